Source: an optimization exercise on an open RTL-to-GDS flow (aim: small area, a short achievable clock period and few clock cycles per item). Production flows keep margins and buffers that such runs may drop. Where RTL was checked, it was by simulation tests only, not by an equivalence proof against the original. Order is by start time. A run may have started before the one above it ended, and the first run may already hold edits. Some runs may be left out. An edit can pass the tests and still lose a function that they never use. The RTL of runs 3 and 4 was laid out without a check of its function.

`flow/config.mk`:
```
export PLATFORM = sky130hd
export DESIGN_NAME = fp8_dot_exact
export DESIGN_NICKNAME = fp8_dot_exact
export VERILOG_FILES = /design/flow/design.v
export SDC_FILE = /design/flow/constraint.sdc
export NUM_CORES = 4
export LEC_CHECK = 0
export CAP_MARGIN = 20
export CORE_MARGIN = 2
export CORE_UTILIZATION = 40
export SLEW_MARGIN = 20
```
`flow/constraint.sdc`:
```
create_clock -name core_clock -period 25.0 [get_ports {clk}]
set_input_delay 5.0000 -clock core_clock [delete_from_list [all_inputs] [get_ports {clk}]]
set_output_delay 5.0000 -clock core_clock [all_outputs]
set_load 0.01 [all_outputs]
```
`flow/design.v`:
```
module fp8_decode (
    input  wire [7:0] x,
    input  wire       e5,       
    output reg        sign,
    output reg  [3:0] mant,
    output reg  [4:0] sh,
    output reg        is_zero,
    output reg        is_inf,
    output reg        is_nan
);
    always @* begin
        sign    = x[7];
        mant    = 4'd0;
        sh      = 5'd0;
        is_zero = 1'b0;
        is_inf  = 1'b0;
        is_nan  = 1'b0;
        if (!e5) begin
            if (x[6:0] == 7'h7F) begin
                is_nan = 1'b1;
            end else if (x[6:3] == 4'd0) begin
                mant    = {1'b0, x[2:0]};      
                sh      = 5'd7;
                is_zero = (x[2:0] == 3'd0);
            end else begin
                mant = {1'b1, x[2:0]};         
                sh   = {1'b0, x[6:3]} + 5'd6;
            end
        end else begin
            if (x[6:2] == 5'd31) begin
                is_inf = (x[1:0] == 2'd0);
                is_nan = (x[1:0] != 2'd0);
            end else if (x[6:2] == 5'd0) begin
                mant    = {2'b00, x[1:0]};     
                sh      = 5'd0;
                is_zero = (x[1:0] == 2'd0);
            end else begin
                mant = {2'b01, x[1:0]};        
                sh   = x[6:2] - 5'd1;
            end
        end
    end
endmodule
module fp8_mul_lane (
    input  wire [7:0]  a,
    input  wire        a_e5,
    input  wire [7:0]  b,
    input  wire        b_e5,
    output wire [64:0] prod,     
    output wire        nan,
    output wire        pinf,
    output wire        ninf
);
    wire       sa, sb, za, zb, ia, ib, na, nb;
    wire [3:0] ma, mb;
    wire [4:0] sha, shb;
    fp8_decode dec_a (.x(a), .e5(a_e5), .sign(sa), .mant(ma), .sh(sha),
                      .is_zero(za), .is_inf(ia), .is_nan(na));
    fp8_decode dec_b (.x(b), .e5(b_e5), .sign(sb), .mant(mb), .sh(shb),
                      .is_zero(zb), .is_inf(ib), .is_nan(nb));
    wire       neg     = sa ^ sb;
    wire       special = ia | ib | na | nb;
    wire [7:0] pm      = ma * mb;
    wire [5:0] psh     = sha + shb;
    wire [63:0] mag    = special ? 64'd0 : ({56'd0, pm} << psh);
    assign prod = neg ? -{1'b0, mag} : {1'b0, mag};
    assign nan  = na | nb | (ia & zb) | (ib & za);
    assign pinf = !nan & (ia | ib) & !neg;
    assign ninf = !nan & (ia | ib) & neg;
endmodule
module acc_convert (
    input  wire [95:0] acc,
    input  wire        f_nan,
    input  wire        f_pinf,
    input  wire        f_ninf,
    input  wire [2:0]  fmt,      
    input  wire [1:0]  mode,     
    input  wire        sat,
    input  wire [31:0] rword,
    output reg  [31:0] res
);
    integer    P, EMIN, EMAX, BIAS;
    reg        HAS_INF, IS_E4M3;
    reg [31:0] SGN, NANC, INFC, MAXC;
    always @* begin
        P = 24; EMIN = -126; EMAX = 127; BIAS = 127; HAS_INF = 1'b1; IS_E4M3 = 1'b0;
        SGN = 32'h8000_0000; NANC = 32'h7FC0_0000; INFC = 32'h7F80_0000; MAXC = 32'h7F7F_FFFF;
        case (fmt)
            3'd1: begin
                P = 8; EMIN = -126; EMAX = 127; BIAS = 127;
                SGN = 32'h8000; NANC = 32'h7FC0; INFC = 32'h7F80; MAXC = 32'h7F7F;
            end
            3'd2: begin
                P = 11; EMIN = -14; EMAX = 15; BIAS = 15;
                SGN = 32'h8000; NANC = 32'h7E00; INFC = 32'h7C00; MAXC = 32'h7BFF;
            end
            3'd3: begin
                P = 4; EMIN = -6; EMAX = 8; BIAS = 7; HAS_INF = 1'b0; IS_E4M3 = 1'b1;
                SGN = 32'h80; NANC = 32'h7F; INFC = 32'h7E; MAXC = 32'h7E;
            end
            3'd4: begin
                P = 3; EMIN = -14; EMAX = 15; BIAS = 15;
                SGN = 32'h80; NANC = 32'h7E; INFC = 32'h7C; MAXC = 32'h7B;
            end
            default: ;
        endcase
    end
    wire        neg = acc[95];
    wire [95:0] mag = neg ? -acc : acc;
    integer     lead, i;
    always @* begin
        lead = 0;
        for (i = 0; i < 96; i = i + 1)
            if (mag[i]) lead = i;
    end
    integer     e, q, c, n, eres, biased;
    reg [151:0] wide;
    reg [95:0]  lomask;
    reg [24:0]  m, m2;
    reg [31:0]  frac, wsh;
    reg [32:0]  srsum;
    reg         sticky, up, over;
    reg [31:0]  body;
    always @* begin
        e = lead - 32;                           
        q = ((e > EMIN) ? e : EMIN) - (P - 1);   
        c = q + 32;                              
        wide   = {mag, 56'd0} >> (c + 24);
        m      = {1'b0, wide[55:32]};
        frac   = wide[31:0];
        lomask = (c > 32) ? ((96'd1 << (c - 32)) - 96'd1) : 96'd0;
        sticky = |(mag & lomask);
        up = 1'b0;
        if (c > 0) begin
            case (mode)
                2'd0: up = frac[31] & ((|frac[30:0]) | sticky | m[0]);
                2'd2: begin
                    n     = (c > 32) ? 32 : c;
                    wsh   = rword << (32 - n);
                    srsum = {1'b0, frac} + {1'b0, wsh};
                    up    = srsum[32];
                end
                default: up = 1'b0;
            endcase
        end
        m2 = m + {24'd0, up};
        if (m2[P]) begin
            m2 = m2 >> 1;
            q  = q + 1;
        end
        eres = q + P - 1;
        over = m2[P-1] && ((eres > EMAX) ||
                           (IS_E4M3 && eres == EMAX && m2[3:0] == 4'hF));
        biased = m2[P-1] ? (eres + BIAS) : 0;
        body   = (biased << (P - 1)) | (m2 & ((25'd1 << (P - 1)) - 25'd1));
        if (f_nan || (f_pinf && f_ninf))
            res = NANC;
        else if (f_pinf || f_ninf)
            res = (f_ninf ? SGN : 32'd0) | (HAS_INF ? INFC : MAXC);
        else if (mag == 96'd0)
            res = 32'd0;
        else if (over)
            res = (neg ? SGN : 32'd0) |
                  ((HAS_INF && !sat && mode != 2'd1) ? INFC : MAXC);
        else
            res = (neg ? SGN : 32'd0) | body;
    end
endmodule
module fp8_dot_exact #(
    parameter LANES = 8
) (
    input  wire                 clk,
    input  wire                 rst,
    input  wire                 in_valid,
    output wire                 in_ready,
    input  wire                 in_last,
    input  wire                 a_e5,
    input  wire                 b_e5,
    input  wire [8*LANES-1:0]   a,
    input  wire [8*LANES-1:0]   b,
    input  wire [2:0]           out_fmt,
    input  wire [1:0]           rnd_mode,
    input  wire                 sat,
    input  wire [31:0]          rword,
    output reg                  out_valid,
    output reg  [31:0]          out_data
);
    assign in_ready = 1'b1;
    wire accept = in_valid & in_ready;
    wire [65*LANES-1:0] prods;
    wire [LANES-1:0]    l_nan, l_pinf, l_ninf;
    genvar g;
    generate
        for (g = 0; g < LANES; g = g + 1) begin : lane
            fp8_mul_lane mul (
                .a(a[8*g +: 8]), .a_e5(a_e5),
                .b(b[8*g +: 8]), .b_e5(b_e5),
                .prod(prods[65*g +: 65]),
                .nan(l_nan[g]), .pinf(l_pinf[g]), .ninf(l_ninf[g])
            );
        end
    endgenerate
    reg [95:0] beat_sum;
    integer k;
    always @* begin
        beat_sum = 96'd0;
        for (k = 0; k < LANES; k = k + 1)
            beat_sum = beat_sum + {{31{prods[65*k+64]}}, prods[65*k +: 65]};
    end
    reg [95:0] acc;
    reg        f_nan, f_pinf, f_ninf;
    wire [95:0] acc_next  = acc + beat_sum;
    wire        nan_next  = f_nan  | (|l_nan);
    wire        pinf_next = f_pinf | (|l_pinf);
    wire        ninf_next = f_ninf | (|l_ninf);
    reg        cv_valid;
    reg [95:0] cv_acc;
    reg        cv_nan, cv_pinf, cv_ninf;
    reg [2:0]  cv_fmt;
    reg [1:0]  cv_mode;
    reg        cv_sat;
    reg [31:0] cv_rword;
    always @(posedge clk) begin
        if (rst) begin
            acc      <= 96'd0;
            f_nan    <= 1'b0;
            f_pinf   <= 1'b0;
            f_ninf   <= 1'b0;
            cv_valid <= 1'b0;
        end else begin
            cv_valid <= accept & in_last;
            if (accept) begin
                if (in_last) begin
                    acc    <= 96'd0;
                    f_nan  <= 1'b0;
                    f_pinf <= 1'b0;
                    f_ninf <= 1'b0;
                end else begin
                    acc    <= acc_next;
                    f_nan  <= nan_next;
                    f_pinf <= pinf_next;
                    f_ninf <= ninf_next;
                end
            end
        end
    end
    always @(posedge clk) begin
        if (accept & in_last) begin
            cv_acc   <= acc_next;
            cv_nan   <= nan_next;
            cv_pinf  <= pinf_next;
            cv_ninf  <= ninf_next;
            cv_fmt   <= out_fmt;
            cv_mode  <= rnd_mode;
            cv_sat   <= sat;
            cv_rword <= rword;
        end
    end
    wire [31:0] conv_res;
    acc_convert conv (
        .acc(cv_acc), .f_nan(cv_nan), .f_pinf(cv_pinf), .f_ninf(cv_ninf),
        .fmt(cv_fmt), .mode(cv_mode), .sat(cv_sat), .rword(cv_rword),
        .res(conv_res)
    );
    always @(posedge clk) begin
        if (rst)
            out_valid <= 1'b0;
        else
            out_valid <= cv_valid;
        out_data <= conv_res;
    end
endmodule
```
`flow/run.sh`:
```
#!/bin/bash
# synth_recipe.tcl (not shown) runs the flow's synth.tcl, then flattens the netlist and writes it again
# the make line also repeats each setting of config.mk as NAME=value (left out here)
make -C /OpenROAD-flow-scripts/flow DESIGN_CONFIG=/design/flow/config.mk WORK_HOME=/design/flow/orfs CLKGATE_MAP_FILE= SYNTH_SCRIPT=/design/flow/synth_recipe.tcl finish
```
==> results of run 1 <==
==> critical path, delay by kind of cell, from the launching register on <==
family                   cells  cell delay (ns)
XOR/XNOR                     2             0.39
buffers and inverters        8             1.22
AND/OR/NAND/NOR             32             8.52
AO/OA/AOI/OAI               48            10.04
flip-flops                   1             0.43
adder cells (fa/ha/maj)      8             2.67
multiplexers                 2             0.66
==> layout by cell type, fill, tap and decap left out, types with 34 or more instances in the layout <==
cell and instances:
a211oi_1 111, a21o_1 152, a21oi_1 1122, a22oi_1 49
a31oi_1 164, and2_1 133, and3_1 115, buf_4 430
clkdlybuf4s50_1 200, dfxtp_1 133, edfxtp_1 137, fa_1 444
ha_1 475, inv_1 443, mux2_2 65, mux2i_1 364
mux4_2 34, nand2_1 1238, nand2b_1 106, nand3_1 242
nand4_1 83, nor2_1 1446, nor2b_1 195, nor3_1 240
nor4_1 89, o211ai_1 66, o21a_1 64, o21ai_0 678
o21ai_1 43, o21bai_1 61, o22a_1 37, o22ai_1 184
o31ai_1 98, o32ai_1 68, o41ai_1 34, or2_2 130
or3_1 112, or4_1 41, xnor2_1 550, xor2_1 296
==> state kept, by name (all words and copies together) (netlist names) <==
register / flops
cv_acc: 96
out_valid: 1
f_ninf: 1
cv_nan: 1
cv_pinf: 1
cv_mode: 2
cv_sat: 1
cv_fmt: 3
cv_rword: 32
out_data: 32
f_nan: 1
cv_valid: 1
f_pinf: 1
cv_ninf: 1
acc: 96
==> metrics by stage <==
step	instances	hold WS (ns)	instance area [µm²]	setup WS (ns)
after CTS	14000	0.465	87200	0.0527
after global routing	14000	0.475	87600	-0.0375
after detailed placement	13900	0.456	86100	-0.0908
after floorplan	11200	0.414	79700	0.235
final	14000	0.465	87600	0.849
after global placement	13900	0.423	86100	0.276
==> how the worst max path moves through the flow <==
stage,cells past startpoint,from,end,slack (ns)
2_1_floorplan,126,cv_acc[95],out_data[22],0.24
3_3_place_gp,117,cv_acc[0],out_data[6],0.28
3_5_place_dp,115,cv_acc[0],out_data[6],-0.09
4_1_cts,115,cv_acc[0],out_data[6],0.05
5_1_grt,123,cv_acc[0],out_data[6],-0.04
6_report,100,cv_acc[41],out_data[6],0.85
==> per-layer routing <==
metal / track usage [%] / share of wire (%)
met1: 46.4 / 38
met2: 64.5 / 46
met3: 3.92 / 6.5
met4: 29.9 / 9.4
met5: 0 / 0.0065
==> final cells by class <==
type                    count  area [µm²]
multi-input cells        9929       69400
diodes                     20        50.0
flip-flops and latches    270        6780
well taps                2640        3300
clock inverters            19         278
repair buffers            634        5290
inverters                 457        1720
clock buffers              35         758
fillers                 20400      110000
==> cells by family (layout without fill, tap and decap cells) <==
family	after synthesis	in the layout	synth area share (%)
xor+xnor	873	873	9.62
simple gates	4334	4334	25.4
compound gates	3325	3325	26.1
buf+inv	1046	1145	5.08
mux	463	463	6.45
flops	270	270	8.51
other cells	1	21	0.00471
fa+ha+maj	933	933	18.8
==> repair_timing <==
| action | in CTS | in global routing |
|---|---|---|
| setup buffers | 0 | 12 |
| resized for setup | 4 | 60 |
| hold buffers | 0 | 0 |
| endpoints found under the setup margin | 10 | 32 |
| endpoints found under the hold margin | 0 | 0 |
| pin swaps | 0 | 5 |
==> results by group, run 1 <==
Yosys
  • Number of synthesized register bits: 270
  • Commonest cells in the synthesized netlist: 1,447 x nor2_1, 1,238 x nand2_1, 1,129 x a21oi_1, 690 x o21ai_0, 564 x xnor2_1
  • Synth top area cells: fa_1 11%, ha_1 7.6%, a21oi_1 7.1%
  • Synth Instances: 11,200
  • Syn. warnings: 3
  • Syn Std Cell Area: 0.0797 mm²
  • Dominant cell type by area after synthesis: fa_1
  • Ys async rst share: 0%
  • Count leader, synth: nor2_1
  • Post-synth cell types: 119
  • Register area share after synthesis: 8.51%
  • Syn Area/Cell: 7.08 µm²
  • Number of synthesized flops with an enable pin: 137
  • Synth top area share: 11.2%
  • Synth Flop Type: edfxtp_1

Run status
  • Status: timing/DRC/antenna clean

Place
  • I/O Buffers: 204
  • HPWL Detailed: 345,000 µm
  • Gpl congestion: 1.13

Floorplanning
  • Initial core utilization: 40.3%
  • I/O pin cnt: 206
  • DIE WIDTH: 450 µm
  • Std-Cell Rows: 163
  • CORE AREA: 0.198 mm²
  • Die Y: 450 µm
  • Die area: 0.203 mm²

Worst setup path
  • Reg2reg setup slack: 0.85 ns
  • CP required: 25.47 ns
  • Crit path largest cell delay: 0.79 ns
  • Worst R2R Start: cv_acc[41]
  • Element type at the critical path start: flip-flop
  • Critical Path Most Common Cell: a21oi_1
  • CP max-delay cell: o21ai_1
  • Critical Path AT: 24.62 ns
  • WS Path Type: reg -> reg
  • R2R Path End: out_data[6]
  • Nature of the critical path endpoint: flip-flop
  • CP Max Fanout: 12
  • Reg2Reg Depth: 100

STA
  • Fin crit share: 96.6%
  • TNS Setup: 0 ns
  • Final Hold Violating Endpoints: 0
  • Post-layout min period: 24.15 ns
  • Final clock skew: 0.0564 ns
  • Worst-Margin Slew: 1.19 ns
  • Peak Freq: 41.4 MHz
  • Worst slew margin: 19.8%
  • Finish-stage setup viols: 0
  • Max-slew violations: 0

Finish
  • Final nets: 12,400
  • Area growth syn-to-layout: 9.98%
  • Post-layout util: 44.3%
  • Share of cells above drive strength 1: 8.01%

CTS
  • Root Buffer: clkbuf_16
  • Worst skew pair latency: 0.67 ns
  • Clock-pin slew on the worst setup and hold paths: 0.06 ns
  • CTS max path bufs: 3
  • Clk sink count: 270
  • CTS tree: done
  • CTS buffer count: 29
  • H-tree levels: 1

Drt
  • Pre-antenna DRT Iters: 6
  • # DRC: 0
  • Via density: 6.35
  • Vias after detailed routing: 88,900
  • Drt initial violations: 10,400
  • DRT Wirelength: 413,000 µm
  • Routed Antenna Nets: 0
  • Avg WL per Cell: 29.5 µm

Worst hold path
  • Hold Crit Class: reg -> reg
  • Hold Path Origin: cv_valid
  • Hold depth: 1
  • WHS Endpoint: out_valid

Flow run
  • Max Cap Viol: 0

Global routing
  • Vias in the first global route: 83,600
  • Antenna violations before repair: 21
  • Overflow after GRT: 0
  • All-Layer GR Usage: 38.9%
  • First-pass GRT wire length: 589,000 µm
  • Largest net degree at the start of global routing: 105
Testbench counts, summed over its fixed seeds: cycles 36,756, beats 36,740.
Power of run 1 is not shown: default switching activity piles up to over one toggle a cycle in this logic, so the estimate is an artifact.
==> inputs of run 2 (changes only) <==
==> flow/design.v (replaced) <==
module fp8_decode (
    input  wire [7:0] x,
    input  wire       e5,       
    output wire [3:0] mant,
    output wire [4:0] sh,
    output wire       is_zero,
    output wire       is_inf,
    output wire       is_nan
);
    wire       n4    = |x[6:3];
    wire       nan4  = &x[6:0];
    wire [4:0] sh4   = n4 ? ({1'b0, x[6:3]} + 5'd7) : 5'd8;
    wire       n5    = |x[6:2];
    wire       top5  = &x[6:2];
    wire [4:0] sh5   = n5 ? (x[6:2] - 5'd1) : 5'd0;
    assign is_nan  = e5 ? (top5 & |x[1:0]) : nan4;
    assign is_inf  = e5 & top5 & ~|x[1:0];
    assign is_zero = e5 ? ~|x[6:0] : ~|x[6:0];
    assign mant    = e5 ? (top5 ? 4'd0 : {n5, x[1:0], 1'b0})
                        : (nan4 ? 4'd0 : {n4, x[2:0]});
    assign sh      = e5 ? sh5 : sh4;
endmodule
module fp8_mul_lane (
    input  wire [7:0]  a,
    input  wire        a_e5,
    input  wire [7:0]  b,
    input  wire        b_e5,
    output wire [64:0] row,
    output wire        neg,
    output wire        nan,
    output wire        pinf,
    output wire        ninf
);
    wire       za, zb, ia, ib, na, nb;
    wire [3:0] ma, mb;
    wire [4:0] sha, shb;
    fp8_decode dec_a (.x(a), .e5(a_e5), .mant(ma), .sh(sha),
                      .is_zero(za), .is_inf(ia), .is_nan(na));
    fp8_decode dec_b (.x(b), .e5(b_e5), .mant(mb), .sh(shb),
                      .is_zero(zb), .is_inf(ib), .is_nan(nb));
    assign neg = a[7] ^ b[7];
    wire [7:0]  pm  = ma * mb;
    wire [5:0]  psh = sha + shb;
    wire [65:0] sft = {58'd0, pm} << psh;
    wire [63:0] mag = sft[65:2];
    assign row  = {~neg, mag ^ {64{neg}}};
    assign nan  = na | nb | (ia & zb) | (ib & za);
    assign pinf = !nan & (ia | ib) & !neg;
    assign ninf = !nan & (ia | ib) & neg;
endmodule
module acc_convert (
    input  wire        clk,
    input  wire        rst,
    input  wire        in_v,
    input  wire [88:0] acc,
    input  wire        f_nan,
    input  wire        f_pinf,
    input  wire        f_ninf,
    input  wire [2:0]  fmt,      
    input  wire [1:0]  mode,     
    input  wire        sat,
    input  wire [31:0] rword,
    output reg         out_v,
    output reg  [31:0] res
);
    wire        s = acc[88];
    wire [87:0] G = acc[87:0] ^ {88{s}};
    wire [127:0] gp = {40'd0, G};
    wire [63:0]  v1;  wire [63:0]  p1;
    wire [31:0]  v2;  wire [63:0]  p2;
    wire [15:0]  v3;  wire [47:0]  p3;
    wire [7:0]   v4;  wire [31:0]  p4;
    wire [3:0]   v5;  wire [19:0]  p5;
    wire [1:0]   v6;  wire [11:0]  p6;
    genvar i;
    generate
        for (i = 0; i < 64; i = i + 1) begin : l1
            assign v1[i] = gp[2*i+1] | gp[2*i];
            assign p1[i] = gp[2*i+1];
        end
        for (i = 0; i < 32; i = i + 1) begin : l2
            assign v2[i] = v1[2*i+1] | v1[2*i];
            assign p2[2*i +: 2] = v1[2*i+1] ? {1'b1, p1[2*i+1]} : {1'b0, p1[2*i]};
        end
        for (i = 0; i < 16; i = i + 1) begin : l3
            assign v3[i] = v2[2*i+1] | v2[2*i];
            assign p3[3*i +: 3] = v2[2*i+1] ? {1'b1, p2[2*(2*i+1) +: 2]} : {1'b0, p2[2*(2*i) +: 2]};
        end
        for (i = 0; i < 8; i = i + 1) begin : l4
            assign v4[i] = v3[2*i+1] | v3[2*i];
            assign p4[4*i +: 4] = v3[2*i+1] ? {1'b1, p3[3*(2*i+1) +: 3]} : {1'b0, p3[3*(2*i) +: 3]};
        end
        for (i = 0; i < 4; i = i + 1) begin : l5
            assign v5[i] = v4[2*i+1] | v4[2*i];
            assign p5[5*i +: 5] = v4[2*i+1] ? {1'b1, p4[4*(2*i+1) +: 4]} : {1'b0, p4[4*(2*i) +: 4]};
        end
        for (i = 0; i < 2; i = i + 1) begin : l6
            assign v6[i] = v5[2*i+1] | v5[2*i];
            assign p6[6*i +: 6] = v5[2*i+1] ? {1'b1, p5[5*(2*i+1) +: 5]} : {1'b0, p5[5*(2*i) +: 5]};
        end
    endgenerate
    wire [6:0] L = v6[1] ? {1'b1, p6[11:6]} : {1'b0, p6[5:0]};
    wire       gz = ~(v6[1] | v6[0]);
    reg [6:0] EM;
    reg [4:0] SA;
    reg [7:0] EB;
    always @* begin
        case (fmt)
            3'd1:    begin EM = 7'd0;  SA = 5'd16; EB = 8'd94;  end
            3'd2:    begin EM = 7'd18; SA = 5'd13; EB = -8'd18; end
            3'd3:    begin EM = 7'd26; SA = 5'd20; EB = -8'd26; end
            3'd4:    begin EM = 7'd18; SA = 5'd21; EB = -8'd18; end
            default: begin EM = 7'd0;  SA = 5'd0;  EB = 8'd94;  end
        endcase
    end
    wire [6:0] E  = (L > EM) ? L : EM;
    wire [6:0] sa = E + {2'd0, SA};            
    wire [7:0] eb = {1'b0, E} + EB;            
    wire [6:0] rsub = 7'd55 - sa;
    wire [4:0] rot  = (sa >= 7'd55) ? 5'd0 : rsub[4:0];
    wire [31:0] rsh = rword << rot;
    reg        a_v, a_s, a_zero, a_nan, a_inf, a_ineg, a_sat;
    reg [87:0] a_G;
    reg [6:0]  a_sa;
    reg [7:0]  a_eb;
    reg [31:0] a_rsh;
    reg [2:0]  a_fmt;
    reg [1:0]  a_mode;
    always @(posedge clk) begin
        a_v    <= in_v & ~rst;
        a_s    <= s;
        a_zero <= ~s & gz;
        a_nan  <= f_nan | (f_pinf & f_ninf);
        a_inf  <= f_pinf | f_ninf;
        a_ineg <= f_ninf;
        a_sat  <= sat;
        a_G    <= G;
        a_sa   <= sa;
        a_eb   <= eb;
        a_rsh  <= rsh;
        a_fmt  <= fmt;
        a_mode <= mode;
    end
    wire [142:0] X  = {a_G, {55{a_s}}};
    wire [142:0] XS = X >> a_sa;
    wire [56:0]  W  = XS[56:0];
    wire [24:0]  m_raw = W[56:32];
    wire [31:0]  cut   = W[31:0];
    wire [87:0]  F = a_G ^ {88{a_s}};
    reg  [87:0]  lowmask;
    integer j;
    always @* begin
        for (j = 0; j < 88; j = j + 1)
            lowmask[j] = ({1'b0, a_sa} > (j + 55));
    end
    wire sticky = |(F & lowmask);
    wire cin    = a_s & ~sticky;
    reg [31:0] radd;
    always @* begin
        case (a_mode)
            2'd0:    radd = (sticky | m_raw[0]) ? 32'h8000_0000 : 32'h7FFF_FFFF;
            2'd2:    radd = a_rsh;
            default: radd = 32'd0;
        endcase
    end
    wire [32:0] rsum = {1'b0, cut} + {1'b0, radd} + {32'd0, cin};
    wire        inc  = rsum[32];
    reg [30:0] ebs;
    always @* begin
        case (a_fmt)
            3'd1:    ebs = {16'd0, a_eb, 7'd0};
            3'd2:    ebs = {13'd0, a_eb, 10'd0};
            3'd3:    ebs = {20'd0, a_eb, 3'd0};
            3'd4:    ebs = {21'd0, a_eb, 2'd0};
            default: ebs = {a_eb, 23'd0};
        endcase
    end
    wire [30:0] body0 = ebs + {6'd0, m_raw};
    reg        b_v, b_s, b_zero, b_nan, b_inf, b_ineg, b_inc, b_ovinf;
    reg [30:0] b_body0;
    reg [2:0]  b_fmt;
    always @(posedge clk) begin
        b_v     <= a_v & ~rst;
        b_s     <= a_s;
        b_zero  <= a_zero;
        b_nan   <= a_nan;
        b_inf   <= a_inf;
        b_ineg  <= a_ineg;
        b_inc   <= inc;
        b_ovinf <= ~a_sat & (a_mode != 2'd1);
        b_body0 <= body0;
        b_fmt   <= a_fmt;
    end
    wire [30:0] body = b_body0 + {30'd0, b_inc};
    reg [31:0] SGN, NANC, INFC, MAXC;
    reg        HAS_INF;
    reg        over;
    always @* begin
        SGN = 32'h8000_0000; NANC = 32'h7FC0_0000; INFC = 32'h7F80_0000;
        MAXC = 32'h7F7F_FFFF; HAS_INF = 1'b1; over = 1'b0;
        case (b_fmt)
            3'd1: begin
                SGN = 32'h8000; NANC = 32'h7FC0; INFC = 32'h7F80; MAXC = 32'h7F7F;
            end
            3'd2: begin
                SGN = 32'h8000; NANC = 32'h7E00; INFC = 32'h7C00; MAXC = 32'h7BFF;
                over = body > 31'h7BFF;
            end
            3'd3: begin
                SGN = 32'h80; NANC = 32'h7F; INFC = 32'h7E; MAXC = 32'h7E; HAS_INF = 1'b0;
                over = body > 31'h7E;
            end
            3'd4: begin
                SGN = 32'h80; NANC = 32'h7E; INFC = 32'h7C; MAXC = 32'h7B;
                over = body > 31'h7B;
            end
            default: ;
        endcase
    end
    reg [31:0] r;
    always @* begin
        if (b_nan)
            r = NANC;
        else if (b_inf)
            r = (b_ineg ? SGN : 32'd0) | (HAS_INF ? INFC : MAXC);
        else if (b_zero)
            r = 32'd0;
        else if (over)
            r = (b_s ? SGN : 32'd0) | ((HAS_INF && b_ovinf) ? INFC : MAXC);
        else
            r = (b_s ? SGN : 32'd0) | {1'b0, body};
    end
    always @(posedge clk) begin
        out_v <= b_v & ~rst;
        res   <= r;
    end
endmodule
module fp8_dot_exact #(
    parameter LANES = 8
) (
    input  wire                 clk,
    input  wire                 rst,
    input  wire                 in_valid,
    output wire                 in_ready,
    input  wire                 in_last,
    input  wire                 a_e5,
    input  wire                 b_e5,
    input  wire [8*LANES-1:0]   a,
    input  wire [8*LANES-1:0]   b,
    input  wire [2:0]           out_fmt,
    input  wire [1:0]           rnd_mode,
    input  wire                 sat,
    input  wire [31:0]          rword,
    output wire                 out_valid,
    output wire [31:0]          out_data
);
    assign in_ready = 1'b1;
    reg                r0_v, r0_last, r0_ae5, r0_be5;
    reg [8*LANES-1:0]  r0_a, r0_b;
    reg [2:0]          r0_fmt;
    reg [1:0]          r0_mode;
    reg                r0_sat;
    reg [31:0]         r0_rword;
    always @(posedge clk) begin
        r0_v     <= in_valid & ~rst;
        r0_last  <= in_last;
        r0_ae5   <= a_e5;
        r0_be5   <= b_e5;
        r0_a     <= a;
        r0_b     <= b;
        r0_fmt   <= out_fmt;
        r0_mode  <= rnd_mode;
        r0_sat   <= sat;
        r0_rword <= rword;
    end
    wire [65*LANES-1:0] rows;
    wire [LANES-1:0]    l_neg, l_nan, l_pinf, l_ninf;
    genvar g;
    generate
        for (g = 0; g < LANES; g = g + 1) begin : lane
            fp8_mul_lane mul (
                .a(r0_a[8*g +: 8]), .a_e5(r0_ae5),
                .b(r0_b[8*g +: 8]), .b_e5(r0_be5),
                .row(rows[65*g +: 65]), .neg(l_neg[g]),
                .nan(l_nan[g]), .pinf(l_pinf[g]), .ninf(l_ninf[g])
            );
        end
    endgenerate
    reg [3:0] nneg;
    integer k;
    always @* begin
        nneg = 4'd0;
        for (k = 0; k < LANES; k = k + 1)
            nneg = nneg + {3'd0, l_neg[k]};
    end
    wire [67:0] x0 = {3'd0, rows[  0 +: 65]};
    wire [67:0] x1 = {3'd0, rows[ 65 +: 65]};
    wire [67:0] x2 = {3'd0, rows[130 +: 65]};
    wire [67:0] x3 = {3'd0, rows[195 +: 65]};
    wire [67:0] x4 = {3'd0, rows[260 +: 65]};
    wire [67:0] x5 = {3'd0, rows[325 +: 65]};
    wire [67:0] x6 = {3'd0, rows[390 +: 65]};
    wire [67:0] x7 = {3'd0, rows[455 +: 65]};
    wire [67:0] x8 = {64'd0, nneg};
    wire [67:0] s0 = x0 ^ x1 ^ x2;
    wire [67:0] c0 = {((x0 & x1) | (x0 & x2) | (x1 & x2)), 1'b0};
    wire [67:0] s1 = x3 ^ x4 ^ x5;
    wire [67:0] c1 = {((x3 & x4) | (x3 & x5) | (x4 & x5)), 1'b0};
    wire [67:0] s2 = x6 ^ x7 ^ x8;
    wire [67:0] c2 = {((x6 & x7) | (x6 & x8) | (x7 & x8)), 1'b0};
    wire [67:0] s3 = s0 ^ c0 ^ s1;
    wire [67:0] c3 = {((s0 & c0) | (s0 & s1) | (c0 & s1)), 1'b0};
    wire [67:0] s4 = c1 ^ s2 ^ c2;
    wire [67:0] c4 = {((c1 & s2) | (c1 & c2) | (s2 & c2)), 1'b0};
    wire [67:0] s5 = s3 ^ c3 ^ s4;
    wire [67:0] c5 = {((s3 & c3) | (s3 & s4) | (c3 & s4)), 1'b0};
    wire [67:0] s6 = s5 ^ c5 ^ c4;
    wire [67:0] c6 = {((s5 & c5) | (s5 & c4) | (c5 & c4)), 1'b0};
    reg        r1_v, r1_last;
    reg [67:0] r1_s, r1_c;
    reg        r1_nan, r1_pinf, r1_ninf;
    reg [2:0]  r1_fmt;
    reg [1:0]  r1_mode;
    reg        r1_sat;
    reg [31:0] r1_rword;
    always @(posedge clk) begin
        r1_v     <= r0_v & ~rst;
        r1_last  <= r0_last;
        r1_s     <= s6;
        r1_c     <= c6;
        r1_nan   <= |l_nan;
        r1_pinf  <= |l_pinf;
        r1_ninf  <= |l_ninf;
        r1_fmt   <= r0_fmt;
        r1_mode  <= r0_mode;
        r1_sat   <= r0_sat;
        r1_rword <= r0_rword;
    end
    reg        fresh;
    reg [88:0] acc;
    reg        f_nan, f_pinf, f_ninf;
    wire [88:0] acc_in = fresh ? 89'd0 : acc;
    wire [88:0] ys = {21'd0, r1_s};
    wire [88:0] yc = {21'd0, r1_c};
    wire [88:0] t1s = acc_in ^ ys ^ yc;
    wire [88:0] t1c = {((acc_in & ys) | (acc_in & yc) | (ys & yc)), 1'b0};
    wire [88:0] kk  = {22'h3FFFFF, 67'd0};
    wire [88:0] t2s = t1s ^ t1c ^ kk;
    wire [88:0] t2c = {((t1s & t1c) | (t1s & kk) | (t1c & kk)), 1'b0};
    wire [88:0] acc_next = t2s + t2c;
    reg        fin_v;
    reg [2:0]  fin_fmt;
    reg [1:0]  fin_mode;
    reg        fin_sat;
    reg [31:0] fin_rword;
    always @(posedge clk) begin
        if (rst) begin
            fresh <= 1'b1;
        end else if (r1_v) begin
            fresh <= r1_last;
        end
        if (r1_v) begin
            acc    <= acc_next;
            f_nan  <= (~fresh & f_nan)  | r1_nan;
            f_pinf <= (~fresh & f_pinf) | r1_pinf;
            f_ninf <= (~fresh & f_ninf) | r1_ninf;
        end
        fin_v     <= r1_v & r1_last & ~rst;
        fin_fmt   <= r1_fmt;
        fin_mode  <= r1_mode;
        fin_sat   <= r1_sat;
        fin_rword <= r1_rword;
    end
    acc_convert conv (
        .clk(clk), .rst(rst),
        .in_v(fin_v), .acc(acc), .f_nan(f_nan), .f_pinf(f_pinf), .f_ninf(f_ninf),
        .fmt(fin_fmt), .mode(fin_mode), .sat(fin_sat), .rword(fin_rword),
        .out_v(out_valid), .res(out_data)
    );
endmodule
==> results by group, run 2 <==
Drt
  • Uppermost layer routed: met4
  • Met1 WL: 104,000 µm (-34%)
  • DRT Wirelength: 257,000 µm (-38%)
  • Vias after detailed routing: 61,500 (-31%)
  • Met3 wire length: 16,100 µm (-40%)
  • Via density: 5.59 (-12%)
  • # DRC: 0 (unchanged)
  • Avg WL per Cell: 23.3 µm (-21%)
  • Drt initial violations: 5,490 (-47%)
  • Wire length on met2: 114,000 µm (-40%)
  • Pre-antenna DRT Iters: 6 (unchanged)
  • Routed Antenna Nets: 0 (unchanged)

Yosys
  • Synth top area share: 17.0% (+5.8 points)
  • Number of synthesized register bits: 700 (+160%)
  • Number of synthesized flops with an enable pin: 92 (-33%)
  • Post-synth cell types: 112 (-5.9%)
  • Synth top area cells: dfxtp_1 17%, fa_1 14%, xnor2_1 8.7%
  • Syn Std Cell Area: 0.0717 mm² (-10%)
  • Count leader, synth: nand2_1
  • Ys async rst share: 0% (unchanged)
  • Commonest cells in the synthesized netlist: 930 x nand2_1, 877 x nor2_1, 836 x inv_1, 712 x xnor2_1, 608 x dfxtp_1
  • Syn. warnings: 2 (-1)
  • Synth Flop Type: dfxtp_1
  • Register area share after synthesis: 20.8% (+12 points)
  • Synth Instances: 8,640 (-23%)
  • Dominant cell type by area after synthesis: dfxtp_1
  • Syn Area/Cell: 8.30 µm² (+17%)

Worst setup path
  • Worst R2R Start: acc[88]
  • Element type at the critical path start: flip-flop
  • CP required: 25.59 ns (+0.12 ns)
  • WS Path Type: reg -> reg
  • Buffers and inverters on the worst path: 5 (-3)
  • Crit path largest cell delay: 0.85 ns (+0.06 ns)
  • Crit. path cell count: 27 (-73%)
  • Reg2Reg Depth: 27 (-73%)
  • CP max-delay cell: buf_4
  • Crit path max-delay family: compound AO/OA/AOI/OAI gates
  • R2R Path End: conv.a_rsh[28]
  • Nature of the critical path endpoint: flip-flop
  • Reg2reg setup slack: 15.80 ns (+14.96 ns)
  • Crit path launch: acc[88]
  • Critical Path AT: 9.79 ns (-14.83 ns)
  • Setup crit end: conv.a_rsh[28]
  • CP Max Fanout: 81 (+69)

STA
  • Setup WS post-layout: 15.80 ns (+14.96 ns)
  • Finish-stage setup viols: 0 (unchanged)
  • Worst slew margin: 16.6% (-3.2 points)
  • TNS Setup: 0 ns (unchanged)
  • RSZ-0062 raised after global routing: no
  • Worst-Margin Slew: 1.25 ns (+0.0529 ns)
  • Final clock skew: 0.0602 ns (+0.00372 ns)
  • Fin crit share: 36.8% (-60 points)
  • Post-layout min period: 9.20 ns (-14.96 ns)
  • Max-slew violations: 0 (unchanged)
  • Final Hold Violating Endpoints: 0 (unchanged)
  • Peak Freq: 109 MHz (+160%)

Floorplanning
  • CORE AREA: 0.178 mm² (-9.8%)
  • Std-Cell Rows: 155 (-4.9%)
  • Die Y: 427 µm (-5.1%)
  • Initial core utilization: 40.2% (-0.061 points)
  • DIE WIDTH: 427 µm (-5.1%)
  • I/O pin cnt: 206 (unchanged)
  • Die area: 0.183 mm² (-9.9%)

CTS
  • Clock-pin slew on the worst setup and hold paths: 0.07 ns (about the same)
  • H-tree levels: 3 (+2)
  • Worst skew pair latency: 0.74 ns (+0.07 ns)
  • Root Buffer: clkbuf_16
  • Clk sink count: 700 (+160%)
  • Hold buffer count at CTS: 0 (unchanged)
  • CTS buffer count: 80 (+180%)
  • Post-cts resize count: 0 (-4)
  • Setup repair bufs after CTS: 0 (unchanged)
  • CTS max path bufs: 3 (unchanged)
  • CTS tree: done

Finish
  • Most frequent cells in the layout: 930 x nand2_1, 876 x nor2_1, 834 x inv_1
  • Final nets: 9,752 (-21%)
  • Max reg flops: 89
  • Fillers: 17,700 (-13%)
  • Commonest non-fill, non-tap cell in the layout: nand2_1
  • Share of cells above drive strength 1: 5.72% (-2.3 points)
  • Most flops, register: acc
  • Largest regs: acc (89), conv.a_G (88), r1_s (67)
  • Area growth syn-to-layout: 9.67%

Global routing
  • Vias in the first global route: 59,900 (-28%)
  • Antenna violations before repair: 7 (-67%)
  • First-pass GRT wire length: 380,000 µm (-35%)
  • All-Layer GR Usage: 27.7% (-11 points)
  • Largest net degree at the start of global routing: 82 (-22%)
  • Overflow after GRT: 0 (unchanged)

Flow run
  • Max Cap Viol: 0 (unchanged)

Worst hold path
  • Hold Crit Class: reg -> reg

Place
  • Gpl congestion: 1.07 (-5.0%)
  • I/O Buffers: 204 (unchanged)
  • Post-Place Worst Slack: 15.99 ns (+16.08 ns)
  • HPWL Detailed: 211,000 µm (-39%)

Run status
  • Status: timing/DRC/antenna clean
[run 2: through the flow]
stage	utilization [%]	instance area, µm²	hold WS, ns	instances
after floorplan	-	71700	0.310	8640
after global placement	42.6	75800	0.310	10900
after detailed placement	42.6	75900	0.312	10900
after CTS	44.1	78600	0.324	11000
after global routing	44.1	78700	0.330	11000
final	44.1	78700	0.324	11000
[run 2: how the worst min path moves through the flow]
stage,start,endpoint,cells past startpoint
2_1_floorplan,fin_mode[0],conv.a_mode[0],0
3_3_place_gp,r1_rword[4],fin_rword[4],0
3_5_place_dp,r1_rword[24],fin_rword[24],0
4_1_cts,r0_rword[30],r1_rword[30],0
5_1_grt,r0_last,r1_last,0
6_report,r1_rword[7],fin_rword[7],0
[run 2: logic make-up after synthesis]
kind of cell / share of synthesized area (%)
mux: 6.44
fa+ha+maj: 22.6
flops: 20.8
xor+xnor: 10.9
other cells: 0.00523
simple gates: 17.3
compound gates: 15.2
buf+inv: 6.74
[run 2: layout make-up]
cell class,instances,area [µm²],area share (%)
Multi-Input combinational cell,6675,52200,66.3
Sequential cell,700,15000,19.0
Inverter,850,3190,4.06
Tap cell,2355,2950,3.75
Timing Repair Buffer,279,2610,3.31
Clock buffer,103,2290,2.92
Clock inverter,42,475,0.604
Antenna cell,3,7.51,0.00954
[run 2: metal layers]
metal	global-route usage [%]	vias up
met5	0	-
met4	19.7	0
met2	44.1	2395
met1	34.5	29400
li1	-	29100
met3	3.57	575
[run 2: worst register-to-register path: cells and delay by family, from the launching register on]
family / cells / cell delay (ns)
DFF: 1 / 0.83
adders and majority gates: 2 / 0.52
and+or+nand+nor: 9 / 2.46
buffers and inverters: 5 / 2.34
AOI/OAI and AO/OA: 11 / 2.94
Testbench counts for the RTL of run 2, summed over its fixed seeds: cycles 36,788, beats 36,740.
Power of run 2 is not shown: the default activity estimate is doubtful for this run.
==> inputs of run 3 (changes only) <==
--- a/flow/design.v
+++ b/flow/design.v
@@ -1,30 +1,31 @@
 module fp8_decode (
     input  wire [7:0] x,
     input  wire       e5,       
+    input  wire       kill,
     output wire [3:0] mant,
     output wire [4:0] sh,
     output wire       is_zero,
     output wire       is_inf,
     output wire       is_nan
 );
-    wire       n4    = |x[6:3];
-    wire       nan4  = &x[6:0];
-    wire [4:0] sh4   = n4 ? ({1'b0, x[6:3]} + 5'd7) : 5'd8;
-    wire       n5    = |x[6:2];
-    wire       top5  = &x[6:2];
-    wire [4:0] sh5   = n5 ? (x[6:2] - 5'd1) : 5'd0;
+    wire n4   = |x[6:3];
+    wire nan4 = &x[6:0];            
+    wire n5   = |x[6:2];
+    wire top5 = &x[6:2];            
     assign is_nan  = e5 ? (top5 & |x[1:0]) : nan4;
     assign is_inf  = e5 & top5 & ~|x[1:0];
-    assign is_zero = e5 ? ~|x[6:0] : ~|x[6:0];
-    assign mant    = e5 ? (top5 ? 4'd0 : {n5, x[1:0], 1'b0})
-                        : (nan4 ? 4'd0 : {n4, x[2:0]});
-    assign sh      = e5 ? sh5 : sh4;
+    assign is_zero = ~|x[6:0];
+    assign mant    = (kill | (e5 ? top5 : nan4)) ? 4'd0
+                   : (e5 ? {n5, x[1:0], 1'b0} : {n4, x[2:0]});
+    assign sh      = e5 ? {x[6:3], x[2] | ~n5}
+                        : {x[6], ~x[6], x[5:4], x[3] | ~n4};
 endmodule
 module fp8_mul_lane (
     input  wire [7:0]  a,
     input  wire        a_e5,
     input  wire [7:0]  b,
     input  wire        b_e5,
+    input  wire        kill,
     output wire [64:0] row,
     output wire        neg,
     output wire        nan,
@@ -34,19 +35,41 @@
     wire       za, zb, ia, ib, na, nb;
     wire [3:0] ma, mb;
     wire [4:0] sha, shb;
-    fp8_decode dec_a (.x(a), .e5(a_e5), .mant(ma), .sh(sha),
+    fp8_decode dec_a (.x(a), .e5(a_e5), .kill(kill), .mant(ma), .sh(sha),
                       .is_zero(za), .is_inf(ia), .is_nan(na));
-    fp8_decode dec_b (.x(b), .e5(b_e5), .mant(mb), .sh(shb),
+    fp8_decode dec_b (.x(b), .e5(b_e5), .kill(kill), .mant(mb), .sh(shb),
                       .is_zero(zb), .is_inf(ib), .is_nan(nb));
     assign neg = a[7] ^ b[7];
-    wire [7:0]  pm  = ma * mb;
-    wire [5:0]  psh = sha + shb;
-    wire [65:0] sft = {58'd0, pm} << psh;
-    wire [63:0] mag = sft[65:2];
-    assign row  = {~neg, mag ^ {64{neg}}};
-    assign nan  = na | nb | (ia & zb) | (ib & za);
-    assign pinf = !nan & (ia | ib) & !neg;
-    assign ninf = !nan & (ia | ib) & neg;
+    wire [7:0] pm  = ma * mb;
+    wire [5:0] psh = sha + shb;     
+    wire [14:0] f0 = {{7{neg}}, pm ^ {8{neg}}};
+    wire [14:0] f1 = psh[0] ? {f0[13:0], neg} : f0;
+    wire [14:0] f2 = psh[1] ? {f1[12:0], {2{neg}}} : f1;
+    wire [14:0] f3 = psh[2] ? {f2[10:0], {4{neg}}} : f2;
+    wire [7:0]  dh;
+    wire [71:0] full;
+    genvar k, j;
+    generate
+        for (k = 0; k < 8; k = k + 1) begin : dec
+            assign dh[k] = (psh[5:3] == k);
+        end
+        for (k = 0; k < 9; k = k + 1) begin : byt
+            wire dk  = (k < 8) ? dh[k] : 1'b0;
+            wire dk1 = (k > 0) ? dh[k-1] : 1'b0;
+            wire nk  = neg & ~(dk | dk1);
+            for (j = 0; j < 8; j = j + 1) begin : bt
+                if (j < 7)
+                    assign full[8*k+j] = (dk & f3[j]) | (dk1 & f3[j+8]) | nk;
+                else
+                    assign full[8*k+j] = (dk & f3[j]) | (neg & ~dk);
+            end
+        end
+    endgenerate
+    assign row = {~neg, full[67:4]};
+    wire   nn  = na | nb | (ia & zb) | (ib & za);
+    assign nan  = nn & ~kill;
+    assign pinf = ~nn & (ia | ib) & ~neg & ~kill;
+    assign ninf = ~nn & (ia | ib) & neg & ~kill;
 endmodule
 module acc_convert (
     input  wire        clk,
@@ -99,8 +122,15 @@
             assign p6[6*i +: 6] = v5[2*i+1] ? {1'b1, p5[5*(2*i+1) +: 5]} : {1'b0, p5[5*(2*i) +: 5]};
         end
     endgenerate
-    wire [6:0] L = v6[1] ? {1'b1, p6[11:6]} : {1'b0, p6[5:0]};
+    wire [6:0] L  = v6[1] ? {1'b1, p6[11:6]} : {1'b0, p6[5:0]};
     wire       gz = ~(v6[1] | v6[0]);
+    reg [6:0] tz;
+    integer q;
+    always @* begin
+        tz = 7'd0;
+        for (q = 87; q >= 0; q = q - 1)
+            if (acc[q]) tz = q;
+    end
     reg [6:0] EM;
     reg [4:0] SA;
     reg [7:0] EB;
@@ -113,125 +143,121 @@
             default: begin EM = 7'd0;  SA = 5'd0;  EB = 8'd94;  end
         endcase
     end
-    wire [6:0] E  = (L > EM) ? L : EM;
-    wire [6:0] sa = E + {2'd0, SA};            
-    wire [7:0] eb = {1'b0, E} + EB;            
-    wire [6:0] rsub = 7'd55 - sa;
-    wire [4:0] rot  = (sa >= 7'd55) ? 5'd0 : rsub[4:0];
-    wire [31:0] rsh = rword << rot;
-    reg        a_v, a_s, a_zero, a_nan, a_inf, a_ineg, a_sat;
-    reg [87:0] a_G;
-    reg [6:0]  a_sa;
+    wire       lbig = L > EM;
+    wire [6:0] sa   = lbig ? (L + {2'd0, SA}) : (EM + {2'd0, SA});
+    wire [7:0] eb   = lbig ? ({1'b0, L} + EB) : ({1'b0, EM} + EB);    
+    wire sticky = ({1'b0, tz} + 8'd55) < {1'b0, sa};
+    wire [31:0] srs;
+    wire        srco;
+    bk_add #(.N(32)) sradd (.a(G[31:0]), .b(rword), .cin(s), .y(srs), .cout(srco));
+    wire [32:0] cv   = {srco, srs ^ G[31:0] ^ rword};    
+    wire [63:0] cvt  = {8'd0, cv[32:1], 24'd0};           
+    wire        inc_lo = cvt[sa[5:0]];
+    wire        use_lo = (mode == 2'd2) & (sa >= 7'd24) & (sa <= 7'd55);
+    wire [142:0] X  = {G, {55{s}}};
+    wire [120:0] x6 = sa[6] ? {42'd0, X[142:64]} : X[120:0];
+    wire [88:0]  x5 = sa[5] ? x6[120:32] : x6[88:0];
+    wire [71:0]  x4 = sa[4] ? x5[87:16] : x5[71:0];
+    reg        a_v, a_s, a_zero, a_nan, a_inf, a_ineg, a_ovinf, a_sticky;
+    reg        a_inclo, a_uselo, a_rne, a_sr;
+    reg [71:0] a_x;
+    reg [3:0]  a_sh;
     reg [7:0]  a_eb;
-    reg [31:0] a_rsh;
+    reg [31:0] a_rword;
     reg [2:0]  a_fmt;
-    reg [1:0]  a_mode;
     always @(posedge clk) begin
-        a_v    <= in_v & ~rst;
-        a_s    <= s;
-        a_zero <= ~s & gz;
-        a_nan  <= f_nan | (f_pinf & f_ninf);
-        a_inf  <= f_pinf | f_ninf;
-        a_ineg <= f_ninf;
-        a_sat  <= sat;
-        a_G    <= G;
-        a_sa   <= sa;
-        a_eb   <= eb;
-        a_rsh  <= rsh;
-        a_fmt  <= fmt;
-        a_mode <= mode;
-    end
-    wire [142:0] X  = {a_G, {55{a_s}}};
-    wire [142:0] XS = X >> a_sa;
-    wire [56:0]  W  = XS[56:0];
-    wire [24:0]  m_raw = W[56:32];
-    wire [31:0]  cut   = W[31:0];
-    wire [87:0]  F = a_G ^ {88{a_s}};
-    reg  [87:0]  lowmask;
-    integer j;
-    always @* begin
-        for (j = 0; j < 88; j = j + 1)
-            lowmask[j] = ({1'b0, a_sa} > (j + 55));
-    end
-    wire sticky = |(F & lowmask);
-    wire cin    = a_s & ~sticky;
-    reg [31:0] radd;
-    always @* begin
-        case (a_mode)
-            2'd0:    radd = (sticky | m_raw[0]) ? 32'h8000_0000 : 32'h7FFF_FFFF;
-            2'd2:    radd = a_rsh;
-            default: radd = 32'd0;
-        endcase
-    end
-    wire [32:0] rsum = {1'b0, cut} + {1'b0, radd} + {32'd0, cin};
-    wire        inc  = rsum[32];
-    reg [30:0] ebs;
+        a_v      <= in_v & ~rst;
+        a_s      <= s;
+        a_zero   <= ~s & gz;
+        a_nan    <= f_nan | (f_pinf & f_ninf);
+        a_inf    <= f_pinf | f_ninf;
+        a_ineg   <= f_ninf;
+        a_ovinf  <= ~sat & (mode != 2'd1);
+        a_sticky <= sticky;
+        a_inclo  <= inc_lo;
+        a_uselo  <= use_lo;
+        a_rne    <= (mode == 2'd0);
+        a_sr     <= (mode == 2'd2);
+        a_x      <= x4;
+        a_sh     <= sa[3:0];
+        a_eb     <= eb;
+        a_rword  <= rword;
+        a_fmt    <= fmt;
+    end
+    wire [71:0] x3 = a_sh[3] ? {8'd0, a_x[71:8]} : a_x;
+    wire [71:0] x2 = a_sh[2] ? {4'd0, x3[71:4]} : x3;
+    wire [71:0] x1 = a_sh[1] ? {2'd0, x2[71:2]} : x2;
+    wire [56:0] W  = a_sh[0] ? x1[57:1] : x1[56:0];
+    wire [24:0] m_raw = W[56:32];
+    wire [31:0] cut   = W[31:0];
+    wire cin = a_s & ~a_sticky;
+    wire [31:0] radd = a_rne ? ((a_sticky | m_raw[0]) ? 32'h8000_0000 : 32'h7FFF_FFFF)
+                     : a_sr  ? a_rword : 32'd0;
+    wire inc_hi;
+    bk_add #(.N(32)) rnd (.a(cut), .b(radd), .cin(cin), .y(), .cout(inc_hi));
+    wire inc = a_uselo ? a_inclo : inc_hi;
+    wire [24:0] m_one = m_raw + 25'd1;
+    reg  [1:0]  h0, h1;
     always @* begin
         case (a_fmt)
-            3'd1:    ebs = {16'd0, a_eb, 7'd0};
-            3'd2:    ebs = {13'd0, a_eb, 10'd0};
-            3'd3:    ebs = {20'd0, a_eb, 3'd0};
-            3'd4:    ebs = {21'd0, a_eb, 2'd0};
-            default: ebs = {a_eb, 23'd0};
+            3'd1:    begin h0 = {1'b0, m_raw[7]};  h1 = m_one[8:7];   end
+            3'd2:    begin h0 = {1'b0, m_raw[10]}; h1 = m_one[11:10]; end
+            3'd3:    begin h0 = {1'b0, m_raw[3]};  h1 = m_one[4:3];   end
+            3'd4:    begin h0 = {1'b0, m_raw[2]};  h1 = m_one[3:2];   end
+            default: begin h0 = {1'b0, m_raw[23]}; h1 = m_one[24:23]; end
         endcase
     end
-    wire [30:0] body0 = ebs + {6'd0, m_raw};
-    reg        b_v, b_s, b_zero, b_nan, b_inf, b_ineg, b_inc, b_ovinf;
-    reg [30:0] b_body0;
-    reg [2:0]  b_fmt;
-    always @(posedge clk) begin
-        b_v     <= a_v & ~rst;
-        b_s     <= a_s;
-        b_zero  <= a_zero;
-        b_nan   <= a_nan;
-        b_inf   <= a_inf;
-        b_ineg  <= a_ineg;
-        b_inc   <= inc;
-        b_ovinf <= ~a_sat & (a_mode != 2'd1);
-        b_body0 <= body0;
-        b_fmt   <= a_fmt;
-    end
-    wire [30:0] body = b_body0 + {30'd0, b_inc};
-    reg [31:0] SGN, NANC, INFC, MAXC;
+    wire [7:0]  e0 = a_eb + {6'd0, h0};
+    wire [7:0]  e1 = a_eb + {6'd0, h1};
+    wire        is16 = (a_fmt == 3'd2), is43 = (a_fmt == 3'd3), is52 = (a_fmt == 3'd4);
+    wire over0 = ((is16 | is52) & (e0 >= 8'd31)) |
+                 (is43 & ((e0 > 8'd15) | ((e0 == 8'd15) & (&m_raw[2:0]))));
+    wire over1 = ((is16 | is52) & (e1 >= 8'd31)) |
+                 (is43 & ((e1 > 8'd15) | ((e1 == 8'd15) & (&m_one[2:0]))));
+    wire [7:0]  ee   = inc ? e1 : e0;
+    wire [24:0] mm   = inc ? m_one : m_raw;
+    wire        over = inc ? over1 : over0;
+    reg [31:0] SGN, NANC, INFC, MAXC, body;
     reg        HAS_INF;
-    reg        over;
     always @* begin
         SGN = 32'h8000_0000; NANC = 32'h7FC0_0000; INFC = 32'h7F80_0000;
-        MAXC = 32'h7F7F_FFFF; HAS_INF = 1'b1; over = 1'b0;
-        case (b_fmt)
+        MAXC = 32'h7F7F_FFFF; HAS_INF = 1'b1;
+        body = {1'b0, ee, mm[22:0]};
+        case (a_fmt)
             3'd1: begin
                 SGN = 32'h8000; NANC = 32'h7FC0; INFC = 32'h7F80; MAXC = 32'h7F7F;
+                body = {17'd0, ee, mm[6:0]};
             end
             3'd2: begin
                 SGN = 32'h8000; NANC = 32'h7E00; INFC = 32'h7C00; MAXC = 32'h7BFF;
-                over = body > 31'h7BFF;
+                body = {17'd0, ee[4:0], mm[9:0]};
             end
             3'd3: begin
                 SGN = 32'h80; NANC = 32'h7F; INFC = 32'h7E; MAXC = 32'h7E; HAS_INF = 1'b0;
-                over = body > 31'h7E;
+                body = {25'd0, ee[3:0], mm[2:0]};
             end
             3'd4: begin
                 SGN = 32'h80; NANC = 32'h7E; INFC = 32'h7C; MAXC = 32'h7B;
-                over = body > 31'h7B;
+                body = {25'd0, ee[4:0], mm[1:0]};
             end
             default: ;
         endcase
     end
     reg [31:0] r;
     always @* begin
-        if (b_nan)
+        if (a_nan)
             r = NANC;
-        else if (b_inf)
-            r = (b_ineg ? SGN : 32'd0) | (HAS_INF ? INFC : MAXC);
-        else if (b_zero)
+        else if (a_inf)
+            r = (a_ineg ? SGN : 32'd0) | (HAS_INF ? INFC : MAXC);
+        else if (a_zero)
             r = 32'd0;
         else if (over)
-            r = (b_s ? SGN : 32'd0) | ((HAS_INF && b_ovinf) ? INFC : MAXC);
+            r = (a_s ? SGN : 32'd0) | ((HAS_INF && a_ovinf) ? INFC : MAXC);
         else
-            r = (b_s ? SGN : 32'd0) | {1'b0, body};
+            r = (a_s ? SGN : 32'd0) | body;
     end
     always @(posedge clk) begin
-        out_v <= b_v & ~rst;
+        out_v <= a_v & ~rst;
         res   <= r;
     end
 endmodule
@@ -281,6 +307,7 @@
             fp8_mul_lane mul (
                 .a(r0_a[8*g +: 8]), .a_e5(r0_ae5),
                 .b(r0_b[8*g +: 8]), .b_e5(r0_be5),
+                .kill(~r0_v),
                 .row(rows[65*g +: 65]), .neg(l_neg[g]),
                 .nan(l_nan[g]), .pinf(l_pinf[g]), .ninf(l_ninf[g])
             );
@@ -347,7 +374,8 @@
     wire [88:0] kk  = {22'h3FFFFF, 67'd0};
     wire [88:0] t2s = t1s ^ t1c ^ kk;
     wire [88:0] t2c = {((t1s & t1c) | (t1s & kk) | (t1c & kk)), 1'b0};
-    wire [88:0] acc_next = t2s + t2c;
+    wire [88:0] acc_next;
+    bk_add #(.N(89)) add (.a(t2s), .b(t2c), .cin(1'b0), .y(acc_next), .cout());
     reg        fin_v;
     reg [2:0]  fin_fmt;
     reg [1:0]  fin_mode;
@@ -359,12 +387,10 @@
         end else if (r1_v) begin
             fresh <= r1_last;
         end
-        if (r1_v) begin
-            acc    <= acc_next;
-            f_nan  <= (~fresh & f_nan)  | r1_nan;
-            f_pinf <= (~fresh & f_pinf) | r1_pinf;
-            f_ninf <= (~fresh & f_ninf) | r1_ninf;
-        end
+        acc    <= acc_next;
+        f_nan  <= (~fresh & f_nan)  | r1_nan;
+        f_pinf <= (~fresh & f_pinf) | r1_pinf;
+        f_ninf <= (~fresh & f_ninf) | r1_ninf;
         fin_v     <= r1_v & r1_last & ~rst;
         fin_fmt   <= r1_fmt;
         fin_mode  <= r1_mode;
@@ -378,3 +404,33 @@
         .out_v(out_valid), .res(out_data)
     );
 endmodule
+module bk_add #(
+    parameter N = 89
+) (
+    input  wire [N-1:0] a,
+    input  wire [N-1:0] b,
+    input  wire         cin,
+    output wire [N-1:0] y,
+    output wire         cout
+);
+    reg [N-1:0] p, G, P;
+    integer i, d;
+    always @* begin
+        p = a ^ b;
+        G = a & b;
+        P = p;
+        G[0] = G[0] | (P[0] & cin);
+        for (d = 1; d < N; d = d * 2)
+            for (i = 2*d - 1; i < N; i = i + 2*d) begin
+                G[i] = G[i] | (P[i] & G[i-d]);
+                P[i] = P[i] & P[i-d];
+            end
+        for (d = 64; d >= 1; d = d / 2)
+            for (i = 3*d - 1; i < N; i = i + 2*d) begin
+                G[i] = G[i] | (P[i] & G[i-d]);
+                P[i] = P[i] & P[i-d];
+            end
+    end
+    assign y    = p ^ {G[N-2:0], cin};
+    assign cout = G[N-1];
+endmodule
==> results by group, run 3 <==
Run status
  • Status: timing/DRC/antenna clean

Floorplanning
  • Initial core utilization: 40.3% (+0.065 points)
  • Die Y: 401 µm (-6.2%)
  • Std-Cell Rows: 145 (-6.5%)
  • I/O pin cnt: 206 (unchanged)
  • CORE AREA: 0.156 mm² (-12%)
  • DIE WIDTH: 401 µm (-6.2%)
  • Die area: 0.161 mm² (-12%)

Drt
  • Pre-antenna DRT Iters: 8 (+2)
  • Avg WL per Cell: 27.0 µm (+16%)
  • Vias after detailed routing: 55,600 (-9.6%)
  • Routed Antenna Nets: 0 (unchanged)
  • Drt initial violations: 5,338 (-2.8%)
  • DRT Wirelength: 252,000 µm (-1.8%)
  • Via density: 5.95 (+6.4%)
  • # DRC: 0 (unchanged)

CTS
  • H-tree levels: 3 (unchanged)
  • CTS buffer count: 79 (-1.3%)
  • CTS tree: done
  • Hold buffer count at CTS: 0 (unchanged)
  • Root Buffer: clkbuf_16
  • CTS max path bufs: 3 (unchanged)
  • Clock-pin slew on the worst setup and hold paths: 0.06 ns (about the same)
  • Setup repair bufs after CTS: 0 (unchanged)
  • Worst skew pair latency: 0.74 ns (about the same)
  • Clk sink count: 642 (-8.3%)
  • Post-cts resize count: 0 (unchanged)

Flow run
  • Max Cap Viol: 0 (unchanged)

Worst setup path
  • Critical Path Most Common Cell: fa_1
  • Reg2Reg Depth: 24 (-11%)
  • Crit path largest cell delay: 0.94 ns (+0.09 ns)
  • Setup crit end: r1_s[10]
  • Reg2reg setup slack: 16.88 ns (+1.08 ns)
  • Element type at the critical path start: flip-flop
  • Worst R2R Start: r0_be5
  • WS Path Type: reg -> reg
  • Critical Path AT: 8.69 ns (-1.10 ns)
  • Crit path launch: r0_be5
  • Worst path cell trace: buf_4 -> nand2_1 -> a21oi_1 -> o21ai_0 -> or2_2 -> fa_1 -> fa_1 -> inv_1 -> ha_1 -> a21o_1 -> a21oi_1 -> o21bai_1 -> a21oi_1 -> xnor2_1 -> o21ai_0 -> nand2_1 -> o21ai_0 -> o21ai_1 -> a221oi_1 -> fa_1 -> fa_1 -> fa_1 -> inv_1 -> fa_1
  • R2R Path End: r1_s[10]
  • CP Max Fanout: 57 (-30%)
  • CP required: 25.58 ns (about the same)
  • CP max-delay cell: o21ai_1
  • Nature of the critical path endpoint: flip-flop

STA
  • Worst slew margin: 18.7% (+2.1 points)
  • Final clock skew: 0.0710 ns (+0.0108 ns)
  • Final Hold Violating Endpoints: 0 (unchanged)
  • Post-layout min period: 8.12 ns (-1.08 ns)
  • Worst-Margin Slew: 1.22 ns (-0.0260 ns)
  • Max-slew violations: 0 (unchanged)
  • Peak Freq: 123 MHz (+13%)
  • TNS Setup: 0 ns (unchanged)
  • Fin crit share: 32.5% (-4.3 points)
  • RSZ-0062 raised after global routing: no
  • Finish-stage setup viols: 0 (unchanged)

Place
  • I/O Buffers: 204 (unchanged)
  • HPWL Detailed: 204,000 µm (-3.2%)
  • Gpl congestion: 1.10 (+2.3%)

Finish
  • Largest regs: acc (89), conv.a_x (72), r1_s (67)
  • Share of cells above drive strength 1: 7.22% (+1.5 points)
  • Fillers: 15,300 (-13%)
  • Footprint of the multi-input gates: 0.0460 mm² (-12%)
  • Most frequent cells in the layout: 727 x inv_1, 635 x dfxtp_1, 561 x fa_1
  • Most flops, register: acc
  • Final nets: 8,404 (-14%)
  • Max reg flops: 89 (unchanged)
  • Commonest non-fill, non-tap cell in the layout: inv_1
  • Seq. cell area: 0.0129 mm² (-14%)
  • Area growth syn-to-layout: 11.2%

Yosys
  • Syn Area/Cell: 8.77 µm² (+5.6%)
  • Post-synth cell types: 102 (-8.9%)
  • Synth Flop Type: dfxtp_1
  • Number of synthesized flops with an enable pin: 0 (-100%)
  • Synth top area share: 20.4% (+3.4 points)
  • Ys async rst share: 0% (unchanged)
  • Dominant cell type by area after synthesis: dfxtp_1
  • Synth Instances: 7,184 (-17%)
  • Commonest cells in the synthesized netlist: 729 x inv_1, 642 x dfxtp_1, 561 x fa_1, 533 x nor2_1, 526 x nand2_1
  • Register area share after synthesis: 20.4% (-0.41 points)
  • Count leader, synth: inv_1
  • Number of synthesized register bits: 642 (-8.3%)
  • Syn Std Cell Area: 0.0630 mm² (-12%)
  • Syn. warnings: 4 (+2)
  • Synth top area cells: dfxtp_1 20%, fa_1 18%, ha_1 8.9%

Global routing
  • All-Layer GR Usage: 30.7% (+3.0 points)
  • First-pass GRT wire length: 367,000 µm (-3.4%)
  • Antenna violations before repair: 5 (-2)
  • Overflow after GRT: 0 (unchanged)
  • Largest net degree at the start of global routing: 71 (-13%)
  • Vias in the first global route: 54,400 (-9.2%)

Worst hold path
  • Hold Crit Class: reg -> reg
-- run 3: cell types whose count changed after synthesis, moves of 65 or more --
| cell | before | now |
|---|---|---|
| o21ai_1 | 7 | 72 |
| nor2_1 | 877 | 533 |
| inv_1 | 836 | 729 |
| edfxtp_1 | 92 | 0 |
| xor2_1 | 177 | 90 |
| xnor2_1 | 712 | 361 |
| nand2_1 | 930 | 526 |
| nor2b_1 | 151 | 70 |
| a221oi_1 | 12 | 286 |
-- run 3: final cells by class --
| type | instances | share of cell area, % |
|---|---|---|
| diodes | 4 | 0.0143 |
| well taps | 2058 | 3.68 |
| clock inverters | 49 | 1.01 |
| multi-input cells | 5428 | 65.7 |
| flip-flops and latches | 642 | 18.4 |
| clock buffers | 94 | 3.05 |
| repair buffers | 323 | 4.19 |
| inverters | 747 | 4.01 |
-- run 3: how the worst min path moves through the flow --
stage                             from            to  slack (ns)  depth (start not counted)
after floorplan              r1_fmt[0]    fin_fmt[0]        0.31                          0
after global placement       r1_fmt[2]    fin_fmt[2]        0.31                          0
after detailed placement     r1_fmt[2]    fin_fmt[2]        0.31                          0
after CTS                    r1_fmt[2]    fin_fmt[2]        0.32                          0
after global routing         r1_fmt[2]    fin_fmt[2]        0.33                          0
final                     r0_rword[20]  r1_rword[20]        0.32                          0
-- run 3: critical path: cells and delay by family (launching register included) --
kind | cells | cell delay, ns
buffers and inverters | 3 | 0.69
and+or+nand+nor | 3 | 0.60
adders and majority gates | 7 | 3.30
DFF | 1 | 0.57
AOI/OAI and AO/OA | 10 | 2.57
xor gates and xnor gates | 1 | 0.17
-- run 3: per-layer routing --
metal	wire length, µm	GRT usage (%)
met5	0	0
met4	22200	22.4
met3	16800	5.27
met2	114000	49.5
met1	98700	36.9
-- run 3: per-stage QoR --
step / instances / worst slack (ns) / hold WS [ns] / cell area [µm²] / util [%]
after floorplan: 7184 / 17.96 / 0.310 / 63000 / -
after detailed placement: 9194 / 17.03 / 0.312 / 67100 / 42.9
after CTS: 9337 / 17.00 / 0.325 / 69900 / 44.8
after global routing: 9341 / 16.30 / 0.327 / 70000 / 44.8
final: 9345 / 16.88 / 0.324 / 70000 / 44.8
after global placement: 9190 / 17.06 / 0.313 / 67000 / 42.9
-- run 3: logic make-up after synthesis --
kind of cell / Yosys count / synth area share, %
flip-flops: 642 / 20.4
buffers and inverters: 1114 / 6.87
multiplexers: 351 / 6.97
XOR/XNOR: 451 / 6.27
adder cells (fa/ha/maj): 1012 / 26.8
AO/OA/AOI/OAI: 1870 / 19.8
other: 1 / 0.00596
AND/OR/NAND/NOR: 1743 / 12.8
Power of run 3 is not shown: the default activity estimate is doubtful for this run.
==> inputs of run 4 (changes only) <==
--- a/flow/config.mk
+++ b/flow/config.mk
@@ -5,7 +5,7 @@
 export SDC_FILE = /design/flow/constraint.sdc
 export NUM_CORES = 4
 export LEC_CHECK = 0
-export CAP_MARGIN = 20
+export CAP_MARGIN = 50
 export CORE_MARGIN = 2
 export CORE_UTILIZATION = 40
-export SLEW_MARGIN = 20
+export SLEW_MARGIN = 60
==> results by group, run 4 <==
Finish
  • Most flops, register: acc
  • Area growth syn-to-layout: 14.0%
  • Final nets: 8,426 (+0.26%)
  • Max reg flops: 89 (unchanged)
  • Most frequent cells in the layout: 725 x inv_1, 590 x dfxtp_1, 556 x fa_1
  • Share of cells above drive strength 1: 10.9% (+3.7 points)
  • Largest regs: acc (89), conv.a_x (72), r1_s (67)
  • Post-layout util: 45.9% (+1.1 points)
  • Commonest non-fill, non-tap cell in the layout: inv_1
  • Fillers: 15,100 (-1.2%)

STA
  • TNS Setup: 0 ns (unchanged)
  • Post-layout min period: 7.86 ns (-0.254 ns)
  • Peak Freq: 127 MHz (+3.2%)
  • Setup WS post-layout: 17.14 ns (+0.254 ns)
  • Finish-stage setup viols: 0 (unchanged)
  • Worst slew margin: 56.0% (+37 points)
  • Max-slew violations: 0 (unchanged)
  • Fin crit share: 31.5% (-1.0 points)
  • Worst-Margin Slew: 0.657 ns (-0.562 ns)
  • Final clock skew: 0.0607 ns (-0.0103 ns)
  • RSZ-0062 raised after global routing: no
  • Final Hold Violating Endpoints: 0 (unchanged)

Yosys
  • Register area share after synthesis: 20.4% (unchanged)
  • Number of synthesized register bits: 642 (unchanged)
  • Synth Flop Type: dfxtp_1
  • Syn Area/Cell: 8.77 µm² (unchanged)
  • Commonest cells in the synthesized netlist: 729 x inv_1, 642 x dfxtp_1, 561 x fa_1, 533 x nor2_1, 526 x nand2_1
  • Synth top area share: 20.4% (unchanged)
  • Synth top area cells: dfxtp_1 20%, fa_1 18%, ha_1 8.9%
  • Post-synth cell types: 102 (unchanged)
  • Syn Std Cell Area: 0.0630 mm² (unchanged)
  • Syn. warnings: 4 (unchanged)
  • Dominant cell type by area after synthesis: dfxtp_1
  • Synth Instances: 7,184 (unchanged)
  • Ys async rst share: 0% (unchanged)
  • Number of synthesized flops with an enable pin: 0 (unchanged)
  • Count leader, synth: inv_1

Place
  • I/O Buffers: 204 (unchanged)
  • Post-Place Worst Slack: 17.16 ns (+0.133 ns)
  • Gpl congestion: 1.10 (unchanged)
  • HPWL Detailed: 205,000 µm (+0.37%)

Global routing
  • Vias in the first global route: 54,700 (+0.56%)
  • Largest net degree at the start of global routing: 71 (unchanged)
  • Antenna violations before repair: 6 (+1)
  • Overflow after GRT: 0 (unchanged)
  • First-pass GRT wire length: 368,000 µm (+0.36%)
  • All-Layer GR Usage: 30.8% (+0.086 points)

Drt
  • Drt initial violations: 5,219 (-2.2%)
  • Routed Antenna Nets: 0 (unchanged)
  • Via density: 5.94 (-0.16%)
  • # DRC: 0 (unchanged)
  • DRT Wirelength: 252,000 µm (+0.23%)
  • Vias after detailed routing: 55,600 (+0.099%)
  • Avg WL per Cell: 26.9 µm (about the same)
  • Pre-antenna DRT Iters: 7 (-1)

Floorplanning
  • DIE WIDTH: 401 µm (unchanged)
  • Std-Cell Rows: 145 (unchanged)
  • I/O pin cnt: 206 (unchanged)
  • Die area: 0.161 mm² (unchanged)
  • Die Y: 401 µm (unchanged)
  • Initial core utilization: 40.3% (unchanged)
  • CORE AREA: 0.156 mm² (unchanged)

CTS
  • Worst skew pair latency: 0.74 ns (about the same)
  • Post-cts resize count: 0 (unchanged)
  • Clk sink count: 642 (unchanged)
  • Setup repair bufs after CTS: 0 (unchanged)
  • Clock-pin slew on the worst setup and hold paths: 0.06 ns (about the same)
  • H-tree levels: 3 (unchanged)
  • CTS buffer count: 80 (+1.3%)
  • Hold buffer count at CTS: 0 (unchanged)
  • CTS tree: done
  • Root Buffer: clkbuf_16
  • CTS max path bufs: 3 (unchanged)

Worst hold path
  • Hold Crit Class: reg -> reg

Run status
  • Status: timing/DRC/antenna clean

Worst setup path
  • Element type at the critical path start: flip-flop
  • CP Max Fanout: 14 (-75%)
  • CP required: 25.58 ns (about the same)
  • Nature of the critical path endpoint: flip-flop
  • WS Path Type: reg -> reg
  • Critical Path AT: 8.44 ns (-0.25 ns)

Flow run
  • Max Cap Viol: 0 (unchanged)
## run 4: worst max-delay path: stages (launching register included)
cell	delay [ns]
dfxtp_2	0.51
clkinv_1	0.38
nor2_1	0.24
buf_4	0.26
nand3_1	0.20
or2_2	0.33
fa_1	0.45
fa_1	0.55
inv_1	0.06
ha_1	0.27
a21o_1	0.18
a21oi_1	0.22
o21bai_1	0.09
a21oi_1	0.17
xnor2_1	0.19
nor2_1	0.07
a21oi_1	0.26
inv_1	0.07
mux2i_1	0.35
o21ai_2	0.27
a221oi_1	0.48
fa_1	0.62
fa_1	0.55
fa_1	0.49
inv_1	0.05
fa_1	0.42
## run 4: worst paths after layout
kind / cells after the start / start / slack, ns / endpoint
worst max-delay path: 25 / r0_v / 17.14 / r1_s[55]
worst min-delay path: 0 / r1_rword[5] / 0.32 / fin_rword[5]
worst max register to register: 25 / r0_v / 17.14 / r1_s[55]
worst min register to register: 0 / r1_rword[5] / 0.32 / fin_rword[5]
## run 4: area by class of cell
cell class,count,area (µm²),area share [%]
Clock inverter,43,628,0.875
Clock buffer,105,2200,3.06
Sequential cell,642,12900,18.0
Timing Repair Buffer,344,3140,4.37
Antenna cell,2,5.00,0.00697
Inverter,747,2830,3.94
Multi-Input combinational cell,5428,47500,66.2
Tap cell,2058,2570,3.59
## run 4: logic make-up after synthesis
kind of cell	count (synthesis)	synth area share, %
adders and majority gates	1012	26.8
xor gates and xnor gates	451	6.27
other	1	0.00596
muxes	351	6.97
AOI/OAI and AO/OA	1870	19.8
and+or+nand+nor	1743	12.8
buffers and inverters	1114	6.87
DFF	642	20.4
## run 4: per-stage QoR
step,std cells,hold slack [ns],cell area (µm²)
after global routing,9367,0.325,71800
final,9369,0.320,71800
after detailed placement,9214,0.312,68600
after global placement,9190,0.313,67000
after CTS,9362,0.318,71400
after floorplan,7184,0.310,63000
## run 4: layer usage
metal	global-route usage, %	routed length, µm
met5	0	0
met4	21.4	21800
met2	50.4	115000
met3	4.78	16000
met1	37.1	99200
Power of run 4 is not shown: the default activity estimate is doubtful for this run.
==> inputs of run 5 (changes only) <==
--- a/flow/design.v
+++ b/flow/design.v
@@ -20,28 +20,41 @@
     assign sh      = e5 ? {x[6:3], x[2] | ~n5}
                         : {x[6], ~x[6], x[5:4], x[3] | ~n4};
 endmodule
-module fp8_mul_lane (
-    input  wire [7:0]  a,
-    input  wire        a_e5,
-    input  wire [7:0]  b,
-    input  wire        b_e5,
-    input  wire        kill,
-    output wire [64:0] row,
-    output wire        neg,
-    output wire        nan,
-    output wire        pinf,
-    output wire        ninf
+module fp8_lane_dec (
+    input  wire [7:0] a,
+    input  wire       a_e5,
+    input  wire [7:0] b,
+    input  wire       b_e5,
+    input  wire       kill,
+    output wire [3:0] ma,
+    output wire [3:0] mb,
+    output wire [5:0] psh,
+    output wire       neg,
+    output wire       nan,
+    output wire       pinf,
+    output wire       ninf
 );
     wire       za, zb, ia, ib, na, nb;
-    wire [3:0] ma, mb;
     wire [4:0] sha, shb;
     fp8_decode dec_a (.x(a), .e5(a_e5), .kill(kill), .mant(ma), .sh(sha),
                       .is_zero(za), .is_inf(ia), .is_nan(na));
     fp8_decode dec_b (.x(b), .e5(b_e5), .kill(kill), .mant(mb), .sh(shb),
                       .is_zero(zb), .is_inf(ib), .is_nan(nb));
-    assign neg = a[7] ^ b[7];
-    wire [7:0] pm  = ma * mb;
-    wire [5:0] psh = sha + shb;     
+    assign neg  = a[7] ^ b[7];
+    assign psh  = sha + shb;
+    wire   nn   = na | nb | (ia & zb) | (ib & za);
+    assign nan  = nn & ~kill;
+    assign pinf = ~nn & (ia | ib) & ~neg & ~kill;
+    assign ninf = ~nn & (ia | ib) & neg & ~kill;
+endmodule
+module fp8_mul_lane (
+    input  wire [3:0]  ma,
+    input  wire [3:0]  mb,
+    input  wire [5:0]  psh,      
+    input  wire        neg,
+    output wire [64:0] row
+);
+    wire [7:0] pm = ma * mb;
     wire [14:0] f0 = {{7{neg}}, pm ^ {8{neg}}};
     wire [14:0] f1 = psh[0] ? {f0[13:0], neg} : f0;
     wire [14:0] f2 = psh[1] ? {f1[12:0], {2{neg}}} : f1;
@@ -66,10 +79,6 @@
         end
     endgenerate
     assign row = {~neg, full[67:4]};
-    wire   nn  = na | nb | (ia & zb) | (ib & za);
-    assign nan  = nn & ~kill;
-    assign pinf = ~nn & (ia | ib) & ~neg & ~kill;
-    assign ninf = ~nn & (ia | ib) & neg & ~kill;
 endmodule
 module acc_convert (
     input  wire        clk,
@@ -87,8 +96,8 @@
     output reg  [31:0] res
 );
     wire        s = acc[88];
-    wire [87:0] G = acc[87:0] ^ {88{s}};
-    wire [127:0] gp = {40'd0, G};
+    wire [87:0] D = acc[87:0] ^ acc[88:1];
+    wire [127:0] gp = {40'd0, D};
     wire [63:0]  v1;  wire [63:0]  p1;
     wire [31:0]  v2;  wire [63:0]  p2;
     wire [15:0]  v3;  wire [47:0]  p3;
@@ -147,21 +156,10 @@
     wire [6:0] sa   = lbig ? (L + {2'd0, SA}) : (EM + {2'd0, SA});
     wire [7:0] eb   = lbig ? ({1'b0, L} + EB) : ({1'b0, EM} + EB);    
     wire sticky = ({1'b0, tz} + 8'd55) < {1'b0, sa};
-    wire [31:0] srs;
-    wire        srco;
-    bk_add #(.N(32)) sradd (.a(G[31:0]), .b(rword), .cin(s), .y(srs), .cout(srco));
-    wire [32:0] cv   = {srco, srs ^ G[31:0] ^ rword};    
-    wire [63:0] cvt  = {8'd0, cv[32:1], 24'd0};           
-    wire        inc_lo = cvt[sa[5:0]];
-    wire        use_lo = (mode == 2'd2) & (sa >= 7'd24) & (sa <= 7'd55);
-    wire [142:0] X  = {G, {55{s}}};
-    wire [120:0] x6 = sa[6] ? {42'd0, X[142:64]} : X[120:0];
-    wire [88:0]  x5 = sa[5] ? x6[120:32] : x6[88:0];
-    wire [71:0]  x4 = sa[4] ? x5[87:16] : x5[71:0];
     reg        a_v, a_s, a_zero, a_nan, a_inf, a_ineg, a_ovinf, a_sticky;
-    reg        a_inclo, a_uselo, a_rne, a_sr;
-    reg [71:0] a_x;
-    reg [3:0]  a_sh;
+    reg        a_rne, a_sr;
+    reg [87:0] a_f;
+    reg [6:0]  a_sa;
     reg [7:0]  a_eb;
     reg [31:0] a_rword;
     reg [2:0]  a_fmt;
@@ -174,56 +172,75 @@
         a_ineg   <= f_ninf;
         a_ovinf  <= ~sat & (mode != 2'd1);
         a_sticky <= sticky;
-        a_inclo  <= inc_lo;
-        a_uselo  <= use_lo;
         a_rne    <= (mode == 2'd0);
         a_sr     <= (mode == 2'd2);
-        a_x      <= x4;
-        a_sh     <= sa[3:0];
+        a_f      <= acc[87:0];
+        a_sa     <= sa;
         a_eb     <= eb;
         a_rword  <= rword;
         a_fmt    <= fmt;
     end
-    wire [71:0] x3 = a_sh[3] ? {8'd0, a_x[71:8]} : a_x;
-    wire [71:0] x2 = a_sh[2] ? {4'd0, x3[71:4]} : x3;
-    wire [71:0] x1 = a_sh[1] ? {2'd0, x2[71:2]} : x2;
-    wire [56:0] W  = a_sh[0] ? x1[57:1] : x1[56:0];
-    wire [24:0] m_raw = W[56:32];
-    wire [31:0] cut   = W[31:0];
+    wire [142:0] X  = {a_f, 55'd0};
+    wire [120:0] x6 = a_sa[6] ? {42'd0, X[142:64]} : X[120:0];
+    wire [88:0]  x5 = a_sa[5] ? x6[120:32] : x6[88:0];
+    wire [72:0]  x4 = a_sa[4] ? x5[88:16] : x5[72:0];
+    wire [64:0]  x3 = a_sa[3] ? x4[72:8] : x4[64:0];
+    wire [60:0]  x2 = a_sa[2] ? x3[64:4] : x3[60:0];
+    wire [58:0]  x1 = a_sa[1] ? x2[60:2] : x2[58:0];
+    wire [56:0]  W  = (a_sa[0] ? x1[57:1] : x1[56:0]) ^ {57{a_s}};
+    wire [24:0]  m_raw = W[56:32];
+    wire [31:0]  cut   = W[31:0];
     wire cin = a_s & ~a_sticky;
     wire [31:0] radd = a_rne ? ((a_sticky | m_raw[0]) ? 32'h8000_0000 : 32'h7FFF_FFFF)
                      : a_sr  ? a_rword : 32'd0;
     wire inc_hi;
     bk_add #(.N(32)) rnd (.a(cut), .b(radd), .cin(cin), .y(), .cout(inc_hi));
-    wire inc = a_uselo ? a_inclo : inc_hi;
-    wire [24:0] m_one = m_raw + 25'd1;
-    reg  [1:0]  h0, h1;
+    wire [31:0] g32 = a_f[31:0] ^ {32{a_s}};
+    wire [31:0] srs;
+    wire        srco;
+    bk_add #(.N(32)) sradd (.a(g32), .b(a_rword), .cin(a_s), .y(srs), .cout(srco));
+    wire [32:0] cv     = {srco, srs ^ g32 ^ a_rword};       
+    wire [63:0] cvt    = {8'd0, cv[32:1], 24'd0};           
+    wire        use_lo = a_sr & (a_sa >= 7'd24) & (a_sa <= 7'd55);
+    wire        inc    = use_lo ? cvt[a_sa[5:0]] : inc_hi;
+    reg        b_v, b_s, b_zero, b_nan, b_inf, b_ineg, b_ovinf, b_inc;
+    reg [24:0] b_m;
+    reg [7:0]  b_eb;
+    reg [2:0]  b_fmt;
+    always @(posedge clk) begin
+        b_v     <= a_v & ~rst;
+        b_s     <= a_s;
+        b_zero  <= a_zero;
+        b_nan   <= a_nan;
+        b_inf   <= a_inf;
+        b_ineg  <= a_ineg;
+        b_ovinf <= a_ovinf;
+        b_inc   <= inc;
+        b_m     <= m_raw;
+        b_eb    <= a_eb;
+        b_fmt   <= a_fmt;
+    end
+    wire [24:0] mm = b_m + {24'd0, b_inc};
+    reg  [1:0]  hh;
     always @* begin
-        case (a_fmt)
-            3'd1:    begin h0 = {1'b0, m_raw[7]};  h1 = m_one[8:7];   end
-            3'd2:    begin h0 = {1'b0, m_raw[10]}; h1 = m_one[11:10]; end
-            3'd3:    begin h0 = {1'b0, m_raw[3]};  h1 = m_one[4:3];   end
-            3'd4:    begin h0 = {1'b0, m_raw[2]};  h1 = m_one[3:2];   end
-            default: begin h0 = {1'b0, m_raw[23]}; h1 = m_one[24:23]; end
+        case (b_fmt)
+            3'd1:    hh = mm[8:7];
+            3'd2:    hh = mm[11:10];
+            3'd3:    hh = mm[4:3];
+            3'd4:    hh = mm[3:2];
+            default: hh = mm[24:23];
         endcase
     end
-    wire [7:0]  e0 = a_eb + {6'd0, h0};
-    wire [7:0]  e1 = a_eb + {6'd0, h1};
-    wire        is16 = (a_fmt == 3'd2), is43 = (a_fmt == 3'd3), is52 = (a_fmt == 3'd4);
-    wire over0 = ((is16 | is52) & (e0 >= 8'd31)) |
-                 (is43 & ((e0 > 8'd15) | ((e0 == 8'd15) & (&m_raw[2:0]))));
-    wire over1 = ((is16 | is52) & (e1 >= 8'd31)) |
-                 (is43 & ((e1 > 8'd15) | ((e1 == 8'd15) & (&m_one[2:0]))));
-    wire [7:0]  ee   = inc ? e1 : e0;
-    wire [24:0] mm   = inc ? m_one : m_raw;
-    wire        over = inc ? over1 : over0;
+    wire [7:0] ee = b_eb + {6'd0, hh};
+    wire over = (((b_fmt == 3'd2) | (b_fmt == 3'd4)) & (ee >= 8'd31)) |
+                ((b_fmt == 3'd3) & ((ee > 8'd15) | ((ee == 8'd15) & (&mm[2:0]))));
     reg [31:0] SGN, NANC, INFC, MAXC, body;
     reg        HAS_INF;
     always @* begin
         SGN = 32'h8000_0000; NANC = 32'h7FC0_0000; INFC = 32'h7F80_0000;
         MAXC = 32'h7F7F_FFFF; HAS_INF = 1'b1;
         body = {1'b0, ee, mm[22:0]};
-        case (a_fmt)
+        case (b_fmt)
             3'd1: begin
                 SGN = 32'h8000; NANC = 32'h7FC0; INFC = 32'h7F80; MAXC = 32'h7F7F;
                 body = {17'd0, ee, mm[6:0]};
@@ -245,19 +262,19 @@
     end
     reg [31:0] r;
     always @* begin
-        if (a_nan)
+        if (b_nan)
             r = NANC;
-        else if (a_inf)
-            r = (a_ineg ? SGN : 32'd0) | (HAS_INF ? INFC : MAXC);
-        else if (a_zero)
+        else if (b_inf)
+            r = (b_ineg ? SGN : 32'd0) | (HAS_INF ? INFC : MAXC);
+        else if (b_zero)
             r = 32'd0;
         else if (over)
-            r = (a_s ? SGN : 32'd0) | ((HAS_INF && a_ovinf) ? INFC : MAXC);
+            r = (b_s ? SGN : 32'd0) | ((HAS_INF && b_ovinf) ? INFC : MAXC);
         else
-            r = (a_s ? SGN : 32'd0) | body;
+            r = (b_s ? SGN : 32'd0) | body;
     end
     always @(posedge clk) begin
-        out_v <= a_v & ~rst;
+        out_v <= b_v & ~rst;
         res   <= r;
     end
 endmodule
@@ -281,8 +298,25 @@
     output wire [31:0]          out_data
 );
     assign in_ready = 1'b1;
-    reg                r0_v, r0_last, r0_ae5, r0_be5;
-    reg [8*LANES-1:0]  r0_a, r0_b;
+    wire [4*LANES-1:0] d_ma, d_mb;
+    wire [6*LANES-1:0] d_psh;
+    wire [LANES-1:0]   d_neg, d_nan, d_pinf, d_ninf;
+    genvar g;
+    generate
+        for (g = 0; g < LANES; g = g + 1) begin : ldec
+            fp8_lane_dec dec (
+                .a(a[8*g +: 8]), .a_e5(a_e5), .b(b[8*g +: 8]), .b_e5(b_e5),
+                .kill(~in_valid),
+                .ma(d_ma[4*g +: 4]), .mb(d_mb[4*g +: 4]), .psh(d_psh[6*g +: 6]),
+                .neg(d_neg[g]), .nan(d_nan[g]), .pinf(d_pinf[g]), .ninf(d_ninf[g])
+            );
+        end
+    endgenerate
+    reg                r0_v, r0_last;
+    reg [4*LANES-1:0]  r0_ma, r0_mb;
+    reg [6*LANES-1:0]  r0_psh;
+    reg [LANES-1:0]    r0_neg;
+    reg                r0_nan, r0_pinf, r0_ninf;
     reg [2:0]          r0_fmt;
     reg [1:0]          r0_mode;
     reg                r0_sat;
@@ -290,26 +324,25 @@
     always @(posedge clk) begin
         r0_v     <= in_valid & ~rst;
         r0_last  <= in_last;
-        r0_ae5   <= a_e5;
-        r0_be5   <= b_e5;
-        r0_a     <= a;
-        r0_b     <= b;
+        r0_ma    <= d_ma;
+        r0_mb    <= d_mb;
+        r0_psh   <= d_psh;
+        r0_neg   <= d_neg;
+        r0_nan   <= |d_nan;
+        r0_pinf  <= |d_pinf;
+        r0_ninf  <= |d_ninf;
         r0_fmt   <= out_fmt;
         r0_mode  <= rnd_mode;
         r0_sat   <= sat;
         r0_rword <= rword;
     end
     wire [65*LANES-1:0] rows;
-    wire [LANES-1:0]    l_neg, l_nan, l_pinf, l_ninf;
-    genvar g;
+    wire [LANES-1:0]    l_neg = r0_neg;
     generate
         for (g = 0; g < LANES; g = g + 1) begin : lane
             fp8_mul_lane mul (
-                .a(r0_a[8*g +: 8]), .a_e5(r0_ae5),
-                .b(r0_b[8*g +: 8]), .b_e5(r0_be5),
-                .kill(~r0_v),
-                .row(rows[65*g +: 65]), .neg(l_neg[g]),
-                .nan(l_nan[g]), .pinf(l_pinf[g]), .ninf(l_ninf[g])
+                .ma(r0_ma[4*g +: 4]), .mb(r0_mb[4*g +: 4]), .psh(r0_psh[6*g +: 6]),
+                .neg(r0_neg[g]), .row(rows[65*g +: 65])
             );
         end
     endgenerate
@@ -355,9 +388,9 @@
         r1_last  <= r0_last;
         r1_s     <= s6;
         r1_c     <= c6;
-        r1_nan   <= |l_nan;
-        r1_pinf  <= |l_pinf;
-        r1_ninf  <= |l_ninf;
+        r1_nan   <= r0_nan;
+        r1_pinf  <= r0_pinf;
+        r1_ninf  <= r0_ninf;
         r1_fmt   <= r0_fmt;
         r1_mode  <= r0_mode;
         r1_sat   <= r0_sat;
--- a/flow/config.mk
+++ b/flow/config.mk
@@ -5,7 +5,7 @@
 export SDC_FILE = /design/flow/constraint.sdc
 export NUM_CORES = 4
 export LEC_CHECK = 0
-export CAP_MARGIN = 50
+export CAP_MARGIN = 20
 export CORE_MARGIN = 2
 export CORE_UTILIZATION = 40
-export SLEW_MARGIN = 60
+export SLEW_MARGIN = 20
==> results by group, run 5 <==
Run status
  • Status: timing/DRC/antenna clean

STA
  • RSZ-0062 raised after global routing: no
  • Worst-Margin Slew: 1.17 ns (+0.512 ns)
  • Finish-stage setup viols: 0 (unchanged)
  • TNS Setup: 0 ns (unchanged)
  • Final clock skew: 0.0563 ns (-0.00435 ns)
  • Final Hold Violating Endpoints: 0 (unchanged)
  • Peak Freq: 141 MHz (+11%)
  • Post-layout min period: 7.07 ns (-0.790 ns)
  • Worst slew margin: 19.8% (-36 points)
  • Fin crit share: 28.3% (-3.2 points)
  • Max-slew violations: 0 (unchanged)

Global routing
  • Overflow after GRT: 0 (unchanged)
  • First-pass GRT wire length: 327,000 µm (-11%)
  • All-Layer GR Usage: 26.7% (-4.1 points)
  • Antenna violations before repair: 5 (-1)
  • Largest net degree at the start of global routing: 73 (+2.8%)
  • Vias in the first global route: 52,900 (-3.4%)

Worst setup path
  • Worst R2R Start: r0_ma[4]
  • Reg2reg setup slack: 17.93 ns (+0.79 ns)
  • R2R Path End: r1_s[4]
  • WS Path Type: reg -> reg
  • CP Max Fanout: 5 (-9)
  • Critical Path AT: 7.65 ns (-0.79 ns)
  • Element type at the critical path start: flip-flop
  • Nature of the critical path endpoint: flip-flop
  • Reg2Reg Depth: 20 (-20%)
  • CP required: 25.58 ns (about the same)

CTS
  • CTS buffer count: 79 (-1.3%)
  • Root Buffer: clkbuf_16
  • CTS tree: done
  • Clock-pin slew on the worst setup and hold paths: 0.06 ns (about the same)
  • H-tree levels: 3 (unchanged)
  • Post-cts resize count: 0 (unchanged)
  • CTS max path bufs: 3 (unchanged)
  • Clk sink count: 696 (+8.4%)
  • Setup repair bufs after CTS: 0 (unchanged)
  • Hold buffer count at CTS: 0 (unchanged)
  • Worst skew pair latency: 0.72 ns (-0.02 ns)

Worst hold path
  • Hold depth: 0 (unchanged)
  • Hold Path Origin: r0_rword[4]
  • Hold Crit Class: reg -> reg
  • WHS Endpoint: r1_rword[4]

Drt
  • DRT Wirelength: 220,000 µm (-13%)
  • Wire length on met2: 98,800 µm (-14%)
  • Pre-antenna DRT Iters: 6 (-1)
  • Avg WL per Cell: 23.3 µm (-13%)
  • Met3 wire length: 15,000 µm (-6.3%)
  • Routed Antenna Nets: 0 (unchanged)
  • Uppermost layer routed: met5
  • Via density: 5.66 (-4.6%)
  • # DRC: 0 (unchanged)
  • Drt initial violations: 4,691 (-10%)
  • Met1 WL: 86,100 µm (-13%)
  • Vias after detailed routing: 53,500 (-3.9%)

Finish
  • Most flops, register: acc
  • Footprint of the multi-input gates: 0.0452 mm² (-4.7%)
  • Antenna fix cells: 0 (-2)
  • Final nets: 8,493 (+0.80%)
  • Max reg flops: 89 (unchanged)
  • Share of cells above drive strength 1: 5.03% (-5.9 points)
  • Largest regs: acc (89), conv.a_f (88), r1_s (67)
  • Most frequent cells in the layout: 750 x inv_1, 687 x dfxtp_1, 584 x o21ai_0
  • Seq. cell area: 0.0139 mm² (+7.9%)
  • Area growth syn-to-layout: 10.6%
  • Commonest non-fill, non-tap cell in the layout: inv_1
  • Fillers: 15,600 (+2.9%)

Yosys
  • Count leader, synth: inv_1
  • Commonest cells in the synthesized netlist: 750 x inv_1, 696 x dfxtp_1, 586 x o21ai_0, 561 x fa_1, 543 x a21oi_1
  • Syn. warnings: 4 (unchanged)
  • Syn Std Cell Area: 0.0634 mm² (+0.68%)
  • Number of synthesized register bits: 696 (+8.4%)
  • Synth top area share: 22.0% (+1.6 points)
  • Dominant cell type by area after synthesis: dfxtp_1
  • Register area share after synthesis: 22.0% (+1.6 points)
  • Post-synth cell types: 90 (-12%)
  • Synth top area cells: dfxtp_1 22%, fa_1 18%, ha_1 8.9%
  • Syn Area/Cell: 8.67 µm² (-1.1%)
  • Number of synthesized flops with an enable pin: 0 (unchanged)
  • Synth Flop Type: dfxtp_1
  • Ys async rst share: 0% (unchanged)
  • Synth Instances: 7,315 (+1.8%)

Place
  • Gpl congestion: 1.14 (+3.9%)
  • HPWL Detailed: 179,000 µm (-12%)
  • I/O Buffers: 204 (unchanged)

Floorplanning
  • Die Y: 402 µm (+0.34%)
  • Std-Cell Rows: 146 (+0.69%)
  • DIE WIDTH: 402 µm (+0.34%)
  • CORE AREA: 0.158 mm² (+1.0%)
  • Die area: 0.162 mm² (+0.68%)
  • Initial core utilization: 40.2% (-0.14 points)
  • I/O pin cnt: 206 (unchanged)

Flow run
  • Max Cap Viol: 0 (unchanged)
==> run 5: kinds of logic after synthesis <==
group,after synthesis,share of synthesized area [%]
xor gates and xnor gates,431,5.95
DFF,696,22.0
buffers and inverters,1117,6.67
adders and majority gates,1012,26.6
muxes,449,7.42
AOI/OAI and AO/OA,1879,18.2
and+or+nand+nor,1730,13.1
other,1,0.00591
==> run 5: metal layers <==
metal  track usage (%)  vias up
met4              21.1        4
met1              31.5    25400
met2              42.9     2337
met3              4.81      662
li1                  -    25100
met5                 0        -
==> run 5: critical path, stage by stage (launching register included) <==
cell and delay [ns]:
dfxtp_1 0.40, nand2_1 0.10, fa_1 0.46, fa_1 0.55, inv_1 0.06, ha_1 0.27, a21o_1 0.19, a21oi_1 0.22
o21bai_1 0.09, a21oi_1 0.20, xnor2_1 0.18, mux2_2 0.21, mux2i_1 0.11, mux2_2 0.39, o21ai_0 0.76, o21ai_0 0.29
fa_1 0.92, fa_1 0.59, fa_1 0.51, inv_1 0.05, fa_1 0.42
==> run 5: worst max path at each step <==
stage | cells after the start | from | slack, ns | end
after global routing | 20 | r0_ma[4] | 17.74 | r1_s[4]
after global placement | 10 | a_e5 | 17.48 | r0_psh[23]
after CTS | 21 | r0_ma[8] | 18.07 | r1_s[7]
after floorplan | 12 | a_e5 | 17.48 | r0_psh[11]
after detailed placement | 10 | a_e5 | 17.47 | r0_psh[47]
final | 20 | r0_ma[4] | 17.93 | r1_s[4]
==> run 5: stage by stage <==
step / area, µm² / setup slack (ns) / hold WS, ns / util [%] / instances
2_1_floorplan: 63400 / 17.48 / 0.310 / - / 7315
3_3_place_gp: 67200 / 17.48 / 0.312 / 42.5 / 9300
3_5_place_dp: 67200 / 17.47 / 0.312 / 42.5 / 9300
4_1_cts: 70100 / 18.07 / 0.324 / 44.4 / 9445
5_1_grt: 70100 / 17.74 / 0.327 / 44.4 / 9445
6_report: 70100 / 17.93 / 0.321 / 44.4 / 9445
==> run 5: cell type report <==
| cell class | instances | share of cell area, % |
|---|---|---|
| Inverter | 765 | 4.10 |
| Timing Repair Buffer | 265 | 3.55 |
| Clock buffer | 96 | 3.08 |
| Clock inverter | 49 | 1.13 |
| Sequential cell | 696 | 19.9 |
| Multi-Input combinational cell | 5502 | 64.5 |
| Tap cell | 2072 | 3.70 |
Testbench counts for the RTL of run 5, summed over its fixed seeds: cycles 36,788, beats 36,740.
Power of run 5 is not shown: the default activity estimate is doubtful for this run.
==> inputs of run 6 (changes only) <==
--- a/flow/config.mk
+++ b/flow/config.mk
@@ -7,5 +7,6 @@
 export LEC_CHECK = 0
 export CAP_MARGIN = 20
 export CORE_MARGIN = 2
-export CORE_UTILIZATION = 40
+export CORE_UTILIZATION = 65
+export PLACE_DENSITY = 0.75
 export SLEW_MARGIN = 20
==> results by group, run 6 <==
Finish
  • Finished Cell Area: 0.0688 mm² (-1.9%)
  • Largest regs: acc (89), conv.a_f (88), r1_s (67)
  • Area growth syn-to-layout: 8.52%
  • Footprint of the multi-input gates: 0.0453 mm² (about the same)
  • Fillers: 7,208 (-54%)
  • Max reg flops: 89 (unchanged)
  • Seq. cell area: 0.0139 mm² (about the same)
  • Final nets: 8,490 (-0.035%)
  • Most frequent cells in the layout: 750 x inv_1, 688 x dfxtp_1, 585 x o21ai_0
  • Most flops, register: acc
  • Commonest non-fill, non-tap cell in the layout: inv_1
  • Share of cells above drive strength 1: 4.92% (-0.12 points)

Global routing
  • Vias in the first global route: 55,500 (+5.0%)
  • Largest net degree at the start of global routing: 75 (+2.7%)
  • First-pass GRT wire length: 336,000 µm (+2.9%)
  • Overflow after GRT: 0 (unchanged)
  • All-Layer GR Usage: 45.2% (+19 points)
  • Antenna violations before repair: 9 (+4)

CTS
  • CTS max path bufs: 3 (unchanged)
  • Clk sink count: 696 (unchanged)
  • CTS tree: done
  • Hold buffer count at CTS: 0 (unchanged)
  • Worst skew pair latency: 0.69 ns (-0.03 ns)
  • Root Buffer: clkbuf_16
  • Post-cts resize count: 0 (unchanged)
  • CTS buffer count: 75 (-5.1%)
  • H-tree levels: 3 (unchanged)
  • Clock-pin slew on the worst setup and hold paths: 0.06 ns (about the same)
  • Setup repair bufs after CTS: 0 (unchanged)

Floorplanning
  • Initial core utilization: 65.6% (+25 points)
  • DIE WIDTH: 316 µm (-21%)
  • CORE AREA: 0.0967 mm² (-39%)
  • Die Y: 316 µm (-21%)
  • Std-Cell Rows: 114 (-22%)
  • I/O pin cnt: 206 (unchanged)
  • Die area: 0.100 mm² (-38%)

STA
  • Post-layout min period: 7.30 ns (+0.227 ns)
  • Worst slew margin: 10.1% (-9.7 points)
  • TNS Setup: 0 ns (unchanged)
  • Peak Freq: 137 MHz (-3.1%)
  • Worst-Margin Slew: 1.33 ns (+0.165 ns)
  • Finish-stage setup viols: 0 (unchanged)
  • Final clock skew: 0.0534 ns (-0.00297 ns)
  • Final Hold Violating Endpoints: 0 (unchanged)
  • Fin crit share: 29.2% (+0.91 points)
  • RSZ-0062 raised after global routing: no
  • Max-slew violations: 0 (unchanged)

Worst setup path
  • Critical Path AT: 7.78 ns (+0.13 ns)
  • Reg2reg setup slack: 17.70 ns (-0.23 ns)
  • WS Path Type: reg -> reg
  • CP Max Fanout: 52 (+47)
  • CP required: 25.48 ns (-0.10 ns)
  • Element type at the critical path start: flip-flop
  • Nature of the critical path endpoint: flip-flop

Drt
  • # DRC: 0 (unchanged)
  • Pre-antenna DRT Iters: 9 (+3)
  • Via density: 6.50 (+15%)
  • DRT Wirelength: 228,000 µm (+3.2%)
  • Vias after detailed routing: 56,200 (+5.1%)
  • Avg WL per Cell: 26.3 µm (+13%)
  • Drt initial violations: 6,247 (+33%)
  • Routed Antenna Nets: 0 (unchanged)

Place
  • DP Area: 0.0662 mm² (-1.5%)
  • I/O Buffers: 204 (unchanged)
  • HPWL Detailed: 175,000 µm (-2.4%)
  • Gpl congestion: 1.11 (-2.3%)

Yosys
  • Syn Std Cell Area: 0.0634 mm² (unchanged)
  • Number of synthesized flops with an enable pin: 0 (unchanged)
  • Syn Area/Cell: 8.67 µm² (unchanged)
  • Count leader, synth: inv_1
  • Synth top area share: 22.0% (unchanged)
  • Syn. warnings: 4 (unchanged)
  • Post-synth cell types: 90 (unchanged)
  • Ys async rst share: 0% (unchanged)
  • Synth Instances: 7,315 (unchanged)
  • Synth top area cells: dfxtp_1 22%, fa_1 18%, ha_1 8.9%
  • Dominant cell type by area after synthesis: dfxtp_1
  • Synth Flop Type: dfxtp_1
  • Commonest cells in the synthesized netlist: 750 x inv_1, 696 x dfxtp_1, 586 x o21ai_0, 561 x fa_1, 543 x a21oi_1
  • Number of synthesized register bits: 696 (unchanged)
  • Register area share after synthesis: 22.0% (unchanged)

Run status
  • Status: timing/DRC/antenna clean

Flow run
  • Max Cap Viol: 0 (unchanged)

Worst hold path
  • Hold Crit Class: reg -> reg
==> run 6: cell count changes in the layout (fill, tap and decap cells not counted), moves of 2 or more <==
cell        previous run  this run
clkbuf_1               5         8
clkinvlp_4             6         9
clkbuf_16             79        76
diode_2                0         6
bufinv_16             14         5
clkinv_8               1         3
clkinv_2              10         8
==> run 6: worst paths after layout <==
kind | depth (start not counted) | start | endpoint
hold reg to reg | 0 | r1_rword[11] | fin_rword[11]
setup reg to reg | 24 | conv.a_sa[5] | conv.b_inc
setup / recovery | 24 | conv.a_sa[5] | conv.b_inc
hold / removal | 0 | r1_rword[11] | fin_rword[11]
==> run 6: area by class of cell <==
type | instances | area share, %
Clock inverter | 41 | 0.762
Inverter | 765 | 4.17
Timing Repair Buffer | 266 | 3.63
Clock buffer | 95 | 3.03
Multi-Input combinational cell | 5502 | 65.8
Antenna cell | 6 | 0.0218
Sequential cell | 696 | 20.3
Tap cell | 1276 | 2.32
==> run 6: through the flow <==
step / worst slack, ns / utilization [%] / cells / hold slack (ns)
final: 17.70 / 71.1 / 8647 / 0.311
after global routing: 17.62 / 71.1 / 8642 / 0.313
after CTS: 17.98 / 71.1 / 8639 / 0.302
after detailed placement: 17.43 / 68.4 / 8503 / 0.312
after global placement: 17.48 / 68.4 / 8502 / 0.310
after floorplan: 17.48 / - / 7315 / 0.310
==> run 6: critical path, cell delays in order, from the launching register on <==
cell       delay (ns)
dfxtp_2          0.34
buf_4            0.54
inv_1            0.65
o21ai_0          0.48
mux2i_1          0.16
mux2i_1          0.29
mux2i_1          0.16
mux2i_1          0.24
mux2i_1          0.13
xnor2_1          0.51
nor3b_2          0.09
buf_4            0.26
a21o_1           0.23
ha_1             0.28
and3b_1          0.16
o21a_1           0.16
o21a_1           0.17
o21a_1           0.17
o21ai_0          0.30
a21oi_1          0.16
o21ai_0          0.21
a211oi_1         0.12
a2111oi_0        0.71
o31a_1           0.25
o21ai_0          0.24
==> run 6: kinds of logic (layout without fill, tap and decap cells) <==
kind of cell | count (synthesis) | in the layout | share of synthesized area (%)
other cells | 1 | 7 | 0.00591
compound gates | 1879 | 1879 | 18.2
buf+inv | 1117 | 1167 | 6.67
simple gates | 1730 | 1730 | 13.1
mux | 449 | 449 | 7.42
fa+ha+maj | 1012 | 1012 | 26.6
flops | 696 | 696 | 22.0
xor+xnor | 431 | 431 | 5.95
==> run 6: per-layer routing <==
layer / track usage, % / vias to the layer above / share of wire (%)
met2: 70.9 / 3503 / 44
li1: - / 25100 / -
met3: 12.3 / 1133 / 9.9
met4: 45.8 / 0 / 13
met5: 0 / - / 0
met1: 48.5 / 26400 / 34
Power of run 6 is not shown: the default activity estimate is doubtful for this run.
==> inputs of run 7 (changes only) <==
--- a/flow/design.v
+++ b/flow/design.v
@@ -54,7 +54,15 @@
     input  wire        neg,
     output wire [64:0] row
 );
-    wire [7:0] pm = ma * mb;
+    wire [7:0] q0 = {4'd0, ma & {4{mb[0]}}};
+    wire [7:0] q1 = {3'd0, ma & {4{mb[1]}}, 1'd0};
+    wire [7:0] q2 = {2'd0, ma & {4{mb[2]}}, 2'd0};
+    wire [7:0] q3 = {1'd0, ma & {4{mb[3]}}, 3'd0};
+    wire [7:0] u1 = q0 ^ q1 ^ q2;
+    wire [7:0] v1 = {((q0 & q1) | (q0 & q2) | (q1 & q2)), 1'b0};
+    wire [7:0] u2 = u1 ^ v1 ^ q3;
+    wire [7:0] v2 = {((u1 & v1) | (u1 & q3) | (v1 & q3)), 1'b0};
+    wire [7:0] pm = u2 + v2;
     wire [14:0] f0 = {{7{neg}}, pm ^ {8{neg}}};
     wire [14:0] f1 = psh[0] ? {f0[13:0], neg} : f0;
     wire [14:0] f2 = psh[1] ? {f1[12:0], {2{neg}}} : f1;
@@ -195,14 +203,14 @@
                      : a_sr  ? a_rword : 32'd0;
     wire inc_hi;
     bk_add #(.N(32)) rnd (.a(cut), .b(radd), .cin(cin), .y(), .cout(inc_hi));
-    wire [31:0] g32 = a_f[31:0] ^ {32{a_s}};
-    wire [31:0] srs;
-    wire        srco;
-    bk_add #(.N(32)) sradd (.a(g32), .b(a_rword), .cin(a_s), .y(srs), .cout(srco));
-    wire [32:0] cv     = {srco, srs ^ g32 ^ a_rword};       
-    wire [63:0] cvt    = {8'd0, cv[32:1], 24'd0};           
+    wire [4:0]  ct     = a_sa[4:0] - 5'd24;                 
+    wire [31:0] cmask  = ~(32'hFFFF_FFFE << ct);           
+    wire [31:0] g32    = a_f[31:0] ^ {32{a_s}};
+    wire        inc_lo;
+    bk_add #(.N(32)) sradd (.a(g32 | ~cmask), .b(a_rword & cmask), .cin(a_s),
+                            .y(), .cout(inc_lo));
     wire        use_lo = a_sr & (a_sa >= 7'd24) & (a_sa <= 7'd55);
-    wire        inc    = use_lo ? cvt[a_sa[5:0]] : inc_hi;
+    wire        inc    = use_lo ? inc_lo : inc_hi;
     reg        b_v, b_s, b_zero, b_nan, b_inf, b_ineg, b_ovinf, b_inc;
     reg [24:0] b_m;
     reg [7:0]  b_eb;
==> results by group, run 7 <==
STA
  • TNS Setup: 0 ns (unchanged)
  • Peak Freq: 141 MHz (+3.1%)
  • Final Hold Violating Endpoints: 0 (unchanged)
  • Worst slew margin: 18.7% (+8.6 points)
  • Post-layout min period: 7.08 ns (-0.222 ns)
  • Final clock skew: 0.0485 ns (-0.00490 ns)
  • Fin crit share: 28.3% (-0.89 points)
  • RSZ-0062 raised after global routing: no
  • Worst-Margin Slew: 1.18 ns (-0.149 ns)
  • Finish-stage setup viols: 0 (unchanged)
  • Max-slew violations: 0 (unchanged)

Floorplanning
  • Die Y: 313 µm (-0.93%)
  • Die area: 0.0982 mm² (-1.9%)
  • DIE WIDTH: 313 µm (-0.93%)
  • CORE AREA: 0.0949 mm² (-1.9%)
  • Std-Cell Rows: 113 (-0.88%)
  • I/O pin cnt: 206 (unchanged)
  • Initial core utilization: 65.6% (about the same)

Yosys
  • Number of synthesized flops with an enable pin: 0 (unchanged)
  • Synth top area share: 22.4% (+0.42 points)
  • Synth Instances: 7,247 (-0.93%)
  • Synth Flop Type: dfxtp_1
  • Commonest cells in the synthesized netlist: 710 x inv_1, 696 x dfxtp_1, 565 x o21ai_0, 561 x fa_1, 543 x a21oi_1
  • Number of synthesized register bits: 696 (unchanged)
  • Post-synth cell types: 98 (+8.9%)
  • Syn Area/Cell: 8.58 µm² (-0.96%)
  • Synth top area cells: dfxtp_1 22%, fa_1 18%, ha_1 8.3%
  • Syn. warnings: 4 (unchanged)
  • Dominant cell type by area after synthesis: dfxtp_1
  • Syn Std Cell Area: 0.0622 mm² (-1.9%)
  • Ys async rst share: 0% (unchanged)
  • Register area share after synthesis: 22.4% (+0.42 points)
  • Count leader, synth: inv_1

Finish
  • Footprint of the multi-input gates: 0.0441 mm² (-2.6%)
  • Final nets: 8,345 (-1.7%)
  • Seq. cell area: 0.0140 mm² (about the same)
  • Largest regs: acc (89), conv.a_f (88), r1_s (67)
  • Fillers: 7,083 (-1.7%)
  • Area growth syn-to-layout: 8.43% (about the same)
  • Most flops, register: acc
  • Share of cells above drive strength 1: 4.22% (-0.70 points)
  • Commonest non-fill, non-tap cell in the layout: inv_1
  • Max reg flops: 89 (unchanged)
  • Most frequent cells in the layout: 710 x inv_1, 684 x dfxtp_1, 564 x o21ai_0

CTS
  • Clock-pin slew on the worst setup and hold paths: 0.08 ns (+0.02 ns)
  • Worst skew pair latency: 0.70 ns (about the same)
  • Clk sink count: 696 (unchanged)
  • Setup repair bufs after CTS: 0 (unchanged)
  • Hold buffer count at CTS: 0 (unchanged)
  • Post-cts resize count: 0 (unchanged)
  • CTS buffer count: 73 (-2.7%)
  • CTS tree: done
  • CTS max path bufs: 3 (unchanged)
  • Root Buffer: clkbuf_16
  • H-tree levels: 3 (unchanged)

Drt
  • DRT Wirelength: 229,000 µm (+0.78%)
  • Routed Antenna Nets: 0 (unchanged)
  • Uppermost layer routed: met5
  • Met1 WL: 77,800 µm (+1.6%)
  • Pre-antenna DRT Iters: 10 (+1)
  • Drt initial violations: 7,157 (+15%)
  • # DRC: 0 (unchanged)
  • Avg WL per Cell: 26.9 µm (+2.2%)
  • Met3 wire length: 22,300 µm (-0.53%)
  • Wire length on met2: 101,000 µm (+1.4%)
  • Vias after detailed routing: 56,400 (+0.33%)
  • Via density: 6.61 (+1.7%)

Global routing
  • Vias in the first global route: 55,200 (-0.52%)
  • Antenna violations before repair: 13 (+4)
  • First-pass GRT wire length: 338,000 µm (+0.60%)
  • Overflow after GRT: 0 (unchanged)
  • Largest net degree at the start of global routing: 79 (+5.3%)
  • All-Layer GR Usage: 46.2% (+0.97 points)

Worst hold path
  • Hold Crit Class: reg -> reg
  • WHS Endpoint: conv.a_rword[30]
  • Hold depth: 0 (unchanged)
  • Hold Path Origin: fin_rword[30]

Worst setup path
  • Critical Path AT: 7.64 ns (-0.14 ns)
  • Reg2Reg Depth: 19 (-21%)
  • CP Max Fanout: 5 (-90%)
  • Reg2reg setup slack: 17.92 ns (+0.22 ns)
  • Worst R2R Start: r0_mb[10]
  • Nature of the critical path endpoint: flip-flop
  • CP required: 25.57 ns (+0.09 ns)
  • Element type at the critical path start: flip-flop
  • WS Path Type: reg -> reg
  • R2R Path End: r1_s[5]

Run status
  • Status: timing/DRC/antenna clean

Place
  • Gpl congestion: 1.16 (+4.4%)
  • HPWL Detailed: 173,000 µm (-0.84%)
  • I/O Buffers: 204 (unchanged)

Flow run
  • Max Cap Viol: 0 (unchanged)
[run 7: changes by cell type after synthesis, moves of 20 or more]
cell      change
xor2_1       -20
nor2_1       +52
nand2_1      +36
mux2_2       -41
buf_1        -20
a21boi_0     -20
inv_1        -40
a221oi_1     +22
a211oi_1     +23
ha_1         -36
xnor2_1      -78
clkbuf_1     +56
o21ai_0      -21
[run 7: area by class of cell]
cell class / count / area share [%]
Clock inverter: 43 / 0.890
Tap cell: 1265 / 2.35
Antenna cell: 9 / 0.0334
Multi-Input combinational cell: 5438 / 65.4
Timing Repair Buffer: 264 / 3.69
Inverter: 724 / 4.03
Clock buffer: 91 / 2.94
Sequential cell: 696 / 20.7
[run 7: how the worst max path moves through the flow]
stage	endpoint	depth (start not counted)	slack, ns	from
final	r1_s[5]	19	17.92	r0_mb[10]
after global routing	r1_s[4]	19	17.56	r0_mb[10]
after CTS	r1_s[5]	18	18.10	r0_mb[5]
after detailed placement	r0_psh[17]	10	17.43	a_e5
after global placement	r0_psh[11]	10	17.50	a_e5
after floorplan	r0_psh[29]	11	17.38	b_e5
[run 7: worst max-delay path, cell delays in order (launching register included)]
cell and delay [ns]:
dfxtp_1 0.36, nand2_1 0.09, fa_1 0.50, fa_1 0.49, inv_1 0.04, ha_1 0.22
fa_1 0.46, a21o_1 0.17, a21oi_1 0.18, xnor2_1 0.14, a211oi_1 0.28, a21oi_1 0.09
o21ai_0 0.69, o21ai_0 0.43, o21ai_0 0.36, fa_1 0.77, fa_1 0.63, fa_1 0.53
inv_1 0.07, fa_1 0.45
[run 7: metrics by stage]
| stage | area [µm²] | util, % | hold WS, ns | instances | setup WS [ns] |
|---|---|---|---|---|---|
| after floorplan | 62200 | - | 0.310 | 7247 | 17.38 |
| after global placement | 64800 | 68.3 | 0.310 | 8387 | 17.50 |
| after detailed placement | 64800 | 68.3 | 0.312 | 8387 | 17.43 |
| after CTS | 67400 | 71.0 | 0.296 | 8521 | 18.10 |
| after global routing | 67400 | 71.1 | 0.296 | 8521 | 17.56 |
| final | 67400 | 71.1 | 0.296 | 8530 | 17.92 |
[run 7: layer usage]
metal / global-route usage [%] / up-vias
met5: 0.290 / -
met4: 44.7 / 4
met3: 12.3 / 1197
met2: 72.8 / 3760
met1: 50.2 / 26600
li1: - / 24900
[run 7: cells by family (layout without fill, tap and decap cells)]
logic type / count (synthesis) / in the layout / share of synthesized area (%)
other cells: 1 / 10 / 0.00603
xor+xnor: 333 / 333 / 4.69
mux: 399 / 399 / 6.62
buf+inv: 1113 / 1122 / 6.77
fa+ha+maj: 977 / 977 / 26.4
simple gates: 1856 / 1856 / 14.3
flops: 696 / 696 / 22.4
compound gates: 1872 / 1872 / 18.8
Testbench counts for the RTL of run 7, summed over its fixed seeds: cycles 36,788, beats 36,740.
Power of run 7 is not shown: the default activity estimate is doubtful for this run.
==> inputs of run 8 (changes only) <==
--- a/flow/design.v
+++ b/flow/design.v
@@ -28,32 +28,31 @@
     input  wire       kill,
     output wire [3:0] ma,
     output wire [3:0] mb,
-    output wire [5:0] psh,
+    output wire [4:0] sha,
+    output wire [4:0] shb,
     output wire       neg,
     output wire       nan,
-    output wire       pinf,
-    output wire       ninf
+    output wire       inf
 );
     wire       za, zb, ia, ib, na, nb;
-    wire [4:0] sha, shb;
     fp8_decode dec_a (.x(a), .e5(a_e5), .kill(kill), .mant(ma), .sh(sha),
                       .is_zero(za), .is_inf(ia), .is_nan(na));
     fp8_decode dec_b (.x(b), .e5(b_e5), .kill(kill), .mant(mb), .sh(shb),
                       .is_zero(zb), .is_inf(ib), .is_nan(nb));
     assign neg  = a[7] ^ b[7];
-    assign psh  = sha + shb;
     wire   nn   = na | nb | (ia & zb) | (ib & za);
     assign nan  = nn & ~kill;
-    assign pinf = ~nn & (ia | ib) & ~neg & ~kill;
-    assign ninf = ~nn & (ia | ib) & neg & ~kill;
+    assign inf  = ~nn & (ia | ib) & ~kill;
 endmodule
 module fp8_mul_lane (
     input  wire [3:0]  ma,
     input  wire [3:0]  mb,
-    input  wire [5:0]  psh,      
+    input  wire [4:0]  sha,
+    input  wire [4:0]  shb,
     input  wire        neg,
     output wire [64:0] row
 );
+    wire [5:0] psh = sha + shb;    
     wire [7:0] q0 = {4'd0, ma & {4{mb[0]}}};
     wire [7:0] q1 = {3'd0, ma & {4{mb[1]}}, 1'd0};
     wire [7:0] q2 = {2'd0, ma & {4{mb[2]}}, 2'd0};
@@ -104,6 +103,7 @@
     output reg  [31:0] res
 );
     wire        s = acc[88];
+    wire [87:0] G = acc[87:0] ^ {88{s}};
     wire [87:0] D = acc[87:0] ^ acc[88:1];
     wire [127:0] gp = {40'd0, D};
     wire [63:0]  v1;  wire [63:0]  p1;
@@ -166,7 +166,7 @@
     wire sticky = ({1'b0, tz} + 8'd55) < {1'b0, sa};
     reg        a_v, a_s, a_zero, a_nan, a_inf, a_ineg, a_ovinf, a_sticky;
     reg        a_rne, a_sr;
-    reg [87:0] a_f;
+    reg [87:0] a_g;
     reg [6:0]  a_sa;
     reg [7:0]  a_eb;
     reg [31:0] a_rword;
@@ -182,32 +182,35 @@
         a_sticky <= sticky;
         a_rne    <= (mode == 2'd0);
         a_sr     <= (mode == 2'd2);
-        a_f      <= acc[87:0];
+        a_g      <= G;
         a_sa     <= sa;
         a_eb     <= eb;
         a_rword  <= rword;
         a_fmt    <= fmt;
     end
-    wire [142:0] X  = {a_f, 55'd0};
+    wire [142:0] X  = {a_g, {55{a_s}}};
     wire [120:0] x6 = a_sa[6] ? {42'd0, X[142:64]} : X[120:0];
     wire [88:0]  x5 = a_sa[5] ? x6[120:32] : x6[88:0];
     wire [72:0]  x4 = a_sa[4] ? x5[88:16] : x5[72:0];
     wire [64:0]  x3 = a_sa[3] ? x4[72:8] : x4[64:0];
     wire [60:0]  x2 = a_sa[2] ? x3[64:4] : x3[60:0];
     wire [58:0]  x1 = a_sa[1] ? x2[60:2] : x2[58:0];
-    wire [56:0]  W  = (a_sa[0] ? x1[57:1] : x1[56:0]) ^ {57{a_s}};
+    wire [56:0]  W  = a_sa[0] ? x1[57:1] : x1[56:0];
     wire [24:0]  m_raw = W[56:32];
     wire [31:0]  cut   = W[31:0];
-    wire cin = a_s & ~a_sticky;
-    wire [31:0] radd = a_rne ? ((a_sticky | m_raw[0]) ? 32'h8000_0000 : 32'h7FFF_FFFF)
-                     : a_sr  ? a_rword : 32'd0;
-    wire inc_hi;
-    bk_add #(.N(32)) rnd (.a(cut), .b(radd), .cin(cin), .y(), .cout(inc_hi));
+    wire cin    = a_s & ~a_sticky;
+    wire lo_any = |cut[30:0];
+    wire lo_all = &cut[30:0];
+    wire co     = cin & cut[31] & lo_all;
+    wire half   = (cut[31] & ~lo_any & ~cin) | (~cut[31] & lo_all & cin);
+    wire up_rne = (cut[31] & (lo_any | cin)) | ((a_sticky | m_raw[0]) & half);
+    wire up_sr;
+    bk_add #(.N(32)) rnd (.a(cut), .b(a_rword), .cin(cin), .y(), .cout(up_sr));
+    wire inc_hi = a_rne ? up_rne : a_sr ? up_sr : co;
     wire [4:0]  ct     = a_sa[4:0] - 5'd24;                 
     wire [31:0] cmask  = ~(32'hFFFF_FFFE << ct);           
-    wire [31:0] g32    = a_f[31:0] ^ {32{a_s}};
     wire        inc_lo;
-    bk_add #(.N(32)) sradd (.a(g32 | ~cmask), .b(a_rword & cmask), .cin(a_s),
+    bk_add #(.N(32)) sradd (.a(a_g[31:0] | ~cmask), .b(a_rword & cmask), .cin(a_s),
                             .y(), .cout(inc_lo));
     wire        use_lo = a_sr & (a_sa >= 7'd24) & (a_sa <= 7'd55);
     wire        inc    = use_lo ? inc_lo : inc_hi;
@@ -307,24 +310,25 @@
 );
     assign in_ready = 1'b1;
     wire [4*LANES-1:0] d_ma, d_mb;
-    wire [6*LANES-1:0] d_psh;
-    wire [LANES-1:0]   d_neg, d_nan, d_pinf, d_ninf;
+    wire [5*LANES-1:0] d_sha, d_shb;
+    wire [LANES-1:0]   d_neg, d_nan, d_inf;
     genvar g;
     generate
         for (g = 0; g < LANES; g = g + 1) begin : ldec
             fp8_lane_dec dec (
                 .a(a[8*g +: 8]), .a_e5(a_e5), .b(b[8*g +: 8]), .b_e5(b_e5),
                 .kill(~in_valid),
-                .ma(d_ma[4*g +: 4]), .mb(d_mb[4*g +: 4]), .psh(d_psh[6*g +: 6]),
-                .neg(d_neg[g]), .nan(d_nan[g]), .pinf(d_pinf[g]), .ninf(d_ninf[g])
+                .ma(d_ma[4*g +: 4]), .mb(d_mb[4*g +: 4]),
+                .sha(d_sha[5*g +: 5]), .shb(d_shb[5*g +: 5]),
+                .neg(d_neg[g]), .nan(d_nan[g]), .inf(d_inf[g])
             );
         end
     endgenerate
     reg                r0_v, r0_last;
     reg [4*LANES-1:0]  r0_ma, r0_mb;
-    reg [6*LANES-1:0]  r0_psh;
-    reg [LANES-1:0]    r0_neg;
-    reg                r0_nan, r0_pinf, r0_ninf;
+    reg [5*LANES-1:0]  r0_sha, r0_shb;
+    reg [LANES-1:0]    r0_neg, r0_inf;
+    reg                r0_nan;
     reg [2:0]          r0_fmt;
     reg [1:0]          r0_mode;
     reg                r0_sat;
@@ -334,11 +338,11 @@
         r0_last  <= in_last;
         r0_ma    <= d_ma;
         r0_mb    <= d_mb;
-        r0_psh   <= d_psh;
+        r0_sha   <= d_sha;
+        r0_shb   <= d_shb;
         r0_neg   <= d_neg;
+        r0_inf   <= d_inf;
         r0_nan   <= |d_nan;
-        r0_pinf  <= |d_pinf;
-        r0_ninf  <= |d_ninf;
         r0_fmt   <= out_fmt;
         r0_mode  <= rnd_mode;
         r0_sat   <= sat;
@@ -349,7 +353,8 @@
     generate
         for (g = 0; g < LANES; g = g + 1) begin : lane
             fp8_mul_lane mul (
-                .ma(r0_ma[4*g +: 4]), .mb(r0_mb[4*g +: 4]), .psh(r0_psh[6*g +: 6]),
+                .ma(r0_ma[4*g +: 4]), .mb(r0_mb[4*g +: 4]),
+                .sha(r0_sha[5*g +: 5]), .shb(r0_shb[5*g +: 5]),
                 .neg(r0_neg[g]), .row(rows[65*g +: 65])
             );
         end
@@ -382,10 +387,8 @@
     wire [67:0] c4 = {((c1 & s2) | (c1 & c2) | (s2 & c2)), 1'b0};
     wire [67:0] s5 = s3 ^ c3 ^ s4;
     wire [67:0] c5 = {((s3 & c3) | (s3 & s4) | (c3 & s4)), 1'b0};
-    wire [67:0] s6 = s5 ^ c5 ^ c4;
-    wire [67:0] c6 = {((s5 & c5) | (s5 & c4) | (c5 & c4)), 1'b0};
     reg        r1_v, r1_last;
-    reg [67:0] r1_s, r1_c;
+    reg [67:0] r1_s, r1_c, r1_d;
     reg        r1_nan, r1_pinf, r1_ninf;
     reg [2:0]  r1_fmt;
     reg [1:0]  r1_mode;
@@ -394,11 +397,12 @@
     always @(posedge clk) begin
         r1_v     <= r0_v & ~rst;
         r1_last  <= r0_last;
-        r1_s     <= s6;
-        r1_c     <= c6;
+        r1_s     <= s5;
+        r1_c     <= c5;
+        r1_d     <= c4;
         r1_nan   <= r0_nan;
-        r1_pinf  <= r0_pinf;
-        r1_ninf  <= r0_ninf;
+        r1_pinf  <= |(r0_inf & ~r0_neg);
+        r1_ninf  <= |(r0_inf & r0_neg);
         r1_fmt   <= r0_fmt;
         r1_mode  <= r0_mode;
         r1_sat   <= r0_sat;
@@ -410,13 +414,17 @@
     wire [88:0] acc_in = fresh ? 89'd0 : acc;
     wire [88:0] ys = {21'd0, r1_s};
     wire [88:0] yc = {21'd0, r1_c};
+    wire [88:0] yd = {21'd0, r1_d};
     wire [88:0] t1s = acc_in ^ ys ^ yc;
     wire [88:0] t1c = {((acc_in & ys) | (acc_in & yc) | (ys & yc)), 1'b0};
-    wire [88:0] kk  = {22'h3FFFFF, 67'd0};
-    wire [88:0] t2s = t1s ^ t1c ^ kk;
-    wire [88:0] t2c = {((t1s & t1c) | (t1s & kk) | (t1c & kk)), 1'b0};
+    wire [88:0] t2s = t1s ^ t1c ^ yd;
+    wire [88:0] t2c = {((t1s & t1c) | (t1s & yd) | (t1c & yd)), 1'b0};
+    wire [21:0] k3s = ~(t2s[88:67] ^ t2c[88:67]);
+    wire [21:0] k3c = t2s[88:67] | t2c[88:67];
+    wire [88:0] t3s = {k3s, t2s[66:0]};
+    wire [88:0] t3c = {k3c[20:0], 1'b0, t2c[66:0]};
     wire [88:0] acc_next;
-    bk_add #(.N(89)) add (.a(t2s), .b(t2c), .cin(1'b0), .y(acc_next), .cout());
+    bk_add #(.N(89)) add (.a(t3s), .b(t3c), .cin(1'b0), .y(acc_next), .cout());
     reg        fin_v;
     reg [2:0]  fin_fmt;
     reg [1:0]  fin_mode;
==> results by group, run 8 <==
CTS
  • CTS max path bufs: 3 (unchanged)
  • CTS buffer count: 83 (+14%)
  • Setup repair bufs after CTS: 0 (unchanged)
  • H-tree levels: 3 (unchanged)
  • Root Buffer: clkbuf_16
  • Clock-pin slew on the worst setup and hold paths: 0.06 ns (-0.02 ns)
  • Worst skew pair latency: 0.72 ns (+0.02 ns)
  • Clk sink count: 798 (+15%)
  • Hold buffer count at CTS: 0 (unchanged)
  • Post-cts resize count: 0 (unchanged)
  • CTS tree: done

Worst setup path
  • Critical Path AT: 7.79 ns (+0.15 ns)
  • CP required: 25.52 ns (-0.05 ns)
  • WS Path Type: reg -> reg
  • Element type at the critical path start: flip-flop
  • Nature of the critical path endpoint: flip-flop
  • CP Max Fanout: 58 (+53)

STA
  • Final clock skew: 0.0492 ns (+0.000788 ns)
  • Final Hold Violating Endpoints: 0 (unchanged)
  • Finish-stage setup viols: 0 (unchanged)
  • Worst slew margin: 7.00% (-12 points)
  • Worst-Margin Slew: 1.40 ns (+0.210 ns)
  • RSZ-0062 raised after global routing: no
  • Fin crit share: 29.1% (+0.78 points)
  • Post-layout min period: 7.27 ns (+0.195 ns)
  • TNS Setup: 0 ns (unchanged)
  • Max-slew violations: 0 (unchanged)
  • Peak Freq: 138 MHz (-2.7%)
  • Final hold slack: 0.298 ns (+0.00212 ns)

Floorplanning
  • CORE AREA: 0.0963 mm² (+1.5%)
  • Std-Cell Rows: 114 (+0.88%)
  • Die Y: 315 µm (+0.60%)
  • Die area: 0.0994 mm² (+1.2%)
  • I/O pin cnt: 206 (unchanged)
  • Initial core utilization: 65.4% (-0.17 points)
  • DIE WIDTH: 315 µm (+0.60%)

Worst hold path
  • Hold Crit Class: reg -> reg

Yosys
  • Dominant cell type by area after synthesis: dfxtp_1
  • Count leader, synth: dfxtp_1
  • Register area share after synthesis: 25.4% (+3.0 points)
  • Synth Instances: 6,799 (-6.2%)
  • Syn. warnings: 4 (unchanged)
  • Synth top area share: 25.4% (+3.0 points)
  • Syn Area/Cell: 9.26 µm² (+7.9%)
  • Commonest cells in the synthesized netlist: 798 x dfxtp_1, 576 x nand2_1, 562 x fa_1, 552 x nor2_1, 483 x inv_1
  • Number of synthesized register bits: 798 (+15%)
  • Syn Std Cell Area: 0.0630 mm² (+1.2%)
  • Synth top area cells: dfxtp_1 25%, fa_1 18%, ha_1 6.9%
  • Ys async rst share: 0% (unchanged)
  • Synth Flop Type: dfxtp_1
  • Post-synth cell types: 88 (-10%)
  • Number of synthesized flops with an enable pin: 0 (unchanged)

Flow run
  • Max Cap Viol: 0 (unchanged)

Global routing
  • Grt met2 use: 72.9% (+0.12 points)
  • Antenna violations before repair: 15 (+2)
  • All-Layer GR Usage: 47.6% (+1.4 points)
  • Overflow after GRT: 0 (unchanged)
  • First-pass GRT wire length: 349,000 µm (+3.0%)
  • Largest net degree at the start of global routing: 71 (-10%)
  • M3 GR Usage: 15.4% (+3.1 points)
  • Met1 usage: 53.1% (+2.9 points)
  • Grt peak-use layer: met2
  • Vias in the first global route: 55,000 (-0.47%)

Finish
  • Largest regs: acc (89), conv.a_g (88)
  • Most flops, register: acc
  • Max reg flops: 89 (unchanged)
  • Post-layout util: 71.3% (+0.21 points)
  • Most frequent cells in the layout: 789 x dfxtp_1, 576 x nand2_1, 562 x fa_1
  • Area growth syn-to-layout: 9.04%
  • Finished Cell Area: 0.0687 mm² (+1.8%)
  • Commonest non-fill, non-tap cell in the layout: dfxtp_1
  • Final nets: 7,876 (-5.6%)
  • Share of cells above drive strength 1: 6.72% (+2.5 points)

Place
  • Gpl congestion: 1.13 (-3.0%)
  • HPWL Detailed: 183,000 µm (+5.6%)
  • DP Area: 0.0656 mm² (+1.3%)
  • I/O Buffers: 204 (unchanged)

Drt
  • # DRC: 0 (unchanged)
  • Pre-antenna DRT Iters: 12 (+2)
  • Vias after detailed routing: 55,900 (-0.88%)
  • Via density: 6.87 (+3.8%)
  • Routed Antenna Nets: 0 (unchanged)
  • Avg WL per Cell: 29.2 µm (+8.7%)
  • Drt initial violations: 7,598 (+6.2%)
  • DRT Wirelength: 238,000 µm (+3.7%)

Run status
  • Status: timing/DRC/antenna clean
-- run 8: metrics by stage --
step / instances / setup WS [ns]
floorplan: 6799 / 18.57
global placement: 7979 / 17.43
detailed placement: 7980 / 17.35
CTS: 8128 / 18.07
global route: 8138 / 17.36
finish: 8142 / 17.73
-- run 8: cell type report --
| class | instances | area [µm²] |
|---|---|---|
| Fill cell | 6825 | 27600 |
| Inverter | 494 | 1860 |
| Antenna cell | 9 | 22.5 |
| Multi-Input combinational cell | 5141 | 43700 |
| Clock inverter | 39 | 566 |
| Sequential cell | 798 | 16000 |
| Timing Repair Buffer | 276 | 2580 |
| Tap cell | 1276 | 1600 |
| Clock buffer | 109 | 2340 |
-- run 8: cell families after synthesis --
family          count (synthesis)  share of synthesized area (%)
mux                           425                           8.42
fa+ha+maj                     910                           24.8
xor+xnor                      356                           4.95
buf+inv                       860                           5.33
compound gates               1567                           17.2
flops                         798                           25.4
simple gates                 1882                           13.9
other cells                     1                        0.00596
-- run 8: worst max-delay path: stages, from the launching register on --
cell and delay [ns]:
dfxtp_4 0.74, buf_4 0.74, mux4_2 0.65, inv_1 0.11, o21ai_0 0.15, mux4_2 0.54, mux2i_1 0.35, mux2i_1 0.29
nor4_1 0.47, nand4_1 0.69, or4_1 0.75, a21oi_1 0.93, o21ai_1 0.22, and4_1 0.42
-- run 8: routing by layer --
layer  vias up  part of all wire (%)
li1      24100                     -
met1     26600                    34
met2      3985                    44
met3      1179                    11
met4         4                    11
met5         -                 0.038
-- run 8: final timing paths --
kind                                   start            end  slack [ns]  depth (start not counted)
worst max-delay path            conv.a_sa[6]     conv.b_inc       17.73                         13
worst min-delay path            r1_rword[19]  fin_rword[19]        0.30                          0
worst min register to register  r1_rword[19]  fin_rword[19]        0.30                          0
worst max register to register  conv.a_sa[6]     conv.b_inc       17.73                         13
Testbench counts for the RTL of run 8, summed over its fixed seeds: cycles 36,788, beats 36,740.
Power of run 8 is not shown: the default activity estimate is doubtful for this run.
==> inputs of run 9 (changes only) <==
--- a/flow/design.v
+++ b/flow/design.v
@@ -40,9 +40,8 @@
     fp8_decode dec_b (.x(b), .e5(b_e5), .kill(kill), .mant(mb), .sh(shb),
                       .is_zero(zb), .is_inf(ib), .is_nan(nb));
     assign neg  = a[7] ^ b[7];
-    wire   nn   = na | nb | (ia & zb) | (ib & za);
-    assign nan  = nn & ~kill;
-    assign inf  = ~nn & (ia | ib) & ~kill;
+    assign nan  = (na | nb | (ia & zb) | (ib & za)) & ~kill;
+    assign inf  = (ia | ib) & ~kill;
 endmodule
 module fp8_mul_lane (
     input  wire [3:0]  ma,
@@ -163,11 +162,12 @@
     wire       lbig = L > EM;
     wire [6:0] sa   = lbig ? (L + {2'd0, SA}) : (EM + {2'd0, SA});
     wire [7:0] eb   = lbig ? ({1'b0, L} + EB) : ({1'b0, EM} + EB);    
-    wire sticky = ({1'b0, tz} + 8'd55) < {1'b0, sa};
+    wire [7:0] tzp    = {1'b0, tz} + 8'd55 - {3'd0, SA};
+    wire       sticky = (tzp < {1'b0, L}) | (tzp < {1'b0, EM});
     reg        a_v, a_s, a_zero, a_nan, a_inf, a_ineg, a_ovinf, a_sticky;
     reg        a_rne, a_sr;
     reg [87:0] a_g;
-    reg [6:0]  a_sa;
+    reg [6:0]  a_sa, a_san;
     reg [7:0]  a_eb;
     reg [31:0] a_rword;
     reg [2:0]  a_fmt;
@@ -184,18 +184,26 @@
         a_sr     <= (mode == 2'd2);
         a_g      <= G;
         a_sa     <= sa;
+        a_san    <= ~sa;
         a_eb     <= eb;
         a_rword  <= rword;
         a_fmt    <= fmt;
     end
     wire [142:0] X  = {a_g, {55{a_s}}};
-    wire [120:0] x6 = a_sa[6] ? {42'd0, X[142:64]} : X[120:0];
-    wire [88:0]  x5 = a_sa[5] ? x6[120:32] : x6[88:0];
-    wire [72:0]  x4 = a_sa[4] ? x5[88:16] : x5[72:0];
-    wire [64:0]  x3 = a_sa[3] ? x4[72:8] : x4[64:0];
-    wire [60:0]  x2 = a_sa[2] ? x3[64:4] : x3[60:0];
-    wire [58:0]  x1 = a_sa[1] ? x2[60:2] : x2[58:0];
-    wire [56:0]  W  = a_sa[0] ? x1[57:1] : x1[56:0];
+    wire [120:0] x6 = {a_san[6] ? X[120:60] : {42'd0, X[142:124]},
+                       a_sa[6]  ? X[123:64] : X[59:0]};
+    wire [88:0]  x5 = {a_san[5] ? x6[88:44] : x6[120:76],
+                       a_sa[5]  ? x6[75:32] : x6[43:0]};
+    wire [72:0]  x4 = {a_san[4] ? x5[72:36] : x5[88:52],
+                       a_sa[4]  ? x5[51:16] : x5[35:0]};
+    wire [64:0]  x3 = {a_san[3] ? x4[64:32] : x4[72:40],
+                       a_sa[3]  ? x4[39:8]  : x4[31:0]};
+    wire [60:0]  x2 = {a_san[2] ? x3[60:30] : x3[64:34],
+                       a_sa[2]  ? x3[33:4]  : x3[29:0]};
+    wire [58:0]  x1 = {a_san[1] ? x2[58:29] : x2[60:31],
+                       a_sa[1]  ? x2[30:2]  : x2[28:0]};
+    wire [56:0]  W  = {a_san[0] ? x1[56:28] : x1[57:29],
+                       a_sa[0]  ? x1[28:1]  : x1[27:0]};
     wire [24:0]  m_raw = W[56:32];
     wire [31:0]  cut   = W[31:0];
     wire cin    = a_s & ~a_sticky;
@@ -327,8 +335,7 @@
     reg                r0_v, r0_last;
     reg [4*LANES-1:0]  r0_ma, r0_mb;
     reg [5*LANES-1:0]  r0_sha, r0_shb;
-    reg [LANES-1:0]    r0_neg, r0_inf;
-    reg                r0_nan;
+    reg [LANES-1:0]    r0_neg, r0_inf, r0_nan;
     reg [2:0]          r0_fmt;
     reg [1:0]          r0_mode;
     reg                r0_sat;
@@ -342,7 +349,7 @@
         r0_shb   <= d_shb;
         r0_neg   <= d_neg;
         r0_inf   <= d_inf;
-        r0_nan   <= |d_nan;
+        r0_nan   <= d_nan;
         r0_fmt   <= out_fmt;
         r0_mode  <= rnd_mode;
         r0_sat   <= sat;
@@ -400,9 +407,9 @@
         r1_s     <= s5;
         r1_c     <= c5;
         r1_d     <= c4;
-        r1_nan   <= r0_nan;
-        r1_pinf  <= |(r0_inf & ~r0_neg);
-        r1_ninf  <= |(r0_inf & r0_neg);
+        r1_nan   <= |r0_nan;
+        r1_pinf  <= |(r0_inf & ~r0_nan & ~r0_neg);
+        r1_ninf  <= |(r0_inf & ~r0_nan & r0_neg);
         r1_fmt   <= r0_fmt;
         r1_mode  <= r0_mode;
         r1_sat   <= r0_sat;
==> results by group, run 9 <==
Yosys
  • Register area share after synthesis: 25.7% (+0.28 points)
  • Post-synth cell types: 87 (-1.1%)
  • Number of synthesized register bits: 812 (+1.8%)
  • Synth Flop Type: dfxtp_1
  • Simple-gate share of the synthesized area: 13.8% (-0.16 points)
  • Synth Instances: 6,873 (+1.1%)
  • Count leader, synth: dfxtp_1
  • Syn Std Cell Area: 0.0634 mm² (+0.63%)
  • Ys async rst share: 0% (unchanged)
  • Number of synthesized flops with an enable pin: 0 (unchanged)
  • Syn. warnings: 4 (unchanged)
  • Compound-gate portion of the synthesized area: 17.9% (+0.73 points)
  • Synth top area cells: dfxtp_1 26%, fa_1 18%, ha_1 7.1%
  • Synth top area share: 25.7% (+0.28 points)
  • Dominant cell type by area after synthesis: dfxtp_1
  • Adder-Cell Fraction of Synth Area: 24.9% (+0.074 points)
  • Commonest cells in the synthesized netlist: 812 x dfxtp_1, 571 x nand2_1, 563 x fa_1, 532 x nor2_1, 475 x inv_1
  • Post-synthesis xor/xnor area fraction: 4.93% (-0.017 points)
  • Syn Area/Cell: 9.22 µm² (-0.46%)
  • Mux share of post-synthesis cell area: 7.68% (-0.74 points)
  • Largest family of logic cells by synthesized area: adder cells

Finish
  • Final nets: 7,952 (+0.96%)
  • Share of cells above drive strength 1: 6.58% (-0.14 points)
  • Finished Cell Area: 0.0692 mm² (+0.80%)
  • Largest regs: acc (89), conv.a_g (88)
  • Area growth syn-to-layout: 9.23%
  • Post-layout util: 71.6% (+0.26 points)
  • Max reg flops: 89 (unchanged)
  • Commonest non-fill, non-tap cell in the layout: dfxtp_1
  • Fillers: 7,316 (+7.2%)
  • Most frequent cells in the layout: 805 x dfxtp_1, 571 x nand2_1, 563 x fa_1
  • Most flops, register: acc

Worst setup path
  • Reg2reg setup slack: 18.49 ns (+0.76 ns)
  • Element type at the critical path start: flip-flop
  • Critical Path AT: 1.57 ns (-6.22 ns)
  • WS Path Type: reg -> out
  • Worst path cell trace: clkdlybuf4s50_1
  • CP Max Fanout: 1 (-98%)
  • Reg2Reg Depth: 21 (+8)
  • Crit. path cell count: 1 (-12)
  • CP max-delay cell: clkdlybuf4s50_1
  • CP required: 20.00 ns (-5.52 ns)
  • Buffers and inverters on the worst path: 1 (-1)
  • R2R Path End: acc[87]
  • Worst R2R Start: fresh
  • Crit path max-delay family: buffers and inverters
  • Crit path largest cell delay: 0.54 ns (-0.39 ns)
  • Nature of the critical path endpoint: output port

CTS
  • Root Buffer: clkbuf_16
  • Clock-pin slew on the worst setup and hold paths: 0.07 ns (about the same)
  • Setup repair bufs after CTS: 0 (unchanged)
  • Post-cts resize count: 0 (unchanged)
  • Worst skew pair latency: 0.73 ns (about the same)
  • CTS max path bufs: 3 (unchanged)
  • Clk sink count: 812 (+1.8%)
  • CTS tree: done
  • H-tree levels: 3 (unchanged)
  • CTS buffer count: 84 (+1.2%)
  • Hold buffer count at CTS: 0 (unchanged)

Global routing
  • Overflow after GRT: 0 (unchanged)
  • Vias in the first global route: 54,300 (-1.2%)
  • Largest net degree at the start of global routing: 92 (+30%)
  • All-Layer GR Usage: 46.4% (-1.2 points)
  • Antenna violations before repair: 19 (+4)
  • First-pass GRT wire length: 343,000 µm (-1.6%)

Drt
  • Routed Antenna Nets: 0 (unchanged)
  • # DRC: 0 (unchanged)
  • Vias after detailed routing: 56,300 (+0.62%)
  • Via density: 6.84 (-0.41%)
  • Drt initial violations: 7,835 (+3.1%)
  • Avg WL per Cell: 28.7 µm (-1.8%)
  • DRT Wirelength: 236,000 µm (-0.78%)
  • Pre-antenna DRT Iters: 13 (+1)

STA
  • Final hold slack: 0.319 ns (+0.0208 ns)
  • Final Hold Violating Endpoints: 0 (unchanged)
  • Final clock skew: 0.0573 ns (+0.00804 ns)
  • Worst slew margin: 7.03% (+0.031 points)
  • Post-layout min period: 6.57 ns (-0.701 ns)
  • Worst-Margin Slew: 1.36 ns (-0.0393 ns)
  • Finish-stage setup viols: 0 (unchanged)
  • TNS Setup: 0 ns (unchanged)
  • Fin crit share: 26.3% (-2.8 points)
  • RSZ-0062 raised after global routing: no
  • Max-slew violations: 0 (unchanged)
  • Peak Freq: 152 MHz (+11%)

Worst hold path
  • Hold Crit Class: reg -> reg
  • WHS Endpoint: fin_rword[4]
  • Hold Path Origin: r1_rword[4]
  • Hold depth: 0 (unchanged)

Floorplanning
  • DIE WIDTH: 316 µm (+0.31%)
  • CORE AREA: 0.0967 mm² (+0.44%)
  • Die Y: 316 µm (+0.31%)
  • I/O pin cnt: 206 (unchanged)
  • Die area: 0.100 mm² (+0.62%)
  • Initial core utilization: 65.5% (+0.12 points)
  • Std-Cell Rows: 114 (unchanged)

Place
  • DP Area: 0.0660 mm² (+0.59%)
  • HPWL Detailed: 183,000 µm (+0.22%)
  • I/O Buffers: 204 (unchanged)
  • Gpl congestion: 1.12 (-0.60%)

Flow run
  • Max Cap Viol: 0 (unchanged)

Run status
  • Status: timing/DRC/antenna clean
==> run 9: cell count changes in the layout (fill, tap and decap cells not counted), moves of 22 or more <==
| cell | delta |
|---|---|
| nor3_1 | -32 |
| xnor2_1 | -22 |
| o21ai_0 | +44 |
| mux2_2 | +42 |
| mux4_2 | -39 |
==> run 9: cell families after synthesis <==
family          after synthesis
fa+ha+maj                   921
other cells                   1
buf+inv                     848
simple gates               1849
xor+xnor                    357
mux                         424
flops                       812
compound gates             1661
==> run 9: how the worst max path moves through the flow <==
stage,startpoint,to,slack [ns]
6_report,conv.res[4],out_data[4],18.43
2_1_floorplan,a_e5,r0_ma[10],18.61
3_5_place_dp,b[52],r0_nan[6],18.12
3_3_place_gp,b[36],r0_nan[4],18.16
4_1_cts,conv.res[4],out_data[4],18.40
5_1_grt,fresh,acc[87],18.25
==> run 9: routing by layer <==
metal  track usage [%]  part of all wire, %
met2              70.0                   43
met5             0.426                0.052
met3              15.2                   12
met1              53.5                   35
met4              39.0                   11
==> run 9: area by class of cell <==
cell class | instances | area [µm²] | area share, %
timing repair buffer | 266 | 2500 | 3.61
antenna | 21 | 52.6 | 0.0759
tap | 1276 | 1600 | 2.31
sequential | 812 | 16300 | 23.5
clock inverter | 49 | 741 | 1.07
multi-input combinational | 5213 | 43900 | 63.5
inverter | 482 | 1810 | 2.61
clock buffer | 107 | 2310 | 3.34
==> run 9: metrics by stage <==
step | std cells | setup slack (ns)
floorplan | 6873 | 18.61
global placement | 8049 | 18.16
detailed placement | 8049 | 18.12
CTS | 8205 | 18.40
global route | 8210 | 18.25
finish | 8226 | 18.43
Testbench counts for the RTL of run 9, summed over its fixed seeds: cycles 36,788, beats 36,740.
Power of run 9 is not shown: the default activity estimate is doubtful for this run.
==> inputs of run 10 (changes only) <==
--- a/flow/config.mk
+++ b/flow/config.mk
@@ -7,6 +7,5 @@
 export LEC_CHECK = 0
 export CAP_MARGIN = 20
 export CORE_MARGIN = 2
-export CORE_UTILIZATION = 65
-export PLACE_DENSITY = 0.75
-export SLEW_MARGIN = 20
+export CORE_UTILIZATION = 40
+export SLEW_MARGIN = 45
==> results by group, run 10 <==
Worst setup path
  • CP Max Fanout: 1 (unchanged)
  • CP required: 20.00 ns (about the same)
  • WS Path Type: reg -> out
  • CP max-delay cell: clkdlybuf4s50_1
  • Worst path cell trace: clkdlybuf4s50_1
  • Reg2reg setup slack: 18.68 ns (+0.19 ns)
  • Crit path max-delay family: buffers and inverters
  • Reg2Reg Depth: 18 (-14%)
  • Crit path largest cell delay: 0.55 ns (about the same)
  • Element type at the critical path start: flip-flop
  • Worst R2R Start: r0_ma[17]
  • R2R Path End: r1_s[42]
  • Critical Path AT: 1.60 ns (+0.03 ns)
  • Nature of the critical path endpoint: output port
  • Crit path launch: conv.res[5]
  • Buffers and inverters on the worst path: 1 (unchanged)

Drt
  • DRT Wirelength: 229,000 µm (-2.8%)
  • # DRC: 0 (unchanged)
  • Routed Antenna Nets: 0 (unchanged)
  • Via density: 5.89 (-14%)
  • Vias after detailed routing: 53,200 (-5.4%)
  • Drt initial violations: 5,014 (-36%)
  • Pre-antenna DRT Iters: 9 (-4)
  • Avg WL per Cell: 25.4 µm (-12%)

Place
  • HPWL Detailed: 185,000 µm (+0.79%)
  • Gpl congestion: 1.06 (-5.4%)
  • I/O Buffers: 204 (unchanged)

Global routing
  • All-Layer GR Usage: 27.8% (-19 points)
  • Overflow after GRT: 0 (unchanged)
  • Largest net degree at the start of global routing: 92 (unchanged)
  • First-pass GRT wire length: 340,000 µm (-0.96%)
  • Vias in the first global route: 52,500 (-3.3%)
  • Antenna violations before repair: 3 (-16)

Yosys
  • Adder-Cell Fraction of Synth Area: 24.9% (unchanged)
  • Register area share after synthesis: 25.7% (unchanged)
  • Dominant cell type by area after synthesis: dfxtp_1
  • Syn Area/Cell: 9.22 µm² (unchanged)
  • Commonest cells in the synthesized netlist: 812 x dfxtp_1, 571 x nand2_1, 563 x fa_1, 532 x nor2_1, 475 x inv_1
  • Syn Std Cell Area: 0.0634 mm² (unchanged)
  • Count leader, synth: dfxtp_1
  • Number of synthesized flops with an enable pin: 0 (unchanged)
  • Post-synth cell types: 87 (unchanged)
  • Number of synthesized register bits: 812 (unchanged)
  • Synth top area share: 25.7% (unchanged)
  • Mux share of post-synthesis cell area: 7.68% (unchanged)
  • Synth Flop Type: dfxtp_1
  • Synth top area cells: dfxtp_1 26%, fa_1 18%, ha_1 7.1%
  • Simple-gate share of the synthesized area: 13.8% (unchanged)
  • Compound-gate portion of the synthesized area: 17.9% (unchanged)
  • Largest family of logic cells by synthesized area: adder cells
  • Synth Instances: 6,873 (unchanged)
  • Ys async rst share: 0% (unchanged)
  • Post-synthesis xor/xnor area fraction: 4.93% (unchanged)
  • Syn. warnings: 4 (unchanged)

Worst hold path
  • WHS Endpoint: conv.b_ineg
  • Hold depth: 0 (unchanged)
  • Hold Path Origin: conv.a_ineg
  • Hold Crit Class: reg -> reg

CTS
  • H-tree levels: 3 (unchanged)
  • CTS buffer count: 90 (+7.1%)
  • Root Buffer: clkbuf_16
  • CTS max path bufs: 3 (unchanged)
  • Hold buffer count at CTS: 0 (unchanged)
  • Setup repair bufs after CTS: 0 (unchanged)
  • Worst skew pair latency: 0.74 ns (about the same)
  • Clk sink count: 812 (unchanged)
  • CTS tree: done
  • Post-cts resize count: 0 (unchanged)
  • Clock-pin slew on the worst setup and hold paths: 0.06 ns (about the same)

Floorplanning
  • Die Y: 402 µm (+27%)
  • Die area: 0.162 mm² (+62%)
  • DIE WIDTH: 402 µm (+27%)
  • CORE AREA: 0.158 mm² (+63%)
  • Std-Cell Rows: 146 (+28%)
  • I/O pin cnt: 206 (unchanged)
  • Initial core utilization: 40.1% (-25 points)

STA
  • Worst-Margin Slew: 0.862 ns (-0.494 ns)
  • Final clock skew: 0.0459 ns (-0.0114 ns)
  • TNS Setup: 0 ns (unchanged)
  • RSZ-0062 raised after global routing: no
  • Max-slew violations: 0 (unchanged)
  • Worst slew margin: 41.9% (+35 points)
  • Peak Freq: 152 MHz (-0.41%)
  • Fin crit share: 26.4% (+0.11 points)
  • Post-layout min period: 6.60 ns (+0.0268 ns)
  • Final Hold Violating Endpoints: 0 (unchanged)
  • Finish-stage setup viols: 0 (unchanged)

Finish
  • Largest regs: acc (89), conv.a_g (88)
  • Most flops, register: acc
  • Final nets: 7,975 (+0.29%)
  • Share of cells above drive strength 1: 8.52% (+1.9 points)
  • Most frequent cells in the layout: 805 x dfxtp_1, 571 x nand2_1, 560 x fa_1
  • Commonest non-fill, non-tap cell in the layout: dfxtp_1
  • Max reg flops: 89 (unchanged)
  • Area growth syn-to-layout: 12.1%

Run status
  • Status: timing/DRC/antenna clean

Flow run
  • Max Cap Viol: 0 (unchanged)
run 10: layout make-up:
class,instances,area (µm²)
Tap cell,2072,2590
Sequential cell,812,16300
Multi-Input combinational cell,5213,44500
Fill cell,15300,86800
Antenna cell,3,7.51
Clock inverter,51,637
Timing Repair Buffer,283,2640
Clock buffer,118,2600
Inverter,482,1810
run 10: worst max-delay path by stage:
stage | end | cells after the start
after global placement | r0_nan[7] | 6
after global routing | out_data[5] | 1
after floorplan | r0_ma[10] | 5
after CTS | out_data[5] | 1
after detailed placement | r0_nan[7] | 6
final | out_data[5] | 1
run 10: routing by layer:
| metal | vias to the layer above | GRT usage, % | wire [µm] |
|---|---|---|---|
| li1 | 24400 | - | - |
| met1 | 25600 | 35.0 | 93100 |
| met2 | 2539 | 42.5 | 98800 |
| met3 | 696 | 5.69 | 17600 |
| met4 | 4 | 20.1 | 19900 |
| met5 | - | 0 | 26 |
run 10: metrics by stage:
stage / worst slack, ns / instances / hold slack (ns) / utilization [%] / cell area [µm²]
2_1_floorplan: 18.61 / 6873 / 0.310 / - / 63400
3_3_place_gp: 18.13 / 8857 / 0.311 / 42.5 / 67100
3_5_place_dp: 18.13 / 8859 / 0.312 / 42.9 / 67600
4_1_cts: 18.34 / 9028 / 0.326 / 44.9 / 70900
5_1_grt: 18.33 / 9031 / 0.332 / 45.0 / 71000
6_report: 18.40 / 9034 / 0.324 / 45.0 / 71000
run 10: logic make-up after synthesis:
| family | after synthesis |
|---|---|
| XOR/XNOR | 357 |
| adder cells (fa/ha/maj) | 921 |
| buffers and inverters | 848 |
| AND/OR/NAND/NOR | 1849 |
| multiplexers | 424 |
| flip-flops | 812 |
| other | 1 |
| AO/OA/AOI/OAI | 1661 |
Power of run 10 is not shown: the default activity estimate is doubtful for this run.
==> inputs of run 11 (changes only) <==
--- a/flow/design.v
+++ b/flow/design.v
@@ -149,26 +149,27 @@
     end
     reg [6:0] EM;
     reg [4:0] SA;
-    reg [7:0] EB;
     always @* begin
         case (fmt)
-            3'd1:    begin EM = 7'd0;  SA = 5'd16; EB = 8'd94;  end
-            3'd2:    begin EM = 7'd18; SA = 5'd13; EB = -8'd18; end
-            3'd3:    begin EM = 7'd26; SA = 5'd20; EB = -8'd26; end
-            3'd4:    begin EM = 7'd18; SA = 5'd21; EB = -8'd18; end
-            default: begin EM = 7'd0;  SA = 5'd0;  EB = 8'd94;  end
+            3'd1:    begin EM = 7'd0;  SA = 5'd16; end
+            3'd2:    begin EM = 7'd18; SA = 5'd13; end
+            3'd3:    begin EM = 7'd26; SA = 5'd20; end
+            3'd4:    begin EM = 7'd18; SA = 5'd21; end
+            default: begin EM = 7'd0;  SA = 5'd0;  end
         endcase
     end
     wire       lbig = L > EM;
     wire [6:0] sa   = lbig ? (L + {2'd0, SA}) : (EM + {2'd0, SA});
-    wire [7:0] eb   = lbig ? ({1'b0, L} + EB) : ({1'b0, EM} + EB);    
     wire [7:0] tzp    = {1'b0, tz} + 8'd55 - {3'd0, SA};
     wire       sticky = (tzp < {1'b0, L}) | (tzp < {1'b0, EM});
+    wire [7:0] tzq    = {1'b0, tz} + 8'd24 - {3'd0, SA};
+    wire       ge_cm1 = (tzq >= {1'b0, L}) & (tzq >= {1'b0, EM});
+    wire       ge_c   = (tzq > {1'b0, L}) & (tzq > {1'b0, EM});
     reg        a_v, a_s, a_zero, a_nan, a_inf, a_ineg, a_ovinf, a_sticky;
+    reg        a_gecm1, a_gec;
     reg        a_rne, a_sr;
     reg [87:0] a_g;
     reg [6:0]  a_sa, a_san;
-    reg [7:0]  a_eb;
     reg [31:0] a_rword;
     reg [2:0]  a_fmt;
     always @(posedge clk) begin
@@ -180,12 +181,13 @@
         a_ineg   <= f_ninf;
         a_ovinf  <= ~sat & (mode != 2'd1);
         a_sticky <= sticky;
+        a_gecm1  <= ge_cm1;
+        a_gec    <= ge_c;
         a_rne    <= (mode == 2'd0);
         a_sr     <= (mode == 2'd2);
         a_g      <= G;
         a_sa     <= sa;
         a_san    <= ~sa;
-        a_eb     <= eb;
         a_rword  <= rword;
         a_fmt    <= fmt;
     end
@@ -207,11 +209,10 @@
     wire [24:0]  m_raw = W[56:32];
     wire [31:0]  cut   = W[31:0];
     wire cin    = a_s & ~a_sticky;
-    wire lo_any = |cut[30:0];
-    wire lo_all = &cut[30:0];
-    wire co     = cin & cut[31] & lo_all;
-    wire half   = (cut[31] & ~lo_any & ~cin) | (~cut[31] & lo_all & cin);
-    wire up_rne = (cut[31] & (lo_any | cin)) | ((a_sticky | m_raw[0]) & half);
+    wire co     = a_s & a_gec;
+    wire rbit   = W[31] ^ (a_s & a_gecm1);
+    wire lbit   = W[32] ^ co;
+    wire up_rne = co | (rbit & (~a_gecm1 | lbit));
     wire up_sr;
     bk_add #(.N(32)) rnd (.a(cut), .b(a_rword), .cin(cin), .y(), .cout(up_sr));
     wire inc_hi = a_rne ? up_rne : a_sr ? up_sr : co;
@@ -222,6 +223,17 @@
                             .y(), .cout(inc_lo));
     wire        use_lo = a_sr & (a_sa >= 7'd24) & (a_sa <= 7'd55);
     wire        inc    = use_lo ? inc_lo : inc_hi;
+    reg [7:0] EBS;
+    always @* begin
+        case (a_fmt)
+            3'd1:    EBS = 8'd94 - 8'd16;
+            3'd2:    EBS = -8'd18 - 8'd13;
+            3'd3:    EBS = -8'd26 - 8'd20;
+            3'd4:    EBS = -8'd18 - 8'd21;
+            default: EBS = 8'd94;
+        endcase
+    end
+    wire [7:0] eb = {1'b0, a_sa} + EBS;
     reg        b_v, b_s, b_zero, b_nan, b_inf, b_ineg, b_ovinf, b_inc;
     reg [24:0] b_m;
     reg [7:0]  b_eb;
@@ -236,7 +248,7 @@
         b_ovinf <= a_ovinf;
         b_inc   <= inc;
         b_m     <= m_raw;
-        b_eb    <= a_eb;
+        b_eb    <= eb;
         b_fmt   <= a_fmt;
     end
     wire [24:0] mm = b_m + {24'd0, b_inc};
@@ -382,18 +394,24 @@
     wire [67:0] x6 = {3'd0, rows[390 +: 65]};
     wire [67:0] x7 = {3'd0, rows[455 +: 65]};
     wire [67:0] x8 = {64'd0, nneg};
-    wire [67:0] s0 = x0 ^ x1 ^ x2;
-    wire [67:0] c0 = {((x0 & x1) | (x0 & x2) | (x1 & x2)), 1'b0};
-    wire [67:0] s1 = x3 ^ x4 ^ x5;
-    wire [67:0] c1 = {((x3 & x4) | (x3 & x5) | (x4 & x5)), 1'b0};
-    wire [67:0] s2 = x6 ^ x7 ^ x8;
-    wire [67:0] c2 = {((x6 & x7) | (x6 & x8) | (x7 & x8)), 1'b0};
-    wire [67:0] s3 = s0 ^ c0 ^ s1;
-    wire [67:0] c3 = {((s0 & c0) | (s0 & s1) | (c0 & s1)), 1'b0};
-    wire [67:0] s4 = c1 ^ s2 ^ c2;
-    wire [67:0] c4 = {((c1 & s2) | (c1 & c2) | (s2 & c2)), 1'b0};
-    wire [67:0] s5 = s3 ^ c3 ^ s4;
-    wire [67:0] c5 = {((s3 & c3) | (s3 & s4) | (c3 & s4)), 1'b0};
+    wire [67:0] s0, c0_r;
+    csa #(.W(68)) u_s0 (.a(x0), .b(x1), .c(x2), .s(s0), .co(c0_r));
+    wire [67:0] c0 = {c0_r[66:0], 1'b0};
+    wire [67:0] s1, c1_r;
+    csa #(.W(68)) u_s1 (.a(x3), .b(x4), .c(x5), .s(s1), .co(c1_r));
+    wire [67:0] c1 = {c1_r[66:0], 1'b0};
+    wire [67:0] s2, c2_r;
+    csa #(.W(68)) u_s2 (.a(x6), .b(x7), .c(x8), .s(s2), .co(c2_r));
+    wire [67:0] c2 = {c2_r[66:0], 1'b0};
+    wire [67:0] s3, c3_r;
+    csa #(.W(68)) u_s3 (.a(s0), .b(c0), .c(s1), .s(s3), .co(c3_r));
+    wire [67:0] c3 = {c3_r[66:0], 1'b0};
+    wire [67:0] s4, c4_r;
+    csa #(.W(68)) u_s4 (.a(c1), .b(s2), .c(c2), .s(s4), .co(c4_r));
+    wire [67:0] c4 = {c4_r[66:0], 1'b0};
+    wire [67:0] s5, c5_r;
+    csa #(.W(68)) u_s5 (.a(s3), .b(c3), .c(s4), .s(s5), .co(c5_r));
+    wire [67:0] c5 = {c5_r[66:0], 1'b0};
     reg        r1_v, r1_last;
     reg [67:0] r1_s, r1_c, r1_d;
     reg        r1_nan, r1_pinf, r1_ninf;
@@ -422,10 +440,12 @@
     wire [88:0] ys = {21'd0, r1_s};
     wire [88:0] yc = {21'd0, r1_c};
     wire [88:0] yd = {21'd0, r1_d};
-    wire [88:0] t1s = acc_in ^ ys ^ yc;
-    wire [88:0] t1c = {((acc_in & ys) | (acc_in & yc) | (ys & yc)), 1'b0};
-    wire [88:0] t2s = t1s ^ t1c ^ yd;
-    wire [88:0] t2c = {((t1s & t1c) | (t1s & yd) | (t1c & yd)), 1'b0};
+    wire [88:0] t1s, t1c_r;
+    csa #(.W(89)) u_t1s (.a(acc_in), .b(ys), .c(yc), .s(t1s), .co(t1c_r));
+    wire [88:0] t1c = {t1c_r[87:0], 1'b0};
+    wire [88:0] t2s, t2c_r;
+    csa #(.W(89)) u_t2s (.a(t1s), .b(t1c), .c(yd), .s(t2s), .co(t2c_r));
+    wire [88:0] t2c = {t2c_r[87:0], 1'b0};
     wire [21:0] k3s = ~(t2s[88:67] ^ t2c[88:67]);
     wire [21:0] k3c = t2s[88:67] | t2c[88:67];
     wire [88:0] t3s = {k3s, t2s[66:0]};
@@ -490,3 +510,19 @@
     assign y    = p ^ {G[N-2:0], cin};
     assign cout = G[N-1];
 endmodule
+module csa #(
+    parameter W = 68
+) (
+    input  wire [W-1:0] a,
+    input  wire [W-1:0] b,
+    input  wire [W-1:0] c,
+    output wire [W-1:0] s,
+    output wire [W-1:0] co
+);
+    genvar i;
+    generate
+        for (i = 0; i < W; i = i + 1) begin : fa
+            assign {co[i], s[i]} = {1'b0, a[i]} + {1'b0, b[i]} + {1'b0, c[i]};
+        end
+    endgenerate
+endmodule
==> results by group, run 11 <==
Yosys
  • Synth Instances: 6,868 (-0.073%)
  • Count leader, synth: dfxtp_1
  • Number of synthesized flops with an enable pin: 0 (unchanged)
  • Dominant cell type by area after synthesis: dfxtp_1
  • Commonest cells in the synthesized netlist: 806 x dfxtp_1, 565 x fa_1, 538 x nor2_1, 529 x nand2_1, 523 x inv_1
  • Syn. warnings: 4 (unchanged)
  • Number of synthesized register bits: 806 (-0.74%)
  • Synth top area share: 25.8% (+0.12 points)
  • Synth Flop Type: dfxtp_1
  • Synth top area cells: dfxtp_1 26%, fa_1 18%, ha_1 7.5%
  • Syn Std Cell Area: 0.0626 mm² (-1.2%)
  • Register area share after synthesis: 25.8% (+0.12 points)
  • Post-synth cell types: 99 (+14%)
  • Syn Area/Cell: 9.11 µm² (-1.1%)
  • Ys async rst share: 0% (unchanged)

CTS
  • Worst skew pair latency: 0.73 ns (about the same)
  • CTS buffer count: 90 (unchanged)
  • CTS max path bufs: 3 (unchanged)
  • CTS tree: done
  • Hold buffer count at CTS: 0 (unchanged)
  • Post-cts resize count: 0 (unchanged)
  • Setup repair bufs after CTS: 0 (unchanged)
  • H-tree levels: 3 (unchanged)
  • Clk sink count: 806 (-0.74%)
  • Clock-pin slew on the worst setup and hold paths: 0.07 ns (about the same)
  • Root Buffer: clkbuf_16

Worst hold path
  • Hold Crit Class: reg -> reg
  • Hold depth: 0 (unchanged)

Floorplanning
  • DIE WIDTH: 400 µm (-0.60%)
  • Die Y: 400 µm (-0.60%)
  • Std-Cell Rows: 145 (-0.68%)
  • Die area: 0.160 mm² (-1.2%)
  • CORE AREA: 0.156 mm² (-1.3%)
  • I/O pin cnt: 206 (unchanged)
  • Initial core utilization: 40.2% (about the same)

Global routing
  • Antenna violations before repair: 9 (+6)
  • Vias in the first global route: 50,500 (-3.8%)
  • Largest net degree at the start of global routing: 68 (-26%)
  • First-pass GRT wire length: 341,000 µm (+0.47%)
  • All-Layer GR Usage: 28.9% (+1.1 points)
  • Overflow after GRT: 0 (unchanged)

Drt
  • Vias after detailed routing: 52,100 (-2.0%)
  • Avg WL per Cell: 26.0 µm (+2.3%)
  • Uppermost layer routed: met5
  • Drt initial violations: 4,865 (-3.0%)
  • Met3 wire length: 16,600 µm (-5.8%)
  • # DRC: 0 (unchanged)
  • Routed Antenna Nets: 0 (unchanged)
  • Pre-antenna DRT Iters: 6 (-3)
  • Via density: 5.77 (-1.9%)
  • Wire length on met2: 102,000 µm (+3.5%)
  • Met1 WL: 97,800 µm (+5.0%)
  • DRT Wirelength: 235,000 µm (+2.2%)

Worst setup path
  • CP required: 25.56 ns (+5.56 ns)
  • Element type at the critical path start: flip-flop
  • Critical Path AT: 7.23 ns (+5.63 ns)
  • CP Max Fanout: 9 (+8)
  • Reg2Reg Depth: 25 (+7)
  • WS Path Type: reg -> reg
  • Nature of the critical path endpoint: flip-flop

STA
  • Finish-stage setup viols: 0 (unchanged)
  • RSZ-0062 raised after global routing: no
  • Max-slew violations: 0 (unchanged)
  • Worst-Margin Slew: 0.854 ns (-0.00789 ns)
  • Final Hold Violating Endpoints: 0 (unchanged)
  • Worst slew margin: 43.1% (+1.1 points)
  • TNS Setup: 0 ns (unchanged)
  • Final clock skew: 0.0599 ns (+0.0140 ns)
  • Final hold slack: 0.318 ns (-0.00646 ns)
  • Peak Freq: 150 MHz (-1.0%)
  • Post-layout min period: 6.67 ns (+0.0676 ns)
  • Fin crit share: 26.7% (+0.27 points)

Finish
  • Area growth syn-to-layout: 12.8%
  • Most frequent cells in the layout: 796 x dfxtp_1, 561 x fa_1, 526 x nand2_1
  • Largest regs: acc (89), conv.a_g (88)
  • Max reg flops: 89 (unchanged)
  • Final nets: 8,005 (+0.38%)
  • Commonest non-fill, non-tap cell in the layout: dfxtp_1
  • Most flops, register: acc
  • Finished Cell Area: 0.0706 mm² (-0.62%)
  • Share of cells above drive strength 1: 8.27% (-0.26 points)

Flow run
  • Max Cap Viol: 0 (unchanged)

Run status
  • Status: timing/DRC/antenna clean

Place
  • DP Area: 0.0671 mm² (-0.74%)
  • I/O Buffers: 204 (unchanged)
  • Gpl congestion: 1.04 (-1.3%)
  • HPWL Detailed: 190,000 µm (+2.7%)
run 11: critical path: stages, from the launching register on:
cell and delay, ns:
dfxtp_1 0.51, inv_1 0.13, ha_1 0.25, o31ai_1 0.20
a211oi_1 0.14, o31ai_1 0.22, a211oi_1 0.12, o31ai_1 0.22
a211oi_1 0.13, o31ai_1 0.23, a21boi_0 0.15, o311ai_0 0.42
a31oi_1 0.27, nor4_1 0.65, o31ai_1 0.28, ha_1 0.29
inv_1 0.07, fa_1 0.20, inv_1 0.05, a21o_1 0.17
a21oi_1 0.25, xnor2_1 0.25, ha_1 0.32, a21o_1 0.19
a2111oi_0 0.62, a32oi_1 0.13
run 11: path summary, 6_finish.rpt:
path / startpoint / to / slack, ns
setup / recovery: acc[86] / conv.a_gecm1 / 18.33
hold / removal: conv.a_zero / conv.b_zero / 0.32
setup reg to reg: acc[86] / conv.a_gecm1 / 18.33
hold reg to reg: conv.a_zero / conv.b_zero / 0.32
run 11: kinds of logic after synthesis:
family / Yosys count / share of synthesized area [%]
mux: 382 / 6.48
buf+inv: 896 / 5.42
flops: 806 / 25.8
simple gates: 1786 / 13.5
compound gates: 1694 / 18.2
xor+xnor: 363 / 5.08
fa+ha+maj: 940 / 25.6
other cells: 1 / 0.00599
run 11: layer usage:
layer	global-route usage [%]	vias up
met3	4.81	557
met1	37.1	25300
met5	0	-
met2	45.2	2175
li1	-	24100
met4	18.5	10
run 11: area by class of cell:
| type | instances | area [µm²] |
|---|---|---|
| fill | 15000 | 85300 |
| multi-input combinational | 5166 | 43800 |
| sequential | 806 | 16200 |
| timing repair buffer | 296 | 2730 |
| tap | 2058 | 2570 |
| clock buffer | 111 | 2490 |
| inverter | 533 | 2000 |
| clock inverter | 57 | 871 |
| antenna | 1 | 2.50 |
run 11: through the flow:
| stage | utilization, % | setup slack [ns] | std cells |
|---|---|---|---|
| after CTS | 45.2 | 18.34 | 9027 |
| after global placement | 42.7 | 18.12 | 8859 |
| after global routing | 45.3 | 17.92 | 9027 |
| after floorplan | - | 18.54 | 6868 |
| final | 45.3 | 18.33 | 9028 |
| after detailed placement | 43.1 | 18.14 | 8859 |
Testbench counts for the RTL of run 11, summed over its fixed seeds: cycles 36,788, beats 36,740.
Power of run 11 is not shown: the default activity estimate is doubtful for this run.
==> inputs of run 12 (changes only) <==
--- a/flow/design.v
+++ b/flow/design.v
@@ -140,13 +140,40 @@
     endgenerate
     wire [6:0] L  = v6[1] ? {1'b1, p6[11:6]} : {1'b0, p6[5:0]};
     wire       gz = ~(v6[1] | v6[0]);
-    reg [6:0] tz;
-    integer q;
-    always @* begin
-        tz = 7'd0;
-        for (q = 87; q >= 0; q = q - 1)
-            if (acc[q]) tz = q;
-    end
+    wire [127:0] tp = {40'd0, acc[87:0]};
+    wire [63:0]  u1;  wire [63:0]  q1;
+    wire [31:0]  u2;  wire [63:0]  q2;
+    wire [15:0]  u3;  wire [47:0]  q3;
+    wire [7:0]   u4;  wire [31:0]  q4;
+    wire [3:0]   u5;  wire [19:0]  q5;
+    wire [1:0]   u6;  wire [11:0]  q6;
+    generate
+        for (i = 0; i < 64; i = i + 1) begin : t1
+            assign u1[i] = tp[2*i+1] | tp[2*i];
+            assign q1[i] = ~tp[2*i];
+        end
+        for (i = 0; i < 32; i = i + 1) begin : t2
+            assign u2[i] = u1[2*i+1] | u1[2*i];
+            assign q2[2*i +: 2] = u1[2*i] ? {1'b0, q1[2*i]} : {1'b1, q1[2*i+1]};
+        end
+        for (i = 0; i < 16; i = i + 1) begin : t3
+            assign u3[i] = u2[2*i+1] | u2[2*i];
+            assign q3[3*i +: 3] = u2[2*i] ? {1'b0, q2[2*(2*i) +: 2]} : {1'b1, q2[2*(2*i+1) +: 2]};
+        end
+        for (i = 0; i < 8; i = i + 1) begin : t4
+            assign u4[i] = u3[2*i+1] | u3[2*i];
+            assign q4[4*i +: 4] = u3[2*i] ? {1'b0, q3[3*(2*i) +: 3]} : {1'b1, q3[3*(2*i+1) +: 3]};
+        end
+        for (i = 0; i < 4; i = i + 1) begin : t5
+            assign u5[i] = u4[2*i+1] | u4[2*i];
+            assign q5[5*i +: 5] = u4[2*i] ? {1'b0, q4[4*(2*i) +: 4]} : {1'b1, q4[4*(2*i+1) +: 4]};
+        end
+        for (i = 0; i < 2; i = i + 1) begin : t6
+            assign u6[i] = u5[2*i+1] | u5[2*i];
+            assign q6[6*i +: 6] = u5[2*i] ? {1'b0, q5[5*(2*i) +: 5]} : {1'b1, q5[5*(2*i+1) +: 5]};
+        end
+    endgenerate
+    wire [6:0] tz = u6[0] ? {1'b0, q6[5:0]} : {1'b1, q6[11:6]};
     reg [6:0] EM;
     reg [4:0] SA;
     always @* begin
--- a/flow/config.mk
+++ b/flow/config.mk
@@ -7,5 +7,5 @@
 export LEC_CHECK = 0
 export CAP_MARGIN = 20
 export CORE_MARGIN = 2
-export CORE_UTILIZATION = 40
-export SLEW_MARGIN = 45
+export CORE_UTILIZATION = 60
+export SLEW_MARGIN = 20
==> results by group, run 12 <==
Run status
  • Status: timing/DRC/antenna clean

Worst setup path
  • Nature of the critical path endpoint: flip-flop
  • Element type at the critical path start: flip-flop
  • Critical Path AT: 7.20 ns (-0.03 ns)
  • Crit path max-delay family: adder cells
  • WS Path Type: reg -> reg
  • Crit path largest cell delay: 0.94 ns (+0.29 ns)
  • CP Max Fanout: 8 (-1)
  • R2R Path End: r1_s[25]
  • CP required: 25.56 ns (about the same)
  • Critical Path Most Common Cell: fa_1
  • Reg2Reg Depth: 18 (-28%)
  • Worst R2R Start: r0_mb[4]
  • Buffers and inverters on the worst path: 2 (-1)
  • CP max-delay cell: nor3_1
  • Reg2reg setup slack: 18.37 ns (+0.03 ns)
  • Worst path cell trace: nand2_1 -> fa_1 -> fa_1 -> inv_1 -> ha_1 -> fa_1 -> xor2_1 -> mux2_2 -> nor2_1 -> a211oi_1 -> a31oi_1 -> xnor2_1 -> nor2_1 -> nor3_1 -> fa_1 -> inv_1 -> fa_1 -> fa_1

Finish
  • Most flops, register: acc
  • Post-layout util: 66.8% (+22 points)
  • Area growth syn-to-layout: 10.2%
  • Finished Cell Area: 0.0693 mm² (-1.9%)
  • Fillers: 8,240 (-45%)
  • Share of cells above drive strength 1: 6.70% (-1.6 points)
  • Largest regs: acc (89), conv.a_g (88)
  • Final nets: 8,107 (+1.3%)
  • Max reg flops: 89 (unchanged)
  • Commonest non-fill, non-tap cell in the layout: dfxtp_1
  • Most frequent cells in the layout: 799 x dfxtp_1, 650 x nor2_1, 568 x inv_1

Yosys
  • Dominant cell type by area after synthesis: dfxtp_1
  • Post-synth cell types: 89 (-10%)
  • Synth Flop Type: dfxtp_1
  • Ys async rst share: 0% (unchanged)
  • Register area share after synthesis: 25.7% (-0.11 points)
  • Commonest cells in the synthesized netlist: 806 x dfxtp_1, 650 x nor2_1, 568 x inv_1, 565 x fa_1, 528 x nand2_1
  • Count leader, synth: dfxtp_1
  • Syn Std Cell Area: 0.0629 mm² (+0.41%)
  • Synth top area cells: dfxtp_1 26%, fa_1 18%, ha_1 8.2%
  • Number of synthesized register bits: 806 (unchanged)
  • Number of synthesized flops with an enable pin: 0 (unchanged)
  • Synth top area share: 25.7% (-0.11 points)
  • Syn Area/Cell: 9.16 µm² (+0.47%)
  • Syn. warnings: 4 (unchanged)
  • Synth Instances: 6,864 (-0.058%)

Drt
  • Via density: 6.33 (+9.7%)
  • Pre-antenna DRT Iters: 7 (+1)
  • Vias after detailed routing: 53,300 (+2.2%)
  • Routed Antenna Nets: 0 (unchanged)
  • DRT Wirelength: 224,000 µm (-4.7%)
  • Avg WL per Cell: 26.6 µm (+2.4%)
  • Drt initial violations: 5,838 (+20%)
  • # DRC: 0 (unchanged)

CTS
  • Root Buffer: clkbuf_16
  • Post-cts resize count: 0 (unchanged)
  • Clk sink count: 806 (unchanged)
  • Clock-pin slew on the worst setup and hold paths: 0.06 ns (about the same)
  • Worst skew pair latency: 0.74 ns (about the same)
  • CTS max path bufs: 3 (unchanged)
  • Setup repair bufs after CTS: 0 (unchanged)
  • CTS buffer count: 85 (-5.6%)
  • CTS tree: done
  • Hold buffer count at CTS: 0 (unchanged)
  • H-tree levels: 3 (unchanged)

Flow run
  • Max Cap Viol: 0 (unchanged)

STA
  • Final Hold Violating Endpoints: 0 (unchanged)
  • Post-layout min period: 6.63 ns (-0.0320 ns)
  • Final hold slack: 0.323 ns (+0.00505 ns)
  • Peak Freq: 151 MHz (+0.48%)
  • Max-slew violations: 0 (unchanged)
  • Fin crit share: 26.5% (-0.13 points)
  • Final clock skew: 0.0546 ns (-0.00531 ns)
  • Worst slew margin: 14.0% (-29 points)
  • RSZ-0062 raised after global routing: no
  • TNS Setup: 0 ns (unchanged)
  • Worst-Margin Slew: 1.28 ns (+0.428 ns)
  • Finish-stage setup viols: 0 (unchanged)

Place
  • Gpl congestion: 1.12 (+7.5%)
  • I/O Buffers: 204 (unchanged)
  • HPWL Detailed: 178,000 µm (-6.1%)
  • DP Area: 0.0662 mm² (-1.4%)

Floorplanning
  • Die Y: 328 µm (-18%)
  • Std-Cell Rows: 118 (-19%)
  • Die area: 0.107 mm² (-33%)
  • Initial core utilization: 60.6% (+20 points)
  • DIE WIDTH: 328 µm (-18%)
  • I/O pin cnt: 206 (unchanged)
  • CORE AREA: 0.104 mm² (-33%)

Worst hold path
  • Hold depth: 0 (unchanged)
  • WHS Endpoint: fin_rword[22]
  • Hold Crit Class: reg -> reg
  • Hold Path Origin: r1_rword[22]

Global routing
  • All-Layer GR Usage: 41.1% (+12 points)
  • Overflow after GRT: 0 (unchanged)
  • First-pass GRT wire length: 328,000 µm (-4.0%)
  • Antenna violations before repair: 2 (-7)
  • Vias in the first global route: 52,400 (+3.6%)
  • Largest net degree at the start of global routing: 68 (unchanged)
run 12: changes by cell type after synthesis, moves of 26 or more:
cell,change
a21o_1,-33
a221oi_1,-58
clkbuf_1,-73
ha_1,+38
inv_1,+45
mux2_2,+35
mux2i_1,+27
nor2_1,+112
nor2b_1,-40
nor3_1,+37
o21ai_0,-73
o221a_2,+26
o221ai_1,-37
xnor2_1,+32
run 12: how the worst max path moves through the flow:
stage / startpoint / endpoint / slack [ns] / depth (start not counted)
2_1_floorplan: a_e5 / r0_sha[21] / 18.53 / 4
3_3_place_gp: b[60] / r0_nan[7] / 18.17 / 6
3_5_place_dp: b[60] / r0_nan[7] / 18.12 / 6
4_1_cts: conv.res[23] / out_data[23] / 18.42 / 1
5_1_grt: r0_mb[4] / r1_s[25] / 18.12 / 18
6_report: r0_mb[4] / r1_s[25] / 18.37 / 18
run 12: cells by family (layout without fill, tap and decap cells):
family,count (synthesis),after routing,synth area share [%]
AO/OA/AOI/OAI,1521,1521,16.1
XOR/XNOR,415,415,5.78
adder cells (fa/ha/maj),978,978,26.2
buffers and inverters,860,1021,5.17
flip-flops,806,806,25.7
multiplexers,445,445,7.58
other,1,6,0.00597
AND/OR/NAND/NOR,1838,1838,13.5
run 12: through the flow:
stage,setup WS [ns],std cells
final,18.37,8410
after global routing,18.12,8405
after CTS,18.42,8403
after detailed placement,18.12,8248
after global placement,18.17,8248
after floorplan,18.53,6864
run 12: area by class of cell:
type	count	area [µm²]	share of cell area, %
Multi-Input combinational cell	5198	43500	62.8
Sequential cell	806	16100	23.3
Timing Repair Buffer	286	2650	3.82
Clock buffer	108	2350	3.40
Inverter	580	2180	3.14
Tap cell	1380	1730	2.49
Clock inverter	47	667	0.963
Antenna cell	5	12.5	0.0181
run 12: per-layer routing:
metal	share of wire [%]	global-route usage, %	vias to the layer above
met5	0.0058	0	-
met1	37	48.3	25600
li1	-	-	24100
met4	9.6	32.1	2
met2	45	65.7	2804
met3	8.7	8.68	794
Testbench counts for the RTL of run 12, summed over its fixed seeds: cycles 36,788, beats 36,740.
Power of run 12 is not shown: the default activity estimate is doubtful for this run.
==> inputs of run 13 (changes only) <==
--- a/flow/config.mk
+++ b/flow/config.mk
@@ -8,4 +8,6 @@
 export CAP_MARGIN = 20
 export CORE_MARGIN = 2
 export CORE_UTILIZATION = 60
+export CTS_CLUSTER_DIAMETER = 100
+export CTS_CLUSTER_SIZE = 24
 export SLEW_MARGIN = 20
==> results by group, run 13 <==
Worst setup path
  • Element type at the critical path start: flip-flop
  • WS Path Type: reg -> out
  • CP Max Fanout: 1 (-7)
  • CP required: 20.00 ns (-5.56 ns)
  • Buffers and inverters on the worst path: 1 (-1)
  • Crit path max-delay family: buffers and inverters
  • Nature of the critical path endpoint: output port
  • CP max-delay cell: clkdlybuf4s50_1
  • Crit path launch: conv.res[23]
  • Critical Path AT: 1.56 ns (-5.64 ns)
  • Worst path cell trace: clkdlybuf4s50_1
  • Crit path largest cell delay: 0.54 ns (-0.40 ns)
  • Worst R2R Start: r0_mb[8]

STA
  • TNS Setup: 0 ns (unchanged)
  • Max-slew violations: 0 (unchanged)
  • Post-layout min period: 6.56 ns (-0.0735 ns)
  • Worst slew margin: 13.4% (-0.55 points)
  • Finish-stage setup viols: 0 (unchanged)
  • Worst-Margin Slew: 1.29 ns (+0.00813 ns)
  • RSZ-0062 raised after global routing: no
  • Peak Freq: 152 MHz (+1.1%)
  • Fin crit share: 26.2% (-0.29 points)
  • Final clock skew: 0.0241 ns (-0.0305 ns)
  • Final Hold Violating Endpoints: 0 (unchanged)

Yosys
  • Syn. warnings: 4 (unchanged)
  • Register area share after synthesis: 25.7% (unchanged)
  • Syn Std Cell Area: 0.0629 mm² (unchanged)
  • Post-synth cell types: 89 (unchanged)
  • Ys async rst share: 0% (unchanged)
  • Syn Area/Cell: 9.16 µm² (unchanged)
  • Synth top area cells: dfxtp_1 26%, fa_1 18%, ha_1 8.2%
  • Number of synthesized register bits: 806 (unchanged)
  • Synth top area share: 25.7% (unchanged)
  • Dominant cell type by area after synthesis: dfxtp_1
  • Number of synthesized flops with an enable pin: 0 (unchanged)
  • Synth Flop Type: dfxtp_1
  • Synth Instances: 6,864 (unchanged)
  • Commonest cells in the synthesized netlist: 806 x dfxtp_1, 650 x nor2_1, 568 x inv_1, 565 x fa_1, 528 x nand2_1
  • Count leader, synth: dfxtp_1

Finish
  • Most flops, register: acc
  • Most frequent cells in the layout: 799 x dfxtp_1, 649 x nor2_1, 568 x inv_1
  • Share of cells above drive strength 1: 5.53% (-1.2 points)
  • Finished Cell Area: 0.0676 mm² (-2.4%)
  • Largest regs: acc (89), conv.a_g (88)
  • Post-layout util: 65.2% (-1.6 points)
  • Max reg flops: 89 (unchanged)
  • Area growth syn-to-layout: 7.56%
  • Fillers: 8,486 (+3.0%)
  • Commonest non-fill, non-tap cell in the layout: dfxtp_1
  • Final nets: 8,066 (-0.51%)

Floorplanning
  • Initial core utilization: 60.6% (unchanged)
  • CORE AREA: 0.104 mm² (unchanged)
  • I/O pin cnt: 206 (unchanged)
  • DIE WIDTH: 328 µm (unchanged)
  • Die Y: 328 µm (unchanged)
  • Die area: 0.107 mm² (unchanged)
  • Std-Cell Rows: 118 (unchanged)

Run status
  • Status: timing/DRC/antenna clean

Drt
  • Vias after detailed routing: 52,600 (-1.3%)
  • Routed Antenna Nets: 0 (unchanged)
  • Drt initial violations: 5,755 (-1.4%)
  • Avg WL per Cell: 26.5 µm (-0.43%)
  • # DRC: 0 (unchanged)
  • DRT Wirelength: 220,000 µm (-1.6%)
  • Via density: 6.32 (-0.17%)
  • Pre-antenna DRT Iters: 8 (+1)

Global routing
  • Vias in the first global route: 51,500 (-1.6%)
  • All-Layer GR Usage: 40.4% (-0.69 points)
  • Antenna violations before repair: 3 (+1)
  • First-pass GRT wire length: 323,000 µm (-1.5%)
  • Overflow after GRT: 0 (unchanged)
  • Largest net degree at the start of global routing: 68 (unchanged)

Place
  • HPWL Detailed: 178,000 µm (unchanged)
  • Gpl congestion: 1.12 (unchanged)
  • DP Area: 0.0662 mm² (unchanged)
  • I/O Buffers: 204 (unchanged)

CTS
  • Root Buffer: clkbuf_16
  • CTS buffer count: 45 (-47%)
  • H-tree levels: 2 (-1)
  • Clk sink count: 806 (unchanged)
  • CTS max path bufs: 3 (unchanged)
  • Hold buffer count at CTS: 0 (unchanged)
  • Worst skew pair latency: 0.70 ns (-0.04 ns)
  • Clock-pin slew on the worst setup and hold paths: 0.09 ns (+0.03 ns)
  • CTS tree: done
  • Post-cts resize count: 0 (unchanged)
  • Setup repair bufs after CTS: 0 (unchanged)

Flow run
  • Max Cap Viol: 0 (unchanged)

Worst hold path
  • Hold Crit Class: reg -> reg
  • Hold Path Origin: r0_rword[31]
-- run 13: cell types whose count changed in the layout (fill, tap and decap cells not counted), sizes merged --
cell	before	now
clkbuf	108	47
buf	85	84
inv	581	584
bufinv	8	0
clkinvlp	9	1
clkinv	29	8
diode	5	4
-- run 13: stage by stage --
step	std cells	hold WS, ns	setup WS (ns)
floorplan	6864	0.310	18.53
global placement	8248	0.310	18.17
detailed placement	8248	0.312	18.12
CTS	8308	0.326	18.41
global route	8309	0.320	18.32
finish	8313	0.327	18.44
-- run 13: final timing paths --
path	to	cells after the start	slack [ns]
max	out_data[23]	1	18.44
min	r1_rword[31]	0	0.33
max reg2reg	r1_s[4]	19	18.55
min reg2reg	r1_rword[31]	0	0.33
-- run 13: worst register-to-register path, delay by kind of cell (launching register included) --
| kind | cells | cell delay (ns) |
|---|---|---|
| fa+ha+maj | 7 | 3.38 |
| compound gates | 5 | 1.74 |
| flops | 1 | 0.41 |
| buf+inv | 2 | 0.25 |
| simple gates | 3 | 0.22 |
| mux | 1 | 0.19 |
| xor+xnor | 1 | 0.14 |
-- run 13: routing by layer --
metal	GRT usage, %	up-vias	routed length, µm	part of all wire (%)
li1	-	24000	-	-
met1	48.0	25200	82300	37
met2	64.4	2618	98000	45
met3	7.81	755	18000	8.2
met4	32.1	2	21900	9.9
met5	0	-	13	0.0059
-- run 13: logic make-up after synthesis --
kind of cell | count (synthesis) | share of synthesized area, %
buffers and inverters | 860 | 5.17
muxes | 445 | 7.58
AOI/OAI and AO/OA | 1521 | 16.1
adders and majority gates | 978 | 26.2
xor gates and xnor gates | 415 | 5.78
DFF | 806 | 25.7
and+or+nand+nor | 1838 | 13.5
other | 1 | 0.00597
-- run 13: cell type report --
class                   instances  area [µm²]  area share, %
multi-input cells            5198       43500           64.4
flip-flops and latches        806       16100           23.9
repair buffers                285        2640           3.90
inverters                     580        2180           3.22
well taps                    1380        1730           2.55
clock buffers                  47        1130           1.68
clock inverters                13         253          0.374
diodes                          4        10.0         0.0148
Power of run 13 is not shown: the default activity estimate is doubtful for this run.
==> inputs of run 14 (changes only) <==
--- a/flow/config.mk
+++ b/flow/config.mk
@@ -7,7 +7,7 @@
 export LEC_CHECK = 0
 export CAP_MARGIN = 20
 export CORE_MARGIN = 2
-export CORE_UTILIZATION = 60
+export CORE_UTILIZATION = 65
 export CTS_CLUSTER_DIAMETER = 100
 export CTS_CLUSTER_SIZE = 24
 export SLEW_MARGIN = 20
==> results by group, run 14 <==
Yosys
  • Count leader, synth: dfxtp_1
  • Post-synthesis xor/xnor area fraction: 5.78% (unchanged)
  • Synth Instances: 6,864 (unchanged)
  • Syn Area/Cell: 9.16 µm² (unchanged)
  • Synth top area cells: dfxtp_1 26%, fa_1 18%, ha_1 8.2%
  • Commonest cells in the synthesized netlist: 806 x dfxtp_1, 650 x nor2_1, 568 x inv_1, 565 x fa_1, 528 x nand2_1
  • Syn Std Cell Area: 0.0629 mm² (unchanged)
  • Syn. warnings: 4 (unchanged)
  • Dominant cell type by area after synthesis: dfxtp_1
  • Number of synthesized flops with an enable pin: 0 (unchanged)
  • Synth Flop Type: dfxtp_1
  • Mux share of post-synthesis cell area: 7.58% (unchanged)
  • Adder-Cell Fraction of Synth Area: 26.2% (unchanged)
  • Simple-gate share of the synthesized area: 13.5% (unchanged)
  • Largest family of logic cells by synthesized area: adder cells
  • Post-synth cell types: 89 (unchanged)
  • Ys async rst share: 0% (unchanged)
  • Number of synthesized register bits: 806 (unchanged)
  • Synth top area share: 25.7% (unchanged)
  • Compound-gate portion of the synthesized area: 16.1% (unchanged)
  • Register area share after synthesis: 25.7% (unchanged)

CTS
  • CTS buffer count: 43 (-4.4%)
  • Clock-pin slew on the worst setup and hold paths: 0.09 ns (about the same)
  • Setup repair bufs after CTS: 0 (unchanged)
  • Post-cts resize count: 0 (unchanged)
  • CTS max path bufs: 3 (unchanged)
  • Hold buffer count at CTS: 0 (unchanged)
  • H-tree levels: 2 (unchanged)
  • Clk sink count: 806 (unchanged)
  • Root Buffer: clkbuf_16
  • Worst skew pair latency: 0.70 ns (about the same)
  • CTS tree: done

Floorplanning
  • I/O pin cnt: 206 (unchanged)
  • Die area: 0.0992 mm² (-7.6%)
  • Std-Cell Rows: 114 (-3.4%)
  • CORE AREA: 0.0963 mm² (-7.1%)
  • DIE WIDTH: 315 µm (-3.9%)
  • Die Y: 315 µm (-3.9%)
  • Initial core utilization: 65.3% (+4.6 points)

Global routing
  • Grt peak-use layer: met2
  • Overflow after GRT: 0 (unchanged)
  • Grt met2 use: 73.6% (+9.2 points)
  • Antenna violations before repair: 13 (+10)
  • Vias in the first global route: 54,300 (+5.4%)
  • All-Layer GR Usage: 46.2% (+5.8 points)
  • Largest net degree at the start of global routing: 68 (unchanged)
  • First-pass GRT wire length: 339,000 µm (+5.0%)
  • Met1 usage: 51.9% (+4.0 points)
  • M3 GR Usage: 11.1% (+3.3 points)

STA
  • Fin crit share: 26.2% (about the same)
  • Max-slew violations: 0 (unchanged)
  • TNS Setup: 0 ns (unchanged)
  • Worst-Margin Slew: 1.23 ns (-0.0562 ns)
  • RSZ-0062 raised after global routing: no
  • Post-layout min period: 6.56 ns (-0.00510 ns)
  • Final Hold Violating Endpoints: 0 (unchanged)
  • Worst slew margin: 15.4% (+2.0 points)
  • Finish-stage setup viols: 0 (unchanged)
  • Peak Freq: 153 MHz (about the same)
  • Final clock skew: 0.0382 ns (+0.0141 ns)

Worst setup path
  • Crit. path cell count: 1 (unchanged)
  • CP Max Fanout: 1 (unchanged)
  • WS Path Type: reg -> out
  • Crit path largest cell delay: 0.55 ns (about the same)
  • Critical Path AT: 1.56 ns (about the same)
  • Reg2reg setup slack: 18.46 ns (-0.09 ns)
  • Worst path cell trace: clkdlybuf4s50_1
  • CP max-delay cell: clkdlybuf4s50_1
  • Nature of the critical path endpoint: output port
  • Crit path launch: conv.res[2]
  • Reg2Reg Depth: 17 (-2)
  • Crit path max-delay family: buffers and inverters
  • CP required: 20.00 ns (about the same)
  • Setup crit end: out_data[2]
  • Buffers and inverters on the worst path: 1 (unchanged)
  • R2R Path End: r1_s[6]
  • Element type at the critical path start: flip-flop
  • Worst R2R Start: r0_mb[0]

Finish
  • Max reg flops: 89 (unchanged)
  • Layout Cells excl Fill: 8,204 (-1.3%)
  • Most frequent cells in the layout: 799 x dfxtp_1, 650 x nor2_1, 568 x inv_1
  • Most flops, register: acc
  • Area growth syn-to-layout: 7.31%
  • Largest regs: acc (89), conv.a_g (88)
  • Final nets: 8,060 (-0.074%)
  • Commonest non-fill, non-tap cell in the layout: dfxtp_1
  • Share of cells above drive strength 1: 5.55% (+0.018 points)

Drt
  • Routed Antenna Nets: 0 (unchanged)
  • Drt initial violations: 6,530 (+13%)
  • # DRC: 0 (unchanged)
  • Pre-antenna DRT Iters: 8 (unchanged)
  • Via density: 6.70 (+5.9%)
  • Vias after detailed routing: 54,900 (+4.5%)
  • DRT Wirelength: 233,000 µm (+5.8%)
  • Avg WL per Cell: 28.4 µm (+7.2%)

Flow run
  • Max Cap Viol: 0 (unchanged)

Place
  • HPWL Detailed: 186,000 µm (+4.3%)
  • I/O Buffers: 204 (unchanged)
  • Placed insts: 8,141 (-1.3%)
  • Gpl congestion: 1.09 (-2.7%)

Worst hold path
  • Hold Crit Class: reg -> reg

Run status
  • Status: timing/DRC/antenna clean
## run 14: cell counts after synthesis
No cell type changed its count.
## run 14: cell families (layout without fill, tap and decap cells)
logic type / Yosys count / in the layout
muxes: 445 / 445
adders and majority gates: 978 / 978
AOI/OAI and AO/OA: 1521 / 1521
buffers and inverters: 860 / 920
DFF: 806 / 806
and+or+nand+nor: 1838 / 1838
other: 1 / 5
xor gates and xnor gates: 415 / 415
## run 14: metal layers
| metal | wire, µm | part of all wire [%] |
|---|---|---|
| met3 | 23200 | 9.9 |
| met2 | 104000 | 45 |
| met5 | 83 | 0.036 |
| met1 | 80400 | 35 |
| met4 | 25600 | 11 |
## run 14: worst min-delay path by stage
stage,start,to,slack [ns],cells past startpoint
after global placement,r0_rword[18],r1_rword[18],0.31,0
after CTS,r1_mode[1],fin_mode[1],0.32,0
after detailed placement,conv.a_zero,conv.b_zero,0.31,0
after global routing,r1_mode[1],fin_mode[1],0.32,0
after floorplan,fin_rword[0],conv.a_rword[0],0.31,0
final,r1_mode[1],fin_mode[1],0.33,0
## run 14: final cells by class
class,count,area [µm²]
diodes,4,10.0
clock buffers,48,1120
clock inverters,11,215
fillers,7018,28800
inverters,580,2180
multi-input cells,5198,43600
flip-flops and latches,806,16100
well taps,1276,1600
repair buffers,281,2610
## run 14: per-stage QoR
stage | hold WS [ns] | area (µm²) | util [%] | setup slack [ns]
floorplan | 0.310 | 62900 | - | 18.53
global placement | 0.310 | 66000 | 68.6 | 18.17
detailed placement | 0.312 | 66000 | 68.6 | 18.09
CTS | 0.322 | 67400 | 70.0 | 18.41
global route | 0.321 | 67400 | 70.0 | 18.16
finish | 0.325 | 67500 | 70.1 | 18.44
Power of run 14 is not shown: the default activity estimate is doubtful for this run.
==> inputs of run 15 (changes only) <==
--- a/flow/config.mk
+++ b/flow/config.mk
@@ -7,7 +7,7 @@
 export LEC_CHECK = 0
 export CAP_MARGIN = 20
 export CORE_MARGIN = 2
-export CORE_UTILIZATION = 65
-export CTS_CLUSTER_DIAMETER = 100
-export CTS_CLUSTER_SIZE = 24
+export CORE_UTILIZATION = 60
+export CTS_CLUSTER_DIAMETER = 110
+export CTS_CLUSTER_SIZE = 28
 export SLEW_MARGIN = 20
==> results by group, run 15 <==
Drt
  • Routed Antenna Nets: 0 (unchanged)
  • Vias after detailed routing: 52,600 (-4.3%)
  • Drt initial violations: 5,549 (-15%)
  • DRT Wirelength: 220,000 µm (-5.5%)
  • Via density: 6.34 (-5.4%)
  • Avg WL per Cell: 26.5 µm (-6.6%)
  • Pre-antenna DRT Iters: 9 (+1)
  • # DRC: 0 (unchanged)

Floorplanning
  • Die Y: 328 µm (+4.0%)
  • Std-Cell Rows: 118 (+3.5%)
  • Die area: 0.107 mm² (+8.2%)
  • I/O pin cnt: 206 (unchanged)
  • Initial core utilization: 60.6% (-4.6 points)
  • DIE WIDTH: 328 µm (+4.0%)
  • CORE AREA: 0.104 mm² (+7.6%)

Place
  • HPWL Detailed: 178,000 µm (-4.1%)
  • I/O Buffers: 204 (unchanged)
  • Gpl congestion: 1.12 (+2.8%)

Yosys
  • Number of synthesized flops with an enable pin: 0 (unchanged)
  • Ys async rst share: 0% (unchanged)
  • Commonest cells in the synthesized netlist: 806 x dfxtp_1, 650 x nor2_1, 568 x inv_1, 565 x fa_1, 528 x nand2_1
  • Synth Flop Type: dfxtp_1
  • Syn Std Cell Area: 0.0629 mm² (unchanged)
  • Post-synth cell types: 89 (unchanged)
  • Number of synthesized register bits: 806 (unchanged)
  • Register area share after synthesis: 25.7% (unchanged)
  • Dominant cell type by area after synthesis: dfxtp_1
  • Count leader, synth: dfxtp_1
  • Synth top area cells: dfxtp_1 26%, fa_1 18%, ha_1 8.2%
  • Synth top area share: 25.7% (unchanged)
  • Syn. warnings: 4 (unchanged)
  • Synth Instances: 6,864 (unchanged)
  • Syn Area/Cell: 9.16 µm² (unchanged)

Flow run
  • Max Cap Viol: 0 (unchanged)

Worst setup path
  • Worst path cell trace: nand2_1 -> fa_1 -> fa_1 -> inv_1 -> ha_1 -> fa_1 -> xor2_1 -> mux2_2 -> nor2_1 -> a211oi_1 -> a31oi_1 -> xnor2_1 -> nor2_1 -> nor3_1 -> fa_1 -> inv_1 -> fa_1 -> fa_1
  • Critical Path Most Common Cell: fa_1
  • Element type at the critical path start: flip-flop
  • Crit path largest cell delay: 0.97 ns (+0.42 ns)
  • CP required: 25.57 ns (+5.57 ns)
  • Critical Path AT: 7.18 ns (+5.62 ns)
  • CP max-delay cell: nor3_1
  • WS Path Type: reg -> reg
  • Buffers and inverters on the worst path: 2 (+1)
  • Crit path max-delay family: adder cells
  • Nature of the critical path endpoint: flip-flop
  • CP Max Fanout: 8 (+7)

Finish
  • Share of cells above drive strength 1: 5.42% (-0.13 points)
  • Most flops, register: acc
  • Commonest non-fill, non-tap cell in the layout: dfxtp_1
  • Max reg flops: 89 (unchanged)
  • Largest regs: acc (89), conv.a_g (88)
  • Final nets: 8,059 (-0.012%)
  • Most frequent cells in the layout: 799 x dfxtp_1, 650 x nor2_1, 568 x inv_1
  • Area growth syn-to-layout: 7.24% (about the same)

STA
  • Fin crit share: 26.4% (+0.21 points)
  • Final clock skew: 0.0454 ns (+0.00725 ns)
  • Worst slew margin: 10.6% (-4.8 points)
  • Post-layout min period: 6.61 ns (+0.0524 ns)
  • Final Hold Violating Endpoints: 0 (unchanged)
  • RSZ-0062 raised after global routing: no
  • Max-slew violations: 0 (unchanged)
  • Worst-Margin Slew: 1.33 ns (+0.0983 ns)
  • TNS Setup: 0 ns (unchanged)
  • Finish-stage setup viols: 0 (unchanged)
  • Peak Freq: 151 MHz (-0.79%)

CTS
  • Setup repair bufs after CTS: 0 (unchanged)
  • CTS max path bufs: 3 (unchanged)
  • Post-cts resize count: 0 (unchanged)
  • Hold buffer count at CTS: 0 (unchanged)
  • Root Buffer: clkbuf_16
  • CTS tree: done
  • CTS buffer count: 38 (-12%)
  • Clock-pin slew on the worst setup and hold paths: 0.10 ns (about the same)
  • H-tree levels: 2 (unchanged)
  • Worst skew pair latency: 0.69 ns (about the same)
  • Clk sink count: 806 (unchanged)

Global routing
  • Largest net degree at the start of global routing: 68 (unchanged)
  • Met1 usage: 48.2% (-3.7 points)
  • First-pass GRT wire length: 323,000 µm (-4.8%)
  • Grt met2 use: 64.5% (-9.1 points)
  • Vias in the first global route: 51,500 (-5.2%)
  • Grt peak-use layer: met2
  • Antenna violations before repair: 2 (-11)
  • Overflow after GRT: 0 (unchanged)
  • M3 GR Usage: 7.34% (-3.8 points)
  • All-Layer GR Usage: 40.4% (-5.8 points)

Run status
  • Status: timing/DRC/antenna clean

Worst hold path
  • Hold Crit Class: reg -> reg
-- run 15: routing by layer --
layer  part of all wire (%)  wire length [µm]  up-vias
li1                       -                 -    23900
met1                     38             82900    25300
met2                     45             98300     2635
met3                    8.0             17500      729
met4                    9.7             21400        2
met5                 0.0059                13        -
-- run 15: worst register-to-register path, stage by stage (launching register included) --
cell and delay (ns):
dfxtp_1 0.42, nand2_1 0.11, fa_1 0.53, fa_1 0.55, inv_1 0.04, ha_1 0.20, fa_1 0.40, xor2_1 0.18
mux2_2 0.26, nor2_1 0.06, a211oi_1 0.25, a31oi_1 0.08, xnor2_1 0.64, nor2_1 0.11, nor3_1 0.97, fa_1 0.58
inv_1 0.15, fa_1 0.49, fa_1 0.50
-- run 15: worst paths after layout --
check | start | end | slack [ns] | cells past startpoint
setup reg to reg | r0_mb[4] | r1_s[25] | 18.39 | 18
hold reg to reg | r1_rword[28] | fin_rword[28] | 0.33 | 0
hold / removal | r1_rword[28] | fin_rword[28] | 0.33 | 0
setup / recovery | r0_mb[4] | r1_s[25] | 18.39 | 18
-- run 15: cell families after synthesis --
group                      share of synthesized area [%]
AOI/OAI and AO/OA                                   16.1
xor gates and xnor gates                            5.78
adders and majority gates                           26.2
buffers and inverters                               5.17
DFF                                                 25.7
muxes                                               7.58
other                                            0.00597
and+or+nand+nor                                     13.5
-- run 15: layout make-up --
cell class	instances	area [µm²]
tap	1380	1730
clock buffer	38	951
fill	8493	36200
antenna	2	5.00
sequential	806	16100
clock inverter	13	240
multi-input combinational	5198	43500
inverter	580	2180
timing repair buffer	285	2640
-- run 15: stage by stage --
step	util, %	instance area, µm²	hold WS [ns]	instances	setup slack, ns
6_report	65.0	67400	0.331	8302	18.39
3_5_place_dp	63.9	66200	0.312	8248	18.12
2_1_floorplan	-	62900	0.310	6864	18.53
5_1_grt	65.0	67400	0.337	8300	18.16
3_3_place_gp	63.9	66200	0.310	8248	18.17
4_1_cts	65.0	67400	0.333	8299	18.46
Power of run 15 is not shown: the default activity estimate is doubtful for this run.
==> inputs of run 16 (changes only) <==
--- a/flow/design.v
+++ b/flow/design.v
@@ -196,7 +196,7 @@
     reg        a_gecm1, a_gec;
     reg        a_rne, a_sr;
     reg [87:0] a_g;
-    reg [6:0]  a_sa, a_san;
+    reg [6:0]  a_sa;
     reg [31:0] a_rword;
     reg [2:0]  a_fmt;
     always @(posedge clk) begin
@@ -214,25 +214,17 @@
         a_sr     <= (mode == 2'd2);
         a_g      <= G;
         a_sa     <= sa;
-        a_san    <= ~sa;
         a_rword  <= rword;
         a_fmt    <= fmt;
     end
     wire [142:0] X  = {a_g, {55{a_s}}};
-    wire [120:0] x6 = {a_san[6] ? X[120:60] : {42'd0, X[142:124]},
-                       a_sa[6]  ? X[123:64] : X[59:0]};
-    wire [88:0]  x5 = {a_san[5] ? x6[88:44] : x6[120:76],
-                       a_sa[5]  ? x6[75:32] : x6[43:0]};
-    wire [72:0]  x4 = {a_san[4] ? x5[72:36] : x5[88:52],
-                       a_sa[4]  ? x5[51:16] : x5[35:0]};
-    wire [64:0]  x3 = {a_san[3] ? x4[64:32] : x4[72:40],
-                       a_sa[3]  ? x4[39:8]  : x4[31:0]};
-    wire [60:0]  x2 = {a_san[2] ? x3[60:30] : x3[64:34],
-                       a_sa[2]  ? x3[33:4]  : x3[29:0]};
-    wire [58:0]  x1 = {a_san[1] ? x2[58:29] : x2[60:31],
-                       a_sa[1]  ? x2[30:2]  : x2[28:0]};
-    wire [56:0]  W  = {a_san[0] ? x1[56:28] : x1[57:29],
-                       a_sa[0]  ? x1[28:1]  : x1[27:0]};
+    wire [120:0] x6 = a_sa[6] ? {42'd0, X[142:64]} : X[120:0];
+    wire [88:0]  x5 = a_sa[5] ? x6[120:32] : x6[88:0];
+    wire [72:0]  x4 = a_sa[4] ? x5[88:16] : x5[72:0];
+    wire [64:0]  x3 = a_sa[3] ? x4[72:8] : x4[64:0];
+    wire [60:0]  x2 = a_sa[2] ? x3[64:4] : x3[60:0];
+    wire [58:0]  x1 = a_sa[1] ? x2[60:2] : x2[58:0];
+    wire [56:0]  W  = a_sa[0] ? x1[57:1] : x1[56:0];
     wire [24:0]  m_raw = W[56:32];
     wire [31:0]  cut   = W[31:0];
     wire cin    = a_s & ~a_sticky;
@@ -240,16 +232,15 @@
     wire rbit   = W[31] ^ (a_s & a_gecm1);
     wire lbit   = W[32] ^ co;
     wire up_rne = co | (rbit & (~a_gecm1 | lbit));
-    wire up_sr;
-    bk_add #(.N(32)) rnd (.a(cut), .b(a_rword), .cin(cin), .y(), .cout(up_sr));
-    wire inc_hi = a_rne ? up_rne : a_sr ? up_sr : co;
     wire [4:0]  ct     = a_sa[4:0] - 5'd24;                 
     wire [31:0] cmask  = ~(32'hFFFF_FFFE << ct);           
-    wire        inc_lo;
-    bk_add #(.N(32)) sradd (.a(a_g[31:0] | ~cmask), .b(a_rword & cmask), .cin(a_s),
-                            .y(), .cout(inc_lo));
-    wire        use_lo = a_sr & (a_sa >= 7'd24) & (a_sa <= 7'd55);
-    wire        inc    = use_lo ? inc_lo : inc_hi;
+    wire        use_lo = (a_sa >= 7'd24) & (a_sa <= 7'd55);
+    wire [31:0] sr_a   = use_lo ? (a_g[31:0] | ~cmask) : cut;
+    wire [31:0] sr_b   = use_lo ? (a_rword & cmask) : a_rword;
+    wire        sr_ci  = use_lo ? a_s : cin;
+    wire        up_sr;
+    bk_add #(.N(32)) sradd (.a(sr_a), .b(sr_b), .cin(sr_ci), .y(), .cout(up_sr));
+    wire        inc    = a_sr ? up_sr : a_rne ? up_rne : co;
     reg [7:0] EBS;
     always @* begin
         case (a_fmt)
--- a/flow/config.mk
+++ b/flow/config.mk
@@ -8,6 +8,6 @@
 export CAP_MARGIN = 20
 export CORE_MARGIN = 2
 export CORE_UTILIZATION = 60
-export CTS_CLUSTER_DIAMETER = 110
-export CTS_CLUSTER_SIZE = 28
+export CTS_CLUSTER_DIAMETER = 100
+export CTS_CLUSTER_SIZE = 24
 export SLEW_MARGIN = 20
==> results by group, run 16 <==
Worst setup path
  • CP Max Fanout: 27 (+19)
  • WS Path Type: reg -> reg
  • Critical Path Most Common Cell: fa_1
  • Reg2Reg Depth: 18 (unchanged)
  • Crit path largest cell delay: 0.79 ns (-0.18 ns)
  • Element type at the critical path start: flip-flop
  • Crit path max-delay family: compound AO/OA/AOI/OAI gates
  • Worst R2R Start: fresh
  • Nature of the critical path endpoint: flip-flop
  • Buffers and inverters on the worst path: 3 (+1)
  • CP required: 25.63 ns (+0.06 ns)
  • Reg2reg setup slack: 18.34 ns (-0.05 ns)
  • Critical Path AT: 7.29 ns (+0.11 ns)
  • R2R Path End: acc[86]
  • Worst path cell trace: clkinv_1 -> nand2_1 -> fa_1 -> inv_1 -> fa_1 -> ha_1 -> fa_1 -> a21oi_1 -> o21ai_1 -> a21oi_1 -> a211oi_1 -> o2111ai_1 -> a211oi_1 -> nor3_1 -> o21ai_0 -> a31oi_1 -> fa_1 -> inv_1
  • CP max-delay cell: o2111ai_1

STA
  • Finish-stage setup viols: 0 (unchanged)
  • Post-layout min period: 6.66 ns (+0.0520 ns)
  • TNS Setup: 0 ns (unchanged)
  • Worst slew margin: 17.6% (+7.0 points)
  • Final clock skew: 0.0480 ns (+0.00258 ns)
  • Final hold slack: 0.327 ns (-0.00357 ns)
  • Fin crit share: 26.6% (+0.21 points)
  • Max-slew violations: 0 (unchanged)
  • Final Hold Violating Endpoints: 0 (unchanged)
  • RSZ-0062 raised after global routing: no
  • Worst-Margin Slew: 1.23 ns (-0.105 ns)
  • Peak Freq: 150 MHz (-0.78%)

Yosys
  • Synth Instances: 6,721 (-2.1%)
  • Synth Flop Type: dfxtp_1
  • Syn Std Cell Area: 0.0620 mm² (-1.3%)
  • Number of synthesized register bits: 799 (-0.87%)
  • Syn. warnings: 4 (unchanged)
  • Post-synth cell types: 86 (-3.4%)
  • Number of synthesized flops with an enable pin: 0 (unchanged)
  • Synth top area share: 25.8% (+0.12 points)
  • Count leader, synth: dfxtp_1
  • Commonest cells in the synthesized netlist: 799 x dfxtp_1, 580 x inv_1, 565 x fa_1, 559 x nor2_1, 517 x nand2_1
  • Syn Area/Cell: 9.23 µm² (+0.76%)
  • Ys async rst share: 0% (unchanged)
  • Dominant cell type by area after synthesis: dfxtp_1
  • Register area share after synthesis: 25.8% (+0.12 points)
  • Synth top area cells: dfxtp_1 26%, fa_1 18%, ha_1 7.7%

Drt
  • Vias after detailed routing: 51,900 (-1.3%)
  • Drt initial violations: 5,678 (+2.3%)
  • Via density: 6.38 (+0.69%)
  • Routed Antenna Nets: 0 (unchanged)
  • Avg WL per Cell: 26.8 µm (+1.1%)
  • DRT Wirelength: 218,000 µm (-0.85%)
  • # DRC: 0 (unchanged)
  • Pre-antenna DRT Iters: 8 (-1)

Floorplanning
  • Initial core utilization: 60.7% (about the same)
  • DIE WIDTH: 326 µm (-0.66%)
  • I/O pin cnt: 206 (unchanged)
  • Die area: 0.106 mm² (-1.3%)
  • Die Y: 326 µm (-0.66%)
  • CORE AREA: 0.102 mm² (-1.4%)
  • Std-Cell Rows: 117 (-0.85%)

Finish
  • Post-layout util: 65.2% (+0.14 points)
  • Area growth syn-to-layout: 7.40%
  • Final nets: 7,878 (-2.2%)
  • Commonest non-fill, non-tap cell in the layout: dfxtp_1
  • Share of cells above drive strength 1: 4.93% (-0.49 points)
  • Most frequent cells in the layout: 793 x dfxtp_1, 578 x inv_1, 565 x fa_1
  • Most flops, register: acc
  • Largest regs: acc (89), conv.a_g (88)
  • Max reg flops: 89 (unchanged)

CTS
  • CTS max path bufs: 3 (unchanged)
  • Root Buffer: clkbuf_16
  • Worst skew pair latency: 0.68 ns (about the same)
  • CTS tree: done
  • Setup repair bufs after CTS: 0 (unchanged)
  • CTS buffer count: 43 (+13%)
  • H-tree levels: 2 (unchanged)
  • Clk sink count: 799 (-0.87%)
  • Post-cts resize count: 0 (unchanged)
  • Hold buffer count at CTS: 0 (unchanged)
  • Clock-pin slew on the worst setup and hold paths: 0.10 ns (about the same)

Flow run
  • Max Cap Viol: 0 (unchanged)

Place
  • Gpl congestion: 1.11 (-0.86%)
  • I/O Buffers: 204 (unchanged)
  • HPWL Detailed: 175,000 µm (-1.7%)

Global routing
  • Vias in the first global route: 50,900 (-1.1%)
  • All-Layer GR Usage: 40.5% (+0.096 points)
  • First-pass GRT wire length: 320,000 µm (-0.73%)
  • Antenna violations before repair: 8 (+6)
  • Largest net degree at the start of global routing: 90 (+32%)
  • Overflow after GRT: 0 (unchanged)

Worst hold path
  • Hold depth: 0 (unchanged)
  • WHS Endpoint: fin_fmt[2]
  • Hold Path Origin: r1_fmt[2]
  • Hold Crit Class: reg -> reg

Run status
  • Status: timing/DRC/antenna clean
==> run 16: cells by family (layout without fill, tap and decap cells) <==
group	Yosys count	count (layout)	share of synthesized area (%)
AND/OR/NAND/NOR	1679	1679	12.6
AO/OA/AOI/OAI	1621	1621	17.2
adder cells (fa/ha/maj)	945	945	25.9
buffers and inverters	879	928	5.39
flip-flops	799	799	25.8
XOR/XNOR	400	400	5.66
multiplexers	397	397	7.41
other	1	5	0.00605
==> run 16: cell type report <==
class	instances	area [µm²]
multi-input combinational	5044	42800
fill	8514	35600
tap	1368	1710
clock buffer	44	1080
sequential	799	16000
inverter	590	2220
timing repair buffer	283	2630
antenna	3	7.51
clock inverter	11	181
==> run 16: worst max-delay path by stage <==
stage | start | end | slack, ns | depth (start not counted)
3_3_place_gp | b[12] | r0_nan[1] | 18.16 | 6
5_1_grt | fresh | acc[78] | 18.00 | 18
6_report | fresh | acc[86] | 18.34 | 18
2_1_floorplan | a_e5 | r0_ma[13] | 18.66 | 5
4_1_cts | fresh | acc[86] | 18.37 | 18
3_5_place_dp | b[12] | r0_nan[1] | 18.14 | 6
==> run 16: routing by layer <==
metal	GRT usage (%)	part of all wire, %	up-vias
met4	33.4	10	4
met5	0	0.031	-
met2	63.2	44	2772
li1	-	-	23500
met3	8.46	8.5	749
met1	48.3	37	24900
==> run 16: through the flow <==
| stage | cell area, µm² | worst slack (ns) | instances |
|---|---|---|---|
| 2_1_floorplan | 62000 | 18.66 | 6722 |
| 3_3_place_gp | 65300 | 18.16 | 8084 |
| 3_5_place_dp | 65300 | 18.14 | 8084 |
| 4_1_cts | 66500 | 18.37 | 8139 |
| 5_1_grt | 66600 | 18.00 | 8139 |
| 6_report | 66600 | 18.34 | 8142 |
Testbench counts for the RTL of run 16, summed over its fixed seeds: cycles 36,788, beats 36,740.
Power of run 16 is not shown: the default activity estimate is doubtful for this run.

[what the ideal ports hide]
The flow's constraints put no driver on any port. The routed layouts listed below were extracted and timed again, unchanged, in two steps. Step 1 (the two cells are an assumption about what drives the block):
set clk [get_ports {clk}]
set_driving_cell -lib_cell sky130_fd_sc_hd__clkbuf_16 $clk
set_driving_cell -lib_cell sky130_fd_sc_hd__buf_2 [delete_from_list [all_inputs] $clk]
Step 2 adds t to the input delays and takes it off the output delays; t is the mean of the earliest and latest rising clock arrival at the registers after step 1. Input paths then give back, and output paths get back, about the clock's delay inside the block. Three values: no drivers, after step 1, after step 2; two values: the first two.
| run | t, ns | setup slack, ns | worst setup path at the end | worst data-port slew with drivers (ns) | cell pins on the clock port's net |
|---|---|---|---|---|---|
| run 1 | 0.716 | 0.849 / 0.849 / 0.771 | input to register | 0.16 | 1 |
| run 2 | 0.784 | 15.805 / 15.805 / 15.805 | register to register | 0.08 | 1 |
| run 3 | 0.785 | 16.883 / 16.883 / 16.883 | register to register | 0.06 | 1 |
| run 4 | 0.790 | 17.137 / 17.137 / 17.137 | register to register | 0.05 | 1 |
| run 5 | 0.792 | 17.927 / 17.927 / 17.421 | input to register | 0.07 | 1 |
| run 6 | 0.746 | 17.700 / 17.700 / 17.382 | input to register | 0.09 | 1 |
| run 7 | 0.753 | 17.923 / 17.923 / 17.397 | input to register | 0.06 | 1 |
| run 8 | 0.776 | 17.728 / 17.728 / 17.319 | input to register | 0.07 | 1 |
| run 9 | 0.784 | 18.428 / 18.351 / 18.040 | input to register | 0.05 | 1 |
| run 10 | 0.792 | 18.402 / 18.326 / 18.082 | input to register | 0.06 | 1 |
| run 11 | 0.790 | 18.334 / 18.324 / 18.112 | input to register | 0.06 | 1 |
| run 12 | 0.785 | 18.366 / 18.366 / 18.092 | input to register | 0.07 | 1 |
| run 13 | 0.770 | 18.440 / 18.362 / 18.078 | input to register | 0.07 | 1 |
| run 14 | 0.756 | 18.445 / 18.367 / 18.032 | input to register | 0.08 | 1 |
| run 15 | 0.742 | 18.392 / 18.392 / 18.111 | input to register | 0.08 | 1 |
| run 16 | 0.732 | 18.340 / 18.340 / 18.117 | input to register | 0.06 | 1 |
After both steps every run listed still meets setup and hold. The setup slack of run 7, which loses most, moves by 0.000 ns with the drivers and by -0.526 ns with both steps.
